Context: an optimization exercise on an open-source flow, tuned for small area, a short achievable clock period and few clock cycles per item. The choices shown serve that exercise and are no tape-out recipe.
At most, simulation tests tie the RTL to the original design; equivalence was not proved.
Order is by start time. A run may have started before the one above it ended, and the first run may already hold edits.
Some runs may be left out. An edit can pass the tests and still lose a function that they never use.
No functional check of the RTL was part of runs 3 to 7.

### design/flow/run.sh
#!/bin/bash
# synth_recipe.tcl (not shown) runs the flow's synth.tcl, then flattens the netlist and writes it again
# the make line also repeats each setting of config.mk as NAME=value (left out here)
make -C /OpenROAD-flow-scripts/flow DESIGN_CONFIG=/design/flow/config.mk WORK_HOME=/design/flow/orfs CLKGATE_MAP_FILE= SYNTH_SCRIPT=/design/flow/synth_recipe.tcl finish
### design/flow/config.mk
export PLATFORM = sky130hd
export DESIGN_NAME = pu24_alu
export DESIGN_NICKNAME = pu24_alu
export VERILOG_FILES = /design/flow/design.v
export SDC_FILE = /design/flow/constraint.sdc
export NUM_CORES = 4
export LEC_CHECK = 0
export CAP_MARGIN = 20
export CORE_MARGIN = 2
export CORE_UTILIZATION = 40
export SLEW_MARGIN = 20
### design/flow/constraint.sdc
create_clock -name core_clock -period 20.0 [get_ports {clk}]
set_input_delay 4.0000 -clock core_clock [delete_from_list [all_inputs] [get_ports {clk}]]
set_output_delay 4.0000 -clock core_clock [all_outputs]
set_load 0.01 [all_outputs]
### design/flow/design.v
module pu24_alu (
    input  wire        clk,
    input  wire        rst,
    input  wire        in_valid,
    output wire        in_ready,
    input  wire [1:0]  in_op,
    input  wire [31:0] in_a,
    input  wire [31:0] in_b,
    output reg         out_valid,
    output reg  [31:0] out_word,
    output wire [3:0]  out_res,
    output reg         out_div0
);
    localparam OP_MUL  = 2'd0;
    localparam OP_MACS = 2'd1;
    localparam OP_MACA = 2'd2;
    localparam OP_DIV  = 2'd3;
    localparam ST_IDLE = 2'd0;
    localparam ST_MUL  = 2'd1;
    localparam ST_DIV  = 2'd2;
    localparam ST_DFIN = 2'd3;
    localparam [31:0] MAXW = 32'h7FFF_FFFF;
    localparam [31:0] MINW = 32'h8000_0001;
    reg [1:0]  state;
    reg [1:0]  op_q;
    reg [31:0] a_q;
    reg [31:0] b_q;
    reg [71:0] acc;
    reg [55:0] quo;       
    reg [31:0] rem;
    reg [31:0] dvs;       
    reg [5:0]  cnt;
    reg        q_neg;
    assign in_ready = (state == ST_IDLE);
    wire signed [63:0] prod = $signed(a_q) * $signed(b_q);
    wire        [71:0] prod_x = {{8{prod[63]}}, prod};
    wire        [71:0] sum = (op_q == OP_MACA) ? acc + prod_x : prod_x;
    reg        s_neg;
    reg [71:0] s_mag;
    reg [47:0] s_q;
    reg [31:0] mul_word;
    always @* begin
        s_neg = sum[71];
        s_mag = s_neg ? (~sum + 72'd1) : sum;
        s_q   = s_mag[71:24] + {47'd0, s_mag[23]};
        if (s_q > {16'd0, MAXW})
            s_q = {16'd0, MAXW};
        mul_word = s_neg ? (~s_q[31:0] + 32'd1) : s_q[31:0];
    end
    wire [32:0] rem_sh = {rem, quo[55]};
    wire        sub_ok = (rem_sh >= {1'b0, dvs});
    wire [32:0] rem_nx = sub_ok ? (rem_sh - {1'b0, dvs}) : rem_sh;
    reg [56:0] d_q;
    reg [31:0] div_word;
    always @* begin
        d_q = {1'b0, quo} + {56'd0, ({rem, 1'b0} >= {1'b0, dvs})};
        if (d_q > {25'd0, MAXW})
            d_q = {25'd0, MAXW};
        div_word = q_neg ? (~d_q[31:0] + 32'd1) : d_q[31:0];
        if (b_q == 32'd0) begin
            if (a_q == 32'd0)
                div_word = 32'd0;
            else if (a_q[31])
                div_word = MINW;
            else
                div_word = MAXW;
        end
    end
    wire [31:0] a_mag = in_a[31] ? (~in_a + 32'd1) : in_a;
    wire [31:0] b_mag = in_b[31] ? (~in_b + 32'd1) : in_b;
    always @(posedge clk) begin
        if (rst) begin
            state     <= ST_IDLE;
            acc       <= 72'd0;
            out_valid <= 1'b0;
            out_word  <= 32'd0;
            out_div0  <= 1'b0;
        end else begin
            out_valid <= 1'b0;
            case (state)
                ST_IDLE: begin
                    if (in_valid) begin
                        op_q  <= in_op;
                        a_q   <= in_a;
                        b_q   <= in_b;
                        quo   <= {a_mag, 24'd0};
                        rem   <= 32'd0;
                        dvs   <= b_mag;
                        q_neg <= in_a[31] ^ in_b[31];
                        cnt   <= 6'd55;
                        state <= (in_op == OP_DIV) ? ST_DIV : ST_MUL;
                    end
                end
                ST_MUL: begin
                    if (op_q != OP_MUL)
                        acc <= sum;
                    out_word  <= mul_word;
                    out_div0  <= 1'b0;
                    out_valid <= 1'b1;
                    state     <= ST_IDLE;
                end
                ST_DIV: begin
                    rem <= rem_nx[31:0];
                    quo <= {quo[54:0], sub_ok};
                    cnt <= cnt - 6'd1;
                    if (cnt == 6'd0)
                        state <= ST_DFIN;
                end
                default: begin  
                    out_word  <= div_word;
                    out_div0  <= (b_q == 32'd0);
                    out_valid <= 1'b1;
                    state     <= ST_IDLE;
                end
            endcase
        end
    end
    wire [6:0] dsum = out_word[3:0]   + out_word[7:4]   + out_word[11:8]  + out_word[15:12]
                    + out_word[19:16] + out_word[23:20] + out_word[27:24] + out_word[31:28];
    wire [4:0] f1 = dsum[6:4] + dsum[3:0];
    wire [3:0] f2 = f1[4] + f1[3:0];
    assign out_res = (f2 == 4'd15) ? 4'd0 : f2;
endmodule
==> impl_metrics.py, run 1 <==
metrics = {
    "outcome": {
        "status": "no timing/DRC/antenna violations",
    },
    "floorplan": {
        "initial_core_util_pct": 40.2,
        "rows": 147,
        "die-area_mm2": 0.164,
        "die_x_um": 405,
        "coreArea_mm2": 0.160,
        "ios": 108,
        "die_h_um": 405,
    },
    "setup_path": {
        "cp_common_cell": "fa_1",
        "arrival_ps": 19360,
        "cp_slowest_cell": "edfxtp_1",
        "start_kind": "flop",
        "crit_buf_inv": 5,
        "critPathMaxStageDelay_ps": 1120,
        "critPathMaxFanout": 19,
        "crit_family": "compound AO/OA/AOI/OAI gates",
        "cp.required_ps": 20520,
        "worstSetupEndpointType": "flop",
        "setup.worst_path.class": "flop to flop",
    },
    "timing": {
        "hold_ws_ps": 461,
        "tns_ps": 0,
        "worst_slew_margin_rel_pct": 21.6,
        "report.final.setup_viol": 0,
        "period_needed_ps": 18840,
        "rsz0062_at_grt": "no",
        "worst_pin_slew_ps": 1180,
        "fmax_mhz": 53.1,
        "finalHoldViolCount": 0,
        "fin_crit_sh_pct": 94.2,
        "finClkSkew_ps": 34.0,
        "slew_viol_final": 0,
    },
    "logic_synthesis": {
        "synth_top_area_cell": "fa_1",
        "syn_inst": 7459,
        "yosysSeqAreaShare_pct": 12.3,
        "synth-seq-cells": 300,
        "async_reset_ff_share_pct": 0,
        "synthFlopType": "edfxtp_1",
        "synth-edff-count": 192,
        "syn_area_mm2": 0.0645,
        "synth_common_cells": "inv_1, fa_1, nand2_1, and2_1, nor2_1",
        "syn_nets": 8945,
        "synth_top_area_share_pct": 34.4,
        "synth.most_common_cell": "inv_1",
        "synth_cell_type_count": 107,
        "synthTopCellsByArea": "fa_1, edfxtp_1, inv_1",
        "synth.avg_cell_area_um2": 8.64,
        "ys_warn_count": 1,
    },
    "cts": {
        "clk_path_buf_depth": 3,
        "cts-buffers-inserted": 41,
        "worstSkewPairLatency_ps": 640,
        "clk_pin_slew_ps": 60,
        "cts_tree": "built",
        "cts_max_level": 2,
        "ctsRootBufferMaster": "clkbuf_16",
        "cts_num_sinks": 300,
    },
    "placed_design": {
        "place_inst": 9448,
        "dp_hpwl_um": 166000,
        "gp_congestion": 0.939,
        "portBuffers": 107,
    },
    "cells_and_area": {
        "fillCellCount": 16000,
        "stdcell_count": 9527,
        "drive_gt1_share_pct": 3.86,
        "syn2layout_area_growth_pct": 7.24,
        "layout.nets": 8819,
    },
    "routing": {
        "drc": 0,
        "num_vias": 53300,
        "routed_wl_um": 204000,
        "wl_per_cell_um": 21.4,
        "first_pass_iters": 6,
        "vias_per_cell": 5.59,
        "drtAntennaViolNets": 0,
        "drt_iter0_markers": 4497,
    },
    "run": {
        "maxCapViolCount": 0,
    },
    "global_route": {
        "globalRouteTotalUtil_pct": 25.3,
        "grt_pass1_vias": 55200,
        "grt_overflow": 0,
        "grt_start_max_net_pins": 108,
        "grt_pass1_wl_um": 322000,
        "grt_antenna_before_repair": 17,
    },
    "min_path": {
        "hp-class": "flop to flop",
    },
}
-- through the flow --
stage | utilization [%] | setup WS, ps | area, µm²
after detailed placement | 42.2 | 1250 | 67700
after floorplan | - | 1140 | 64500
after CTS | 43.1 | 1110 | 69100
after global routing | 43.1 | 6.34 | 69100
final | 43.1 | 1160 | 69100
after global placement | 42.2 | 1500 | 67700
-- sequential cells by signal (all words and copies together) (netlist names) --
signal,flops
quo,56
a_q,32
out_valid,1
out_word,32
rem,32
op_q,2
state,2
q_neg,1
out_div0,1
acc,72
b_q,32
cnt,6
dvs,31
-- cell usage in the layout (no fill, tap or decap), drive strengths merged, types with 20 or more instances in the layout --
cell	count
or3	73
and3	71
ha	309
a211oi	90
o211ai	45
xor2	110
dfxtp	108
and4	20
o21ai	259
xnor2	204
buf	125
and2	560
nand4	89
nor4	58
o22ai	23
nand2b	40
edfxtp	192
a31oi	50
nor2	400
or2	38
a21o	95
o21a	57
nand2	870
fa	1108
o21bai	34
mux2i	68
clkdlybuf4s50	106
a21oi	288
nor3	113
nor2b	29
a21boi	22
inv	1183
or4	30
nand3	109
o31ai	33
clkbuf	55
-- cells by family (layout without fill, tap and decap cells) --
logic type	Yosys count	after routing	synth area share, %
AO/OA/AOI/OAI	1214	1214	12.6
XOR/XNOR	317	317	4.37
adder cells (fa/ha/maj)	1418	1418	40.4
buffers and inverters	1579	1483	9.24
flip-flops	300	300	12.3
multiplexers	77	77	1.21
other	0	4	0
AND/OR/NAND/NOR	2554	2554	19.8
-- worst paths after layout --
check               start            to  slack, ps  cells past startpoint
hold / removal    acc[37]       acc[37]        460                      2
hold reg to reg   acc[37]       acc[37]        460                      2
setup / recovery   a_q[7]  out_word[26]       1160                     52
setup reg to reg   a_q[7]  out_word[26]       1160                     52
-- worst min-delay path, delay by kind of cell (launching register included) --
kind	cells	cell delay [ps]
compound gates	1	50
simple gates	1	50
flops	1	310
-- layer usage --
| layer | part of all wire (%) | up-vias | track usage [%] |
|---|---|---|---|
| li1 | - | 24000 | - |
| met2 | 47 | 1723 | 41.8 |
| met1 | 43 | 27200 | 34.1 |
| met5 | 0.017 | - | 0 |
| met3 | 6.6 | 356 | 3.48 |
| met4 | 3.6 | 6 | 8.22 |
-- layout make-up --
cell class | instances | area [µm²] | area share [%]
diodes | 4 | 10.0 | 0.0145
clock buffers | 55 | 1160 | 1.68
clock inverters | 18 | 219 | 0.317
inverters | 1179 | 4430 | 6.40
multi-input cells | 5580 | 50700 | 73.3
flip-flops and latches | 300 | 7930 | 11.5
well taps | 2160 | 2700 | 3.91
repair buffers | 231 | 2020 | 2.93
-- timing repair --
action	CTS	global route
setup buffers	0	1
hold buffers	0	0
gates resized for setup	0	1
hold endpoints to repair	0	0
setup endpoints to repair	0	2
Testbench counts, summed over its fixed seeds: cycles 34,584, items 4,800.
Power of run 1 is left out: the tool's default activity adds up to more than one toggle a clock period on the data nets, which glitch-free logic cannot reach.
## Run 2: large edit since run 1, in outline
design/flow/design.v: 123 -> 1904 lines; modules unchanged: 0
  pu24_alu: edited, 123 -> 155 lines
  pu24_bmul: new, 1749 lines, shown in part
==> module pu24_alu as of run 2 <==
module pu24_alu (
    input  wire        clk,
    input  wire        rst,
    input  wire        in_valid,
    output wire        in_ready,
    input  wire [1:0]  in_op,
    input  wire [31:0] in_a,
    input  wire [31:0] in_b,
    output reg         out_valid,
    output reg  [31:0] out_word,
    output reg  [3:0]  out_res,
    output reg         out_div0
);
    localparam OP_MUL  = 2'd0;
    localparam OP_MACS = 2'd1;
    localparam OP_MACA = 2'd2;
    localparam OP_DIV  = 2'd3;
    localparam [31:0] MAXW = 32'h7FFF_FFFF;
    localparam [31:0] MINW = 32'h8000_0001;
    reg        rdy;
    reg        v0;
    reg [1:0]  op0;
    reg [31:0] a0;
    reg [31:0] b0;
    assign in_ready = rdy;
    wire accept = in_valid & rdy;
    wire [71:0] ms, mc;
    pu24_bmul u_mul (.a(a0), .b(b0), .s(ms), .c(mc));
    reg        v1;
    reg [1:0]  op1;
    reg [71:0] s1;
    reg [71:0] c1;
    reg  [71:0] acc;
    wire [71:0] acc_sel = (op1 == OP_MACA) ? acc : 72'd0;
    wire [71:0] cs_s = acc_sel ^ s1 ^ c1;
    wire [71:0] cs_c = (acc_sel & s1) | (acc_sel & c1) | (s1 & c1);
    wire [71:0] x = cs_s + {cs_c[70:0], 1'b0};
    wire        x_sign = x[71];
    wire        x_c    = x[23] & (~x_sign | (|x[22:0]));
    wire        x_hov  = x_sign ? ~(&x[70:55]) : (|x[70:55]);
    reg        f_v;
    reg [31:0] f_h;
    reg        f_c;
    reg        f_s;
    reg        f_hov;
    reg        f_div0;
    reg        d_run;
    reg [3:0]  d_cnt;
    reg        d_neg;
    reg [31:0] d_r;       
    reg [31:0] d_q;       
    reg [31:0] d_b;       
    reg        d_early;   
    reg        d_ovf;
    reg        d_bz;
    reg        d_as;
    wire        d_start = v0 & (op0 == OP_DIV);
    wire [31:0] a_mag = a0[31] ? (~a0 + 32'd1) : a0;
    wire [31:0] b_mag = b0[31] ? (~b0 + 32'd1) : b0;
    wire        s_bz  = (b0 == 32'd0);
    wire        s_ovf = ({7'd0, a_mag[31:7]} >= b_mag);
    wire [32:0] r1 = {d_r, d_q[31]};
    wire [32:0] t1 = r1 - {1'b0, d_b};
    wire        q1 = ~t1[32];
    wire [31:0] n1 = q1 ? t1[31:0] : r1[31:0];
    wire [32:0] r2 = {n1, d_q[30]};
    wire [32:0] t2 = r2 - {1'b0, d_b};
    wire        q2 = ~t2[32];
    wire [31:0] n2 = q2 ? t2[31:0] : r2[31:0];
    wire [31:0] qn = {d_q[29:0], q1, q2};
    wire        h_max  = (f_h == 32'h7FFF_FFFF);
    wire        h_min  = (f_h == 32'h8000_0000);
    wire        h_ones = (f_h == 32'hFFFF_FFFF);
    wire        sat    = f_hov | (~f_s & h_max & f_c) | (f_s & h_min & ~f_c);
    wire [31:0] w      = f_h + {31'd0, f_c};
    wire [6:0] dsum = f_h[3:0]   + f_h[7:4]   + f_h[11:8]  + f_h[15:12]
                    + f_h[19:16] + f_h[23:20] + f_h[27:24] + f_h[31:28];
    wire [4:0] fd1 = dsum[6:4] + dsum[3:0];
    wire [3:0] fd2 = fd1[4] + fd1[3:0];
    wire [3:0] hm  = (fd2 == 4'd15) ? 4'd0 : fd2;
    wire [3:0] wm  = (h_ones & f_c) ? 4'd0 :
                     (f_c ? ((hm == 4'd14) ? 4'd0 : hm + 4'd1) : hm);
    always @(posedge clk) begin
        if (rst) begin
            rdy       <= 1'b1;
            v0        <= 1'b0;
            v1        <= 1'b0;
            f_v       <= 1'b0;
            out_valid <= 1'b0;
            acc       <= 72'd0;
            d_run     <= 1'b0;
            d_early   <= 1'b0;
        end else begin
            v0 <= accept;
            if (accept && in_op == OP_DIV)
                rdy <= 1'b0;
            else if ((d_start && (s_bz || s_ovf)) || (d_run && d_cnt == 4'd13))
                rdy <= 1'b1;
            v1 <= v0 & (op0 != OP_DIV);
            if (v1 && op1 != OP_MUL)
                acc <= x;
            d_early <= d_start & (s_bz | s_ovf);
            if (d_start && !(s_bz || s_ovf))
                d_run <= 1'b1;
            else if (d_run && d_cnt == 4'd15)
                d_run <= 1'b0;
            f_v <= v1 | d_early | (d_run && d_cnt == 4'd15);
            out_valid <= f_v;
        end
        if (rdy) begin
            op0 <= in_op;
            a0  <= in_a;
            b0  <= in_b;
        end
        op1 <= op0;
        s1  <= ms;
        c1  <= mc;
        if (d_start) begin
            d_cnt <= 4'd0;
            d_neg <= a0[31] ^ b0[31];
            d_r   <= {7'd0, a_mag[31:7]};
            d_q   <= {a_mag[6:0], 25'd0};
            d_b   <= b_mag;
            d_ovf <= s_ovf;
            d_bz  <= s_bz;
            d_as  <= a0[31];
        end else if (d_run) begin
            d_cnt <= d_cnt + 4'd1;
            d_r   <= n2;
            d_q   <= qn;
        end
        if (d_early) begin
            f_h    <= 32'd0;
            f_c    <= 1'b0;
            f_s    <= d_bz ? d_as : d_neg;
            f_hov  <= d_bz ? (d_q != 32'd0 || d_r != 32'd0) : 1'b1;
            f_div0 <= d_bz;
        end else if (d_run) begin
            f_h    <= {d_neg, qn[31:1] ^ {31{d_neg}}};
            f_c    <= qn[0] ^ d_neg;
            f_s    <= d_neg;
            f_hov  <= 1'b0;
            f_div0 <= 1'b0;
        end else begin
            f_h    <= x[55:24];
            f_c    <= x_c;
            f_s    <= x_sign;
            f_hov  <= x_hov;
            f_div0 <= 1'b0;
        end
        out_word <= sat ? (f_s ? MINW : MAXW) : w;
        out_res  <= sat ? (f_s ? 4'd9 : 4'd7) : wm;
        out_div0 <= f_div0;
    end
endmodule
==> module pu24_bmul as of run 2, first 35 of 1749 lines <==
module pu24_bmul (
    input  wire [31:0] a,
    input  wire [31:0] b,
    output wire [71:0] s,
    output wire [71:0] c
);
    wire one0 = b[0] ^ 1'b0;
    wire two0 = (b[1] & ~b[0] & ~1'b0) | (~b[1] & b[0] & 1'b0);
    wire neg0 = b[1];
    wire [33:0] pp0;
    assign pp0[0] = ((one0 & a[0])) ^ neg0;
    assign pp0[1] = ((one0 & a[1]) | (two0 & a[0])) ^ neg0;
    assign pp0[2] = ((one0 & a[2]) | (two0 & a[1])) ^ neg0;
    assign pp0[3] = ((one0 & a[3]) | (two0 & a[2])) ^ neg0;
    assign pp0[4] = ((one0 & a[4]) | (two0 & a[3])) ^ neg0;
    assign pp0[5] = ((one0 & a[5]) | (two0 & a[4])) ^ neg0;
    assign pp0[6] = ((one0 & a[6]) | (two0 & a[5])) ^ neg0;
    assign pp0[7] = ((one0 & a[7]) | (two0 & a[6])) ^ neg0;
    assign pp0[8] = ((one0 & a[8]) | (two0 & a[7])) ^ neg0;
    assign pp0[9] = ((one0 & a[9]) | (two0 & a[8])) ^ neg0;
    assign pp0[10] = ((one0 & a[10]) | (two0 & a[9])) ^ neg0;
    assign pp0[11] = ((one0 & a[11]) | (two0 & a[10])) ^ neg0;
    assign pp0[12] = ((one0 & a[12]) | (two0 & a[11])) ^ neg0;
    assign pp0[13] = ((one0 & a[13]) | (two0 & a[12])) ^ neg0;
    assign pp0[14] = ((one0 & a[14]) | (two0 & a[13])) ^ neg0;
    assign pp0[15] = ((one0 & a[15]) | (two0 & a[14])) ^ neg0;
    assign pp0[16] = ((one0 & a[16]) | (two0 & a[15])) ^ neg0;
    assign pp0[17] = ((one0 & a[17]) | (two0 & a[16])) ^ neg0;
    assign pp0[18] = ((one0 & a[18]) | (two0 & a[17])) ^ neg0;
    assign pp0[19] = ((one0 & a[19]) | (two0 & a[18])) ^ neg0;
    assign pp0[20] = ((one0 & a[20]) | (two0 & a[19])) ^ neg0;
    assign pp0[21] = ((one0 & a[21]) | (two0 & a[20])) ^ neg0;
    assign pp0[22] = ((one0 & a[22]) | (two0 & a[21])) ^ neg0;
    assign pp0[23] = ((one0 & a[23]) | (two0 & a[22])) ^ neg0;
    assign pp0[24] = ((one0 & a[24]) | (two0 & a[23])) ^ neg0;
==> run 2 against run 1 <==
Effect of this change: routed wire length down 21%; clock skew is 20 ps higher; first-iteration DRC count shrank 7.3%; flip-flop and latch count increased by 104; setup slack improved by 5700 ps; synthesized cell count decreased by 29%; global-route usage up 1.2 points.
==> impl_metrics.py, run 2 <==
metrics = {
    "min_path": {
        "hp-class": "flop to flop",
    },
    "cells_and_area": {
        "mostFrequentLayoutCells": "xnor2_1, inv_1, fa_1, a22oi_1, nand2_1",
        "largest_reg_flops": 72,
        "layout.nets": 5982,
        "top_register": "acc",
        "final_common_cell": "xnor2_1",
        "top_regs": "acc (72), s1 (64)",
        "drive_gt1_share_pct": 5.55,
        "syn2layout_area_growth_pct": 8.65,
    },
    "floorplan": {
        "rows": 126,
        "initial_core_util_pct": 40.3,
        "ios": 108,
        "die_h_um": 349,
        "die-area_mm2": 0.122,
        "coreArea_mm2": 0.118,
        "die_x_um": 349,
    },
    "setup_path": {
        "arrival_ps": 13690,
        "cp_slowest_cell": "fa_1",
        "crit_buf_inv": 19,
        "endpoint": "s1[32]",
        "start_kind": "flop",
        "cp_num_cells": 53,
        "critPathMaxStageDelay_ps": 500,
        "cp_common_cell": "fa_1",
        "crit_family": "adder cells",
        "setup.worst_path.class": "flop to flop",
        "critPathMaxFanout": 32,
        "worst-r2r-setup-slack_ps": 6840,
        "startpoint": "b0[1]",
        "cp.required_ps": 20530,
        "worst-r2r-cell-count": 53,
        "worstSetupEndpointType": "flop",
        "timing.rr.start": "b0[1]",
        "rr_endpoint": "s1[32]",
    },
    "cts": {
        "ctsRootBufferMaster": "clkbuf_16",
        "post_cts_buffers": 0,
        "cts_tree": "built",
        "clk_pin_slew_ps": 60,
        "cts_max_level": 2,
        "cts-buffers-inserted": 49,
        "clk_path_buf_depth": 3,
        "post_cts_resized": 0,
        "cts_num_sinks": 404,
        "postCtsHoldBufs": 0,
        "worstSkewPairLatency_ps": 670,
    },
    "logic_synthesis": {
        "yosysSeqAreaShare_pct": 19.8,
        "synthFlopType": "dfxtp_1",
        "synth.most_common_cell": "xnor2_1",
        "synth_top_area_share_pct": 21.9,
        "synth_common_cells": "xnor2_1, inv_1, fa_1, a22oi_1, clkbuf_1",
        "syn_inst": 5283,
        "synth-seq-cells": 404,
        "ys_warn_count": 1,
        "synth_top_area_cell": "fa_1",
        "synth.avg_cell_area_um2": 9.00,
        "synth_cell_type_count": 73,
        "synthTopCellsByArea": "fa_1, xnor2_1, dfxtp_1",
        "syn_nets": 6133,
        "synth-edff-count": 133,
        "async_reset_ff_share_pct": 0,
        "syn_area_mm2": 0.0475,
    },
    "timing": {
        "period_needed_ps": 13160,
        "finClkSkew_ps": 53.8,
        "fin_crit_sh_pct": 65.8,
        "fmax_mhz": 76.0,
        "report.final.setup_viol": 0,
        "worst_pin_slew_ps": 929,
        "worst_slew_margin_rel_pct": 38.1,
        "slew_viol_final": 0,
        "setup_ws_ps": 6840,
        "finalHoldViolCount": 0,
        "tns_ps": 0,
        "rsz0062_at_grt": "no",
    },
    "placed_design": {
        "dp_hpwl_um": 118000,
        "preCtsSetupSlack_ps": 6950,
        "portBuffers": 107,
        "gp_congestion": 0.938,
    },
    "global_route": {
        "use_met3_pct": 5.53,
        "met2_usage_pct": 41.6,
        "grtUsageMet1_pct": 34.3,
        "grt_overflow": 0,
        "grt_pass1_wl_um": 246000,
        "grt_pass1_vias": 39300,
        "grt_antenna_before_repair": 9,
        "grt-busiest-layer": "met2",
        "grt_start_max_net_pins": 75,
        "globalRouteTotalUtil_pct": 26.4,
    },
    "routing": {
        "routed_wl_um": 162000,
        "vias_per_cell": 5.80,
        "num_vias": 38900,
        "drtAntennaViolNets": 0,
        "drt_iter0_markers": 4169,
        "drc": 0,
        "wl_per_cell_um": 24.1,
        "first_pass_iters": 7,
    },
    "run": {
        "maxCapViolCount": 0,
    },
    "outcome": {
        "status": "no timing/DRC/antenna violations",
    },
}
==> run 2: kinds of logic after synthesis <==
kind of cell | after synthesis | share of synthesized area, %
AO/OA/AOI/OAI | 1232 | 17.4
XOR/XNOR | 785 | 14.5
adder cells (fa/ha/maj) | 781 | 28.8
buffers and inverters | 1078 | 8.57
flip-flops | 404 | 19.8
multiplexers | 85 | 1.88
AND/OR/NAND/NOR | 918 | 9.09
==> run 2: worst reg2reg max path, delay by kind of cell (launching register included) <==
family                     cells  cell delay [ps]
adders and majority gates     30             9980
and+or+nand+nor                1              160
AOI/OAI and AO/OA              2              250
buffers and inverters         19             2130
DFF                            1              370
xor gates and xnor gates       1              180
==> run 2: how the worst min path moves through the flow <==
stage                       from        to  cells past startpoint
after global routing      f_div0  out_div0                      0
after detailed placement  f_div0  out_div0                      0
after global placement    f_div0  out_div0                      0
final                     f_div0  out_div0                      0
after CTS                 f_div0  out_div0                      0
after floorplan           f_div0  out_div0                      0
==> run 2: routing by layer <==
metal / wire length (µm) / up-vias
li1: - / 17400
met3: 15200 / 459
met5: 84 / -
met4: 9420 / 12
met2: 71500 / 1866
met1: 65700 / 19200
==> run 2: area by class of cell <==
class	count	area, µm²
clock inverters	30	359
multi-input cells	3801	34200
well taps	1536	1920
repair buffers	224	1940
flip-flops and latches	404	9430
diodes	1	2.50
inverters	652	2450
fillers	11600	66300
clock buffers	61	1370
==> run 2: through the flow <==
| step | cell area (µm²) | hold WS (ps) | utilization, % | std cells |
|---|---|---|---|---|
| after CTS | 51600 | 334 | 43.8 | 6708 |
| after floorplan | 47500 | 310 | - | 5283 |
| after global placement | 49900 | 312 | 42.3 | 6617 |
| after global routing | 51700 | 336 | 43.8 | 6709 |
| final | 51700 | 329 | 43.8 | 6709 |
| after detailed placement | 49900 | 320 | 42.3 | 6617 |
Testbench counts for the RTL of run 2, summed over its fixed seeds: cycles 10,416, items 4,800.
Power of run 2 is left out for the same reason.
## Run 3: large edit since run 2, in outline
design/flow/design.v: 1904 -> 1915 lines; modules unchanged: 0
  pu24_alu: edited, 155 -> 166 lines
  pu24_bmul: edited, 1749 -> 1749 lines, shown in part
==> module pu24_alu as of run 3 <==
module pu24_alu (
    input  wire        clk,
    input  wire        rst,
    input  wire        in_valid,
    output wire        in_ready,
    input  wire [1:0]  in_op,
    input  wire [31:0] in_a,
    input  wire [31:0] in_b,
    output reg         out_valid,
    output reg  [31:0] out_word,
    output reg  [3:0]  out_res,
    output reg         out_div0
);
    localparam OP_MUL  = 2'd0;
    localparam OP_MACS = 2'd1;
    localparam OP_MACA = 2'd2;
    localparam OP_DIV  = 2'd3;
    localparam [31:0] MAXW = 32'h7FFF_FFFF;
    localparam [31:0] MINW = 32'h8000_0001;
    reg        rdy;
    reg        v0;
    reg [1:0]  op0;
    reg [31:0] a0;
    reg [31:0] b0;
    assign in_ready = rdy;
    wire accept = in_valid & rdy;
    wire [71:0] ms, mc;
    pu24_bmul u_mul (.a(a0), .b(b0), .s(ms), .c(mc));
    reg        v1;
    reg [1:0]  op1;
    reg [71:0] s1;
    reg [71:0] c1;
    reg  [71:0] acc;
    reg         acc_z;       
    wire [71:0] acc_sel = (op1 == OP_MACA && !acc_z) ? acc : 72'd0;
    wire [71:0] cs_s = acc_sel ^ s1 ^ c1;
    wire [71:0] cs_c = (acc_sel & s1) | (acc_sel & c1) | (s1 & c1);
    wire [71:0] x = cs_s + {cs_c[70:0], 1'b0};
    reg        f_v;
    reg [71:23] f_x;
    reg        f_st;
    reg        f_div0;
    reg        d_run;
    reg [2:0]  d_cnt;
    reg        d_neg;
    reg [31:0] d_r;       
    reg [31:0] d_q;       
    reg [31:0] d_b;       
    reg [33:0] d_b3;      
    reg        d_early;   
    reg        d_bz;
    reg        d_sg;      
    reg        d_zr;      
    wire        d_start = v0 & (op0 == OP_DIV);
    wire [31:0] a_mag = a0[31] ? (~a0 + 32'd1) : a0;
    wire [31:0] b_mag = b0[31] ? (~b0 + 32'd1) : b0;
    wire        s_bz  = (b0 == 32'd0);
    wire        s_az  = (a0 == 32'd0);
    wire        s_ovf = ({7'd0, a_mag[31:7]} >= b_mag);
    wire        s_early = s_bz | s_ovf;
    function [33:0] r4step;      
        input [31:0] r;
        input [1:0]  nb;
        input [31:0] b;
        input [33:0] b3;
        reg [34:0] r4, t1, t2, t3;
        begin
            r4 = {1'b0, r, nb};
            t1 = r4 - {3'd0, b};
            t2 = r4 - {2'd0, b, 1'b0};
            t3 = r4 - {1'b0, b3};
            if (!t3[34])      r4step = {2'd3, t3[31:0]};
            else if (!t2[34]) r4step = {2'd2, t2[31:0]};
            else if (!t1[34]) r4step = {2'd1, t1[31:0]};
            else              r4step = {2'd0, r4[31:0]};
        end
    endfunction
    wire [33:0] st1 = r4step(d_r, d_q[31:30], d_b, d_b3);
    wire [33:0] st2 = r4step(st1[31:0], d_q[29:28], d_b, d_b3);
    wire [31:0] qn  = {d_q[27:0], st1[33:32], st2[33:32]};
    wire        f_s    = f_x[71];
    wire        f_hov  = f_s ? ~(&f_x[70:55]) : (|f_x[70:55]);
    wire        f_c    = f_x[23] & (~f_s | f_st);
    wire [31:0] f_h    = f_x[55:24];
    wire        h_max  = (f_h == 32'h7FFF_FFFF);
    wire        h_min  = (f_h == 32'h8000_0000);
    wire        h_ones = (f_h == 32'hFFFF_FFFF);
    wire        sat    = f_hov | (~f_s & h_max & f_c) | (f_s & h_min & ~f_c);
    wire [31:0] w      = f_h + {31'd0, f_c};
    wire [6:0] dsum = f_h[3:0]   + f_h[7:4]   + f_h[11:8]  + f_h[15:12]
                    + f_h[19:16] + f_h[23:20] + f_h[27:24] + f_h[31:28];
    wire [4:0] fd1 = dsum[6:4] + dsum[3:0];
    wire [3:0] fd2 = fd1[4] + fd1[3:0];
    wire [3:0] hm  = (fd2 == 4'd15) ? 4'd0 : fd2;
    wire [3:0] wm  = (h_ones & f_c) ? 4'd0 :
                     (f_c ? ((hm == 4'd14) ? 4'd0 : hm + 4'd1) : hm);
    always @(posedge clk) begin
        if (rst) begin
            rdy       <= 1'b1;
            v0        <= 1'b0;
            v1        <= 1'b0;
            f_v       <= 1'b0;
            out_valid <= 1'b0;
            acc_z     <= 1'b1;
            d_run     <= 1'b0;
            d_early   <= 1'b0;
        end else begin
            v0 <= accept;
            if (accept && in_op == OP_DIV)
                rdy <= 1'b0;
            else if ((d_start && s_early) || (d_run && d_cnt == 3'd5))
                rdy <= 1'b1;
            v1 <= v0 & (op0 != OP_DIV);
            if (v1 && op1 != OP_MUL)
                acc_z <= 1'b0;
            d_early <= d_start & s_early;
            if (d_start && !s_early)
                d_run <= 1'b1;
            else if (d_run && d_cnt == 3'd7)
                d_run <= 1'b0;
            f_v <= v1 | d_early | (d_run && d_cnt == 3'd7);
            out_valid <= f_v;
        end
        op0 <= in_op;
        a0  <= in_a;
        b0  <= in_b;
        op1 <= op0;
        s1  <= ms;
        c1  <= mc;
        if (v1 && op1 != OP_MUL)
            acc <= x;
        if (d_start) begin
            d_neg <= a0[31] ^ b0[31];
            d_b   <= b_mag;
            d_b3  <= {2'd0, b_mag} + {1'b0, b_mag, 1'b0};
            d_bz  <= s_bz;
            d_sg  <= s_bz ? a0[31] : (a0[31] ^ b0[31]);
            d_zr  <= s_bz & s_az;
        end
        if (d_start) begin
            d_cnt <= 3'd0;
            d_r   <= {7'd0, a_mag[31:7]};
            d_q   <= {a_mag[6:0], 25'd0};
        end else begin
            d_cnt <= d_cnt + 3'd1;
            d_r   <= st2[31:0];
            d_q   <= qn;
        end
        if (d_early) begin
            f_x    <= {d_sg, {16{~d_sg & ~d_zr}}, 32'd0};
            f_st   <= 1'b0;
            f_div0 <= d_bz;
        end else if (d_run) begin
            f_x    <= {{17{d_neg}}, qn[31:1] ^ {31{d_neg}}, qn[0] ^ d_neg};
            f_st   <= d_neg;
            f_div0 <= 1'b0;
        end else begin
            f_x    <= x[71:23];
            f_st   <= |x[22:0];
            f_div0 <= 1'b0;
        end
        out_word <= sat ? (f_s ? MINW : MAXW) : w;
        out_res  <= sat ? (f_s ? 4'd9 : 4'd7) : wm;
        out_div0 <= f_div0;
    end
endmodule
==> module pu24_bmul as of run 3, first 35 of 1749 lines <==
module pu24_bmul (
    input  wire [31:0] a,
    input  wire [31:0] b,
    output wire [71:0] s,
    output wire [71:0] c
);
    wire one0 = b[0] ^ 1'b0;
    wire two0 = (b[1] & ~b[0] & ~1'b0) | (~b[1] & b[0] & 1'b0);
    wire neg0 = b[1];
    wire [33:0] pp0;
    assign pp0[0] = ((one0 & a[0])) ^ neg0;
    assign pp0[1] = ((one0 & a[1]) | (two0 & a[0])) ^ neg0;
    assign pp0[2] = ((one0 & a[2]) | (two0 & a[1])) ^ neg0;
    assign pp0[3] = ((one0 & a[3]) | (two0 & a[2])) ^ neg0;
    assign pp0[4] = ((one0 & a[4]) | (two0 & a[3])) ^ neg0;
    assign pp0[5] = ((one0 & a[5]) | (two0 & a[4])) ^ neg0;
    assign pp0[6] = ((one0 & a[6]) | (two0 & a[5])) ^ neg0;
    assign pp0[7] = ((one0 & a[7]) | (two0 & a[6])) ^ neg0;
    assign pp0[8] = ((one0 & a[8]) | (two0 & a[7])) ^ neg0;
    assign pp0[9] = ((one0 & a[9]) | (two0 & a[8])) ^ neg0;
    assign pp0[10] = ((one0 & a[10]) | (two0 & a[9])) ^ neg0;
    assign pp0[11] = ((one0 & a[11]) | (two0 & a[10])) ^ neg0;
    assign pp0[12] = ((one0 & a[12]) | (two0 & a[11])) ^ neg0;
    assign pp0[13] = ((one0 & a[13]) | (two0 & a[12])) ^ neg0;
    assign pp0[14] = ((one0 & a[14]) | (two0 & a[13])) ^ neg0;
    assign pp0[15] = ((one0 & a[15]) | (two0 & a[14])) ^ neg0;
    assign pp0[16] = ((one0 & a[16]) | (two0 & a[15])) ^ neg0;
    assign pp0[17] = ((one0 & a[17]) | (two0 & a[16])) ^ neg0;
    assign pp0[18] = ((one0 & a[18]) | (two0 & a[17])) ^ neg0;
    assign pp0[19] = ((one0 & a[19]) | (two0 & a[18])) ^ neg0;
    assign pp0[20] = ((one0 & a[20]) | (two0 & a[19])) ^ neg0;
    assign pp0[21] = ((one0 & a[21]) | (two0 & a[20])) ^ neg0;
    assign pp0[22] = ((one0 & a[22]) | (two0 & a[21])) ^ neg0;
    assign pp0[23] = ((one0 & a[23]) | (two0 & a[22])) ^ neg0;
    assign pp0[24] = ((one0 & a[24]) | (two0 & a[23])) ^ neg0;
--- a/design/flow/config.mk
+++ b/design/flow/config.mk
@@ -5,6 +5,7 @@
 export SDC_FILE = /design/flow/constraint.sdc
 export NUM_CORES = 4
 export LEC_CHECK = 0
+export ABC_CLOCK_PERIOD_IN_PS = 5000
 export CAP_MARGIN = 20
 export CORE_MARGIN = 2
 export CORE_UTILIZATION = 40
==> run 3 against run 2 <==
Effect of this change: still clean on timing, DRC and antenna; non-clock buffer count shrank 6; first-iteration DRC count grew 31%; count of clock-buffer cells in the layout grew 24; cell count grew 24%; sequential share of layout area shrank 0.050 points; global-route usage grew 0.88 points; synthesized cell count grew 23%; via count grew 27%; core utilization shrank 0.13 points; highest routed layer unchanged.
==> impl_metrics.py, run 3 <==
metrics = {
    "logic_synthesis": {
        "synth.avg_cell_area_um2": 8.86,
        "async_reset_ff_share_pct": 0,
        "synth_comb_area_leader": "adder cells",
        "synthFlopType": "dfxtp_1",
        "synth-edff-count": 141,
        "synth_top_area_cell": "fa_1",
        "syn_area_mm2": 0.0576,
        "synth-simple-area-share_pct": 10.2,
        "synth_xor_area_share_pct": 13.7,
        "synth_cell_type_count": 101,
        "synth_compound_area_share_pct": 20.2,
        "yosysSeqAreaShare_pct": 19.8,
        "synthAdderAreaFrac_pct": 27.4,
        "ys_warn_count": 1,
        "synth-seq-cells": 498,
        "syn_inst": 6501,
        "synth.most_common_cell": "xnor2_1",
        "synth_common_cells": "xnor2_1, inv_1, fa_1, a22oi_1, ha_1",
        "syn_nets": 7512,
        "synthTopCellsByArea": "fa_1, dfxtp_1, xnor2_1",
        "synth.area.mux_share_pct": 0.747,
        "synth_top_area_share_pct": 18.4,
    },
    "routing": {
        "num_vias": 49200,
        "wl_per_cell_um": 24.6,
        "first_pass_iters": 6,
        "drtAntennaViolNets": 0,
        "vias_per_cell": 5.92,
        "drc": 0,
        "routed_wl_um": 205000,
        "drt_iter0_markers": 5443,
    },
    "global_route": {
        "grt_start_max_net_pins": 60,
        "grt_pass1_wl_um": 308000,
        "grt_overflow": 0,
        "globalRouteTotalUtil_pct": 27.3,
        "grt_antenna_before_repair": 3,
        "grt_pass1_vias": 49700,
    },
    "cts": {
        "cts_num_sinks": 498,
        "worstSkewPairLatency_ps": 730,
        "clk_path_buf_depth": 3,
        "ctsRootBufferMaster": "clkbuf_16",
        "cts_tree": "built",
        "clk_pin_slew_ps": 60,
        "post_cts_buffers": 0,
        "postCtsHoldBufs": 0,
        "post_cts_resized": 0,
        "cts-buffers-inserted": 61,
        "cts_max_level": 2,
    },
    "timing": {
        "worst_slew_margin_rel_pct": 11.8,
        "report.final.setup_viol": 0,
        "rsz0062_at_grt": "no",
        "finClkSkew_ps": 91.1,
        "fin_crit_sh_pct": 46.2,
        "period_needed_ps": 9230,
        "fmax_mhz": 108,
        "tns_ps": 0,
        "slew_viol_final": 0,
        "worst_pin_slew_ps": 1310,
        "finalHoldViolCount": 0,
    },
    "placed_design": {
        "gp_congestion": 0.965,
        "portBuffers": 107,
        "dpl_cell_area_mm2": 0.0604,
        "dp_hpwl_um": 147000,
    },
    "floorplan": {
        "rows": 139,
        "die_x_um": 383,
        "initial_core_util_pct": 40.2,
        "die_h_um": 383,
        "coreArea_mm2": 0.143,
        "die-area_mm2": 0.147,
        "ios": 108,
    },
    "cells_and_area": {
        "top_register": "acc",
        "layout.nets": 7362,
        "drive_gt1_share_pct": 5.19,
        "largest_reg_flops": 72,
        "top_regs": "acc (72), s1 (64), c1 (62)",
        "syn2layout_area_growth_pct": 8.68,
        "final_area_mm2": 0.0626,
        "final_common_cell": "xnor2_1",
        "mostFrequentLayoutCells": "xnor2_1, inv_1, fa_1, a22oi_1, ha_1",
    },
    "setup_path": {
        "start_kind": "flop",
        "setup.worst_path.class": "flop to flop",
        "critPathMaxFanout": 40,
        "cp.required_ps": 20600,
        "arrival_ps": 9840,
        "worstSetupEndpointType": "flop",
    },
    "run": {
        "maxCapViolCount": 0,
    },
    "min_path": {
        "hp-class": "flop to flop",
    },
    "outcome": {
        "status": "no timing/DRC/antenna violations",
    },
}
-- run 3: cell types whose count changed in the layout (fill, tap and decap cells not counted), sizes merged, moves of 32 or more --
cell and delta:
a21o +52, a21oi +60, dfxtp +86, ha +153
inv +153, o21a +32, o21ai +93, o21bai +32
xnor2 +89
-- run 3: area by class of cell --
cell class / instances / area (µm²)
clock inverter: 30 / 300
clock buffer: 85 / 1840
tap: 1903 / 2380
timing repair buffer: 218 / 1900
inverter: 808 / 3030
fill: 14100 / 80700
sequential: 498 / 11400
antenna: 2 / 5.00
multi-input combinational: 4764 / 41700
-- run 3: routing by layer --
metal,vias to the layer above,share of wire (%),track usage [%]
met1,24000,42,37.0
met2,2665,43,41.6
li1,22000,-,-
met3,582,9.8,5.35
met5,-,0.0064,0
met4,2,5.4,13.4
-- run 3: path summary, 6_finish.rpt --
| check | slack, ps | start | cells after the start | end |
|---|---|---|---|---|
| worst max-delay path | 10770 | d_b[0] | 25 | d_r[7] |
| worst min-delay path | 330 | f_div0 | 0 | out_div0 |
| worst max register to register | 10770 | d_b[0] | 25 | d_r[7] |
| worst min register to register | 330 | f_div0 | 0 | out_div0 |
-- run 3: kinds of logic (layout without fill, tap and decap cells) --
logic type / after synthesis / count (layout)
other: 0 / 2
DFF: 498 / 498
muxes: 41 / 41
buffers and inverters: 1239 / 1141
AOI/OAI and AO/OA: 1706 / 1706
xor gates and xnor gates: 902 / 902
and+or+nand+nor: 1173 / 1173
adders and majority gates: 942 / 942
-- run 3: stage by stage --
step | worst slack (ps) | utilization (%) | cells | hold slack [ps]
floorplan | 13770 | - | 6501 | 310
global placement | 11290 | 42.2 | 8191 | 311
detailed placement | 11080 | 42.2 | 8191 | 314
CTS | 11110 | 43.7 | 8306 | 328
global route | 10440 | 43.7 | 8306 | 329
finish | 10770 | 43.7 | 8308 | 332
-- run 3: critical path, stage by stage, from the launching register on --
cell and delay [ps]:
edfxtp_1 490, ha_1 260, inv_1 100, fa_1 250, a211oi_1 120, o21ai_1 280, a211oi_2 190, o211ai_1 470
nand2_1 230, o31ai_4 400, buf_4 440, a21oi_1 200, o21ai_0 660, ha_1 400, nor2b_1 160, o31a_1 290
o41ai_1 800, nor4bb_1 760, o31ai_1 320, a21oi_1 420, o2111ai_1 230, and2_0 180, buf_4 230, nor3_2 380
nand2_1 500, o221ai_1 370
Power of run 3 is left out for the same reason.
==> run 4: changes to the inputs <==
--- a/design/flow/config.mk
+++ b/design/flow/config.mk
@@ -5,7 +5,7 @@
 export SDC_FILE = /design/flow/constraint.sdc
 export NUM_CORES = 4
 export LEC_CHECK = 0
-export ABC_CLOCK_PERIOD_IN_PS = 5000
+export ABC_CLOCK_PERIOD_IN_PS = 3500
 export CAP_MARGIN = 20
 export CORE_MARGIN = 2
 export CORE_UTILIZATION = 40
==> run 4 against run 3 <==
Effect of this change: critical path depth stayed put; via count stayed put; synthesized area stayed put; non-clock buffer count stayed put; global-route usage stayed put; worst hold slack stayed put; sequential share of layout area stayed put; first-iteration DRC count stayed put; still clean on timing, DRC and antenna.
==> impl_metrics.py, run 4 <==
metrics = {
    "outcome": {
        "status": "no timing/DRC/antenna violations",
    },
    "cells_and_area": {
        "largest_reg_flops": 72,
        "syn2layout_area_growth_pct": 8.68,
        "multi_input_area_mm2": 0.0417,
        "top_register": "acc",
        "fillCellCount": 14100,
        "layout.nets": 7362,
        "drive_gt1_share_pct": 5.19,
        "top_regs": "acc (72), s1 (64), c1 (62)",
        "seqCellArea_mm2": 0.0114,
        "mostFrequentLayoutCells": "xnor2_1, inv_1, fa_1, a22oi_1, ha_1",
        "final_common_cell": "xnor2_1",
    },
    "timing": {
        "worst_pin_slew_ps": 1310,
        "tns_ps": 0,
        "worst_slew_margin_rel_pct": 11.8,
        "rsz0062_at_grt": "no",
        "fmax_mhz": 108,
        "finClkSkew_ps": 91.1,
        "fin_crit_sh_pct": 46.2,
        "slew_viol_final": 0,
        "period_needed_ps": 9230,
        "report.final.setup_viol": 0,
        "finalHoldViolCount": 0,
    },
    "floorplan": {
        "die-area_mm2": 0.147,
        "initial_core_util_pct": 40.2,
        "die_x_um": 383,
        "ios": 108,
        "die_h_um": 383,
        "rows": 139,
        "coreArea_mm2": 0.143,
    },
    "logic_synthesis": {
        "synthTopCellsByArea": "fa_1, dfxtp_1, xnor2_1",
        "synth_common_cells": "xnor2_1, inv_1, fa_1, a22oi_1, ha_1",
        "yosysSeqAreaShare_pct": 19.8,
        "async_reset_ff_share_pct": 0,
        "syn_area_mm2": 0.0576,
        "synthFlopType": "dfxtp_1",
        "synth_top_area_share_pct": 18.4,
        "synth_cell_type_count": 101,
        "synth.avg_cell_area_um2": 8.86,
        "syn_inst": 6501,
        "ys_warn_count": 1,
        "synth.most_common_cell": "xnor2_1",
        "syn_nets": 7512,
        "synth-seq-cells": 498,
        "synth-edff-count": 141,
        "synth_top_area_cell": "fa_1",
    },
    "placed_design": {
        "portBuffers": 107,
        "dp_hpwl_um": 147000,
        "gp_congestion": 0.965,
    },
    "routing": {
        "wl_per_cell_um": 24.6,
        "drtAntennaViolNets": 0,
        "first_pass_iters": 6,
        "drc": 0,
        "num_vias": 49200,
        "drt_iter0_markers": 5443,
        "vias_per_cell": 5.92,
        "routed_wl_um": 205000,
    },
    "cts": {
        "clk_pin_slew_ps": 60,
        "cts_num_sinks": 498,
        "ctsRootBufferMaster": "clkbuf_16",
        "worstSkewPairLatency_ps": 730,
        "cts_max_level": 2,
        "cts-buffers-inserted": 61,
        "post_cts_resized": 0,
        "postCtsHoldBufs": 0,
        "clk_path_buf_depth": 3,
        "post_cts_buffers": 0,
        "cts_tree": "built",
    },
    "run": {
        "maxCapViolCount": 0,
    },
    "min_path": {
        "hold_path_end": "out_div0",
        "min_from": "f_div0",
        "min_path_cells": 0,
        "hp-class": "flop to flop",
    },
    "setup_path": {
        "worst-r2r-setup-slack_ps": 10770,
        "setup.worst_path.class": "flop to flop",
        "cp.required_ps": 20600,
        "timing.rr.start": "d_b[0]",
        "critPathMaxFanout": 40,
        "start_kind": "flop",
        "worstSetupEndpointType": "flop",
        "cp_slowest_cell": "o41ai_1",
        "critPathMaxStageDelay_ps": 800,
        "worst-r2r-cell-count": 25,
        "rr_endpoint": "d_r[7]",
        "arrival_ps": 9840,
    },
    "global_route": {
        "grt_pass1_wl_um": 308000,
        "grt_overflow": 0,
        "globalRouteTotalUtil_pct": 27.3,
        "grt_pass1_vias": 49700,
        "grt_start_max_net_pins": 60,
        "grt_antenna_before_repair": 3,
    },
}
## run 4: cell counts after synthesis
No cell type changed its count.
## run 4: stage by stage
step	utilization, %	std cells	worst slack (ps)	hold slack [ps]	instance area (µm²)
after floorplan	-	6501	13770	310	57600
after global placement	42.2	8191	11290	311	60400
after detailed placement	42.2	8191	11080	314	60400
after CTS	43.7	8306	11110	328	62600
after global routing	43.7	8306	10440	329	62600
final	43.7	8308	10770	332	62600
## run 4: cells by family after synthesis
group           share of synthesized area (%)
xor+xnor                                 13.7
buf+inv                                  8.09
compound gates                           20.2
flops                                    19.8
simple gates                             10.2
mux                                     0.747
fa+ha+maj                                27.4
## run 4: worst max path at each step
stage,from,end,slack [ps],cells after the start
floorplan,d_b[0],d_r[12],13770,23
global placement,d_b[0],d_r[7],11290,25
detailed placement,d_b[0],d_r[7],11080,25
CTS,d_b[0],d_r[7],11110,25
global route,d_b[0],d_r[7],10440,25
finish,d_b[0],d_r[7],10770,25
## run 4: final cells by class
class | instances | share of cell area (%)
Clock inverter | 30 | 0.480
Tap cell | 1903 | 3.80
Timing Repair Buffer | 218 | 3.04
Multi-Input combinational cell | 4764 | 66.7
Sequential cell | 498 | 18.2
Inverter | 808 | 4.85
Antenna cell | 2 | 0.00800
Clock buffer | 85 | 2.95
## run 4: per-layer routing
layer / routed length, µm / GRT usage (%)
met3: 20000 / 5.35
met5: 13 / 0
met4: 11100 / 13.4
met1: 86100 / 37.0
met2: 87300 / 41.6
## run 4: worst max-delay path, delay by kind of cell, from the launching register on
family	cells	cell delay, ps
flops	1	490
compound gates	13	4750
buf+inv	3	770
fa+ha+maj	3	910
simple gates	6	2210
Power of run 4 is left out for the same reason.
==> run 5: changes to the inputs <==
--- a/design/flow/design.v
+++ b/design/flow/design.v
@@ -58,25 +58,9 @@
     wire        s_az  = (a0 == 32'd0);
     wire        s_ovf = ({7'd0, a_mag[31:7]} >= b_mag);
     wire        s_early = s_bz | s_ovf;
-    function [33:0] r4step;      
-        input [31:0] r;
-        input [1:0]  nb;
-        input [31:0] b;
-        input [33:0] b3;
-        reg [34:0] r4, t1, t2, t3;
-        begin
-            r4 = {1'b0, r, nb};
-            t1 = r4 - {3'd0, b};
-            t2 = r4 - {2'd0, b, 1'b0};
-            t3 = r4 - {1'b0, b3};
-            if (!t3[34])      r4step = {2'd3, t3[31:0]};
-            else if (!t2[34]) r4step = {2'd2, t2[31:0]};
-            else if (!t1[34]) r4step = {2'd1, t1[31:0]};
-            else              r4step = {2'd0, r4[31:0]};
-        end
-    endfunction
-    wire [33:0] st1 = r4step(d_r, d_q[31:30], d_b, d_b3);
-    wire [33:0] st2 = r4step(st1[31:0], d_q[29:28], d_b, d_b3);
+    wire [33:0] st1, st2;
+    pu24_r4step u_st1 (.r(d_r), .nb(d_q[31:30]), .b(d_b), .b3(d_b3), .qr(st1));
+    pu24_r4step u_st2 (.r(st1[31:0]), .nb(d_q[29:28]), .b(d_b), .b3(d_b3), .qr(st2));
     wire [31:0] qn  = {d_q[27:0], st1[33:32], st2[33:32]};
     wire        f_s    = f_x[71];
     wire        f_hov  = f_s ? ~(&f_x[70:55]) : (|f_x[70:55]);
@@ -164,6 +148,24 @@
         out_div0 <= f_div0;
     end
 endmodule
+module pu24_r4step (
+    input  wire [31:0] r,
+    input  wire [1:0]  nb,
+    input  wire [31:0] b,
+    input  wire [33:0] b3,
+    output wire [33:0] qr
+);
+    wire [33:0] r4 = {r, nb};
+    wire [31:0] d1, d2, d3;
+    wire        ge1, ge2, ge3;
+    wire [1:0]  u1, u2, u3;
+    pu24_add34 u_s1 (.a(r4), .b(~{2'd0, b}),       .cin(1'b1), .s({u1, d1}), .cout(ge1));
+    pu24_add34 u_s2 (.a(r4), .b(~{1'd0, b, 1'b0}), .cin(1'b1), .s({u2, d2}), .cout(ge2));
+    pu24_add34 u_s3 (.a(r4), .b(~b3),              .cin(1'b1), .s({u3, d3}), .cout(ge3));
+    assign qr = ge3 ? {2'd3, d3} :
+                ge2 ? {2'd2, d2} :
+                ge1 ? {2'd1, d1} : {2'd0, r4[31:0]};
+endmodule
 module pu24_bmul (
     input  wire [31:0] a,
     input  wire [31:0] b,
@@ -1913,3 +1915,139 @@
     assign s[71] = 1'b1;
     assign c[71] = 1'b0;
 endmodule
+module pu24_add34 (
+    input  wire [33:0] a,
+    input  wire [33:0] b,
+    input  wire        cin,
+    output wire [33:0] s,
+    output wire        cout
+);
+    wire [33:0] p = a ^ b;
+    wire [33:0] g = a & b;
+    wire G0_1 = g[0] | (p[0] & cin);
+    wire G2_2 = g[2] | (p[2] & g[1]);
+    wire P2_2 = p[2] & p[1];
+    wire G4_3 = g[4] | (p[4] & g[3]);
+    wire P4_3 = p[4] & p[3];
+    wire G6_4 = g[6] | (p[6] & g[5]);
+    wire P6_4 = p[6] & p[5];
+    wire G8_5 = g[8] | (p[8] & g[7]);
+    wire P8_5 = p[8] & p[7];
+    wire G10_6 = g[10] | (p[10] & g[9]);
+    wire P10_6 = p[10] & p[9];
+    wire G12_7 = g[12] | (p[12] & g[11]);
+    wire P12_7 = p[12] & p[11];
+    wire G14_8 = g[14] | (p[14] & g[13]);
+    wire P14_8 = p[14] & p[13];
+    wire G16_9 = g[16] | (p[16] & g[15]);
+    wire P16_9 = p[16] & p[15];
+    wire G18_10 = g[18] | (p[18] & g[17]);
+    wire P18_10 = p[18] & p[17];
+    wire G20_11 = g[20] | (p[20] & g[19]);
+    wire P20_11 = p[20] & p[19];
+    wire G22_12 = g[22] | (p[22] & g[21]);
+    wire P22_12 = p[22] & p[21];
+    wire G24_13 = g[24] | (p[24] & g[23]);
+    wire P24_13 = p[24] & p[23];
+    wire G26_14 = g[26] | (p[26] & g[25]);
+    wire P26_14 = p[26] & p[25];
+    wire G28_15 = g[28] | (p[28] & g[27]);
+    wire P28_15 = p[28] & p[27];
+    wire G30_16 = g[30] | (p[30] & g[29]);
+    wire P30_16 = p[30] & p[29];
+    wire G32_17 = g[32] | (p[32] & g[31]);
+    wire P32_17 = p[32] & p[31];
+    wire G2_18 = G2_2 | (P2_2 & G0_1);
+    wire G6_19 = G6_4 | (P6_4 & G4_3);
+    wire P6_19 = P6_4 & P4_3;
+    wire G10_20 = G10_6 | (P10_6 & G8_5);
+    wire P10_20 = P10_6 & P8_5;
+    wire G14_21 = G14_8 | (P14_8 & G12_7);
+    wire P14_21 = P14_8 & P12_7;
+    wire G18_22 = G18_10 | (P18_10 & G16_9);
+    wire P18_22 = P18_10 & P16_9;
+    wire G22_23 = G22_12 | (P22_12 & G20_11);
+    wire P22_23 = P22_12 & P20_11;
+    wire G26_24 = G26_14 | (P26_14 & G24_13);
+    wire P26_24 = P26_14 & P24_13;
+    wire G30_25 = G30_16 | (P30_16 & G28_15);
+    wire P30_25 = P30_16 & P28_15;
+    wire G6_26 = G6_19 | (P6_19 & G2_18);
+    wire G14_27 = G14_21 | (P14_21 & G10_20);
+    wire P14_27 = P14_21 & P10_20;
+    wire G22_28 = G22_23 | (P22_23 & G18_22);
+    wire P22_28 = P22_23 & P18_22;
+    wire G30_29 = G30_25 | (P30_25 & G26_24);
+    wire P30_29 = P30_25 & P26_24;
+    wire G14_30 = G14_27 | (P14_27 & G6_26);
+    wire G30_31 = G30_29 | (P30_29 & G22_28);
+    wire P30_31 = P30_29 & P22_28;
+    wire G30_32 = G30_31 | (P30_31 & G14_30);
+    wire G22_33 = G22_28 | (P22_28 & G14_30);
+    wire G10_34 = G10_20 | (P10_20 & G6_26);
+    wire G18_35 = G18_22 | (P18_22 & G14_30);
+    wire G26_36 = G26_24 | (P26_24 & G22_33);
+    wire G4_37 = G4_3 | (P4_3 & G2_18);
+    wire G8_38 = G8_5 | (P8_5 & G6_26);
+    wire G12_39 = G12_7 | (P12_7 & G10_34);
+    wire G16_40 = G16_9 | (P16_9 & G14_30);
+    wire G20_41 = G20_11 | (P20_11 & G18_35);
+    wire G24_42 = G24_13 | (P24_13 & G22_33);
+    wire G28_43 = G28_15 | (P28_15 & G26_36);
+    wire G32_44 = G32_17 | (P32_17 & G30_32);
+    wire G1_45 = g[1] | (p[1] & G0_1);
+    wire G3_46 = g[3] | (p[3] & G2_18);
+    wire G5_47 = g[5] | (p[5] & G4_37);
+    wire G7_48 = g[7] | (p[7] & G6_26);
+    wire G9_49 = g[9] | (p[9] & G8_38);
+    wire G11_50 = g[11] | (p[11] & G10_34);
+    wire G13_51 = g[13] | (p[13] & G12_39);
+    wire G15_52 = g[15] | (p[15] & G14_30);
+    wire G17_53 = g[17] | (p[17] & G16_40);
+    wire G19_54 = g[19] | (p[19] & G18_35);
+    wire G21_55 = g[21] | (p[21] & G20_41);
+    wire G23_56 = g[23] | (p[23] & G22_33);
+    wire G25_57 = g[25] | (p[25] & G24_42);
+    wire G27_58 = g[27] | (p[27] & G26_36);
+    wire G29_59 = g[29] | (p[29] & G28_43);
+    wire G31_60 = g[31] | (p[31] & G30_32);
+    wire G33_61 = g[33] | (p[33] & G32_44);
+    wire [34:0] c;
+    assign c[0] = cin;
+    assign c[1] = G0_1;
+    assign c[2] = G1_45;
+    assign c[3] = G2_18;
+    assign c[4] = G3_46;
+    assign c[5] = G4_37;
+    assign c[6] = G5_47;
+    assign c[7] = G6_26;
+    assign c[8] = G7_48;
+    assign c[9] = G8_38;
+    assign c[10] = G9_49;
+    assign c[11] = G10_34;
+    assign c[12] = G11_50;
+    assign c[13] = G12_39;
+    assign c[14] = G13_51;
+    assign c[15] = G14_30;
+    assign c[16] = G15_52;
+    assign c[17] = G16_40;
+    assign c[18] = G17_53;
+    assign c[19] = G18_35;
+    assign c[20] = G19_54;
+    assign c[21] = G20_41;
+    assign c[22] = G21_55;
+    assign c[23] = G22_33;
+    assign c[24] = G23_56;
+    assign c[25] = G24_42;
+    assign c[26] = G25_57;
+    assign c[27] = G26_36;
+    assign c[28] = G27_58;
+    assign c[29] = G28_43;
+    assign c[30] = G29_59;
+    assign c[31] = G30_32;
+    assign c[32] = G31_60;
+    assign c[33] = G32_44;
+    assign c[34] = G33_61;
+    assign s = p ^ c[33:0];
+    assign cout = c[34];
+endmodule
==> design/flow/flow/run.sh (new file) <==
#!/bin/bash
# Layout flow: the standard ORFS flow (standard.sh, with the standard
# synthesis unchanged), with repair_timing asked to leave extra setup slack
# (SETUP_SLACK_MARGIN from flow/margin.txt) so that the layout is timed for
# a shorter period than the design's clock. The SDC is not changed.
set -euo pipefail
MARGIN=$(cat flow/margin.txt)
sed "s|\"\${@:-finish}\"|SETUP_SLACK_MARGIN=$MARGIN \"\${@:-finish}\"|" standard.sh > standard_margin.sh
bash standard_margin.sh > standard.log 2>&1
==> design/flow/flow/margin.txt (new file) <==
14
==> design/flow/standard.sh (new file) <==
#!/bin/bash
# synth_recipe.tcl (not shown) runs the flow's synth.tcl, then flattens the netlist and writes it again
# the make line also repeats each setting of config.mk as NAME=value (left out here)
make -C /OpenROAD-flow-scripts/flow DESIGN_CONFIG=/design/flow/config.mk WORK_HOME=/design/flow/orfs CLKGATE_MAP_FILE= SYNTH_SCRIPT=/design/flow/synth_recipe.tcl "${@:-finish}"
--- a/design/flow/config.mk
+++ b/design/flow/config.mk
@@ -5,7 +5,7 @@
 export SDC_FILE = /design/flow/constraint.sdc
 export NUM_CORES = 4
 export LEC_CHECK = 0
-export ABC_CLOCK_PERIOD_IN_PS = 3500
+export ABC_CLOCK_PERIOD_IN_PS = 5000
 export CAP_MARGIN = 20
 export CORE_MARGIN = 2
 export CORE_UTILIZATION = 40
removed: design/flow/run.sh
==> run 5 against run 4 <==
Effect of this change: flip-flop and latch count unchanged; routed wire length increased by 2.2%; die area decreased by 1.7%; design area increased by 1.8%; first-iteration DRC count decreased by 4.3%; synthesized cell count decreased by 6.4%; fmax increased by 39%; worst hold slack improved by 23 ps; still clean; critical path depth increased by 3; highest routed layer unchanged.
==> impl_metrics.py, run 5 <==
metrics = {
    "timing": {
        "fmax_mhz": 151,
        "worst_slew_margin_rel_pct": 22.3,
        "hold_ws_ps": 355,
        "report.final.setup_viol": 0,
        "finClkSkew_ps": 63.0,
        "tns_ps": 0,
        "rsz0062_at_grt": "yes",
        "slew_viol_final": 0,
        "worst_pin_slew_ps": 1160,
        "period_needed_ps": 6640,
        "fin_crit_sh_pct": 33.2,
        "finalHoldViolCount": 0,
    },
    "floorplan": {
        "die-area_mm2": 0.144,
        "die_h_um": 380,
        "coreArea_mm2": 0.141,
        "rows": 138,
        "initial_core_util_pct": 40.2,
        "ios": 108,
        "die_x_um": 380,
    },
    "setup_path": {
        "arrival_ps": 7240,
        "worst-r2r-setup-slack_ps": 13360,
        "cp.required_ps": 20600,
        "cp_common_cell": "a21o_1",
        "setup.worst_path.class": "flop to flop",
        "cp_slowest_cell": "edfxtp_1",
        "critPathMaxFanout": 21,
        "worstSetupEndpointType": "flop",
        "start_kind": "flop",
        "critPathMaxStageDelay_ps": 450,
    },
    "cells_and_area": {
        "mostFrequentLayoutCells": "inv_1, xnor2_1, fa_1, a22oi_1, ha_1",
        "drive_gt1_share_pct": 9.89,
        "final_common_cell": "inv_1",
        "layout.nets": 7134,
        "top_register": "acc",
        "top_regs": "acc (72), s1 (64), c1 (62)",
        "num_antenna_cells": 0,
        "syn2layout_area_growth_pct": 12.6,
        "fillCellCount": 13500,
        "largest_reg_flops": 72,
    },
    "cts": {
        "cts_num_sinks": 498,
        "worstSkewPairLatency_ps": 720,
        "cts_max_level": 2,
        "clk_pin_slew_ps": 70,
        "clk_path_buf_depth": 3,
        "postCtsHoldBufs": 0,
        "cts_tree": "built",
        "cts-buffers-inserted": 60,
        "ctsRootBufferMaster": "clkbuf_16",
    },
    "global_route": {
        "use_met3_pct": 7.55,
        "grt_antenna_before_repair": 6,
        "grt-busiest-layer": "met2",
        "grt_start_max_net_pins": 63,
        "met2_usage_pct": 42.8,
        "globalRouteTotalUtil_pct": 28.4,
        "grt_pass1_vias": 48000,
        "grtUsageMet1_pct": 37.6,
        "grt_pass1_wl_um": 310000,
        "grt_overflow": 0,
    },
    "routing": {
        "vias_per_cell": 5.90,
        "drtAntennaViolNets": 0,
        "drt_iter0_markers": 5209,
        "drc": 0,
        "routed_wl_um": 209000,
        "num_vias": 47100,
        "wl_per_cell_um": 26.2,
        "first_pass_iters": 8,
    },
    "logic_synthesis": {
        "synth_top_area_cell": "fa_1",
        "synth.most_common_cell": "inv_1",
        "synth_top_area_share_pct": 21.6,
        "syn_inst": 6083,
        "synthTopCellsByArea": "fa_1, dfxtp_1, xnor2_1",
        "yosysSeqAreaShare_pct": 20.1,
        "synth-seq-cells": 498,
        "synth_common_cells": "inv_1, xnor2_1, fa_1, a22oi_1, ha_1",
        "synth_cell_type_count": 103,
        "syn_area_mm2": 0.0566,
        "synth.avg_cell_area_um2": 9.30,
        "synth-edff-count": 141,
        "ys_warn_count": 1,
        "synthFlopType": "dfxtp_1",
        "syn_nets": 7178,
        "async_reset_ff_share_pct": 0,
    },
    "placed_design": {
        "portBuffers": 107,
        "gp_congestion": 0.959,
        "dp_hpwl_um": 148000,
    },
    "min_path": {
        "hp-class": "flop to flop",
    },
    "outcome": {
        "status": "no timing/DRC/antenna violations",
    },
    "run": {
        "maxCapViolCount": 0,
    },
}
[run 5: layout make-up]
cell class,count,area (µm²),share of cell area (%)
Multi-Input combinational cell,4352,41800,65.7
Sequential cell,498,11400,17.9
Clock inverter,31,359,0.564
Tap cell,1890,2360,3.71
Timing Repair Buffer,314,2910,4.57
Inverter,813,3060,4.80
Clock buffer,82,1750,2.75
[run 5: what timing repair did]
action	CTS	global route
resized for setup	120	120
endpoints found under the setup margin	71	71
cloned	2	1
setup buffers	49	34
pin swaps	42	56
[run 5: logic make-up (layout without fill, tap and decap cells)]
logic type | count (synthesis) | in the layout | share of synthesized area (%)
mux | 25 | 25 | 0.460
compound gates | 1477 | 1477 | 18.6
simple gates | 992 | 993 | 8.89
flops | 498 | 498 | 20.1
buf+inv | 1234 | 1240 | 8.27
fa+ha+maj | 1026 | 1026 | 30.8
xor+xnor | 831 | 831 | 12.9
[run 5: path summary, 6_finish.rpt]
| kind | startpoint | end | depth (start not counted) |
|---|---|---|---|
| max | d_b[1] | d_r[28] | 28 |
| min | f_div0 | out_div0 | 0 |
| max reg2reg | d_b[1] | d_r[28] | 28 |
| min reg2reg | f_div0 | out_div0 | 0 |
[run 5: through the flow]
step / util [%] / setup WS (ps) / cell area (µm²) / instances
after floorplan: - / 13830 / 56700 / 6083
after global placement: 42.3 / 12150 / 59600 / 7778
after detailed placement: 42.3 / 11980 / 59600 / 7781
after CTS: 44.6 / 13310 / 62800 / 7945
after global routing: 45.2 / 13110 / 63700 / 7980
final: 45.2 / 13360 / 63700 / 7980
[run 5: layer usage]
metal  vias to the layer above  wire length [µm]
met5                         -                13
met4                         2             12600
met3                       641             22700
met2                      2580             88100
met1                     23300             85700
li1                      20600                 -
[run 5: critical path: cells and delay by family (launching register included)]
family	cells	cell delay, ps
and+or+nand+nor	3	440
buffers and inverters	4	720
DFF	1	450
AOI/OAI and AO/OA	17	3910
xor gates and xnor gates	1	140
adders and majority gates	3	830
Power of run 5 is left out for the same reason.
==> run 6: changes to the inputs <==
--- a/design/flow/design.v
+++ b/design/flow/design.v
@@ -41,7 +41,7 @@
     reg        f_st;
     reg        f_div0;
     reg        d_run;
-    reg [2:0]  d_cnt;
+    reg [3:0]  d_cnt;
     reg        d_neg;
     reg [31:0] d_r;       
     reg [31:0] d_q;       
@@ -58,10 +58,9 @@
     wire        s_az  = (a0 == 32'd0);
     wire        s_ovf = ({7'd0, a_mag[31:7]} >= b_mag);
     wire        s_early = s_bz | s_ovf;
-    wire [33:0] st1, st2;
-    pu24_r4step u_st1 (.r(d_r), .nb(d_q[31:30]), .b(d_b), .b3(d_b3), .qr(st1));
-    pu24_r4step u_st2 (.r(st1[31:0]), .nb(d_q[29:28]), .b(d_b), .b3(d_b3), .qr(st2));
-    wire [31:0] qn  = {d_q[27:0], st1[33:32], st2[33:32]};
+    wire [33:0] st2;
+    pu24_r4step u_st1 (.r(d_r), .nb(d_q[31:30]), .b(d_b), .b3(d_b3), .qr(st2));
+    wire [31:0] qn  = {d_q[29:0], st2[33:32]};
     wire        f_s    = f_x[71];
     wire        f_hov  = f_s ? ~(&f_x[70:55]) : (|f_x[70:55]);
     wire        f_c    = f_x[23] & (~f_s | f_st);
@@ -92,7 +91,7 @@
             v0 <= accept;
             if (accept && in_op == OP_DIV)
                 rdy <= 1'b0;
-            else if ((d_start && s_early) || (d_run && d_cnt == 3'd5))
+            else if ((d_start && s_early) || (d_run && d_cnt == 4'd13))
                 rdy <= 1'b1;
             v1 <= v0 & (op0 != OP_DIV);
             if (v1 && op1 != OP_MUL)
@@ -100,9 +99,9 @@
             d_early <= d_start & s_early;
             if (d_start && !s_early)
                 d_run <= 1'b1;
-            else if (d_run && d_cnt == 3'd7)
+            else if (d_run && d_cnt == 4'd15)
                 d_run <= 1'b0;
-            f_v <= v1 | d_early | (d_run && d_cnt == 3'd7);
+            f_v <= v1 | d_early | (d_run && d_cnt == 4'd15);
             out_valid <= f_v;
         end
         op0 <= in_op;
@@ -122,11 +121,11 @@
             d_zr  <= s_bz & s_az;
         end
         if (d_start) begin
-            d_cnt <= 3'd0;
+            d_cnt <= 4'd0;
             d_r   <= {7'd0, a_mag[31:7]};
             d_q   <= {a_mag[6:0], 25'd0};
         end else begin
-            d_cnt <= d_cnt + 3'd1;
+            d_cnt <= d_cnt + 4'd1;
             d_r   <= st2[31:0];
             d_q   <= qn;
         end
==> run 6 against run 5 <==
Effect of this change: flip-flop and latch count increased by 1; setup slack improved by 850 ps; synthesized cell count decreased by 10%; first-iteration DRC count shrank 29%; critical path type unchanged; highest routed layer unchanged.
==> impl_metrics.py, run 6 <==
metrics = {
    "cts": {
        "cts_max_level": 2,
        "postCtsHoldBufs": 0,
        "clk_pin_slew_ps": 60,
        "ctsRootBufferMaster": "clkbuf_16",
        "worstSkewPairLatency_ps": 710,
        "cts-buffers-inserted": 61,
        "cts_tree": "built",
        "clk_path_buf_depth": 3,
        "cts_num_sinks": 499,
    },
    "floorplan": {
        "die_x_um": 361,
        "die_h_um": 361,
        "ios": 108,
        "initial_core_util_pct": 40.4,
        "coreArea_mm2": 0.126,
        "rows": 130,
        "die-area_mm2": 0.130,
    },
    "setup_path": {
        "critPathMaxFanout": 4,
        "cp_slowest_cell": "fa_1",
        "critPathMaxStageDelay_ps": 540,
        "setup.worst_path.class": "flop to flop",
        "worstSetupEndpointType": "flop",
        "start_kind": "flop",
        "cp.required_ps": 20600,
        "arrival_ps": 6390,
    },
    "placed_design": {
        "gp_congestion": 0.890,
        "portBuffers": 107,
        "dp_hpwl_um": 114000,
        "preCtsSetupSlack_ps": 13420,
    },
    "routing": {
        "first_pass_iters": 6,
        "vias_per_cell": 5.71,
        "routed_wl_um": 163000,
        "m1WireLength_um": 69100,
        "wl_per_cell_um": 23.1,
        "wl_met3_um": 15700,
        "drc": 0,
        "drt_iter0_markers": 3689,
        "drtAntennaViolNets": 0,
        "top_layer_used": "met5",
        "num_vias": 40300,
        "route.met2.wl_um": 71400,
    },
    "logic_synthesis": {
        "async_reset_ff_share_pct": 0,
        "syn_area_mm2": 0.0509,
        "synthTopCellsByArea": "fa_1, dfxtp_1, xnor2_1",
        "synth.avg_cell_area_um2": 9.34,
        "synth.most_common_cell": "inv_1",
        "synth_top_area_share_pct": 22.3,
        "synth_cell_type_count": 78,
        "syn_nets": 6407,
        "synth-seq-cells": 499,
        "synth_common_cells": "inv_1, xnor2_1, fa_1, a22oi_1, dfxtp_1",
        "syn_inst": 5455,
        "synth-edff-count": 141,
        "synthFlopType": "dfxtp_1",
        "yosysSeqAreaShare_pct": 22.4,
        "ys_warn_count": 1,
        "synth_top_area_cell": "fa_1",
    },
    "timing": {
        "finClkSkew_ps": 34.8,
        "fin_crit_sh_pct": 28.9,
        "hold_ws_ps": 356,
        "fmax_mhz": 173,
        "rsz0062_at_grt": "no",
        "slew_viol_final": 0,
        "finalHoldViolCount": 0,
        "tns_ps": 0,
        "report.final.setup_viol": 0,
        "worst_pin_slew_ps": 1110,
        "setup_ws_ps": 14210,
        "period_needed_ps": 5790,
        "worst_slew_margin_rel_pct": 26.0,
    },
    "cells_and_area": {
        "syn2layout_area_growth_pct": 9.72,
        "drive_gt1_share_pct": 6.24,
        "final_common_cell": "inv_1",
        "mostFrequentLayoutCells": "inv_1, xnor2_1, fa_1, a22oi_1, dfxtp_1",
        "layout.nets": 6302,
        "largest_reg_flops": 72,
        "top_register": "acc",
        "top_regs": "acc (72), s1 (64), c1 (62)",
    },
    "global_route": {
        "grt_pass1_wl_um": 251000,
        "grt_pass1_vias": 41300,
        "globalRouteTotalUtil_pct": 24.9,
        "grt_overflow": 0,
        "grt_antenna_before_repair": 1,
        "grt_start_max_net_pins": 73,
    },
    "run": {
        "maxCapViolCount": 0,
    },
    "outcome": {
        "status": "no timing/DRC/antenna violations",
    },
    "min_path": {
        "hp-class": "flop to flop",
    },
}
run 6: cell count changes in the layout (fill, tap and decap cells not counted), moves of 19 or more:
| cell | delta |
|---|---|
| xnor2_1 | -19 |
| nand2_1 | -46 |
| a21oi_1 | +20 |
| fa_1 | -42 |
| and3_1 | -28 |
| nand3_1 | -40 |
| a21o_1 | -70 |
| buf_4 | -55 |
| ha_1 | -86 |
run 6: stage by stage:
| stage | cells | area [µm²] | util (%) |
|---|---|---|---|
| after floorplan | 5455 | 50900 | - |
| after global placement | 6930 | 53600 | 42.5 |
| after detailed placement | 6930 | 53600 | 42.5 |
| after CTS | 7047 | 55800 | 44.2 |
| after global routing | 7053 | 55900 | 44.3 |
| final | 7054 | 55900 | 44.3 |
run 6: worst max-delay path, delay by kind of cell, from the launching register on:
kind            cells  cell delay, ps
xor+xnor            3             550
buf+inv             5             310
fa+ha+maj           7            2900
simple gates        5             900
compound gates      5             700
flops               1             360
run 6: routing by layer:
metal,GRT usage [%],vias up
met2,38.9,2033
met5,0.111,-
met3,5.21,442
met1,33.5,19900
met4,10.0,2
li1,-,17900
run 6: worst paths after layout:
check	from	to	slack, ps	cells past startpoint
setup / recovery	f_x[27]	out_res[3]	14210	25
hold / removal	f_div0	out_div0	360	0
setup reg to reg	f_x[27]	out_res[3]	14210	25
hold reg to reg	f_div0	out_div0	360	0
run 6: final cells by class:
type	count	area [µm²]
Inverter	806	3040
Multi-Input combinational cell	3758	35300
Clock inverter	36	410
Sequential cell	499	11400
Clock buffer	80	1730
Antenna cell	1	2.50
Timing Repair Buffer	224	1950
Tap cell	1650	2060
Fill cell	12200	70200
run 6: what timing repair did:
action / 4_1_cts / 5_1_grt
gates resized for setup: 16 / 30
setup buffers: 1 / 6
setup endpoints to repair: 66 / 62
cloned: 0 / 0
pin swaps: 3 / 14
run 6: cells by family (layout without fill, tap and decap cells):
group / after synthesis / count (layout) / share of synthesized area [%]
AOI/OAI and AO/OA: 1250 / 1250 / 16.9
buffers and inverters: 1198 / 1146 / 8.85
adders and majority gates: 883 / 883 / 30.0
and+or+nand+nor: 819 / 819 / 7.93
xor gates and xnor gates: 800 / 800 / 13.8
DFF: 499 / 499 / 22.4
muxes: 6 / 6 / 0.118
other: 0 / 1 / 0
Power of run 6 is left out for the same reason.
==> run 7: changes to the inputs <==
--- a/design/flow/design.v
+++ b/design/flow/design.v
@@ -35,7 +35,9 @@
     wire [71:0] acc_sel = (op1 == OP_MACA && !acc_z) ? acc : 72'd0;
     wire [71:0] cs_s = acc_sel ^ s1 ^ c1;
     wire [71:0] cs_c = (acc_sel & s1) | (acc_sel & c1) | (s1 & c1);
-    wire [71:0] x = cs_s + {cs_c[70:0], 1'b0};
+    wire [71:0] x;
+    wire        x_co;
+    pu24_add72 u_x (.a(cs_s), .b({cs_c[70:0], 1'b0}), .cin(1'b0), .s(x), .cout(x_co));
     reg        f_v;
     reg [71:23] f_x;
     reg        f_st;
@@ -57,7 +59,20 @@
     wire        s_bz  = (b0 == 32'd0);
     wire        s_az  = (a0 == 32'd0);
     wire        s_ovf = ({7'd0, a_mag[31:7]} >= b_mag);
-    wire        s_early = s_bz | s_ovf;
+    function [5:0] lzc32;
+        input [31:0] v;
+        integer i;
+        begin
+            lzc32 = 6'd32;
+            for (i = 0; i < 32; i = i + 1)
+                if (v[i]) lzc32 = 6'd31 - i[5:0];
+        end
+    endfunction
+    wire [6:0]  s_m   = 7'd6 + {1'b0, lzc32(a_mag)} - {1'b0, lzc32(b_mag)};
+    wire        s_q0  = ~s_m[6] & (s_m[5:0] >= 6'd32);    
+    wire [3:0]  s_j   = s_m[6] ? 4'd0 : s_m[4:1];
+    wire [63:0] s_w   = {7'd0, a_mag, 25'd0} << {s_j, 1'b0};
+    wire        s_early = s_bz | s_ovf | s_q0;
     wire [33:0] st2;
     pu24_r4step u_st1 (.r(d_r), .nb(d_q[31:30]), .b(d_b), .b3(d_b3), .qr(st2));
     wire [31:0] qn  = {d_q[29:0], st2[33:32]};
@@ -91,7 +106,7 @@
             v0 <= accept;
             if (accept && in_op == OP_DIV)
                 rdy <= 1'b0;
-            else if ((d_start && s_early) || (d_run && d_cnt == 4'd13))
+            else if ((d_start && (s_early || s_j >= 4'd14)) || (d_run && d_cnt == 4'd13))
                 rdy <= 1'b1;
             v1 <= v0 & (op0 != OP_DIV);
             if (v1 && op1 != OP_MUL)
@@ -117,13 +132,13 @@
             d_b   <= b_mag;
             d_b3  <= {2'd0, b_mag} + {1'b0, b_mag, 1'b0};
             d_bz  <= s_bz;
-            d_sg  <= s_bz ? a0[31] : (a0[31] ^ b0[31]);
-            d_zr  <= s_bz & s_az;
+            d_sg  <= s_bz ? a0[31] : (s_ovf & (a0[31] ^ b0[31]));
+            d_zr  <= s_bz ? s_az : s_q0;
         end
         if (d_start) begin
-            d_cnt <= 4'd0;
-            d_r   <= {7'd0, a_mag[31:7]};
-            d_q   <= {a_mag[6:0], 25'd0};
+            d_cnt <= s_j;
+            d_r   <= s_w[63:32];
+            d_q   <= s_w[31:0];
         end else begin
             d_cnt <= d_cnt + 4'd1;
             d_r   <= st2[31:0];
@@ -161,9 +176,12 @@
     pu24_add34 u_s1 (.a(r4), .b(~{2'd0, b}),       .cin(1'b1), .s({u1, d1}), .cout(ge1));
     pu24_add34 u_s2 (.a(r4), .b(~{1'd0, b, 1'b0}), .cin(1'b1), .s({u2, d2}), .cout(ge2));
     pu24_add34 u_s3 (.a(r4), .b(~b3),              .cin(1'b1), .s({u3, d3}), .cout(ge3));
-    assign qr = ge3 ? {2'd3, d3} :
-                ge2 ? {2'd2, d2} :
-                ge1 ? {2'd1, d1} : {2'd0, r4[31:0]};
+    wire s3 = ge3;
+    wire s2 = ge2 & ~ge3;
+    wire s1 = ge1 & ~ge2;
+    wire s0 = ~ge1;
+    assign qr = {ge2, ge3 | s1,
+                 ({32{s3}} & d3) | ({32{s2}} & d2) | ({32{s1}} & d1) | ({32{s0}} & r4[31:0])};
 endmodule
 module pu24_bmul (
     input  wire [31:0] a,
@@ -1956,97 +1974,587 @@
     wire P30_16 = p[30] & p[29];
     wire G32_17 = g[32] | (p[32] & g[31]);
     wire P32_17 = p[32] & p[31];
-    wire G2_18 = G2_2 | (P2_2 & G0_1);
-    wire G6_19 = G6_4 | (P6_4 & G4_3);
-    wire P6_19 = P6_4 & P4_3;
-    wire G10_20 = G10_6 | (P10_6 & G8_5);
-    wire P10_20 = P10_6 & P8_5;
-    wire G14_21 = G14_8 | (P14_8 & G12_7);
-    wire P14_21 = P14_8 & P12_7;
-    wire G18_22 = G18_10 | (P18_10 & G16_9);
-    wire P18_22 = P18_10 & P16_9;
-    wire G22_23 = G22_12 | (P22_12 & G20_11);
-    wire P22_23 = P22_12 & P20_11;
-    wire G26_24 = G26_14 | (P26_14 & G24_13);
-    wire P26_24 = P26_14 & P24_13;
-    wire G30_25 = G30_16 | (P30_16 & G28_15);
-    wire P30_25 = P30_16 & P28_15;
-    wire G6_26 = G6_19 | (P6_19 & G2_18);
-    wire G14_27 = G14_21 | (P14_21 & G10_20);
-    wire P14_27 = P14_21 & P10_20;
-    wire G22_28 = G22_23 | (P22_23 & G18_22);
-    wire P22_28 = P22_23 & P18_22;
-    wire G30_29 = G30_25 | (P30_25 & G26_24);
-    wire P30_29 = P30_25 & P26_24;
-    wire G14_30 = G14_27 | (P14_27 & G6_26);
-    wire G30_31 = G30_29 | (P30_29 & G22_28);
-    wire P30_31 = P30_29 & P22_28;
-    wire G30_32 = G30_31 | (P30_31 & G14_30);
-    wire G22_33 = G22_28 | (P22_28 & G14_30);
-    wire G10_34 = G10_20 | (P10_20 & G6_26);
-    wire G18_35 = G18_22 | (P18_22 & G14_30);
-    wire G26_36 = G26_24 | (P26_24 & G22_33);
-    wire G4_37 = G4_3 | (P4_3 & G2_18);
-    wire G8_38 = G8_5 | (P8_5 & G6_26);
-    wire G12_39 = G12_7 | (P12_7 & G10_34);
-    wire G16_40 = G16_9 | (P16_9 & G14_30);
-    wire G20_41 = G20_11 | (P20_11 & G18_35);
-    wire G24_42 = G24_13 | (P24_13 & G22_33);
-    wire G28_43 = G28_15 | (P28_15 & G26_36);
-    wire G32_44 = G32_17 | (P32_17 & G30_32);
-    wire G1_45 = g[1] | (p[1] & G0_1);
-    wire G3_46 = g[3] | (p[3] & G2_18);
-    wire G5_47 = g[5] | (p[5] & G4_37);
-    wire G7_48 = g[7] | (p[7] & G6_26);
-    wire G9_49 = g[9] | (p[9] & G8_38);
-    wire G11_50 = g[11] | (p[11] & G10_34);
-    wire G13_51 = g[13] | (p[13] & G12_39);
-    wire G15_52 = g[15] | (p[15] & G14_30);
-    wire G17_53 = g[17] | (p[17] & G16_40);
-    wire G19_54 = g[19] | (p[19] & G18_35);
-    wire G21_55 = g[21] | (p[21] & G20_41);
-    wire G23_56 = g[23] | (p[23] & G22_33);
-    wire G25_57 = g[25] | (p[25] & G24_42);
-    wire G27_58 = g[27] | (p[27] & G26_36);
-    wire G29_59 = g[29] | (p[29] & G28_43);
-    wire G31_60 = g[31] | (p[31] & G30_32);
-    wire G33_61 = g[33] | (p[33] & G32_44);
+    wire G1_18 = g[1] | (p[1] & G0_1);
+    wire G2_19 = G2_2 | (P2_2 & G0_1);
+    wire G5_20 = g[5] | (p[5] & G4_3);
+    wire P5_20 = p[5] & P4_3;
+    wire G6_21 = G6_4 | (P6_4 & G4_3);
+    wire P6_21 = P6_4 & P4_3;
+    wire G9_22 = g[9] | (p[9] & G8_5);
+    wire P9_22 = p[9] & P8_5;
+    wire G10_23 = G10_6 | (P10_6 & G8_5);
+    wire P10_23 = P10_6 & P8_5;
+    wire G13_24 = g[13] | (p[13] & G12_7);
+    wire P13_24 = p[13] & P12_7;
+    wire G14_25 = G14_8 | (P14_8 & G12_7);
+    wire P14_25 = P14_8 & P12_7;
+    wire G17_26 = g[17] | (p[17] & G16_9);
+    wire P17_26 = p[17] & P16_9;
+    wire G18_27 = G18_10 | (P18_10 & G16_9);
+    wire P18_27 = P18_10 & P16_9;
+    wire G21_28 = g[21] | (p[21] & G20_11);
+    wire P21_28 = p[21] & P20_11;
+    wire G22_29 = G22_12 | (P22_12 & G20_11);
+    wire P22_29 = P22_12 & P20_11;
+    wire G25_30 = g[25] | (p[25] & G24_13);
+    wire P25_30 = p[25] & P24_13;
+    wire G26_31 = G26_14 | (P26_14 & G24_13);
+    wire P26_31 = P26_14 & P24_13;
+    wire G29_32 = g[29] | (p[29] & G28_15);
+    wire P29_32 = p[29] & P28_15;
+    wire G30_33 = G30_16 | (P30_16 & G28_15);
+    wire P30_33 = P30_16 & P28_15;
+    wire G33_34 = g[33] | (p[33] & G32_17);
+    wire P33_34 = p[33] & P32_17;
+    wire G3_35 = g[3] | (p[3] & G2_19);
+    wire G4_36 = G4_3 | (P4_3 & G2_19);
+    wire G5_37 = G5_20 | (P5_20 & G2_19);
+    wire G6_38 = G6_21 | (P6_21 & G2_19);
+    wire G11_39 = g[11] | (p[11] & G10_23);
+    wire P11_39 = p[11] & P10_23;
+    wire G12_40 = G12_7 | (P12_7 & G10_23);
+    wire P12_40 = P12_7 & P10_23;
+    wire G13_41 = G13_24 | (P13_24 & G10_23);
+    wire P13_41 = P13_24 & P10_23;
+    wire G14_42 = G14_25 | (P14_25 & G10_23);
+    wire P14_42 = P14_25 & P10_23;
+    wire G19_43 = g[19] | (p[19] & G18_27);
+    wire P19_43 = p[19] & P18_27;
+    wire G20_44 = G20_11 | (P20_11 & G18_27);
+    wire P20_44 = P20_11 & P18_27;
+    wire G21_45 = G21_28 | (P21_28 & G18_27);
+    wire P21_45 = P21_28 & P18_27;
+    wire G22_46 = G22_29 | (P22_29 & G18_27);
+    wire P22_46 = P22_29 & P18_27;
+    wire G27_47 = g[27] | (p[27] & G26_31);
+    wire P27_47 = p[27] & P26_31;
+    wire G28_48 = G28_15 | (P28_15 & G26_31);
+    wire P28_48 = P28_15 & P26_31;
+    wire G29_49 = G29_32 | (P29_32 & G26_31);
+    wire P29_49 = P29_32 & P26_31;
+    wire G30_50 = G30_33 | (P30_33 & G26_31);
+    wire P30_50 = P30_33 & P26_31;
+    wire G7_51 = g[7] | (p[7] & G6_38);
+    wire G8_52 = G8_5 | (P8_5 & G6_38);
+    wire G9_53 = G9_22 | (P9_22 & G6_38);
+    wire G10_54 = G10_23 | (P10_23 & G6_38);
+    wire G11_55 = G11_39 | (P11_39 & G6_38);
+    wire G12_56 = G12_40 | (P12_40 & G6_38);
+    wire G13_57 = G13_41 | (P13_41 & G6_38);
+    wire G14_58 = G14_42 | (P14_42 & G6_38);
+    wire G23_59 = g[23] | (p[23] & G22_46);
+    wire P23_59 = p[23] & P22_46;
+    wire G24_60 = G24_13 | (P24_13 & G22_46);
+    wire P24_60 = P24_13 & P22_46;
+    wire G25_61 = G25_30 | (P25_30 & G22_46);
+    wire P25_61 = P25_30 & P22_46;
+    wire G26_62 = G26_31 | (P26_31 & G22_46);
+    wire P26_62 = P26_31 & P22_46;
+    wire G27_63 = G27_47 | (P27_47 & G22_46);
+    wire P27_63 = P27_47 & P22_46;
+    wire G28_64 = G28_48 | (P28_48 & G22_46);
+    wire P28_64 = P28_48 & P22_46;
+    wire G29_65 = G29_49 | (P29_49 & G22_46);
+    wire P29_65 = P29_49 & P22_46;
+    wire G30_66 = G30_50 | (P30_50 & G22_46);
+    wire P30_66 = P30_50 & P22_46;
+    wire G15_67 = g[15] | (p[15] & G14_58);
+    wire G16_68 = G16_9 | (P16_9 & G14_58);
+    wire G17_69 = G17_26 | (P17_26 & G14_58);
+    wire G18_70 = G18_27 | (P18_27 & G14_58);
+    wire G19_71 = G19_43 | (P19_43 & G14_58);
+    wire G20_72 = G20_44 | (P20_44 & G14_58);
+    wire G21_73 = G21_45 | (P21_45 & G14_58);
+    wire G22_74 = G22_46 | (P22_46 & G14_58);
+    wire G23_75 = G23_59 | (P23_59 & G14_58);
+    wire G24_76 = G24_60 | (P24_60 & G14_58);
+    wire G25_77 = G25_61 | (P25_61 & G14_58);
+    wire G26_78 = G26_62 | (P26_62 & G14_58);
+    wire G27_79 = G27_63 | (P27_63 & G14_58);
+    wire G28_80 = G28_64 | (P28_64 & G14_58);
+    wire G29_81 = G29_65 | (P29_65 & G14_58);
+    wire G30_82 = G30_66 | (P30_66 & G14_58);
+    wire G31_83 = g[31] | (p[31] & G30_82);
+    wire G32_84 = G32_17 | (P32_17 & G30_82);
+    wire G33_85 = G33_34 | (P33_34 & G30_82);
     wire [34:0] c;
     assign c[0] = cin;
     assign c[1] = G0_1;
-    assign c[2] = G1_45;
-    assign c[3] = G2_18;
-    assign c[4] = G3_46;
-    assign c[5] = G4_37;
-    assign c[6] = G5_47;
-    assign c[7] = G6_26;
-    assign c[8] = G7_48;
-    assign c[9] = G8_38;
-    assign c[10] = G9_49;
-    assign c[11] = G10_34;
-    assign c[12] = G11_50;
-    assign c[13] = G12_39;
-    assign c[14] = G13_51;
-    assign c[15] = G14_30;
-    assign c[16] = G15_52;
-    assign c[17] = G16_40;
-    assign c[18] = G17_53;
-    assign c[19] = G18_35;
-    assign c[20] = G19_54;
-    assign c[21] = G20_41;
-    assign c[22] = G21_55;
-    assign c[23] = G22_33;
-    assign c[24] = G23_56;
-    assign c[25] = G24_42;
-    assign c[26] = G25_57;
-    assign c[27] = G26_36;
-    assign c[28] = G27_58;
-    assign c[29] = G28_43;
-    assign c[30] = G29_59;
-    assign c[31] = G30_32;
-    assign c[32] = G31_60;
-    assign c[33] = G32_44;
-    assign c[34] = G33_61;
+    assign c[2] = G1_18;
+    assign c[3] = G2_19;
+    assign c[4] = G3_35;
+    assign c[5] = G4_36;
+    assign c[6] = G5_37;
+    assign c[7] = G6_38;
+    assign c[8] = G7_51;
+    assign c[9] = G8_52;
+    assign c[10] = G9_53;
+    assign c[11] = G10_54;
+    assign c[12] = G11_55;
+    assign c[13] = G12_56;
+    assign c[14] = G13_57;
+    assign c[15] = G14_58;
+    assign c[16] = G15_67;
+    assign c[17] = G16_68;
+    assign c[18] = G17_69;
+    assign c[19] = G18_70;
+    assign c[20] = G19_71;
+    assign c[21] = G20_72;
+    assign c[22] = G21_73;
+    assign c[23] = G22_74;
+    assign c[24] = G23_75;
+    assign c[25] = G24_76;
+    assign c[26] = G25_77;
+    assign c[27] = G26_78;
+    assign c[28] = G27_79;
+    assign c[29] = G28_80;
+    assign c[30] = G29_81;
+    assign c[31] = G30_82;
+    assign c[32] = G31_83;
+    assign c[33] = G32_84;
+    assign c[34] = G33_85;
     assign s = p ^ c[33:0];
     assign cout = c[34];
 endmodule
+module pu24_add72 (
+    input  wire [71:0] a,
+    input  wire [71:0] b,
+    input  wire        cin,
+    output wire [71:0] s,
+    output wire        cout
+);
+    wire [71:0] p = a ^ b;
+    wire [71:0] g = a & b;
+    wire G0_1 = g[0] | (p[0] & cin);
+    wire G2_2 = g[2] | (p[2] & g[1]);
+    wire P2_2 = p[2] & p[1];
+    wire G4_3 = g[4] | (p[4] & g[3]);
+    wire P4_3 = p[4] & p[3];
+    wire G6_4 = g[6] | (p[6] & g[5]);
+    wire P6_4 = p[6] & p[5];
+    wire G8_5 = g[8] | (p[8] & g[7]);
+    wire P8_5 = p[8] & p[7];
+    wire G10_6 = g[10] | (p[10] & g[9]);
+    wire P10_6 = p[10] & p[9];
+    wire G12_7 = g[12] | (p[12] & g[11]);
+    wire P12_7 = p[12] & p[11];
+    wire G14_8 = g[14] | (p[14] & g[13]);
+    wire P14_8 = p[14] & p[13];
+    wire G16_9 = g[16] | (p[16] & g[15]);
+    wire P16_9 = p[16] & p[15];
+    wire G18_10 = g[18] | (p[18] & g[17]);
+    wire P18_10 = p[18] & p[17];
+    wire G20_11 = g[20] | (p[20] & g[19]);
+    wire P20_11 = p[20] & p[19];
+    wire G22_12 = g[22] | (p[22] & g[21]);
+    wire P22_12 = p[22] & p[21];
+    wire G24_13 = g[24] | (p[24] & g[23]);
+    wire P24_13 = p[24] & p[23];
+    wire G26_14 = g[26] | (p[26] & g[25]);
+    wire P26_14 = p[26] & p[25];
+    wire G28_15 = g[28] | (p[28] & g[27]);
+    wire P28_15 = p[28] & p[27];
+    wire G30_16 = g[30] | (p[30] & g[29]);
+    wire P30_16 = p[30] & p[29];
+    wire G32_17 = g[32] | (p[32] & g[31]);
+    wire P32_17 = p[32] & p[31];
+    wire G34_18 = g[34] | (p[34] & g[33]);
+    wire P34_18 = p[34] & p[33];
+    wire G36_19 = g[36] | (p[36] & g[35]);
+    wire P36_19 = p[36] & p[35];
+    wire G38_20 = g[38] | (p[38] & g[37]);
+    wire P38_20 = p[38] & p[37];
+    wire G40_21 = g[40] | (p[40] & g[39]);
+    wire P40_21 = p[40] & p[39];
+    wire G42_22 = g[42] | (p[42] & g[41]);
+    wire P42_22 = p[42] & p[41];
+    wire G44_23 = g[44] | (p[44] & g[43]);
+    wire P44_23 = p[44] & p[43];
+    wire G46_24 = g[46] | (p[46] & g[45]);
+    wire P46_24 = p[46] & p[45];
+    wire G48_25 = g[48] | (p[48] & g[47]);
+    wire P48_25 = p[48] & p[47];
+    wire G50_26 = g[50] | (p[50] & g[49]);
+    wire P50_26 = p[50] & p[49];
+    wire G52_27 = g[52] | (p[52] & g[51]);
+    wire P52_27 = p[52] & p[51];
+    wire G54_28 = g[54] | (p[54] & g[53]);
+    wire P54_28 = p[54] & p[53];
+    wire G56_29 = g[56] | (p[56] & g[55]);
+    wire P56_29 = p[56] & p[55];
+    wire G58_30 = g[58] | (p[58] & g[57]);
+    wire P58_30 = p[58] & p[57];
+    wire G60_31 = g[60] | (p[60] & g[59]);
+    wire P60_31 = p[60] & p[59];
+    wire G62_32 = g[62] | (p[62] & g[61]);
+    wire P62_32 = p[62] & p[61];
+    wire G64_33 = g[64] | (p[64] & g[63]);
+    wire P64_33 = p[64] & p[63];
+    wire G66_34 = g[66] | (p[66] & g[65]);
+    wire P66_34 = p[66] & p[65];
+    wire G68_35 = g[68] | (p[68] & g[67]);
+    wire P68_35 = p[68] & p[67];
+    wire G70_36 = g[70] | (p[70] & g[69]);
+    wire P70_36 = p[70] & p[69];
+    wire G1_37 = g[1] | (p[1] & G0_1);
+    wire G2_38 = G2_2 | (P2_2 & G0_1);
+    wire G5_39 = g[5] | (p[5] & G4_3);
+    wire P5_39 = p[5] & P4_3;
+    wire G6_40 = G6_4 | (P6_4 & G4_3);
+    wire P6_40 = P6_4 & P4_3;
+    wire G9_41 = g[9] | (p[9] & G8_5);
+    wire P9_41 = p[9] & P8_5;
+    wire G10_42 = G10_6 | (P10_6 & G8_5);
+    wire P10_42 = P10_6 & P8_5;
+    wire G13_43 = g[13] | (p[13] & G12_7);
+    wire P13_43 = p[13] & P12_7;
+    wire G14_44 = G14_8 | (P14_8 & G12_7);
+    wire P14_44 = P14_8 & P12_7;
+    wire G17_45 = g[17] | (p[17] & G16_9);
+    wire P17_45 = p[17] & P16_9;
+    wire G18_46 = G18_10 | (P18_10 & G16_9);
+    wire P18_46 = P18_10 & P16_9;
+    wire G21_47 = g[21] | (p[21] & G20_11);
+    wire P21_47 = p[21] & P20_11;
+    wire G22_48 = G22_12 | (P22_12 & G20_11);
+    wire P22_48 = P22_12 & P20_11;
+    wire G25_49 = g[25] | (p[25] & G24_13);
+    wire P25_49 = p[25] & P24_13;
+    wire G26_50 = G26_14 | (P26_14 & G24_13);
+    wire P26_50 = P26_14 & P24_13;
+    wire G29_51 = g[29] | (p[29] & G28_15);
+    wire P29_51 = p[29] & P28_15;
+    wire G30_52 = G30_16 | (P30_16 & G28_15);
+    wire P30_52 = P30_16 & P28_15;
+    wire G33_53 = g[33] | (p[33] & G32_17);
+    wire P33_53 = p[33] & P32_17;
+    wire G34_54 = G34_18 | (P34_18 & G32_17);
+    wire P34_54 = P34_18 & P32_17;
+    wire G37_55 = g[37] | (p[37] & G36_19);
+    wire P37_55 = p[37] & P36_19;
+    wire G38_56 = G38_20 | (P38_20 & G36_19);
+    wire P38_56 = P38_20 & P36_19;
+    wire G41_57 = g[41] | (p[41] & G40_21);
+    wire P41_57 = p[41] & P40_21;
+    wire G42_58 = G42_22 | (P42_22 & G40_21);
+    wire P42_58 = P42_22 & P40_21;
+    wire G45_59 = g[45] | (p[45] & G44_23);
+    wire P45_59 = p[45] & P44_23;
+    wire G46_60 = G46_24 | (P46_24 & G44_23);
+    wire P46_60 = P46_24 & P44_23;
+    wire G49_61 = g[49] | (p[49] & G48_25);
+    wire P49_61 = p[49] & P48_25;
+    wire G50_62 = G50_26 | (P50_26 & G48_25);
+    wire P50_62 = P50_26 & P48_25;
+    wire G53_63 = g[53] | (p[53] & G52_27);
+    wire P53_63 = p[53] & P52_27;
+    wire G54_64 = G54_28 | (P54_28 & G52_27);
+    wire P54_64 = P54_28 & P52_27;
+    wire G57_65 = g[57] | (p[57] & G56_29);
+    wire P57_65 = p[57] & P56_29;
+    wire G58_66 = G58_30 | (P58_30 & G56_29);
+    wire P58_66 = P58_30 & P56_29;
+    wire G61_67 = g[61] | (p[61] & G60_31);
+    wire P61_67 = p[61] & P60_31;
+    wire G62_68 = G62_32 | (P62_32 & G60_31);
+    wire P62_68 = P62_32 & P60_31;
+    wire G65_69 = g[65] | (p[65] & G64_33);
+    wire P65_69 = p[65] & P64_33;
+    wire G66_70 = G66_34 | (P66_34 & G64_33);
+    wire P66_70 = P66_34 & P64_33;
+    wire G69_71 = g[69] | (p[69] & G68_35);
+    wire P69_71 = p[69] & P68_35;
+    wire G70_72 = G70_36 | (P70_36 & G68_35);
+    wire P70_72 = P70_36 & P68_35;
+    wire G3_73 = g[3] | (p[3] & G2_38);
+    wire G4_74 = G4_3 | (P4_3 & G2_38);
+    wire G5_75 = G5_39 | (P5_39 & G2_38);
+    wire G6_76 = G6_40 | (P6_40 & G2_38);
+    wire G11_77 = g[11] | (p[11] & G10_42);
+    wire P11_77 = p[11] & P10_42;
+    wire G12_78 = G12_7 | (P12_7 & G10_42);
+    wire P12_78 = P12_7 & P10_42;
+    wire G13_79 = G13_43 | (P13_43 & G10_42);
+    wire P13_79 = P13_43 & P10_42;
+    wire G14_80 = G14_44 | (P14_44 & G10_42);
+    wire P14_80 = P14_44 & P10_42;
+    wire G19_81 = g[19] | (p[19] & G18_46);
+    wire P19_81 = p[19] & P18_46;
+    wire G20_82 = G20_11 | (P20_11 & G18_46);
+    wire P20_82 = P20_11 & P18_46;
+    wire G21_83 = G21_47 | (P21_47 & G18_46);
+    wire P21_83 = P21_47 & P18_46;
+    wire G22_84 = G22_48 | (P22_48 & G18_46);
+    wire P22_84 = P22_48 & P18_46;
+    wire G27_85 = g[27] | (p[27] & G26_50);
+    wire P27_85 = p[27] & P26_50;
+    wire G28_86 = G28_15 | (P28_15 & G26_50);
+    wire P28_86 = P28_15 & P26_50;
+    wire G29_87 = G29_51 | (P29_51 & G26_50);
+    wire P29_87 = P29_51 & P26_50;
+    wire G30_88 = G30_52 | (P30_52 & G26_50);
+    wire P30_88 = P30_52 & P26_50;
+    wire G35_89 = g[35] | (p[35] & G34_54);
+    wire P35_89 = p[35] & P34_54;
+    wire G36_90 = G36_19 | (P36_19 & G34_54);
+    wire P36_90 = P36_19 & P34_54;
+    wire G37_91 = G37_55 | (P37_55 & G34_54);
+    wire P37_91 = P37_55 & P34_54;
+    wire G38_92 = G38_56 | (P38_56 & G34_54);
+    wire P38_92 = P38_56 & P34_54;
+    wire G43_93 = g[43] | (p[43] & G42_58);
+    wire P43_93 = p[43] & P42_58;
+    wire G44_94 = G44_23 | (P44_23 & G42_58);
+    wire P44_94 = P44_23 & P42_58;
+    wire G45_95 = G45_59 | (P45_59 & G42_58);
+    wire P45_95 = P45_59 & P42_58;
+    wire G46_96 = G46_60 | (P46_60 & G42_58);
+    wire P46_96 = P46_60 & P42_58;
+    wire G51_97 = g[51] | (p[51] & G50_62);
+    wire P51_97 = p[51] & P50_62;
+    wire G52_98 = G52_27 | (P52_27 & G50_62);
+    wire P52_98 = P52_27 & P50_62;
+    wire G53_99 = G53_63 | (P53_63 & G50_62);
+    wire P53_99 = P53_63 & P50_62;
+    wire G54_100 = G54_64 | (P54_64 & G50_62);
+    wire P54_100 = P54_64 & P50_62;
+    wire G59_101 = g[59] | (p[59] & G58_66);
+    wire P59_101 = p[59] & P58_66;
+    wire G60_102 = G60_31 | (P60_31 & G58_66);
+    wire P60_102 = P60_31 & P58_66;
+    wire G61_103 = G61_67 | (P61_67 & G58_66);
+    wire P61_103 = P61_67 & P58_66;
+    wire G62_104 = G62_68 | (P62_68 & G58_66);
+    wire P62_104 = P62_68 & P58_66;
+    wire G67_105 = g[67] | (p[67] & G66_70);
+    wire P67_105 = p[67] & P66_70;
+    wire G68_106 = G68_35 | (P68_35 & G66_70);
+    wire P68_106 = P68_35 & P66_70;
+    wire G69_107 = G69_71 | (P69_71 & G66_70);
+    wire P69_107 = P69_71 & P66_70;
+    wire G70_108 = G70_72 | (P70_72 & G66_70);
+    wire P70_108 = P70_72 & P66_70;
+    wire G7_109 = g[7] | (p[7] & G6_76);
+    wire G8_110 = G8_5 | (P8_5 & G6_76);
+    wire G9_111 = G9_41 | (P9_41 & G6_76);
+    wire G10_112 = G10_42 | (P10_42 & G6_76);
+    wire G11_113 = G11_77 | (P11_77 & G6_76);
+    wire G12_114 = G12_78 | (P12_78 & G6_76);
+    wire G13_115 = G13_79 | (P13_79 & G6_76);
+    wire G14_116 = G14_80 | (P14_80 & G6_76);
+    wire G23_117 = g[23] | (p[23] & G22_84);
+    wire P23_117 = p[23] & P22_84;
+    wire G24_118 = G24_13 | (P24_13 & G22_84);
+    wire P24_118 = P24_13 & P22_84;
+    wire G25_119 = G25_49 | (P25_49 & G22_84);
+    wire P25_119 = P25_49 & P22_84;
+    wire G26_120 = G26_50 | (P26_50 & G22_84);
+    wire P26_120 = P26_50 & P22_84;
+    wire G27_121 = G27_85 | (P27_85 & G22_84);
+    wire P27_121 = P27_85 & P22_84;
+    wire G28_122 = G28_86 | (P28_86 & G22_84);
+    wire P28_122 = P28_86 & P22_84;
+    wire G29_123 = G29_87 | (P29_87 & G22_84);
+    wire P29_123 = P29_87 & P22_84;
+    wire G30_124 = G30_88 | (P30_88 & G22_84);
+    wire P30_124 = P30_88 & P22_84;
+    wire G39_125 = g[39] | (p[39] & G38_92);
+    wire P39_125 = p[39] & P38_92;
+    wire G40_126 = G40_21 | (P40_21 & G38_92);
+    wire P40_126 = P40_21 & P38_92;
+    wire G41_127 = G41_57 | (P41_57 & G38_92);
+    wire P41_127 = P41_57 & P38_92;
+    wire G42_128 = G42_58 | (P42_58 & G38_92);
+    wire P42_128 = P42_58 & P38_92;
+    wire G43_129 = G43_93 | (P43_93 & G38_92);
+    wire P43_129 = P43_93 & P38_92;
+    wire G44_130 = G44_94 | (P44_94 & G38_92);
+    wire P44_130 = P44_94 & P38_92;
+    wire G45_131 = G45_95 | (P45_95 & G38_92);
+    wire P45_131 = P45_95 & P38_92;
+    wire G46_132 = G46_96 | (P46_96 & G38_92);
+    wire P46_132 = P46_96 & P38_92;
+    wire G55_133 = g[55] | (p[55] & G54_100);
+    wire P55_133 = p[55] & P54_100;
+    wire G56_134 = G56_29 | (P56_29 & G54_100);
+    wire P56_134 = P56_29 & P54_100;
+    wire G57_135 = G57_65 | (P57_65 & G54_100);
+    wire P57_135 = P57_65 & P54_100;
+    wire G58_136 = G58_66 | (P58_66 & G54_100);
+    wire P58_136 = P58_66 & P54_100;
+    wire G59_137 = G59_101 | (P59_101 & G54_100);
+    wire P59_137 = P59_101 & P54_100;
+    wire G60_138 = G60_102 | (P60_102 & G54_100);
+    wire P60_138 = P60_102 & P54_100;
+    wire G61_139 = G61_103 | (P61_103 & G54_100);
+    wire P61_139 = P61_103 & P54_100;
+    wire G62_140 = G62_104 | (P62_104 & G54_100);
+    wire P62_140 = P62_104 & P54_100;
+    wire G71_141 = g[71] | (p[71] & G70_108);
+    wire P71_141 = p[71] & P70_108;
+    wire G15_142 = g[15] | (p[15] & G14_116);
+    wire G16_143 = G16_9 | (P16_9 & G14_116);
+    wire G17_144 = G17_45 | (P17_45 & G14_116);
+    wire G18_145 = G18_46 | (P18_46 & G14_116);
+    wire G19_146 = G19_81 | (P19_81 & G14_116);
+    wire G20_147 = G20_82 | (P20_82 & G14_116);
+    wire G21_148 = G21_83 | (P21_83 & G14_116);
+    wire G22_149 = G22_84 | (P22_84 & G14_116);
+    wire G23_150 = G23_117 | (P23_117 & G14_116);
+    wire G24_151 = G24_118 | (P24_118 & G14_116);
+    wire G25_152 = G25_119 | (P25_119 & G14_116);
+    wire G26_153 = G26_120 | (P26_120 & G14_116);
+    wire G27_154 = G27_121 | (P27_121 & G14_116);
+    wire G28_155 = G28_122 | (P28_122 & G14_116);
+    wire G29_156 = G29_123 | (P29_123 & G14_116);
+    wire G30_157 = G30_124 | (P30_124 & G14_116);
+    wire G47_158 = g[47] | (p[47] & G46_132);
+    wire P47_158 = p[47] & P46_132;
+    wire G48_159 = G48_25 | (P48_25 & G46_132);
+    wire P48_159 = P48_25 & P46_132;
+    wire G49_160 = G49_61 | (P49_61 & G46_132);
+    wire P49_160 = P49_61 & P46_132;
+    wire G50_161 = G50_62 | (P50_62 & G46_132);
+    wire P50_161 = P50_62 & P46_132;
+    wire G51_162 = G51_97 | (P51_97 & G46_132);
+    wire P51_162 = P51_97 & P46_132;
+    wire G52_163 = G52_98 | (P52_98 & G46_132);
+    wire P52_163 = P52_98 & P46_132;
+    wire G53_164 = G53_99 | (P53_99 & G46_132);
+    wire P53_164 = P53_99 & P46_132;
+    wire G54_165 = G54_100 | (P54_100 & G46_132);
+    wire P54_165 = P54_100 & P46_132;
+    wire G55_166 = G55_133 | (P55_133 & G46_132);
+    wire P55_166 = P55_133 & P46_132;
+    wire G56_167 = G56_134 | (P56_134 & G46_132);
+    wire P56_167 = P56_134 & P46_132;
+    wire G57_168 = G57_135 | (P57_135 & G46_132);
+    wire P57_168 = P57_135 & P46_132;
+    wire G58_169 = G58_136 | (P58_136 & G46_132);
+    wire P58_169 = P58_136 & P46_132;
+    wire G59_170 = G59_137 | (P59_137 & G46_132);
+    wire P59_170 = P59_137 & P46_132;
+    wire G60_171 = G60_138 | (P60_138 & G46_132);
+    wire P60_171 = P60_138 & P46_132;
+    wire G61_172 = G61_139 | (P61_139 & G46_132);
+    wire P61_172 = P61_139 & P46_132;
+    wire G62_173 = G62_140 | (P62_140 & G46_132);
+    wire P62_173 = P62_140 & P46_132;
+    wire G31_174 = g[31] | (p[31] & G30_157);
+    wire G32_175 = G32_17 | (P32_17 & G30_157);
+    wire G33_176 = G33_53 | (P33_53 & G30_157);
+    wire G34_177 = G34_54 | (P34_54 & G30_157);
+    wire G35_178 = G35_89 | (P35_89 & G30_157);
+    wire G36_179 = G36_90 | (P36_90 & G30_157);
+    wire G37_180 = G37_91 | (P37_91 & G30_157);
+    wire G38_181 = G38_92 | (P38_92 & G30_157);
+    wire G39_182 = G39_125 | (P39_125 & G30_157);
+    wire G40_183 = G40_126 | (P40_126 & G30_157);
+    wire G41_184 = G41_127 | (P41_127 & G30_157);
+    wire G42_185 = G42_128 | (P42_128 & G30_157);
+    wire G43_186 = G43_129 | (P43_129 & G30_157);
+    wire G44_187 = G44_130 | (P44_130 & G30_157);
+    wire G45_188 = G45_131 | (P45_131 & G30_157);
+    wire G46_189 = G46_132 | (P46_132 & G30_157);
+    wire G47_190 = G47_158 | (P47_158 & G30_157);
+    wire G48_191 = G48_159 | (P48_159 & G30_157);
+    wire G49_192 = G49_160 | (P49_160 & G30_157);
+    wire G50_193 = G50_161 | (P50_161 & G30_157);
+    wire G51_194 = G51_162 | (P51_162 & G30_157);
+    wire G52_195 = G52_163 | (P52_163 & G30_157);
+    wire G53_196 = G53_164 | (P53_164 & G30_157);
+    wire G54_197 = G54_165 | (P54_165 & G30_157);
+    wire G55_198 = G55_166 | (P55_166 & G30_157);
+    wire G56_199 = G56_167 | (P56_167 & G30_157);
+    wire G57_200 = G57_168 | (P57_168 & G30_157);
+    wire G58_201 = G58_169 | (P58_169 & G30_157);
+    wire G59_202 = G59_170 | (P59_170 & G30_157);
+    wire G60_203 = G60_171 | (P60_171 & G30_157);
+    wire G61_204 = G61_172 | (P61_172 & G30_157);
+    wire G62_205 = G62_173 | (P62_173 & G30_157);
+    wire G63_206 = g[63] | (p[63] & G62_205);
+    wire G64_207 = G64_33 | (P64_33 & G62_205);
+    wire G65_208 = G65_69 | (P65_69 & G62_205);
+    wire G66_209 = G66_70 | (P66_70 & G62_205);
+    wire G67_210 = G67_105 | (P67_105 & G62_205);
+    wire G68_211 = G68_106 | (P68_106 & G62_205);
+    wire G69_212 = G69_107 | (P69_107 & G62_205);
+    wire G70_213 = G70_108 | (P70_108 & G62_205);
+    wire G71_214 = G71_141 | (P71_141 & G62_205);
+    wire [72:0] c;
+    assign c[0] = cin;
+    assign c[1] = G0_1;
+    assign c[2] = G1_37;
+    assign c[3] = G2_38;
+    assign c[4] = G3_73;
+    assign c[5] = G4_74;
+    assign c[6] = G5_75;
+    assign c[7] = G6_76;
+    assign c[8] = G7_109;
+    assign c[9] = G8_110;
+    assign c[10] = G9_111;
+    assign c[11] = G10_112;
+    assign c[12] = G11_113;
+    assign c[13] = G12_114;
+    assign c[14] = G13_115;
+    assign c[15] = G14_116;
+    assign c[16] = G15_142;
+    assign c[17] = G16_143;
+    assign c[18] = G17_144;
+    assign c[19] = G18_145;
+    assign c[20] = G19_146;
+    assign c[21] = G20_147;
+    assign c[22] = G21_148;
+    assign c[23] = G22_149;
+    assign c[24] = G23_150;
+    assign c[25] = G24_151;
+    assign c[26] = G25_152;
+    assign c[27] = G26_153;
+    assign c[28] = G27_154;
+    assign c[29] = G28_155;
+    assign c[30] = G29_156;
+    assign c[31] = G30_157;
+    assign c[32] = G31_174;
+    assign c[33] = G32_175;
+    assign c[34] = G33_176;
+    assign c[35] = G34_177;
+    assign c[36] = G35_178;
+    assign c[37] = G36_179;
+    assign c[38] = G37_180;
+    assign c[39] = G38_181;
+    assign c[40] = G39_182;
+    assign c[41] = G40_183;
+    assign c[42] = G41_184;
+    assign c[43] = G42_185;
+    assign c[44] = G43_186;
+    assign c[45] = G44_187;
+    assign c[46] = G45_188;
+    assign c[47] = G46_189;
+    assign c[48] = G47_190;
+    assign c[49] = G48_191;
+    assign c[50] = G49_192;
+    assign c[51] = G50_193;
+    assign c[52] = G51_194;
+    assign c[53] = G52_195;
+    assign c[54] = G53_196;
+    assign c[55] = G54_197;
+    assign c[56] = G55_198;
+    assign c[57] = G56_199;
+    assign c[58] = G57_200;
+    assign c[59] = G58_201;
+    assign c[60] = G59_202;
+    assign c[61] = G60_203;
+    assign c[62] = G61_204;
+    assign c[63] = G62_205;
+    assign c[64] = G63_206;
+    assign c[65] = G64_207;
+    assign c[66] = G65_208;
+    assign c[67] = G66_209;
+    assign c[68] = G67_210;
+    assign c[69] = G68_211;
+    assign c[70] = G69_212;
+    assign c[71] = G70_213;
+    assign c[72] = G71_214;
+    assign s = p ^ c[71:0];
+    assign cout = c[72];
+endmodule
==> run 7 against run 6 <==
Effect of this change: flip-flop and latch count is the same; routed wire length rose by 9.3%; clock skew up 11 ps; first-iteration DRC count rose by 15%; cell count grew 3.9%; count of clock-buffer cells in the layout down 12; register-to-register slack got worse by 700 ps; worst hold slack worse by 30 ps; design area increased by 7.4%; critical endpoint is now d_r[20]; largest cell class unchanged.
==> impl_metrics.py, run 7 <==
metrics = {
    "outcome": {
        "status": "no timing/DRC/antenna violations",
    },
    "timing": {
        "report.final.setup_viol": 0,
        "finClkSkew_ps": 45.3,
        "finalHoldViolCount": 0,
        "setup_ws_ps": 13520,
        "fin_crit_sh_pct": 32.4,
        "tns_ps": 0,
        "worst_pin_slew_ps": 998,
        "rsz0062_at_grt": "yes",
        "worst_slew_margin_rel_pct": 33.0,
        "fmax_mhz": 154,
        "slew_viol_final": 0,
        "period_needed_ps": 6480,
    },
    "cts": {
        "worstSkewPairLatency_ps": 700,
        "clk_pin_slew_ps": 60,
        "cts-buffers-inserted": 58,
        "cts_num_sinks": 499,
        "cts_tree": "built",
        "clk_path_buf_depth": 3,
        "cts_max_level": 2,
        "ctsRootBufferMaster": "clkbuf_16",
    },
    "routing": {
        "vias_per_cell": 5.75,
        "first_pass_iters": 6,
        "wl_per_cell_um": 24.3,
        "routed_wl_um": 178000,
        "drtAntennaViolNets": 0,
        "num_vias": 42100,
        "drt_iter0_markers": 4254,
        "drc": 0,
    },
    "floorplan": {
        "die-area_mm2": 0.131,
        "die_x_um": 362,
        "coreArea_mm2": 0.128,
        "ios": 108,
        "rows": 131,
        "initial_core_util_pct": 40.3,
        "die_h_um": 362,
    },
    "logic_synthesis": {
        "async_reset_ff_share_pct": 0,
        "synth_top_area_cell": "fa_1",
        "syn_nets": 6474,
        "synth_cell_type_count": 87,
        "synth.most_common_cell": "inv_1",
        "synth-seq-cells": 499,
        "ys_warn_count": 1,
        "synthFlopType": "dfxtp_1",
        "synth.avg_cell_area_um2": 9.27,
        "synthTopCellsByArea": "fa_1, dfxtp_1, xnor2_1",
        "syn_inst": 5544,
        "synth_common_cells": "inv_1, xnor2_1, fa_1, a22oi_1, dfxtp_1",
        "syn_area_mm2": 0.0514,
        "synth-edff-count": 141,
        "synth_top_area_share_pct": 21.0,
        "yosysSeqAreaShare_pct": 22.2,
    },
    "global_route": {
        "grt_start_max_net_pins": 68,
        "grt_antenna_before_repair": 4,
        "grt_pass1_vias": 42100,
        "grt_overflow": 0,
        "grt_pass1_wl_um": 266000,
        "globalRouteTotalUtil_pct": 26.5,
    },
    "min_path": {
        "min_path_cells": 0,
        "hp-class": "flop to flop",
    },
    "placed_design": {
        "dp_hpwl_um": 126000,
        "preCtsSetupSlack_ps": 12350,
        "place_inst": 7037,
        "portBuffers": 107,
        "gp_congestion": 0.925,
        "dpl_cell_area_mm2": 0.0542,
    },
    "setup_path": {
        "startpoint": "a0[3]",
        "rr_endpoint": "d_r[20]",
        "arrival_ps": 7040,
        "critPathMaxStageDelay_ps": 540,
        "start_kind": "flop",
        "worst-r2r-setup-slack_ps": 13520,
        "worstSetupEndpointType": "flop",
        "cp_slowest_cell": "or4_4",
        "worst-r2r-cell-count": 29,
        "endpoint": "d_r[20]",
        "setup.worst_path.class": "flop to flop",
        "cp.required_ps": 20560,
        "critPathMaxFanout": 8,
        "timing.rr.start": "a0[3]",
    },
    "cells_and_area": {
        "num_antenna_cells": 0,
        "top_regs": "acc (72), s1 (64), c1 (62)",
        "top_register": "acc",
        "mostFrequentLayoutCells": "inv_1, xnor2_1, fa_1, a22oi_1, dfxtp_1",
        "drive_gt1_share_pct": 13.2,
        "final_common_cell": "inv_1",
        "largest_reg_flops": 72,
        "final_area_mm2": 0.0600,
        "layout.nets": 6545,
        "stdcell_count": 7327,
        "syn2layout_area_growth_pct": 16.8,
    },
    "run": {
        "maxCapViolCount": 0,
    },
}
[run 7: cell count changes after synthesis, sizes merged, moves of 14 or more]
cell   before  now
nor2      192  214
o21a       57   34
mux2i       6   34
nor3       40   61
a22oi     495  509
xnor2     708  727
nand2     230  212
fa        567  539
a21o       94   66
nor2b      22   39
nand4      50   36
inv       803  782
[run 7: per-layer routing]
metal	global-route usage (%)	routed length, µm	vias up	share of wire, %
li1	-	-	18700	-
met1	35.8	74900	20700	42
met2	41.4	78700	2206	44
met3	5.48	16700	439	9.4
met4	10.9	8110	2	4.5
met5	0.111	13	-	0.0073
[run 7: through the flow]
stage	utilization (%)	hold WS, ps
2_1_floorplan	-	310
3_3_place_gp	42.5	316
3_5_place_dp	42.5	315
4_1_cts	46.0	328
5_1_grt	47.1	333
6_report	47.1	326
[run 7: cells by family after synthesis]
| kind of cell | synth area share [%] |
|---|---|
| buffers and inverters | 8.64 |
| AOI/OAI and AO/OA | 17.1 |
| xor gates and xnor gates | 14.1 |
| muxes | 0.794 |
| DFF | 22.2 |
| and+or+nand+nor | 8.32 |
| adders and majority gates | 28.9 |
[run 7: layout make-up]
cell class | count | area, µm²
inverter | 787 | 3020
clock inverter | 42 | 494
timing repair buffer | 400 | 3930
sequential | 499 | 11400
multi-input combinational | 3868 | 37500
clock buffer | 68 | 1560
tap | 1662 | 2080
timing repair inverter | 1 | 8.76
fill | 11900 | 67500
[run 7: repair_timing]
item                                    4_1_cts  5_1_grt
hold buffers                                  0        0
setup buffers                               104       57
cloned                                       15        4
endpoints found under the setup margin       93       67
gates resized for setup                     311      154
pin swaps                                    73       82
[run 7: how the worst min path moves through the flow]
stage                      start        to  slack, ps
after floorplan           f_div0  out_div0        310
after CTS                 f_div0  out_div0        330
after global routing      f_div0  out_div0        330
after detailed placement  f_div0  out_div0        310
final                     f_div0  out_div0        330
after global placement    f_div0  out_div0        320
[run 7: critical path: cells and delay by family (launching register included)]
family / cells / cell delay, ps
fa+ha+maj: 2 / 420
flops: 1 / 350
xor+xnor: 2 / 370
mux: 2 / 490
simple gates: 6 / 2140
compound gates: 11 / 1800
buf+inv: 6 / 750
Power of run 7 is left out for the same reason.
==> run 8: changes to the inputs <==
--- a/design/flow/design.v
+++ b/design/flow/design.v
@@ -48,7 +48,6 @@
     reg [31:0] d_r;       
     reg [31:0] d_q;       
     reg [31:0] d_b;       
-    reg [33:0] d_b3;      
     reg        d_early;   
     reg        d_bz;
     reg        d_sg;      
@@ -68,13 +67,15 @@
                 if (v[i]) lzc32 = 6'd31 - i[5:0];
         end
     endfunction
-    wire [6:0]  s_m   = 7'd6 + {1'b0, lzc32(a_mag)} - {1'b0, lzc32(b_mag)};
+    wire [5:0]  s_la  = lzc32(a0 ^ {32{a0[31]}}) - {5'd0, a0[31]};
+    wire [5:0]  s_lb  = lzc32(b0 ^ {32{b0[31]}});
+    wire [6:0]  s_m   = 7'd6 + {1'b0, s_la} - {1'b0, s_lb};
     wire        s_q0  = ~s_m[6] & (s_m[5:0] >= 6'd32);    
     wire [3:0]  s_j   = s_m[6] ? 4'd0 : s_m[4:1];
     wire [63:0] s_w   = {7'd0, a_mag, 25'd0} << {s_j, 1'b0};
     wire        s_early = s_bz | s_ovf | s_q0;
     wire [33:0] st2;
-    pu24_r4step u_st1 (.r(d_r), .nb(d_q[31:30]), .b(d_b), .b3(d_b3), .qr(st2));
+    pu24_r4step u_st1 (.r(d_r), .nb(d_q[31:30]), .b(d_b), .qr(st2));
     wire [31:0] qn  = {d_q[29:0], st2[33:32]};
     wire        f_s    = f_x[71];
     wire        f_hov  = f_s ? ~(&f_x[70:55]) : (|f_x[70:55]);
@@ -130,7 +131,6 @@
         if (d_start) begin
             d_neg <= a0[31] ^ b0[31];
             d_b   <= b_mag;
-            d_b3  <= {2'd0, b_mag} + {1'b0, b_mag, 1'b0};
             d_bz  <= s_bz;
             d_sg  <= s_bz ? a0[31] : (s_ovf & (a0[31] ^ b0[31]));
             d_zr  <= s_bz ? s_az : s_q0;
@@ -166,16 +166,21 @@
     input  wire [31:0] r,
     input  wire [1:0]  nb,
     input  wire [31:0] b,
-    input  wire [33:0] b3,
     output wire [33:0] qr
 );
     wire [33:0] r4 = {r, nb};
+    wire [33:0] m1 = ~{2'd0, b};
+    wire [33:0] m2 = ~{1'd0, b, 1'b0};
+    wire [33:0] t3s = r4 ^ m1 ^ m2;
+    wire [33:0] t3c = (r4 & m1) | (r4 & m2) | (m1 & m2);
     wire [31:0] d1, d2, d3;
     wire        ge1, ge2, ge3;
     wire [1:0]  u1, u2, u3;
     pu24_add34 u_s1 (.a(r4), .b(~{2'd0, b}),       .cin(1'b1), .s({u1, d1}), .cout(ge1));
     pu24_add34 u_s2 (.a(r4), .b(~{1'd0, b, 1'b0}), .cin(1'b1), .s({u2, d2}), .cout(ge2));
-    pu24_add34 u_s3 (.a(r4), .b(~b3),              .cin(1'b1), .s({u3, d3}), .cout(ge3));
+    wire        k3;
+    pu24_add34 u_s3 (.a(t3s), .b({t3c[32:0], 1'b1}), .cin(1'b1), .s({u3, d3}), .cout(k3));
+    assign ge3 = k3 & t3c[33];
     wire s3 = ge3;
     wire s2 = ge2 & ~ge3;
     wire s1 = ge1 & ~ge2;
==> run 8 against run 7 <==
Effect of this change: still clean on timing, DRC and antenna; die area fell by 1.9%; synthesized cell count fell by 1.2%; worst hold slack improved by 24 ps; largest cell class unchanged.
==> impl_metrics.py, run 8 <==
metrics = {
    "logic_synthesis": {
        "ys_warn_count": 1,
        "synth_top_area_share_pct": 22.6,
        "synth.avg_cell_area_um2": 9.19,
        "synth_cell_type_count": 82,
        "synth.most_common_cell": "inv_1",
        "syn_nets": 6414,
        "synth-seq-cells": 466,
        "synth_common_cells": "inv_1, xnor2_1, fa_1, a22oi_1, dfxtp_1",
        "synth-edff-count": 108,
        "async_reset_ff_share_pct": 0,
        "yosysSeqAreaShare_pct": 20.7,
        "syn_inst": 5480,
        "synthTopCellsByArea": "fa_1, dfxtp_1, xnor2_1",
        "syn_area_mm2": 0.0504,
        "synthFlopType": "dfxtp_1",
        "synth_top_area_cell": "fa_1",
    },
    "timing": {
        "finalHoldViolCount": 0,
        "fmax_mhz": 163,
        "period_needed_ps": 6140,
        "worst_slew_margin_rel_pct": 34.9,
        "tns_ps": 0,
        "finClkSkew_ps": 56.9,
        "fin_crit_sh_pct": 30.7,
        "rsz0062_at_grt": "yes",
        "slew_viol_final": 0,
        "setup_ws_ps": 13860,
        "report.final.setup_viol": 0,
        "worst_pin_slew_ps": 977,
    },
    "cells_and_area": {
        "final_area_mm2": 0.0571,
        "layout.nets": 6363,
        "syn2layout_area_growth_pct": 13.3,
        "mostFrequentLayoutCells": "inv_1, xnor2_1, fa_1, a22oi_1, dfxtp_1",
        "fillCellCount": 12000,
        "largest_reg_flops": 72,
        "top_register": "acc",
        "final_common_cell": "inv_1",
        "drive_gt1_share_pct": 9.79,
        "top_regs": "acc (72), s1 (64), c1 (62)",
    },
    "routing": {
        "drc": 0,
        "wl_per_cell_um": 24.6,
        "first_pass_iters": 8,
        "num_vias": 41400,
        "vias_per_cell": 5.81,
        "drtAntennaViolNets": 0,
        "routed_wl_um": 176000,
        "drt_iter0_markers": 4615,
    },
    "setup_path": {
        "cp.required_ps": 20510,
        "timing.rr.start": "b0[11]",
        "critPathMaxFanout": 31,
        "worstSetupEndpointType": "flop",
        "cp_slowest_cell": "buf_4",
        "arrival_ps": 6650,
        "worst-r2r-cell-count": 32,
        "start_kind": "flop",
        "setup.worst_path.class": "flop to flop",
        "worst-r2r-setup-slack_ps": 13860,
        "crit_family": "compound AO/OA/AOI/OAI gates",
        "critPathMaxStageDelay_ps": 570,
        "rr_endpoint": "d_r[19]",
        "cp_num_cells": 32,
        "crit_buf_inv": 6,
        "cp_common_cell": "o21ai_0",
    },
    "placed_design": {
        "portBuffers": 107,
        "preCtsSetupSlack_ps": 11850,
        "dpl_cell_area_mm2": 0.0530,
        "dp_hpwl_um": 120000,
        "gp_congestion": 0.926,
    },
    "cts": {
        "clk_pin_slew_ps": 70,
        "cts_max_level": 2,
        "worstSkewPairLatency_ps": 690,
        "cts_num_sinks": 466,
        "ctsRootBufferMaster": "clkbuf_16",
        "cts_tree": "built",
        "clk_path_buf_depth": 3,
        "cts-buffers-inserted": 54,
        "postCtsHoldBufs": 0,
    },
    "floorplan": {
        "initial_core_util_pct": 40.2,
        "die_x_um": 359,
        "coreArea_mm2": 0.125,
        "rows": 130,
        "die_h_um": 359,
        "ios": 108,
        "die-area_mm2": 0.129,
    },
    "global_route": {
        "grt_overflow": 0,
        "grt_pass1_vias": 42200,
        "grt_start_max_net_pins": 75,
        "globalRouteTotalUtil_pct": 26.8,
        "grt_pass1_wl_um": 265000,
        "grt_antenna_before_repair": 5,
    },
    "min_path": {
        "hold_path_end": "out_div0",
        "min_path_cells": 0,
        "min_from": "f_div0",
        "hp-class": "flop to flop",
    },
    "outcome": {
        "status": "no timing/DRC/antenna violations",
    },
    "run": {
        "maxCapViolCount": 0,
    },
}
[run 8: cell types whose count changed after synthesis, sizes merged, moves of 25 or more]
cell	delta
fa	+30
ha	-26
edfxtp	-33
inv	-43
o21a	+33
a21oi	-45
nand2	+35
a21o	+25
[run 8: what timing repair did]
item                                    CTS  global route
endpoints found under the setup margin  151            69
endpoints found under the hold margin     0             0
pin swaps                                44            59
setup buffers                            38            39
gates cloned                             14             3
resized for setup                       130           184
[run 8: kinds of logic after synthesis]
| logic type | synth area share (%) |
|---|---|
| compound gates | 17.4 |
| buf+inv | 8.66 |
| simple gates | 8.57 |
| fa+ha+maj | 30.0 |
| xor+xnor | 13.9 |
| flops | 20.7 |
| mux | 0.827 |
[run 8: worst register-to-register path, delay by kind of cell, from the launching register on]
kind,cells,cell delay (ps)
xor+xnor,1,140
simple gates,9,1300
compound gates,14,2630
fa+ha+maj,2,430
buf+inv,6,1230
flops,1,300
[run 8: routing by layer]
metal,vias to the layer above,global-route usage (%),part of all wire [%],routed length [µm]
met5,-,0,0.0068,12
met1,20300,36.3,42,73000
met2,2315,40.7,43,75400
li1,18200,-,-,-
met3,571,5.68,10,17800
met4,2,12.6,5.5,9590
[run 8: worst max path at each step]
stage          startpoint      end  slack, ps
5_1_grt             a0[1]  d_r[24]      13610
6_report           b0[11]  d_r[19]      13860
4_1_cts             a0[1]  d_r[24]      13930
3_3_place_gp        b0[3]  d_r[24]      11890
2_1_floorplan      b0[31]  d_r[24]      14120
3_5_place_dp        b0[3]  d_r[24]      11850
[run 8: area by class of cell]
class	count	area, µm²	share of cell area [%]
clock inverter	23	246	0.432
inverter	741	2800	4.91
sequential	466	10400	18.3
tap	1650	2060	3.62
timing repair buffer	309	3180	5.57
antenna	4	10.0	0.0175
multi-input combinational	3857	36700	64.3
clock buffer	79	1630	2.86
[run 8: metrics by stage]
stage               cells  utilization (%)  hold WS [ps]
finish               7129             45.6           350
global route         7128             45.6           363
CTS                  7083             44.7           352
detailed placement   6929             42.3           341
global placement     6929             42.3           321
floorplan            5480                -           310
Testbench counts for the RTL of run 8, summed over its fixed seeds: cycles 8,833, items 4,800.
Power of run 8 is left out for the same reason.
==> run 9: changes to the inputs <==
==> design/flow/flow/margin.txt (replaced) <==
14.5
--- a/design/flow/config.mk
+++ b/design/flow/config.mk
@@ -8,5 +8,5 @@
 export ABC_CLOCK_PERIOD_IN_PS = 5000
 export CAP_MARGIN = 20
 export CORE_MARGIN = 2
-export CORE_UTILIZATION = 40
+export CORE_UTILIZATION = 50
 export SLEW_MARGIN = 20
==> run 9 against run 8 <==
Effect of this change: still clean; count of clock-buffer cells in the layout decreased by 10; sequential share of layout area barely moved; synthesized cell count unchanged; via count up 0.48%; routed wire length rose by 1.5%; synthesized area unchanged; register-to-register slack better by 70 ps; worst hold slack worse by 21 ps; design area up 0.23%; highest routed layer unchanged.
==> impl_metrics.py, run 9 <==
metrics = {
    "setup_path": {
        "cp_slowest_cell": "a221o_1",
        "arrival_ps": 6590,
        "setup.worst_path.class": "flop to flop",
        "critPathMaxFanout": 41,
        "worst-r2r-setup-slack_ps": 13930,
        "worstSetupEndpointType": "flop",
        "start_kind": "flop",
        "cp.required_ps": 20530,
        "critPathMaxStageDelay_ps": 410,
    },
    "cts": {
        "cts_max_level": 2,
        "postCtsHoldBufs": 0,
        "cts_num_sinks": 466,
        "cts-buffers-inserted": 55,
        "cts_tree": "built",
        "ctsRootBufferMaster": "clkbuf_16",
        "clk_path_buf_depth": 3,
        "worstSkewPairLatency_ps": 680,
        "clk_pin_slew_ps": 70,
    },
    "global_route": {
        "grt_pass1_vias": 41900,
        "grt_pass1_wl_um": 265000,
        "globalRouteTotalUtil_pct": 34.3,
        "grt_start_max_net_pins": 77,
        "grt_overflow": 0,
        "grt_antenna_before_repair": 4,
    },
    "cells_and_area": {
        "syn2layout_area_growth_pct": 13.6,
        "final_common_cell": "inv_1",
        "layout.nets": 6392,
        "top_register": "acc",
        "top_regs": "acc (72), s1 (64), c1 (62)",
        "largest_reg_flops": 72,
        "drive_gt1_share_pct": 11.1,
        "mostFrequentLayoutCells": "inv_1, xnor2_1, fa_1, a22oi_1, dfxtp_1",
        "fillCellCount": 8901,
    },
    "run": {
        "maxCapViolCount": 0,
    },
    "logic_synthesis": {
        "synth-edff-count": 108,
        "synthTopCellsByArea": "fa_1, dfxtp_1, xnor2_1",
        "async_reset_ff_share_pct": 0,
        "syn_area_mm2": 0.0504,
        "ys_warn_count": 1,
        "synth.most_common_cell": "inv_1",
        "synth_top_area_cell": "fa_1",
        "synth_top_area_share_pct": 22.6,
        "syn_inst": 5480,
        "synth_common_cells": "inv_1, xnor2_1, fa_1, a22oi_1, dfxtp_1",
        "synth_cell_type_count": 82,
        "synthFlopType": "dfxtp_1",
        "synth-seq-cells": 466,
        "synth.avg_cell_area_um2": 9.19,
        "yosysSeqAreaShare_pct": 20.7,
        "syn_nets": 6414,
    },
    "routing": {
        "first_pass_iters": 9,
        "num_vias": 41600,
        "drc": 0,
        "routed_wl_um": 178000,
        "drt_iter0_markers": 4456,
        "wl_per_cell_um": 26.2,
        "drtAntennaViolNets": 0,
        "vias_per_cell": 6.12,
    },
    "floorplan": {
        "die-area_mm2": 0.103,
        "ios": 108,
        "rows": 116,
        "coreArea_mm2": 0.100,
        "initial_core_util_pct": 50.4,
        "die_h_um": 321,
        "die_x_um": 321,
    },
    "timing": {
        "report.final.setup_viol": 0,
        "finalHoldViolCount": 0,
        "rsz0062_at_grt": "yes",
        "slew_viol_final": 0,
        "fin_crit_sh_pct": 30.3,
        "period_needed_ps": 6070,
        "finClkSkew_ps": 67.8,
        "worst_slew_margin_rel_pct": 35.4,
        "fmax_mhz": 165,
        "tns_ps": 0,
        "worst_pin_slew_ps": 962,
    },
    "placed_design": {
        "dp_hpwl_um": 120000,
        "gp_congestion": 0.953,
        "portBuffers": 107,
    },
    "outcome": {
        "status": "no timing/DRC/antenna violations",
    },
    "min_path": {
        "hp-class": "flop to flop",
    },
}
run 9: cell counts after synthesis:
Identical to the previous run, type by type.
run 9: layer usage:
| layer | share of wire [%] | global-route usage, % | up-vias |
|---|---|---|---|
| met5 | 0.015 | 0 | - |
| met4 | 7.6 | 22.1 | 4 |
| met3 | 9.2 | 6.77 | 643 |
| met2 | 43 | 52.1 | 2261 |
| met1 | 40 | 44.6 | 20400 |
| li1 | - | - | 18300 |
run 9: final cells by class:
type / instances / area, µm² / share of cell area [%]
Clock inverter: 34 / 469 / 0.820
Inverter: 741 / 2790 / 4.87
Tap cell: 1298 / 1620 / 2.84
Clock buffer: 69 / 1510 / 2.64
Timing Repair Buffer: 336 / 3480 / 6.08
Antenna cell: 1 / 2.50 / 0.00437
Multi-Input combinational cell: 3858 / 36900 / 64.4
Sequential cell: 466 / 10500 / 18.3
run 9: timing repair:
action / in CTS / in global routing
endpoints found under the setup margin: 139 / 110
hold endpoints to repair: 0 / 0
setup buffers: 67 / 29
cloned: 14 / 3
pin swaps: 65 / 68
resized for setup: 274 / 163
run 9: kinds of logic (layout without fill, tap and decap cells):
| logic type | count (synthesis) | count (layout) | synth area share (%) |
|---|---|---|---|
| other | 0 | 1 | 0 |
| adder cells (fa/ha/maj) | 865 | 865 | 30.0 |
| AO/OA/AOI/OAI | 1264 | 1264 | 17.4 |
| XOR/XNOR | 799 | 799 | 13.9 |
| buffers and inverters | 1159 | 1180 | 8.66 |
| flip-flops | 466 | 466 | 20.7 |
| multiplexers | 40 | 40 | 0.827 |
| AND/OR/NAND/NOR | 887 | 890 | 8.57 |
run 9: metrics by stage:
step | hold slack, ps | util [%] | cells | setup WS [ps] | area [µm²]
2_1_floorplan | 310 | - | 5480 | 14470 | 50400
4_1_cts | 332 | 56.3 | 6770 | 13970 | 56300
3_3_place_gp | 313 | 52.5 | 6586 | 12490 | 52500
3_5_place_dp | 315 | 52.5 | 6586 | 12530 | 52500
5_1_grt | 349 | 57.2 | 6802 | 13630 | 57200
6_report | 329 | 57.2 | 6803 | 13930 | 57200
run 9: critical path, delay by kind of cell (launching register included):
kind            cells  cell delay, ps
xor+xnor            1             150
simple gates        6             540
fa+ha+maj           2             570
flops               1             350
compound gates     19            3170
buf+inv             6             750
mux                 1             330
run 9: path summary, 6_finish.rpt:
| kind | startpoint | end | cells past startpoint |
|---|---|---|---|
| hold reg to reg | f_div0 | out_div0 | 0 |
| setup reg to reg | a0[4] | d_r[17] | 35 |
| hold / removal | f_div0 | out_div0 | 0 |
| setup / recovery | a0[4] | d_r[17] | 35 |
Power of run 9 is left out for the same reason.
==> run 10: changes to the inputs <==
--- a/design/flow/design.v
+++ b/design/flow/design.v
@@ -17,27 +17,72 @@
     localparam OP_DIV  = 2'd3;
     localparam [31:0] MAXW = 32'h7FFF_FFFF;
     localparam [31:0] MINW = 32'h8000_0001;
+    function [5:0] lzc32;
+        input [31:0] v;
+        reg [15:0] v1; reg [15:0] c1;
+        reg [7:0]  v2; reg [15:0] c2;
+        reg [3:0]  v3; reg [11:0] c3;
+        reg [1:0]  v4; reg [7:0]  c4;
+        integer i;
+        begin
+            for (i = 0; i < 16; i = i + 1) begin
+                v1[i] = v[2*i+1] | v[2*i];
+                c1[i] = ~v[2*i+1];
+            end
+            for (i = 0; i < 8; i = i + 1) begin
+                v2[i] = v1[2*i+1] | v1[2*i];
+                c2[2*i+:2] = v1[2*i+1] ? {1'b0, c1[2*i+1]} : {1'b1, c1[2*i]};
+            end
+            for (i = 0; i < 4; i = i + 1) begin
+                v3[i] = v2[2*i+1] | v2[2*i];
+                c3[3*i+:3] = v2[2*i+1] ? {1'b0, c2[4*i+2+:2]} : {1'b1, c2[4*i+:2]};
+            end
+            for (i = 0; i < 2; i = i + 1) begin
+                v4[i] = v3[2*i+1] | v3[2*i];
+                c4[4*i+:4] = v3[2*i+1] ? {1'b0, c3[6*i+3+:3]} : {1'b1, c3[6*i+:3]};
+            end
+            lzc32 = (v4[1] | v4[0]) ? (v4[1] ? {2'b00, c4[7:4]} : {2'b01, c4[3:0]}) : 6'd32;
+        end
+    endfunction
     reg        rdy;
     reg        v0;
     reg [1:0]  op0;
     reg [31:0] a0;
     reg [31:0] b0;
+    reg [15:0] b_one;     
+    reg [15:0] b_two;
+    reg [15:0] b_neg;
     assign in_ready = rdy;
     wire accept = in_valid & rdy;
+    wire [32:0] in_bx = {in_b, 1'b0};
+    reg  [15:0] in_one, in_two, in_neg;
+    integer k;
+    always @* begin
+        for (k = 0; k < 16; k = k + 1) begin
+            in_one[k] = in_bx[2*k+1] ^ in_bx[2*k];
+            in_two[k] = (in_bx[2*k+2] & ~in_bx[2*k+1] & ~in_bx[2*k]) |
+                        (~in_bx[2*k+2] & in_bx[2*k+1] & in_bx[2*k]);
+            in_neg[k] = in_bx[2*k+2];
+        end
+    end
     wire [71:0] ms, mc;
-    pu24_bmul u_mul (.a(a0), .b(b0), .s(ms), .c(mc));
+    pu24_bmul u_mul (.a(a0), .one(b_one), .two(b_two), .neg(b_neg), .s(ms), .c(mc));
     reg        v1;
     reg [1:0]  op1;
+    reg        maca1;     
     reg [71:0] s1;
     reg [71:0] c1;
     reg  [71:0] acc;
     reg         acc_z;       
-    wire [71:0] acc_sel = (op1 == OP_MACA && !acc_z) ? acc : 72'd0;
+    wire [71:0] acc_sel = (maca1 && !acc_z) ? acc : 72'd0;
     wire [71:0] cs_s = acc_sel ^ s1 ^ c1;
     wire [71:0] cs_c = (acc_sel & s1) | (acc_sel & c1) | (s1 & c1);
     wire [71:0] x;
     wire        x_co;
     pu24_add72 u_x (.a(cs_s), .b({cs_c[70:0], 1'b0}), .cin(1'b0), .s(x), .cout(x_co));
+    wire [22:0] zt = cs_s[22:0] ^ {cs_c[21:0], 1'b0};
+    wire [22:0] zk = {cs_s[21:0] | {cs_c[20:0], 1'b0}, 1'b0};
+    wire        x_st = |(zt ^ zk);
     reg        f_v;
     reg [71:23] f_x;
     reg        f_st;
@@ -58,18 +103,9 @@
     wire        s_bz  = (b0 == 32'd0);
     wire        s_az  = (a0 == 32'd0);
     wire        s_ovf = ({7'd0, a_mag[31:7]} >= b_mag);
-    function [5:0] lzc32;
-        input [31:0] v;
-        integer i;
-        begin
-            lzc32 = 6'd32;
-            for (i = 0; i < 32; i = i + 1)
-                if (v[i]) lzc32 = 6'd31 - i[5:0];
-        end
-    endfunction
-    wire [5:0]  s_la  = lzc32(a0 ^ {32{a0[31]}}) - {5'd0, a0[31]};
+    wire [5:0]  s_la  = lzc32(a0 ^ {32{a0[31]}});
     wire [5:0]  s_lb  = lzc32(b0 ^ {32{b0[31]}});
-    wire [6:0]  s_m   = 7'd6 + {1'b0, s_la} - {1'b0, s_lb};
+    wire [6:0]  s_m   = {1'b0, s_la} + {6'd0, ~a0[31]} + 7'd5 - {1'b0, s_lb};
     wire        s_q0  = ~s_m[6] & (s_m[5:0] >= 6'd32);    
     wire [3:0]  s_j   = s_m[6] ? 4'd0 : s_m[4:1];
     wire [63:0] s_w   = {7'd0, a_mag, 25'd0} << {s_j, 1'b0};
@@ -123,7 +159,11 @@
         op0 <= in_op;
         a0  <= in_a;
         b0  <= in_b;
+        b_one <= in_one;
+        b_two <= in_two;
+        b_neg <= in_neg;
         op1 <= op0;
+        maca1 <= (op0 == OP_MACA);
         s1  <= ms;
         c1  <= mc;
         if (v1 && op1 != OP_MUL)
@@ -154,7 +194,7 @@
             f_div0 <= 1'b0;
         end else begin
             f_x    <= x[71:23];
-            f_st   <= |x[22:0];
+            f_st   <= x_st;
             f_div0 <= 1'b0;
         end
         out_word <= sat ? (f_s ? MINW : MAXW) : w;
@@ -190,13 +230,15 @@
 endmodule
 module pu24_bmul (
     input  wire [31:0] a,
-    input  wire [31:0] b,
+    input  wire [15:0] one,    
+    input  wire [15:0] two,    
+    input  wire [15:0] neg,    
     output wire [71:0] s,
     output wire [71:0] c
 );
-    wire one0 = b[0] ^ 1'b0;
-    wire two0 = (b[1] & ~b[0] & ~1'b0) | (~b[1] & b[0] & 1'b0);
-    wire neg0 = b[1];
+    wire one0 = one[0];
+    wire two0 = two[0];
+    wire neg0 = neg[0];
     wire [33:0] pp0;
     assign pp0[0] = ((one0 & a[0])) ^ neg0;
     assign pp0[1] = ((one0 & a[1]) | (two0 & a[0])) ^ neg0;
@@ -232,9 +274,9 @@
     assign pp0[31] = ((one0 & a[31]) | (two0 & a[30])) ^ neg0;
     assign pp0[32] = ((one0 & a[31]) | (two0 & a[31])) ^ neg0;
     assign pp0[33] = ((one0 & a[31]) | (two0 & a[31])) ^ neg0;
-    wire one1 = b[2] ^ b[1];
-    wire two1 = (b[3] & ~b[2] & ~b[1]) | (~b[3] & b[2] & b[1]);
-    wire neg1 = b[3];
+    wire one1 = one[1];
+    wire two1 = two[1];
+    wire neg1 = neg[1];
     wire [33:0] pp1;
     assign pp1[0] = ((one1 & a[0])) ^ neg1;
     assign pp1[1] = ((one1 & a[1]) | (two1 & a[0])) ^ neg1;
@@ -270,9 +312,9 @@
     assign pp1[31] = ((one1 & a[31]) | (two1 & a[30])) ^ neg1;
     assign pp1[32] = ((one1 & a[31]) | (two1 & a[31])) ^ neg1;
     assign pp1[33] = ((one1 & a[31]) | (two1 & a[31])) ^ neg1;
-    wire one2 = b[4] ^ b[3];
-    wire two2 = (b[5] & ~b[4] & ~b[3]) | (~b[5] & b[4] & b[3]);
-    wire neg2 = b[5];
+    wire one2 = one[2];
+    wire two2 = two[2];
+    wire neg2 = neg[2];
     wire [33:0] pp2;
     assign pp2[0] = ((one2 & a[0])) ^ neg2;
     assign pp2[1] = ((one2 & a[1]) | (two2 & a[0])) ^ neg2;
@@ -308,9 +350,9 @@
     assign pp2[31] = ((one2 & a[31]) | (two2 & a[30])) ^ neg2;
     assign pp2[32] = ((one2 & a[31]) | (two2 & a[31])) ^ neg2;
     assign pp2[33] = ((one2 & a[31]) | (two2 & a[31])) ^ neg2;
-    wire one3 = b[6] ^ b[5];
-    wire two3 = (b[7] & ~b[6] & ~b[5]) | (~b[7] & b[6] & b[5]);
-    wire neg3 = b[7];
+    wire one3 = one[3];
+    wire two3 = two[3];
+    wire neg3 = neg[3];
     wire [33:0] pp3;
     assign pp3[0] = ((one3 & a[0])) ^ neg3;
     assign pp3[1] = ((one3 & a[1]) | (two3 & a[0])) ^ neg3;
@@ -346,9 +388,9 @@
     assign pp3[31] = ((one3 & a[31]) | (two3 & a[30])) ^ neg3;
     assign pp3[32] = ((one3 & a[31]) | (two3 & a[31])) ^ neg3;
     assign pp3[33] = ((one3 & a[31]) | (two3 & a[31])) ^ neg3;
-    wire one4 = b[8] ^ b[7];
-    wire two4 = (b[9] & ~b[8] & ~b[7]) | (~b[9] & b[8] & b[7]);
-    wire neg4 = b[9];
+    wire one4 = one[4];
+    wire two4 = two[4];
+    wire neg4 = neg[4];
     wire [33:0] pp4;
     assign pp4[0] = ((one4 & a[0])) ^ neg4;
     assign pp4[1] = ((one4 & a[1]) | (two4 & a[0])) ^ neg4;
@@ -384,9 +426,9 @@
     assign pp4[31] = ((one4 & a[31]) | (two4 & a[30])) ^ neg4;
     assign pp4[32] = ((one4 & a[31]) | (two4 & a[31])) ^ neg4;
     assign pp4[33] = ((one4 & a[31]) | (two4 & a[31])) ^ neg4;
-    wire one5 = b[10] ^ b[9];
-    wire two5 = (b[11] & ~b[10] & ~b[9]) | (~b[11] & b[10] & b[9]);
-    wire neg5 = b[11];
+    wire one5 = one[5];
+    wire two5 = two[5];
+    wire neg5 = neg[5];
     wire [33:0] pp5;
     assign pp5[0] = ((one5 & a[0])) ^ neg5;
     assign pp5[1] = ((one5 & a[1]) | (two5 & a[0])) ^ neg5;
@@ -422,9 +464,9 @@
     assign pp5[31] = ((one5 & a[31]) | (two5 & a[30])) ^ neg5;
     assign pp5[32] = ((one5 & a[31]) | (two5 & a[31])) ^ neg5;
     assign pp5[33] = ((one5 & a[31]) | (two5 & a[31])) ^ neg5;
-    wire one6 = b[12] ^ b[11];
-    wire two6 = (b[13] & ~b[12] & ~b[11]) | (~b[13] & b[12] & b[11]);
-    wire neg6 = b[13];
+    wire one6 = one[6];
+    wire two6 = two[6];
+    wire neg6 = neg[6];
     wire [33:0] pp6;
     assign pp6[0] = ((one6 & a[0])) ^ neg6;
     assign pp6[1] = ((one6 & a[1]) | (two6 & a[0])) ^ neg6;
@@ -460,9 +502,9 @@
     assign pp6[31] = ((one6 & a[31]) | (two6 & a[30])) ^ neg6;
     assign pp6[32] = ((one6 & a[31]) | (two6 & a[31])) ^ neg6;
     assign pp6[33] = ((one6 & a[31]) | (two6 & a[31])) ^ neg6;
-    wire one7 = b[14] ^ b[13];
-    wire two7 = (b[15] & ~b[14] & ~b[13]) | (~b[15] & b[14] & b[13]);
-    wire neg7 = b[15];
+    wire one7 = one[7];
+    wire two7 = two[7];
+    wire neg7 = neg[7];
     wire [33:0] pp7;
     assign pp7[0] = ((one7 & a[0])) ^ neg7;
     assign pp7[1] = ((one7 & a[1]) | (two7 & a[0])) ^ neg7;
@@ -498,9 +540,9 @@
     assign pp7[31] = ((one7 & a[31]) | (two7 & a[30])) ^ neg7;
     assign pp7[32] = ((one7 & a[31]) | (two7 & a[31])) ^ neg7;
     assign pp7[33] = ((one7 & a[31]) | (two7 & a[31])) ^ neg7;
-    wire one8 = b[16] ^ b[15];
-    wire two8 = (b[17] & ~b[16] & ~b[15]) | (~b[17] & b[16] & b[15]);
-    wire neg8 = b[17];
+    wire one8 = one[8];
+    wire two8 = two[8];
+    wire neg8 = neg[8];
     wire [33:0] pp8;
     assign pp8[0] = ((one8 & a[0])) ^ neg8;
     assign pp8[1] = ((one8 & a[1]) | (two8 & a[0])) ^ neg8;
@@ -536,9 +578,9 @@
     assign pp8[31] = ((one8 & a[31]) | (two8 & a[30])) ^ neg8;
     assign pp8[32] = ((one8 & a[31]) | (two8 & a[31])) ^ neg8;
     assign pp8[33] = ((one8 & a[31]) | (two8 & a[31])) ^ neg8;
-    wire one9 = b[18] ^ b[17];
-    wire two9 = (b[19] & ~b[18] & ~b[17]) | (~b[19] & b[18] & b[17]);
-    wire neg9 = b[19];
+    wire one9 = one[9];
+    wire two9 = two[9];
+    wire neg9 = neg[9];
     wire [33:0] pp9;
     assign pp9[0] = ((one9 & a[0])) ^ neg9;
     assign pp9[1] = ((one9 & a[1]) | (two9 & a[0])) ^ neg9;
@@ -574,9 +616,9 @@
     assign pp9[31] = ((one9 & a[31]) | (two9 & a[30])) ^ neg9;
     assign pp9[32] = ((one9 & a[31]) | (two9 & a[31])) ^ neg9;
     assign pp9[33] = ((one9 & a[31]) | (two9 & a[31])) ^ neg9;
-    wire one10 = b[20] ^ b[19];
-    wire two10 = (b[21] & ~b[20] & ~b[19]) | (~b[21] & b[20] & b[19]);
-    wire neg10 = b[21];
+    wire one10 = one[10];
+    wire two10 = two[10];
+    wire neg10 = neg[10];
     wire [33:0] pp10;
     assign pp10[0] = ((one10 & a[0])) ^ neg10;
     assign pp10[1] = ((one10 & a[1]) | (two10 & a[0])) ^ neg10;
@@ -612,9 +654,9 @@
     assign pp10[31] = ((one10 & a[31]) | (two10 & a[30])) ^ neg10;
     assign pp10[32] = ((one10 & a[31]) | (two10 & a[31])) ^ neg10;
     assign pp10[33] = ((one10 & a[31]) | (two10 & a[31])) ^ neg10;
-    wire one11 = b[22] ^ b[21];
-    wire two11 = (b[23] & ~b[22] & ~b[21]) | (~b[23] & b[22] & b[21]);
-    wire neg11 = b[23];
+    wire one11 = one[11];
+    wire two11 = two[11];
+    wire neg11 = neg[11];
     wire [33:0] pp11;
     assign pp11[0] = ((one11 & a[0])) ^ neg11;
     assign pp11[1] = ((one11 & a[1]) | (two11 & a[0])) ^ neg11;
@@ -650,9 +692,9 @@
     assign pp11[31] = ((one11 & a[31]) | (two11 & a[30])) ^ neg11;
     assign pp11[32] = ((one11 & a[31]) | (two11 & a[31])) ^ neg11;
     assign pp11[33] = ((one11 & a[31]) | (two11 & a[31])) ^ neg11;
-    wire one12 = b[24] ^ b[23];
-    wire two12 = (b[25] & ~b[24] & ~b[23]) | (~b[25] & b[24] & b[23]);
-    wire neg12 = b[25];
+    wire one12 = one[12];
+    wire two12 = two[12];
+    wire neg12 = neg[12];
     wire [33:0] pp12;
     assign pp12[0] = ((one12 & a[0])) ^ neg12;
     assign pp12[1] = ((one12 & a[1]) | (two12 & a[0])) ^ neg12;
@@ -688,9 +730,9 @@
     assign pp12[31] = ((one12 & a[31]) | (two12 & a[30])) ^ neg12;
     assign pp12[32] = ((one12 & a[31]) | (two12 & a[31])) ^ neg12;
     assign pp12[33] = ((one12 & a[31]) | (two12 & a[31])) ^ neg12;
-    wire one13 = b[26] ^ b[25];
-    wire two13 = (b[27] & ~b[26] & ~b[25]) | (~b[27] & b[26] & b[25]);
-    wire neg13 = b[27];
+    wire one13 = one[13];
+    wire two13 = two[13];
+    wire neg13 = neg[13];
     wire [33:0] pp13;
     assign pp13[0] = ((one13 & a[0])) ^ neg13;
     assign pp13[1] = ((one13 & a[1]) | (two13 & a[0])) ^ neg13;
@@ -726,9 +768,9 @@
     assign pp13[31] = ((one13 & a[31]) | (two13 & a[30])) ^ neg13;
     assign pp13[32] = ((one13 & a[31]) | (two13 & a[31])) ^ neg13;
     assign pp13[33] = ((one13 & a[31]) | (two13 & a[31])) ^ neg13;
-    wire one14 = b[28] ^ b[27];
-    wire two14 = (b[29] & ~b[28] & ~b[27]) | (~b[29] & b[28] & b[27]);
-    wire neg14 = b[29];
+    wire one14 = one[14];
+    wire two14 = two[14];
+    wire neg14 = neg[14];
     wire [33:0] pp14;
     assign pp14[0] = ((one14 & a[0])) ^ neg14;
     assign pp14[1] = ((one14 & a[1]) | (two14 & a[0])) ^ neg14;
@@ -764,9 +806,9 @@
     assign pp14[31] = ((one14 & a[31]) | (two14 & a[30])) ^ neg14;
     assign pp14[32] = ((one14 & a[31]) | (two14 & a[31])) ^ neg14;
     assign pp14[33] = ((one14 & a[31]) | (two14 & a[31])) ^ neg14;
-    wire one15 = b[30] ^ b[29];
-    wire two15 = (b[31] & ~b[30] & ~b[29]) | (~b[31] & b[30] & b[29]);
-    wire neg15 = b[31];
+    wire one15 = one[15];
+    wire two15 = two[15];
+    wire neg15 = neg[15];
     wire [33:0] pp15;
     assign pp15[0] = ((one15 & a[0])) ^ neg15;
     assign pp15[1] = ((one15 & a[1]) | (two15 & a[0])) ^ neg15;
--- a/design/flow/config.mk
+++ b/design/flow/config.mk
@@ -8,5 +8,5 @@
 export ABC_CLOCK_PERIOD_IN_PS = 5000
 export CAP_MARGIN = 20
 export CORE_MARGIN = 2
-export CORE_UTILIZATION = 50
+export CORE_UTILIZATION = 45
 export SLEW_MARGIN = 20
==> run 10 against run 9 <==
Effect of this change: clock skew decreased by 21 ps; flip-flop and latch count increased by 32; core utilization decreased by 6.8 points; setup slack improved by 470 ps; non-clock buffer count decreased by 71; first-iteration DRC count increased by 6.9%; cell count increased by 6.6%; global-route usage decreased by 3.9 points; sequential share of layout area increased by 0.68 points; via count increased by 5.3%; synthesized area increased by 5.1%; worst hold slack improved by 7.4 ps; largest cell class unchanged.
==> impl_metrics.py, run 10 <==
metrics = {
    "outcome": {
        "status": "no timing/DRC/antenna violations",
    },
    "timing": {
        "finalHoldViolCount": 0,
        "report.final.setup_viol": 0,
        "slew_viol_final": 0,
        "tns_ps": 0,
        "worst_slew_margin_rel_pct": 30.4,
        "period_needed_ps": 5600,
        "worst_pin_slew_ps": 1040,
        "finClkSkew_ps": 46.7,
        "fin_crit_sh_pct": 28.0,
        "fmax_mhz": 179,
        "rsz0062_at_grt": "yes",
    },
    "logic_synthesis": {
        "yosysSeqAreaShare_pct": 20.9,
        "synth.avg_cell_area_um2": 9.17,
        "synth-edff-count": 108,
        "synth_common_cells": "inv_1, xnor2_1, fa_1, a22oi_1, dfxtp_1",
        "ys_warn_count": 1,
        "async_reset_ff_share_pct": 0,
        "syn_nets": 6714,
        "synth-seq-cells": 498,
        "synth.most_common_cell": "inv_1",
        "synth_cell_type_count": 90,
        "synth_top_area_cell": "fa_1",
        "syn_area_mm2": 0.0530,
        "synthTopCellsByArea": "fa_1, dfxtp_1, xnor2_1",
        "synth_top_area_share_pct": 21.5,
        "synthFlopType": "dfxtp_1",
        "syn_inst": 5776,
    },
    "routing": {
        "wl_per_cell_um": 25.9,
        "drtAntennaViolNets": 0,
        "drc": 0,
        "drt_iter0_markers": 4762,
        "num_vias": 43800,
        "routed_wl_um": 188000,
        "first_pass_iters": 7,
        "vias_per_cell": 6.04,
    },
    "global_route": {
        "grt_pass1_vias": 43500,
        "grt_antenna_before_repair": 6,
        "grt_pass1_wl_um": 278000,
        "grt_overflow": 0,
        "grt_start_max_net_pins": 86,
        "globalRouteTotalUtil_pct": 30.4,
    },
    "setup_path": {
        "critPathMaxStageDelay_ps": 550,
        "setup.worst_path.class": "flop to flop",
        "startpoint": "f_x[43]",
        "arrival_ps": 6170,
        "critPathMaxFanout": 3,
        "worst-r2r-cell-count": 24,
        "crit_chain": "inv_2, fa_1, inv_2, fa_1, fa_1, inv_2, fa_1, inv_2, ha_4, a21o_1, a21oi_2, xnor2_2, inv_1, fa_2, buf_4, xor2_1, nor3b_4, xor2_1, xnor2_1, and2_1, nand4b_1, o21ai_2, nand2b_4, o22ai_2",
        "start_kind": "flop",
        "worst-r2r-setup-slack_ps": 14400,
        "worstSetupEndpointType": "flop",
        "cp_slowest_cell": "fa_1",
        "rr_endpoint": "out_res[3]",
        "timing.rr.start": "f_x[43]",
        "cp.required_ps": 20570,
    },
    "placed_design": {
        "portBuffers": 107,
        "dp_hpwl_um": 130000,
        "gp_congestion": 0.920,
        "dpl_cell_area_mm2": 0.0552,
    },
    "cells_and_area": {
        "utilization_pct": 50.4,
        "layout.nets": 6612,
        "final_area_mm2": 0.0587,
        "final_common_cell": "inv_1",
        "top_register": "acc",
        "syn2layout_area_growth_pct": 10.8,
        "drive_gt1_share_pct": 8.37,
        "mostFrequentLayoutCells": "inv_1, xnor2_1, fa_1, a22oi_1, dfxtp_1",
        "fillCellCount": 10900,
        "top_regs": "acc (72), s1 (64), c1 (62)",
        "largest_reg_flops": 72,
    },
    "floorplan": {
        "rows": 125,
        "die_x_um": 347,
        "die-area_mm2": 0.120,
        "die_h_um": 347,
        "initial_core_util_pct": 45.5,
        "ios": 108,
        "coreArea_mm2": 0.117,
    },
    "cts": {
        "cts_max_level": 2,
        "postCtsHoldBufs": 0,
        "cts_tree": "built",
        "cts-buffers-inserted": 60,
        "cts_num_sinks": 498,
        "clk_pin_slew_ps": 60,
        "ctsRootBufferMaster": "clkbuf_16",
        "worstSkewPairLatency_ps": 700,
        "clk_path_buf_depth": 3,
    },
    "min_path": {
        "min_path_cells": 0,
        "min_from": "f_div0",
        "hp-class": "flop to flop",
        "hold_path_end": "out_div0",
    },
    "run": {
        "maxCapViolCount": 0,
    },
}
==> run 10: how the worst max path moves through the flow <==
stage                  to  slack (ps)  cells past startpoint
3_5_place_dp      d_r[26]       12740                     22
4_1_cts        out_res[3]       14470                     23
3_3_place_gp      d_r[26]       12870                     22
6_report       out_res[3]       14400                     24
2_1_floorplan  out_res[1]       14500                     25
5_1_grt        out_res[3]       14190                     24
==> run 10: layout make-up <==
class                      instances  area, µm²  area share, %
tap                             1524       1910           3.25
timing repair buffer             265       2620           4.47
antenna                            3       7.51         0.0128
sequential                       498      11100           19.0
clock inverter                    32        318          0.541
multi-input combinational       4039      37800           64.5
clock buffer                      82       1790           3.05
inverter                         810       3070           5.23
==> run 10: metrics by stage <==
stage | hold slack, ps | instances | setup slack, ps
floorplan | 310 | 5776 | 14500
global placement | 314 | 7085 | 12870
detailed placement | 323 | 7085 | 12740
CTS | 338 | 7218 | 14470
global route | 354 | 7250 | 14190
finish | 336 | 7253 | 14400
==> run 10: worst max-delay path, delay by kind of cell, from the launching register on <==
kind	cells	cell delay, ps
fa+ha+maj	6	2680
xor+xnor	4	930
simple gates	4	540
compound gates	4	510
buf+inv	6	440
flops	1	350
==> run 10: repair_timing <==
item | in CTS | in global routing
resized for setup | 160 | 98
setup buffers | 17 | 24
cloned | 2 | 8
endpoints found under the setup margin | 90 | 55
pin swaps | 27 | 34
==> run 10: per-layer routing <==
layer	vias to the layer above	wire, µm	GRT usage [%]	part of all wire, %
li1	19300	-	-	-
met1	21700	79800	42.1	42
met3	471	19300	6.34	10
met5	-	13	0	0.0069
met4	2	9900	14.1	5.3
met2	2391	79000	45.3	42
==> run 10: cell families (layout without fill, tap and decap cells) <==
kind of cell	after synthesis	count (layout)	share of synthesized area [%]
buffers and inverters	1240	1189	8.87
adder cells (fa/ha/maj)	869	869	28.6
other	0	3	0
AND/OR/NAND/NOR	920	920	8.92
XOR/XNOR	817	817	13.5
flip-flops	498	498	20.9
AO/OA/AOI/OAI	1365	1365	17.9
multiplexers	67	68	1.34
Testbench counts for the RTL of run 10, summed over its fixed seeds: cycles 8,833, items 4,800.
Power of run 10 is left out for the same reason.
==> run 11: changes to the inputs <==
--- a/design/flow/design.v
+++ b/design/flow/design.v
@@ -103,9 +103,9 @@
     wire        s_bz  = (b0 == 32'd0);
     wire        s_az  = (a0 == 32'd0);
     wire        s_ovf = ({7'd0, a_mag[31:7]} >= b_mag);
-    wire [5:0]  s_la  = lzc32(a0 ^ {32{a0[31]}});
-    wire [5:0]  s_lb  = lzc32(b0 ^ {32{b0[31]}});
-    wire [6:0]  s_m   = {1'b0, s_la} + {6'd0, ~a0[31]} + 7'd5 - {1'b0, s_lb};
+    wire [5:0]  s_ra  = lzc32({a0[31:1] ^ a0[30:0], 1'b1});
+    wire [5:0]  s_rb  = lzc32({b0[31:1] ^ b0[30:0], 1'b1});
+    wire [6:0]  s_m   = {1'b0, s_ra} + {6'd0, ~a0[31]} + 7'd5 - {1'b0, s_rb};
     wire        s_q0  = ~s_m[6] & (s_m[5:0] >= 6'd32);    
     wire [3:0]  s_j   = s_m[6] ? 4'd0 : s_m[4:1];
     wire [63:0] s_w   = {7'd0, a_mag, 25'd0} << {s_j, 1'b0};
@@ -122,13 +122,24 @@
     wire        h_ones = (f_h == 32'hFFFF_FFFF);
     wire        sat    = f_hov | (~f_s & h_max & f_c) | (f_s & h_min & ~f_c);
     wire [31:0] w      = f_h + {31'd0, f_c};
-    wire [6:0] dsum = f_h[3:0]   + f_h[7:4]   + f_h[11:8]  + f_h[15:12]
-                    + f_h[19:16] + f_h[23:20] + f_h[27:24] + f_h[31:28];
-    wire [4:0] fd1 = dsum[6:4] + dsum[3:0];
-    wire [3:0] fd2 = fd1[4] + fd1[3:0];
-    wire [3:0] hm  = (fd2 == 4'd15) ? 4'd0 : fd2;
-    wire [3:0] wm  = (h_ones & f_c) ? 4'd0 :
-                     (f_c ? ((hm == 4'd14) ? 4'd0 : hm + 4'd1) : hm);
+    function [7:0] csa15;        
+        input [3:0] p, q, r;
+        reg   [3:0] m;
+        begin
+            m = (p & q) | (p & r) | (q & r);
+            csa15 = {m[2:0], m[3], p ^ q ^ r};
+        end
+    endfunction
+    wire [7:0] r1a = csa15(f_h[3:0],   f_h[7:4],   f_h[11:8]);
+    wire [7:0] r1b = csa15(f_h[15:12], f_h[19:16], f_h[23:20]);
+    wire [7:0] r1c = csa15(f_h[27:24], f_h[31:28], {3'd0, f_c});
+    wire [7:0] r2a = csa15(r1a[3:0], r1a[7:4], r1b[3:0]);
+    wire [7:0] r2b = csa15(r1b[7:4], r1c[3:0], r1c[7:4]);
+    wire [7:0] r3a = csa15(r2a[3:0], r2a[7:4], r2b[3:0]);
+    wire [7:0] r4a = csa15(r3a[3:0], r3a[7:4], r2b[7:4]);
+    wire [4:0] rs  = r4a[3:0] + r4a[7:4];
+    wire [3:0] rf  = rs[3:0] + {3'd0, rs[4]};      
+    wire [3:0] wm  = ((h_ones & f_c) || rf == 4'd15) ? 4'd0 : rf;
     always @(posedge clk) begin
         if (rst) begin
             rdy       <= 1'b1;
==> run 11 against run 10 <==
Effect of this change: die area grew 0.10%; critical path type is now flop to primary output; largest cell class unchanged; critical endpoint is now in_ready; setup slack improved by 150 ps; fmax increased by 2.7%; count of clock-buffer cells in the layout rose by 6.
==> impl_metrics.py, run 11 <==
metrics = {
    "outcome": {
        "status": "no timing/DRC/antenna violations",
    },
    "cts": {
        "worstSkewPairLatency_ps": 720,
        "clk_path_buf_depth": 3,
        "cts_tree": "built",
        "cts_max_level": 2,
        "ctsRootBufferMaster": "clkbuf_16",
        "clk_pin_slew_ps": 60,
        "cts-buffers-inserted": 60,
        "postCtsHoldBufs": 0,
        "cts_num_sinks": 498,
    },
    "logic_synthesis": {
        "async_reset_ff_share_pct": 0,
        "synth_common_cells": "inv_1, xnor2_1, fa_1, a22oi_1, dfxtp_1",
        "synthFlopType": "dfxtp_1",
        "syn_nets": 6753,
        "synth-edff-count": 108,
        "syn_area_mm2": 0.0530,
        "synth_top_area_share_pct": 21.6,
        "synth_top_area_cell": "fa_1",
        "yosysSeqAreaShare_pct": 20.8,
        "synthTopCellsByArea": "fa_1, dfxtp_1, xnor2_1",
        "ys_warn_count": 1,
        "synth.most_common_cell": "inv_1",
        "syn_inst": 5761,
        "synth_cell_type_count": 91,
        "synth-seq-cells": 498,
        "synth.avg_cell_area_um2": 9.20,
    },
    "global_route": {
        "grt_overflow": 0,
        "use_met3_pct": 8.30,
        "grt_start_max_net_pins": 73,
        "grtUsageMet1_pct": 40.8,
        "grt_pass1_wl_um": 276000,
        "grt_antenna_before_repair": 18,
        "met2_usage_pct": 44.8,
        "globalRouteTotalUtil_pct": 30.3,
        "grt-busiest-layer": "met2",
        "grt_pass1_vias": 43000,
    },
    "floorplan": {
        "rows": 125,
        "initial_core_util_pct": 45.5,
        "die_x_um": 347,
        "coreArea_mm2": 0.117,
        "die-area_mm2": 0.121,
        "ios": 108,
        "die_h_um": 347,
    },
    "cells_and_area": {
        "largest_reg_flops": 72,
        "layout.nets": 6684,
        "drive_gt1_share_pct": 7.35,
        "top_regs": "acc (72), s1 (64), c1 (62)",
        "final_area_mm2": 0.0584,
        "top_register": "acc",
        "fillCellCount": 10900,
        "multi_input_area_mm2": 0.0376,
        "final_common_cell": "inv_1",
        "syn2layout_area_growth_pct": 10.2,
        "seqCellArea_mm2": 0.0111,
        "mostFrequentLayoutCells": "inv_1, xnor2_1, fa_1, a22oi_1, dfxtp_1",
    },
    "timing": {
        "fmax_mhz": 183,
        "fin_crit_sh_pct": 27.3,
        "tns_ps": 0,
        "worst_slew_margin_rel_pct": 24.7,
        "hold_ws_ps": 387,
        "period_needed_ps": 5450,
        "report.final.setup_viol": 0,
        "finalHoldViolCount": 0,
        "rsz0062_at_grt": "yes",
        "finClkSkew_ps": 82.1,
        "worst_pin_slew_ps": 1130,
        "slew_viol_final": 0,
    },
    "setup_path": {
        "start_kind": "flop",
        "timing.rr.start": "a0[25]",
        "cp.required_ps": 16000,
        "arrival_ps": 1450,
        "crit_chain": "dlygate4sd2_1",
        "worstSetupEndpointType": "primary output",
        "critPathMaxStageDelay_ps": 450,
        "crit_buf_inv": 1,
        "crit_family": "flip-flops",
        "rr_endpoint": "d_r[14]",
        "worst-r2r-cell-count": 20,
        "setup.worst_path.class": "flop to primary output",
        "worst-r2r-setup-slack_ps": 14600,
        "cp_slowest_cell": "dfxtp_4",
        "critPathMaxFanout": 3,
    },
    "placed_design": {
        "dpl_cell_area_mm2": 0.0553,
        "portBuffers": 107,
        "gp_congestion": 0.979,
        "dp_hpwl_um": 132000,
    },
    "min_path": {
        "min_from": "f_div0",
        "min_path_cells": 0,
        "hp-class": "flop to flop",
        "hold_path_end": "out_div0",
    },
    "routing": {
        "wl_per_cell_um": 25.4,
        "num_vias": 43300,
        "vias_per_cell": 5.95,
        "routed_wl_um": 185000,
        "drtAntennaViolNets": 0,
        "first_pass_iters": 7,
        "drt_iter0_markers": 4620,
        "drc": 0,
    },
    "run": {
        "maxCapViolCount": 0,
    },
}
[run 11: cell types whose count changed in the layout (fill, tap and decap cells not counted), sizes merged, moves of 16 or more]
cell,delta
a21oi,-16
and2,-37
ha,+51
inv,+66
mux2i,-17
nand2,+31
nor3,+27
o21a,+28
o21ai,-39
o31ai,-20
xnor2,+102
xor2,-104
[run 11: kinds of logic after synthesis]
family          share of synthesized area (%)
mux                                      1.04
flops                                    20.8
xor+xnor                                 13.5
simple gates                             8.51
fa+ha+maj                                29.9
compound gates                           17.2
buf+inv                                  9.05
[run 11: layout make-up]
cell class | instances | area share (%)
multi-input cells | 3991 | 64.3
well taps | 1524 | 3.26
diodes | 6 | 0.0257
repair buffers | 264 | 4.36
clock buffers | 88 | 3.01
flip-flops and latches | 498 | 19.0
clock inverters | 25 | 0.417
repair inverters | 1 | 0.00856
inverters | 876 | 5.68
[run 11: worst max path at each step]
stage	depth (start not counted)	endpoint	slack, ps	start
5_1_grt	26	d_r[21]	14430	b_neg[3]
3_3_place_gp	16	d_r[24]	12850	b_neg[9]
6_report	1	in_ready	14550	rdy
4_1_cts	22	d_r[24]	14490	b_neg[13]
2_1_floorplan	27	d_r[23]	14460	b_neg[6]
3_5_place_dp	17	d_r[25]	12640	b_neg[9]
[run 11: per-layer routing]
layer	wire [µm]	up-vias
met4	10400	12
li1	-	19200
met2	77800	2475
met1	75600	21100
met5	85	-
met3	21200	544
[run 11: repair_timing]
item | 4_1_cts | 5_1_grt
setup buffers | 9 | 41
gates cloned | 3 | 4
pin swaps | 8 | 18
endpoints found under the setup margin | 91 | 56
gates resized for setup | 113 | 90
[run 11: metrics by stage]
stage                     std cells  utilization (%)  worst slack (ps)
after floorplan                5761                -             14460
after detailed placement       7097             47.5             12640
after global placement         7097             47.5             12850
after CTS                      7222             49.5             14490
after global routing           7271             50.2             14430
final                          7273             50.2             14550
Testbench counts for the RTL of run 11, summed over its fixed seeds: cycles 8,833, items 4,800.
Power of run 11 is not shown: the default activity estimate is doubtful for this run.
==> run 12: changes to the inputs <==
--- a/design/flow/design.v
+++ b/design/flow/design.v
@@ -90,9 +90,9 @@
     reg        d_run;
     reg [3:0]  d_cnt;
     reg        d_neg;
-    reg [31:0] d_r;       
-    reg [31:0] d_q;       
-    reg [31:0] d_b;       
+    wire [31:0] d_r = s1[31:0];       
+    wire [31:0] d_q = s1[63:32];      
+    wire [31:0] d_b = c1[31:0];       
     reg        d_early;   
     reg        d_bz;
     reg        d_sg;      
@@ -175,26 +175,29 @@
         b_neg <= in_neg;
         op1 <= op0;
         maca1 <= (op0 == OP_MACA);
-        s1  <= ms;
-        c1  <= mc;
+        s1[71:64] <= ms[71:64];
+        c1[71:32] <= mc[71:32];
+        if (d_start) begin
+            s1[63:0]  <= {s_w[31:0], s_w[63:32]};
+            c1[31:0]  <= b_mag;
+        end else if (v0) begin
+            s1[63:0]  <= ms[63:0];
+            c1[31:0]  <= mc[31:0];
+        end else begin
+            s1[63:0]  <= {qn, st2[31:0]};
+        end
         if (v1 && op1 != OP_MUL)
             acc <= x;
         if (d_start) begin
             d_neg <= a0[31] ^ b0[31];
-            d_b   <= b_mag;
             d_bz  <= s_bz;
             d_sg  <= s_bz ? a0[31] : (s_ovf & (a0[31] ^ b0[31]));
             d_zr  <= s_bz ? s_az : s_q0;
         end
-        if (d_start) begin
+        if (d_start)
             d_cnt <= s_j;
-            d_r   <= s_w[63:32];
-            d_q   <= s_w[31:0];
-        end else begin
+        else
             d_cnt <= d_cnt + 4'd1;
-            d_r   <= st2[31:0];
-            d_q   <= qn;
-        end
         if (d_early) begin
             f_x    <= {d_sg, {16{~d_sg & ~d_zr}}, 32'd0};
             f_st   <= 1'b0;
==> run 12 against run 11 <==
Effect of this change: worst hold slack worse by 57 ps; routed wire length decreased by 1.7%; critical endpoint is now s1[31]; synthesized cell count decreased by 2.8%; fmax up 1.6%; largest cell class unchanged; flip-flop and latch count decreased by 95; synthesized area shrank 4.8%; global-route usage up 0.70 points; design area down 4.9%; critical path type is now flop to flop; setup slack better by 86 ps; critical path depth increased by 12; non-clock buffer count shrank 13; highest routed layer unchanged.
==> impl_metrics.py, run 12 <==
metrics = {
    "floorplan": {
        "die_h_um": 339,
        "die_x_um": 339,
        "initial_core_util_pct": 45.5,
        "ios": 108,
        "die-area_mm2": 0.115,
        "coreArea_mm2": 0.111,
        "rows": 122,
    },
    "cts": {
        "clk_pin_slew_ps": 60,
        "cts-buffers-inserted": 53,
        "cts_max_level": 2,
        "worstSkewPairLatency_ps": 690,
        "cts_num_sinks": 403,
        "postCtsHoldBufs": 0,
        "clk_path_buf_depth": 3,
        "ctsRootBufferMaster": "clkbuf_16",
        "cts_tree": "built",
    },
    "timing": {
        "worst_slew_margin_rel_pct": 25.5,
        "slew_viol_final": 0,
        "worst_pin_slew_ps": 1110,
        "fmax_mhz": 186,
        "rsz0062_at_grt": "yes",
        "period_needed_ps": 5370,
        "fin_crit_sh_pct": 26.8,
        "finalHoldViolCount": 0,
        "finClkSkew_ps": 36.5,
        "report.final.setup_viol": 0,
        "tns_ps": 0,
    },
    "routing": {
        "drc": 0,
        "wl_per_cell_um": 25.9,
        "vias_per_cell": 6.00,
        "num_vias": 42200,
        "drt_iter0_markers": 4885,
        "drtAntennaViolNets": 0,
        "routed_wl_um": 182000,
        "first_pass_iters": 6,
    },
    "logic_synthesis": {
        "synthFlopType": "dfxtp_1",
        "synthTopCellsByArea": "fa_1, xnor2_1, dfxtp_1",
        "synth_cell_type_count": 85,
        "synth-edff-count": 108,
        "ys_warn_count": 1,
        "synth_top_area_cell": "fa_1",
        "async_reset_ff_share_pct": 0,
        "yosysSeqAreaShare_pct": 18.1,
        "synth_common_cells": "inv_1, xnor2_1, fa_1, a22oi_1, ha_1",
        "syn_nets": 6590,
        "syn_inst": 5598,
        "synth.most_common_cell": "inv_1",
        "syn_area_mm2": 0.0505,
        "synth.avg_cell_area_um2": 9.02,
        "synth_top_area_share_pct": 22.8,
        "synth-seq-cells": 403,
    },
    "cells_and_area": {
        "layout.nets": 6490,
        "drive_gt1_share_pct": 6.82,
        "top_regs": "acc (72), s1 (64), f_x (49)",
        "final_common_cell": "inv_1",
        "top_register": "acc",
        "syn2layout_area_growth_pct": 10.1,
        "mostFrequentLayoutCells": "inv_1, xnor2_1, fa_1, a22oi_1, ha_1",
        "largest_reg_flops": 72,
    },
    "setup_path": {
        "rr_endpoint": "s1[31]",
        "start_kind": "flop",
        "cp.required_ps": 20520,
        "timing.rr.start": "b_neg[14]",
        "startpoint": "b_neg[14]",
        "arrival_ps": 5880,
        "setup.worst_path.class": "flop to flop",
        "worst-r2r-setup-slack_ps": 14630,
        "critPathMaxFanout": 30,
        "endpoint": "s1[31]",
        "worstSetupEndpointType": "flop",
        "worst-r2r-cell-count": 13,
    },
    "global_route": {
        "grt_pass1_wl_um": 270000,
        "grt_pass1_vias": 41900,
        "globalRouteTotalUtil_pct": 31.0,
        "grt_antenna_before_repair": 8,
        "grt_overflow": 0,
        "grt_start_max_net_pins": 80,
    },
    "placed_design": {
        "dp_hpwl_um": 131000,
        "portBuffers": 107,
        "gp_congestion": 0.938,
    },
    "outcome": {
        "status": "no timing/DRC/antenna violations",
    },
    "min_path": {
        "hp-class": "flop to flop",
        "min_from": "f_div0",
    },
    "run": {
        "maxCapViolCount": 0,
    },
}
[run 12: worst max-delay path: stages, from the launching register on]
cell	delay (ps)
dfxtp_1	700
clkinv_1	280
buf_4	410
fa_1	630
inv_1	60
fa_1	470
fa_1	440
inv_1	90
fa_1	400
fa_1	540
inv_1	80
fa_1	470
a21boi_0	480
o22ai_1	130
[run 12: how the worst min path moves through the flow]
stage / slack, ps / end / cells past startpoint
6_report: 330 / out_div0 / 0
4_1_cts: 340 / out_div0 / 0
3_5_place_dp: 320 / out_div0 / 0
5_1_grt: 340 / out_div0 / 0
3_3_place_gp: 320 / out_div0 / 0
2_1_floorplan: 310 / out_div0 / 0
[run 12: logic make-up (layout without fill, tap and decap cells)]
kind of cell    Yosys count  count (layout)  synth area share, %
flops                   403             403                 18.1
compound gates         1313            1313                 17.8
other cells               0               1                    0
buf+inv                1211            1155                 9.04
mux                      42              42                0.890
xor+xnor                815             815                 14.1
fa+ha+maj               923             923                 31.4
simple gates            891             892                 8.56
[run 12: cell type report]
class / count / area, µm²
repair buffers: 251 / 2490
repair inverters: 1 / 11.3
well taps: 1488 / 1860
clock buffers: 66 / 1490
flip-flops and latches: 403 / 9200
inverters: 803 / 3060
fillers: 10500 / 55400
diodes: 1 / 2.50
clock inverters: 34 / 355
multi-input cells: 3985 / 37100
[run 12: per-stage QoR]
step	util [%]	area, µm²	hold WS (ps)	worst slack, ps	cells
2_1_floorplan	-	50500	310	14590	5598
3_3_place_gp	47.5	52700	317	13060	6887
3_5_place_dp	47.5	52700	320	13040	6887
4_1_cts	49.3	54700	336	14460	6995
5_1_grt	50.1	55600	344	14420	7031
6_report	50.1	55600	330	14630	7032
[run 12: per-layer routing]
metal	up-vias	wire, µm	track usage, %
met4	6	8760	12.7
met1	20800	78000	43.4
met2	2270	76100	46.1
li1	18600	-	-
met5	-	34	0
met3	502	19000	6.80
[run 12: what timing repair did]
action,in CTS,in global routing
setup buffers,8,27
gates cloned,0,8
endpoints found under the setup margin,104,46
gates resized for setup,99,113
pin swaps,4,21
Testbench counts for the RTL of run 12, summed over its fixed seeds: cycles 8,833, items 4,800.
Power of run 12 is not shown: the default activity estimate is doubtful for this run.
==> run 13: changes to the inputs <==
--- a/design/flow/config.mk
+++ b/design/flow/config.mk
@@ -9,4 +9,5 @@
 export CAP_MARGIN = 20
 export CORE_MARGIN = 2
 export CORE_UTILIZATION = 45
+export CTS_BUF_LIST = sky130_fd_sc_hd__clkbuf_4 sky130_fd_sc_hd__clkbuf_8
 export SLEW_MARGIN = 20
==> run 13 against run 12 <==
Effect of this change: first-iteration DRC count decreased by 0.76%; synthesized area unchanged; critical path type is now flop to primary output; routed wire length decreased by 0.16%; critical path depth decreased by 12; synthesized cell count unchanged; cell count increased by 0.48%; non-clock buffer count decreased by 17; fmax decreased by 1.3%; register-to-register slack got worse by 40 ps; design area decreased by 0.39%; core utilization decreased by 0.20 points; flip-flop and latch count unchanged.
==> impl_metrics.py, run 13 <==
metrics = {
    "floorplan": {
        "coreArea_mm2": 0.111,
        "ios": 108,
        "initial_core_util_pct": 45.5,
        "die-area_mm2": 0.115,
        "die_x_um": 339,
        "die_h_um": 339,
        "rows": 122,
    },
    "routing": {
        "wl_per_cell_um": 25.7,
        "num_vias": 42200,
        "vias_per_cell": 5.97,
        "drc": 0,
        "drtAntennaViolNets": 0,
        "routed_wl_um": 182000,
        "drt_iter0_markers": 4848,
        "first_pass_iters": 10,
    },
    "placed_design": {
        "dp_hpwl_um": 131000,
        "gp_congestion": 0.938,
        "portBuffers": 107,
    },
    "global_route": {
        "grt_pass1_wl_um": 271000,
        "grt_start_max_net_pins": 80,
        "grt_pass1_vias": 42200,
        "globalRouteTotalUtil_pct": 31.1,
        "grt_overflow": 0,
        "grt_antenna_before_repair": 14,
    },
    "logic_synthesis": {
        "ys_warn_count": 1,
        "syn_area_mm2": 0.0505,
        "synth-simple-area-share_pct": 8.56,
        "synth-edff-count": 108,
        "async_reset_ff_share_pct": 0,
        "syn_inst": 5598,
        "synth_cell_type_count": 85,
        "synth_xor_area_share_pct": 14.1,
        "synth_common_cells": "inv_1, xnor2_1, fa_1, a22oi_1, ha_1",
        "yosysSeqAreaShare_pct": 18.1,
        "synthAdderAreaFrac_pct": 31.4,
        "synth_top_area_cell": "fa_1",
        "synth_compound_area_share_pct": 17.8,
        "synthTopCellsByArea": "fa_1, xnor2_1, dfxtp_1",
        "synthFlopType": "dfxtp_1",
        "synth.area.mux_share_pct": 0.890,
        "syn_nets": 6590,
        "synth_comb_area_leader": "adder cells",
        "synth-seq-cells": 403,
        "synth.most_common_cell": "inv_1",
        "synth.avg_cell_area_um2": 9.02,
        "synth_top_area_share_pct": 22.8,
    },
    "timing": {
        "worst_slew_margin_rel_pct": 26.1,
        "rsz0062_at_grt": "yes",
        "fin_crit_sh_pct": 27.2,
        "report.final.setup_viol": 0,
        "fmax_mhz": 184,
        "slew_viol_final": 0,
        "finClkSkew_ps": 91.6,
        "tns_ps": 0,
        "finalHoldViolCount": 0,
        "worst_pin_slew_ps": 1100,
        "period_needed_ps": 5430,
    },
    "outcome": {
        "status": "no timing/DRC/antenna violations",
    },
    "cts": {
        "cts-buffers-inserted": 80,
        "postCtsHoldBufs": 0,
        "cts_num_sinks": 403,
        "cts_tree": "built",
        "cts_max_level": 3,
        "worstSkewPairLatency_ps": 830,
        "clk_path_buf_depth": 3,
        "clk_pin_slew_ps": 60,
        "ctsRootBufferMaster": "clkbuf_8",
    },
    "setup_path": {
        "critPathMaxFanout": 3,
        "critPathMaxStageDelay_ps": 390,
        "cp.required_ps": 16000,
        "crit_family": "flip-flops",
        "start_kind": "flop",
        "cp_slowest_cell": "dfxtp_2",
        "crit_chain": "clkdlybuf4s15_1",
        "worstSetupEndpointType": "primary output",
        "crit_buf_inv": 1,
        "setup.worst_path.class": "flop to primary output",
        "arrival_ps": 1430,
    },
    "cells_and_area": {
        "final_common_cell": "inv_1",
        "layout.nets": 6498,
        "drive_gt1_share_pct": 7.09,
        "fillCellCount": 10600,
        "top_regs": "acc (72), s1 (64), f_x (49)",
        "top_register": "acc",
        "syn2layout_area_growth_pct": 9.67,
        "largest_reg_flops": 72,
        "mostFrequentLayoutCells": "inv_1, xnor2_1, fa_1, a22oi_1, ha_1",
    },
    "run": {
        "maxCapViolCount": 0,
    },
    "min_path": {
        "hp-class": "flop to flop",
    },
}
==> run 13: cell counts after synthesis <==
Identical to the previous run, type by type.
==> run 13: layer usage <==
metal | up-vias | GRT usage [%] | routed length (µm)
met1 | 20700 | 43.3 | 77400
met3 | 448 | 7.44 | 19800
met4 | 8 | 12.0 | 7510
met2 | 2353 | 46.5 | 76900
met5 | - | 0 | 46
li1 | 18600 | - | -
==> run 13: repair_timing <==
action	4_1_cts	5_1_grt
gates resized for setup	105	81
endpoints found under the hold margin	0	0
setup buffers	8	11
gates cloned	0	5
endpoints found under the setup margin	105	42
pin swaps	2	7
==> run 13: final timing paths <==
path	startpoint	endpoint	slack (ps)	cells past startpoint
min	f_div0	out_div0	330	0
max	rdy	in_ready	14570	1
min reg2reg	f_div0	out_div0	330	0
max reg2reg	b_neg[14]	s1[31]	14590	13
==> run 13: cell families (layout without fill, tap and decap cells) <==
kind of cell    after synthesis  count (layout)
simple gates                891             891
fa+ha+maj                   923             923
other cells                   0               4
buf+inv                    1211            1187
flops                       403             403
mux                          42              42
compound gates             1313            1313
xor+xnor                    815             815
==> run 13: final cells by class <==
type	count	area, µm²	area share [%]
timing repair buffer	234	2320	4.19
inverter	803	3050	5.51
clock inverter	41	562	1.01
sequential	403	9200	16.6
antenna	4	10.0	0.0181
multi-input combinational	3984	37000	66.8
tap	1488	1860	3.36
clock buffer	109	1390	2.51
==> run 13: per-stage QoR <==
stage / setup WS, ps / instance area (µm²) / hold slack (ps) / utilization [%] / cells
2_1_floorplan: 14590 / 50500 / 310 / - / 5598
3_3_place_gp: 13060 / 52700 / 317 / 47.5 / 6887
3_5_place_dp: 13040 / 52700 / 320 / 47.5 / 6887
4_1_cts: 14500 / 54900 / 336 / 49.4 / 7045
5_1_grt: 14420 / 55400 / 344 / 49.9 / 7065
6_report: 14570 / 55400 / 330 / 49.9 / 7066
Power of run 13 is left out: the tool's default activity adds up to more than one toggle a clock period on the data nets, which glitch-free logic cannot reach.
==> run 14: changes to the inputs <==
==> design/flow/flow/margin.txt (replaced) <==
14.7
--- a/design/flow/config.mk
+++ b/design/flow/config.mk
@@ -9,5 +9,4 @@
 export CAP_MARGIN = 20
 export CORE_MARGIN = 2
 export CORE_UTILIZATION = 45
-export CTS_BUF_LIST = sky130_fd_sc_hd__clkbuf_4 sky130_fd_sc_hd__clkbuf_8
 export SLEW_MARGIN = 20
==> run 14 against run 13 <==
Effect of this change: still clean; via count is 0.60% higher; global-route usage hardly changed; cell count shrank 0.48%; first-iteration DRC count decreased by 4.5%; count of clock-buffer cells in the layout is 44 lower; core utilization up 0.44 points; synthesized cell count unchanged; sequential share of layout area is 0.14 points lower; largest cell class unchanged.
==> impl_metrics.py, run 14 <==
metrics = {
    "outcome": {
        "status": "no timing/DRC/antenna violations",
    },
    "logic_synthesis": {
        "yosysSeqAreaShare_pct": 18.1,
        "syn_area_mm2": 0.0505,
        "ys_warn_count": 1,
        "synth.avg_cell_area_um2": 9.02,
        "syn_nets": 6590,
        "synthFlopType": "dfxtp_1",
        "synth_cell_type_count": 85,
        "synthTopCellsByArea": "fa_1, xnor2_1, dfxtp_1",
        "synth_common_cells": "inv_1, xnor2_1, fa_1, a22oi_1, ha_1",
        "synth-edff-count": 108,
        "async_reset_ff_share_pct": 0,
        "synth.most_common_cell": "inv_1",
        "synth_top_area_cell": "fa_1",
        "synth-seq-cells": 403,
        "synth_top_area_share_pct": 22.8,
        "syn_inst": 5598,
    },
    "cells_and_area": {
        "drive_gt1_share_pct": 7.55,
        "mostFrequentLayoutCells": "inv_1, xnor2_1, fa_1, a22oi_1, ha_1",
        "syn2layout_area_growth_pct": 10.6,
        "final_common_cell": "inv_1",
        "fillCellCount": 10500,
        "multi_input_area_mm2": 0.0373,
        "top_register": "acc",
        "utilization_pct": 50.3,
        "top_regs": "acc (72), s1 (64), f_x (49)",
        "layout.nets": 6488,
        "largest_reg_flops": 72,
        "seqCellArea_mm2": 0.00921,
    },
    "cts": {
        "cts_max_level": 2,
        "worstSkewPairLatency_ps": 690,
        "ctsRootBufferMaster": "clkbuf_16",
        "cts_tree": "built",
        "cts_num_sinks": 403,
        "cts-buffers-inserted": 52,
        "clk_path_buf_depth": 3,
        "clk_pin_slew_ps": 60,
    },
    "setup_path": {
        "setup.worst_path.class": "flop to flop",
        "cp.required_ps": 20490,
        "cp_common_cell": "nor3_1",
        "worst-r2r-setup-slack_ps": 14610,
        "worstSetupEndpointType": "flop",
        "arrival_ps": 5880,
        "critPathMaxStageDelay_ps": 560,
        "crit_buf_inv": 3,
        "cp_slowest_cell": "or4_4",
        "start_kind": "flop",
        "critPathMaxFanout": 15,
        "crit_chain": "clkinv_16, ha_4, or4_4, nor2_4, o31ai_2, a311oi_1, nor3_1, nor3_1, nor3_1, o31ai_1, a21boi_1, ha_2, inv_2, ha_4, a21o_1, a221o_2, and2_4, buf_12, o31ai_2, o2bb2ai_1, mux2_4, o22ai_2, a221oi_2, a32oi_1",
        "crit_family": "compound AO/OA/AOI/OAI gates",
    },
    "global_route": {
        "globalRouteTotalUtil_pct": 31.1,
        "grt_antenna_before_repair": 8,
        "grt_pass1_wl_um": 271000,
        "grt_overflow": 0,
        "grt_start_max_net_pins": 84,
        "grt_pass1_vias": 42300,
    },
    "floorplan": {
        "coreArea_mm2": 0.111,
        "die_h_um": 339,
        "die_x_um": 339,
        "rows": 122,
        "ios": 108,
        "die-area_mm2": 0.115,
        "initial_core_util_pct": 45.5,
    },
    "placed_design": {
        "portBuffers": 107,
        "dp_hpwl_um": 132000,
        "gp_congestion": 0.955,
    },
    "timing": {
        "slew_viol_final": 0,
        "finalHoldViolCount": 0,
        "tns_ps": 0,
        "fmax_mhz": 185,
        "report.final.setup_viol": 0,
        "worst_slew_margin_rel_pct": 22.5,
        "worst_pin_slew_ps": 1150,
        "fin_crit_sh_pct": 27.0,
        "period_needed_ps": 5390,
        "finClkSkew_ps": 38.1,
        "rsz0062_at_grt": "yes",
    },
    "routing": {
        "num_vias": 42400,
        "drc": 0,
        "drt_iter0_markers": 4630,
        "wl_per_cell_um": 25.9,
        "routed_wl_um": 182000,
        "drtAntennaViolNets": 0,
        "vias_per_cell": 6.03,
        "first_pass_iters": 8,
    },
    "min_path": {
        "hp-class": "flop to flop",
    },
    "run": {
        "maxCapViolCount": 0,
    },
}
## run 14: cells by family after synthesis
logic type                 after synthesis  synth area share [%]
muxes                                   42                 0.890
and+or+nand+nor                        891                  8.56
xor gates and xnor gates               815                  14.1
buffers and inverters                 1211                  9.04
DFF                                    403                  18.1
AOI/OAI and AO/OA                     1313                  17.8
adders and majority gates              923                  31.4
## run 14: final timing paths
path / to / start / depth (start not counted)
worst min-delay path: out_div0 / f_div0 / 0
worst max register to register: s1[28] / b_neg[3] / 24
worst min register to register: out_div0 / f_div0 / 0
worst max-delay path: s1[28] / b_neg[3] / 24
## run 14: cell type report
type                       instances  area share [%]
tap                             1488            3.33
antenna                            4          0.0179
clock buffer                      65            2.68
sequential                       403            16.5
timing repair buffer             248            4.40
clock inverter                    33           0.766
timing repair inverter             3          0.0493
multi-input combinational       3985            66.7
inverter                         803            5.54
## run 14: worst register-to-register path, cell delays in order, from the launching register on
cell and delay (ps):
dfxtp_4 440, clkinv_16 70, ha_4 210, or4_4 560, nor2_4 130, o31ai_2 70
a311oi_1 310, nor3_1 110, nor3_1 190, nor3_1 80, o31ai_1 220, a21boi_1 110
ha_2 340, inv_2 40, ha_4 150, a21o_1 190, a221o_2 450, and2_4 220
buf_12 150, o31ai_2 210, o2bb2ai_1 180, mux2_4 230, o22ai_2 90, a221oi_2 360
a32oi_1 110
## run 14: routing by layer
metal  wire (µm)  GRT usage, %  vias up
li1            -             -    18600
met1       77400          43.1    21000
met2       76700          46.4     2291
met3       19100          7.02      503
met4        9200          13.2        8
met5          57             0        -
## run 14: per-stage QoR
stage	hold WS, ps	instances	cell area [µm²]	setup WS (ps)
floorplan	310	5598	50500	14710
global placement	314	6882	52700	12900
detailed placement	316	6882	52700	12870
CTS	331	6995	55000	14660
global route	337	7029	55900	14420
finish	329	7032	55900	14610
## run 14: what timing repair did
item	4_1_cts	5_1_grt
setup endpoints to repair	142	91
setup buffers	13	24
resized for setup	158	130
cloned	2	9
hold buffers	0	0
pin swaps	7	41
Power of run 14 is left out for the same reason.
==> run 15: changes to the inputs <==
==> design/flow/flow/margin.txt (replaced) <==
14.5
--- a/design/flow/config.mk
+++ b/design/flow/config.mk
@@ -8,5 +8,5 @@
 export ABC_CLOCK_PERIOD_IN_PS = 5000
 export CAP_MARGIN = 20
 export CORE_MARGIN = 2
-export CORE_UTILIZATION = 45
+export CORE_UTILIZATION = 55
 export SLEW_MARGIN = 20
==> run 15 against run 14 <==
Effect of this change: fmax shrank 0.22%; die area shrank 18%; count of clock-buffer cells in the layout grew 3; critical path type unchanged.
==> impl_metrics.py, run 15 <==
metrics = {
    "routing": {
        "first_pass_iters": 6,
        "routed_wl_um": 179000,
        "drc": 0,
        "drtAntennaViolNets": 0,
        "drt_iter0_markers": 4926,
        "vias_per_cell": 6.25,
        "wl_per_cell_um": 26.7,
        "num_vias": 42000,
    },
    "logic_synthesis": {
        "async_reset_ff_share_pct": 0,
        "syn_inst": 5598,
        "synth_common_cells": "inv_1, xnor2_1, fa_1, a22oi_1, ha_1",
        "synth.most_common_cell": "inv_1",
        "synthFlopType": "dfxtp_1",
        "syn_nets": 6590,
        "synthTopCellsByArea": "fa_1, xnor2_1, dfxtp_1",
        "synth_top_area_share_pct": 22.8,
        "synth_top_area_cell": "fa_1",
        "synth_cell_type_count": 85,
        "ys_warn_count": 1,
        "synth-edff-count": 108,
        "yosysSeqAreaShare_pct": 18.1,
        "synth-seq-cells": 403,
        "syn_area_mm2": 0.0505,
        "synth.avg_cell_area_um2": 9.02,
    },
    "run": {
        "maxCapViolCount": 0,
    },
    "setup_path": {
        "critPathMaxFanout": 27,
        "worstSetupEndpointType": "flop",
        "crit_family": "compound AO/OA/AOI/OAI gates",
        "start_kind": "flop",
        "cp_slowest_cell": "or4_1",
        "cp.required_ps": 20600,
        "cp_common_cell": "ha_1",
        "arrival_ps": 6000,
        "setup.worst_path.class": "flop to flop",
        "crit_buf_inv": 4,
        "crit_chain": "inv_4, ha_1, or4_1, nand2b_1, nor2b_2, a221oi_1, ha_1, inv_1, ha_1, a21o_1, a221o_2, and2_4, buf_12, a22oi_2, o21ai_4, buf_6, a21oi_4, a21oi_4, o311ai_2, nor2_1, a31oi_1",
        "critPathMaxStageDelay_ps": 550,
    },
    "cells_and_area": {
        "fillCellCount": 8196,
        "seqCellArea_mm2": 0.00919,
        "utilization_pct": 60.4,
        "multi_input_area_mm2": 0.0373,
        "final_common_cell": "inv_1",
        "top_register": "acc",
        "largest_reg_flops": 72,
        "syn2layout_area_growth_pct": 9.16,
        "mostFrequentLayoutCells": "inv_1, xnor2_1, fa_1, a22oi_1, ha_1",
        "top_regs": "acc (72), s1 (64), f_x (49)",
        "drive_gt1_share_pct": 7.20,
        "layout.nets": 6490,
        "final_area_mm2": 0.0551,
    },
    "timing": {
        "finClkSkew_ps": 52.6,
        "report.final.setup_viol": 0,
        "slew_viol_final": 0,
        "rsz0062_at_grt": "yes",
        "finalHoldViolCount": 0,
        "tns_ps": 0,
        "fin_crit_sh_pct": 27.0,
        "worst_pin_slew_ps": 1150,
        "hold_ws_ps": 325,
        "period_needed_ps": 5400,
        "fmax_mhz": 185,
        "worst_slew_margin_rel_pct": 23.1,
    },
    "placed_design": {
        "dp_hpwl_um": 128000,
        "portBuffers": 107,
        "gp_congestion": 0.960,
        "dpl_cell_area_mm2": 0.0523,
    },
    "outcome": {
        "status": "no timing/DRC/antenna violations",
    },
    "min_path": {
        "hp-class": "flop to flop",
    },
    "global_route": {
        "grt_pass1_wl_um": 265000,
        "grt_start_max_net_pins": 73,
        "globalRouteTotalUtil_pct": 37.5,
        "grt_pass1_vias": 41600,
        "grt_antenna_before_repair": 5,
        "grt_overflow": 0,
    },
    "floorplan": {
        "die-area_mm2": 0.0942,
        "die_h_um": 307,
        "rows": 111,
        "coreArea_mm2": 0.0912,
        "die_x_um": 307,
        "initial_core_util_pct": 55.3,
        "ios": 108,
    },
    "cts": {
        "cts_num_sinks": 403,
        "postCtsHoldBufs": 0,
        "clk_path_buf_depth": 3,
        "clk_pin_slew_ps": 60,
        "cts-buffers-inserted": 51,
        "ctsRootBufferMaster": "clkbuf_16",
        "worstSkewPairLatency_ps": 700,
        "cts_max_level": 2,
        "cts_tree": "built",
    },
}
==> run 15: layout make-up <==
type                    instances  area share (%)
diodes                          1         0.00454
clock buffers                  68            2.62
clock inverters                26           0.493
inverters                     803            5.53
multi-input cells            3986            67.7
flip-flops and latches        403            16.7
well taps                    1186            2.69
repair buffers                252            4.28
repair inverters                1          0.0204
==> run 15: kinds of logic after synthesis <==
family,Yosys count,synth area share [%]
AO/OA/AOI/OAI,1313,17.8
buffers and inverters,1211,9.04
adder cells (fa/ha/maj),923,31.4
AND/OR/NAND/NOR,891,8.56
XOR/XNOR,815,14.1
flip-flops,403,18.1
multiplexers,42,0.890
==> run 15: worst register-to-register path: cells and delay by family, from the launching register on <==
family | cells | cell delay (ps)
AO/OA/AOI/OAI | 9 | 1730
adder cells (fa/ha/maj) | 3 | 1000
buffers and inverters | 4 | 830
flip-flops | 1 | 430
AND/OR/NAND/NOR | 5 | 1360
==> run 15: repair_timing <==
| action | 4_1_cts | 5_1_grt |
|---|---|---|
| pin swaps | 5 | 33 |
| endpoints found under the setup margin | 115 | 53 |
| cloned | 0 | 8 |
| resized for setup | 102 | 122 |
| setup buffers | 7 | 29 |
| endpoints found under the hold margin | 0 | 0 |
==> run 15: worst paths after layout <==
kind / start / cells past startpoint / endpoint / slack, ps
hold / removal: f_div0 / 0 / out_div0 / 330
setup / recovery: b_neg[10] / 21 / s1[9] / 14600
setup reg to reg: b_neg[10] / 21 / s1[9] / 14600
hold reg to reg: f_div0 / 0 / out_div0 / 330
==> run 15: per-layer routing <==
| metal | vias to the layer above | track usage [%] | share of wire [%] |
|---|---|---|---|
| met2 | 2386 | 56.0 | 42 |
| met3 | 508 | 8.26 | 11 |
| met1 | 20500 | 52.5 | 42 |
| met4 | 8 | 15.4 | 4.8 |
| met5 | - | 0.103 | 0.028 |
| li1 | 18600 | - | - |
==> run 15: stage by stage <==
| step | worst slack (ps) | instances |
|---|---|---|
| after floorplan | 14590 | 5598 |
| after global placement | 12920 | 6587 |
| after detailed placement | 12910 | 6587 |
| after CTS | 14500 | 6688 |
| after global routing | 14410 | 6725 |
| final | 14600 | 6726 |
Power of run 15 is not shown: the default activity estimate is doubtful for this run.
==> run 16: changes to the inputs <==
--- a/design/flow/design.v
+++ b/design/flow/design.v
@@ -52,6 +52,8 @@
     reg [15:0] b_one;     
     reg [15:0] b_two;
     reg [15:0] b_neg;
+    reg [5:0]  a_rs;      
+    reg [5:0]  b_rs;      
     assign in_ready = rdy;
     wire accept = in_valid & rdy;
     wire [32:0] in_bx = {in_b, 1'b0};
@@ -103,9 +105,7 @@
     wire        s_bz  = (b0 == 32'd0);
     wire        s_az  = (a0 == 32'd0);
     wire        s_ovf = ({7'd0, a_mag[31:7]} >= b_mag);
-    wire [5:0]  s_ra  = lzc32({a0[31:1] ^ a0[30:0], 1'b1});
-    wire [5:0]  s_rb  = lzc32({b0[31:1] ^ b0[30:0], 1'b1});
-    wire [6:0]  s_m   = {1'b0, s_ra} + {6'd0, ~a0[31]} + 7'd5 - {1'b0, s_rb};
+    wire [6:0]  s_m   = {1'b0, a_rs} + {6'd0, ~a0[31]} + 7'd5 - {1'b0, b_rs};
     wire        s_q0  = ~s_m[6] & (s_m[5:0] >= 6'd32);    
     wire [3:0]  s_j   = s_m[6] ? 4'd0 : s_m[4:1];
     wire [63:0] s_w   = {7'd0, a_mag, 25'd0} << {s_j, 1'b0};
@@ -173,6 +173,8 @@
         b_one <= in_one;
         b_two <= in_two;
         b_neg <= in_neg;
+        a_rs  <= lzc32({in_a[31:1] ^ in_a[30:0], 1'b1});
+        b_rs  <= lzc32({in_b[31:1] ^ in_b[30:0], 1'b1});
         op1 <= op0;
         maca1 <= (op0 == OP_MACA);
         s1[71:64] <= ms[71:64];
--- a/design/flow/config.mk
+++ b/design/flow/config.mk
@@ -8,5 +8,5 @@
 export ABC_CLOCK_PERIOD_IN_PS = 5000
 export CAP_MARGIN = 20
 export CORE_MARGIN = 2
-export CORE_UTILIZATION = 55
+export CORE_UTILIZATION = 45
 export SLEW_MARGIN = 20
==> run 16 against run 15 <==
Effect of this change: critical path depth down 13; fmax rose by 0.40%; design area decreased by 0.11%; global-route usage shrank 7.7 points; critical path type is now input port to flop; flip-flop and latch count increased by 10; still clean on timing, DRC and antenna; worst hold slack better by 6.1 ps; sequential share of layout area up 0.37 points.
==> impl_metrics.py, run 16 <==
metrics = {
    "outcome": {
        "status": "no timing/DRC/antenna violations",
    },
    "cells_and_area": {
        "seqCellArea_mm2": 0.00939,
        "mostFrequentLayoutCells": "inv_1, fa_1, a22oi_1, xnor2_1, xor2_1",
        "layout.nets": 6464,
        "multi_input_area_mm2": 0.0372,
        "fillCellCount": 10800,
        "drive_gt1_share_pct": 5.67,
        "utilization_pct": 49.0,
        "largest_reg_flops": 72,
        "final_common_cell": "inv_1",
        "top_register": "acc",
        "syn2layout_area_growth_pct": 8.21,
        "top_regs": "acc (72), s1 (64), f_x (49)",
        "stdcell_count": 7038,
    },
    "setup_path": {
        "critPathMaxFanout": 5,
        "critPathMaxStageDelay_ps": 500,
        "cp_common_cell": "a21oi_1",
        "arrival_ps": 5900,
        "cp.required_ps": 20510,
        "start_kind": "input port",
        "setup.worst_path.class": "input port to flop",
        "crit_buf_inv": 1,
        "worst-r2r-setup-slack_ps": 14680,
        "cp_slowest_cell": "clkdlybuf4s50_1",
        "worstSetupEndpointType": "flop",
        "crit_chain": "clkdlybuf4s50_1, or3_4, o32ai_4, o311ai_0, a21oi_1, o21ai_0, a21oi_1, a21oi_1",
        "crit_family": "compound AO/OA/AOI/OAI gates",
    },
    "logic_synthesis": {
        "syn_area_mm2": 0.0509,
        "synth.most_common_cell": "inv_1",
        "synthFlopType": "dfxtp_1",
        "synth-seq-cells": 413,
        "synth_top_area_share_pct": 22.5,
        "synth-edff-count": 108,
        "synth_top_area_cell": "fa_1",
        "yosysSeqAreaShare_pct": 18.4,
        "synthTopCellsByArea": "fa_1, dfxtp_1, xnor2_1",
        "synth_common_cells": "inv_1, fa_1, a22oi_1, xnor2_1, xor2_1",
        "ys_warn_count": 1,
        "synth_cell_type_count": 82,
        "syn_nets": 6614,
        "syn_inst": 5649,
        "async_reset_ff_share_pct": 0,
        "synth.avg_cell_area_um2": 9.00,
    },
    "routing": {
        "wl_per_cell_um": 24.8,
        "drtAntennaViolNets": 0,
        "routed_wl_um": 174000,
        "first_pass_iters": 7,
        "drc": 0,
        "vias_per_cell": 5.99,
        "drt_iter0_markers": 4282,
        "num_vias": 42200,
    },
    "floorplan": {
        "coreArea_mm2": 0.112,
        "die_x_um": 340,
        "initial_core_util_pct": 45.3,
        "die_h_um": 340,
        "rows": 123,
        "ios": 108,
        "die-area_mm2": 0.116,
    },
    "global_route": {
        "grt_start_max_net_pins": 95,
        "grtUsageMet1_pct": 41.1,
        "grt_overflow": 0,
        "globalRouteTotalUtil_pct": 29.8,
        "use_met3_pct": 7.20,
        "met2_usage_pct": 45.0,
        "grt_antenna_before_repair": 4,
        "grt_pass1_vias": 42400,
        "grt_pass1_wl_um": 263000,
        "grt-busiest-layer": "met2",
    },
    "timing": {
        "fin_crit_sh_pct": 26.9,
        "slew_viol_final": 0,
        "finalHoldViolCount": 0,
        "tns_ps": 0,
        "rsz0062_at_grt": "yes",
        "period_needed_ps": 5380,
        "finClkSkew_ps": 38.3,
        "worst_slew_margin_rel_pct": 26.0,
        "worst_pin_slew_ps": 1110,
        "fmax_mhz": 186,
        "report.final.setup_viol": 0,
        "setup_ws_ps": 14620,
    },
    "cts": {
        "cts_tree": "built",
        "cts-buffers-inserted": 49,
        "postCtsHoldBufs": 0,
        "cts_num_sinks": 413,
        "worstSkewPairLatency_ps": 660,
        "clk_path_buf_depth": 3,
        "cts_max_level": 2,
        "clk_pin_slew_ps": 60,
        "ctsRootBufferMaster": "clkbuf_16",
    },
    "placed_design": {
        "gp_congestion": 0.931,
        "portBuffers": 107,
        "preCtsSetupSlack_ps": 13630,
        "place_inst": 6945,
        "dp_hpwl_um": 122000,
    },
    "run": {
        "maxCapViolCount": 0,
    },
    "min_path": {
        "hp-class": "flop to flop",
    },
}
## run 16: cell types whose count changed after synthesis, sizes merged, moves of 22 or more
cell   delta
xor2    +230
xnor2   -225
a21oi    -46
nor2     -31
a21o     +27
buf      +26
o21ai    +26
ha       -25
nand2    +23
o21a     +22
## run 16: per-layer routing
layer  up-vias  routed length (µm)
met1     20600               72700
li1      18700                   -
met5         -                  27
met3       489               19700
met4         4                7760
met2      2436               74300
## run 16: cells by family after synthesis
kind of cell | share of synthesized area (%)
xor+xnor | 14.1
compound gates | 18.9
flops | 18.4
fa+ha+maj | 30.5
simple gates | 8.16
buf+inv | 9.02
mux | 0.917
## run 16: per-stage QoR
step | hold WS (ps) | instance area [µm²]
after CTS | 337 | 54900
after detailed placement | 324 | 53100
after global routing | 343 | 55000
after global placement | 321 | 53100
after floorplan | 310 | 50900
final | 332 | 55000
## run 16: cell type report
cell class,instances,area share [%]
diodes,1,0.00455
clock buffers,70,2.75
clock inverters,19,0.425
inverters,799,5.45
multi-input cells,4021,67.5
flip-flops and latches,413,17.1
well taps,1500,3.41
repair buffers,215,3.40
## run 16: worst paths after layout
path	cells after the start	endpoint	from
worst max-delay path	8	a_rs[0]	in_a[8]
worst min-delay path	0	out_div0	f_div0
worst max register to register	20	s1[23]	a0[31]
worst min register to register	0	out_div0	f_div0
## run 16: timing repair
item                       4_1_cts  5_1_grt
gates resized for setup         55       40
setup endpoints to repair       88       53
gates cloned                     0        1
pin swaps                        1        8
setup buffers                    1        1
## run 16: worst register-to-register path, stage by stage, from the launching register on
cell	delay, ps
dfxtp_2	320
buf_6	290
inv_1	270
ha_1	270
ha_1	210
xnor2_1	140
ha_1	280
inv_1	60
ha_1	290
a21o_1	210
a21oi_2	200
o21ai_1	210
a2111oi_4	420
buf_8	270
mux2_2	360
a221oi_1	370
o21ai_0	250
o21ai_1	260
o21ai_1	190
o22ai_1	240
a21o_1	150
Testbench counts for the RTL of run 16, summed over its fixed seeds: cycles 8,833, items 4,800.
Power of run 16 is not shown: the default activity estimate is doubtful for this run.
==> run 17: changes to the inputs <==
--- a/design/flow/config.mk
+++ b/design/flow/config.mk
@@ -9,4 +9,6 @@
 export CAP_MARGIN = 20
 export CORE_MARGIN = 2
 export CORE_UTILIZATION = 45
+export CTS_CLUSTER_DIAMETER = 100
+export CTS_CLUSTER_SIZE = 25
 export SLEW_MARGIN = 20
==> run 17 against run 16 <==
Effect of this change: still clean on timing, DRC and antenna; count of clock-buffer cells in the layout fell by 36; global-route usage fell by 0.20 points; synthesized cell count did not move; critical endpoint unchanged.
==> impl_metrics.py, run 17 <==
metrics = {
    "outcome": {
        "status": "no timing/DRC/antenna violations",
    },
    "timing": {
        "rsz0062_at_grt": "yes",
        "period_needed_ps": 5420,
        "slew_viol_final": 0,
        "finalHoldViolCount": 0,
        "finClkSkew_ps": 34.5,
        "report.final.setup_viol": 0,
        "tns_ps": 0,
        "fin_crit_sh_pct": 27.1,
        "worst_pin_slew_ps": 1080,
        "fmax_mhz": 184,
        "worst_slew_margin_rel_pct": 28.3,
    },
    "floorplan": {
        "initial_core_util_pct": 45.3,
        "die_h_um": 340,
        "coreArea_mm2": 0.112,
        "rows": 123,
        "die-area_mm2": 0.116,
        "die_x_um": 340,
        "ios": 108,
    },
    "setup_path": {
        "crit_chain": "clkdlybuf4s50_1, or3_1, o32ai_2, o311ai_0, a21oi_1, o21ai_0, a21oi_1, a21oi_1",
        "rr_endpoint": "s1[23]",
        "worst-r2r-setup-slack_ps": 14650,
        "setup.worst_path.class": "input port to flop",
        "crit_family": "compound AO/OA/AOI/OAI gates",
        "worst-r2r-cell-count": 20,
        "cp_common_cell": "a21oi_1",
        "worstSetupEndpointType": "flop",
        "timing.rr.start": "a0[31]",
        "critPathMaxFanout": 6,
        "crit_buf_inv": 1,
        "cp_slowest_cell": "clkdlybuf4s50_1",
        "start_kind": "input port",
        "arrival_ps": 6000,
        "cp.required_ps": 20580,
        "critPathMaxStageDelay_ps": 500,
    },
    "cells_and_area": {
        "syn2layout_area_growth_pct": 6.75,
        "top_register": "acc",
        "mostFrequentLayoutCells": "inv_1, fa_1, a22oi_1, xnor2_1, xor2_1",
        "drive_gt1_share_pct": 5.00,
        "largest_reg_flops": 72,
        "fillCellCount": 10800,
        "layout.nets": 6442,
        "final_common_cell": "inv_1",
        "top_regs": "acc (72), s1 (64), f_x (49)",
    },
    "routing": {
        "vias_per_cell": 5.99,
        "wl_per_cell_um": 24.8,
        "drt_iter0_markers": 4517,
        "drc": 0,
        "routed_wl_um": 174000,
        "first_pass_iters": 7,
        "num_vias": 42000,
        "drtAntennaViolNets": 0,
    },
    "logic_synthesis": {
        "async_reset_ff_share_pct": 0,
        "synth.avg_cell_area_um2": 9.00,
        "synth-edff-count": 108,
        "syn_inst": 5649,
        "synth_cell_type_count": 82,
        "syn_nets": 6614,
        "yosysSeqAreaShare_pct": 18.4,
        "synth.most_common_cell": "inv_1",
        "synth-seq-cells": 413,
        "ys_warn_count": 1,
        "syn_area_mm2": 0.0509,
        "synthTopCellsByArea": "fa_1, dfxtp_1, xnor2_1",
        "synthFlopType": "dfxtp_1",
        "synth_common_cells": "inv_1, fa_1, a22oi_1, xnor2_1, xor2_1",
        "synth_top_area_cell": "fa_1",
        "synth_top_area_share_pct": 22.5,
    },
    "cts": {
        "cts_tree": "built",
        "cts_max_level": 1,
        "cts-buffers-inserted": 28,
        "postCtsHoldBufs": 0,
        "ctsRootBufferMaster": "clkbuf_16",
        "clk_pin_slew_ps": 100,
        "clk_path_buf_depth": 3,
        "worstSkewPairLatency_ps": 690,
        "cts_num_sinks": 413,
    },
    "global_route": {
        "grt_pass1_wl_um": 262000,
        "grt_pass1_vias": 42100,
        "grt_start_max_net_pins": 95,
        "grt_antenna_before_repair": 6,
        "grt_overflow": 0,
        "globalRouteTotalUtil_pct": 29.6,
    },
    "min_path": {
        "hold_path_end": "out_div0",
        "hp-class": "flop to flop",
        "min_path_cells": 0,
        "min_from": "f_div0",
    },
    "placed_design": {
        "gp_congestion": 0.931,
        "portBuffers": 107,
        "dp_hpwl_um": 122000,
    },
    "run": {
        "maxCapViolCount": 0,
    },
}
-- run 17: changes by cell type in the layout (fill, tap and decap cells not counted), sizes merged --
cell and delta:
dlygate4sd2 -1, dlymetal6s2s -4, buf -1, inv +5, clkinv -4, clkbuf -36
clkdlybuf4s50 +5, clkinvlp -1, bufinv -1
-- run 17: metrics by stage --
stage / instances / setup WS (ps) / hold slack [ps] / instance area [µm²] / util, %
2_1_floorplan: 5649 / 14560 / 310 / 50900 / -
3_3_place_gp: 6945 / 13620 / 321 / 53100 / 47.3
5_1_grt: 6999 / 14390 / 354 / 54300 / 48.3
6_report: 7000 / 14580 / 342 / 54300 / 48.3
4_1_cts: 6998 / 14430 / 349 / 54200 / 48.2
3_5_place_dp: 6945 / 13630 / 324 / 53100 / 47.3
-- run 17: area by class of cell --
class	count	area (µm²)	area share, %
Multi-Input combinational cell	4021	37100	68.4
Sequential cell	413	9390	17.3
Inverter	799	3000	5.52
Tap cell	1500	1880	3.46
Clock inverter	18	314	0.578
Antenna cell	1	2.50	0.00461
Timing Repair Buffer	214	1860	3.42
Clock buffer	34	727	1.34
-- run 17: what timing repair did --
| item | in CTS | in global routing |
|---|---|---|
| endpoints found under the setup margin | 90 | 60 |
| setup buffers | 1 | 0 |
| resized for setup | 54 | 34 |
| pin swaps | 1 | 8 |
| cloned | 0 | 1 |
-- run 17: how the worst max path moves through the flow --
stage | slack (ps) | endpoint | cells past startpoint | from
after detailed placement | 13630 | b_rs[0] | 11 | in_b[16]
final | 14580 | a_rs[0] | 8 | in_a[9]
after global routing | 14390 | s1[23] | 20 | a0[31]
after CTS | 14430 | s1[23] | 20 | a0[31]
after global placement | 13620 | b_rs[0] | 11 | in_b[16]
after floorplan | 14560 | b_rs[0] | 8 | in_b[18]
-- run 17: metal layers --
layer | vias to the layer above | part of all wire, % | GRT usage [%]
met5 | - | 0.0075 | 0
met4 | 2 | 4.5 | 11.1
met3 | 506 | 11 | 6.78
met2 | 2308 | 43 | 44.9
met1 | 20500 | 42 | 41.1
li1 | 18600 | - | -
-- run 17: cells by family after synthesis --
group,share of synthesized area [%]
buffers and inverters,9.02
flip-flops,18.4
multiplexers,0.917
AND/OR/NAND/NOR,8.16
adder cells (fa/ha/maj),30.5
XOR/XNOR,14.1
AO/OA/AOI/OAI,18.9
Power of run 17 is not shown: the default activity estimate is doubtful for this run.
==> run 18: changes to the inputs <==
==> design/flow/flow/run.sh (replaced) <==
#!/bin/bash
set -euo pipefail
MARGIN=$(cat flow/margin.txt)
DONT_USE=$(cat flow/dont_use.txt)
bash standard.sh synth > standard_synth.log 2>&1
sed "s|\"\${@:-finish}\"|SETUP_SLACK_MARGIN=$MARGIN \"DONT_USE_CELLS=$DONT_USE\" \"\${@:-finish}\"|" standard.sh > standard_margin.sh
bash standard_margin.sh > standard.log 2>&1
==> design/flow/flow/dont_use.txt (new file) <==
sky130_fd_sc_hd__probe_p_8 sky130_fd_sc_hd__probec_p_8 sky130_fd_sc_hd__lpflow_* sky130_fd_sc_hd__clkdlybuf4s* sky130_fd_sc_hd__dlygate* sky130_fd_sc_hd__dlymetal*
==> run 18 against run 17 <==
Effect of this change: still clean on timing, DRC and antenna; first-iteration DRC count shrank 2.9%; setup slack better by 22 ps; design area down 1.6%; critical path type is now flop to flop; largest cell class unchanged.
==> impl_metrics.py, run 18 <==
metrics = {
    "floorplan": {
        "die_h_um": 340,
        "rows": 123,
        "initial_core_util_pct": 45.3,
        "ios": 108,
        "coreArea_mm2": 0.112,
        "die_x_um": 340,
        "die-area_mm2": 0.116,
    },
    "cts": {
        "cts_max_level": 1,
        "ctsRootBufferMaster": "clkbuf_16",
        "worstSkewPairLatency_ps": 670,
        "clk_path_buf_depth": 3,
        "cts_num_sinks": 413,
        "cts_tree": "built",
        "clk_pin_slew_ps": 100,
        "cts-buffers-inserted": 27,
    },
    "global_route": {
        "globalRouteTotalUtil_pct": 29.7,
        "grt_start_max_net_pins": 66,
        "grt_antenna_before_repair": 4,
        "grt_pass1_wl_um": 264000,
        "grt_overflow": 0,
        "grt_pass1_vias": 42100,
    },
    "setup_path": {
        "setup.worst_path.class": "flop to flop",
        "start_kind": "flop",
        "cp.required_ps": 20600,
        "worstSetupEndpointType": "flop",
        "critPathMaxFanout": 22,
        "arrival_ps": 6000,
    },
    "logic_synthesis": {
        "synth-edff-count": 108,
        "syn_inst": 5649,
        "synth.avg_cell_area_um2": 9.00,
        "synth-seq-cells": 413,
        "synthFlopType": "dfxtp_1",
        "synth_top_area_cell": "fa_1",
        "synthTopCellsByArea": "fa_1, dfxtp_1, xnor2_1",
        "yosysSeqAreaShare_pct": 18.4,
        "syn_area_mm2": 0.0509,
        "async_reset_ff_share_pct": 0,
        "synth.most_common_cell": "inv_1",
        "ys_warn_count": 1,
        "synth_top_area_share_pct": 22.5,
        "synth_cell_type_count": 82,
        "syn_nets": 6614,
        "synth_common_cells": "inv_1, fa_1, a22oi_1, xnor2_1, xor2_1",
    },
    "routing": {
        "drc": 0,
        "wl_met3_um": 18900,
        "drtAntennaViolNets": 0,
        "first_pass_iters": 9,
        "wl_per_cell_um": 24.8,
        "drt_iter0_markers": 4388,
        "m1WireLength_um": 73300,
        "top_layer_used": "met5",
        "vias_per_cell": 5.98,
        "num_vias": 41900,
        "route.met2.wl_um": 75100,
        "routed_wl_um": 174000,
    },
    "min_path": {
        "hp-class": "flop to flop",
    },
    "cells_and_area": {
        "final_area_mm2": 0.0534,
        "syn2layout_area_growth_pct": 5.02,
        "num_antenna_cells": 0,
        "drive_gt1_share_pct": 4.72,
        "top_register": "acc",
        "utilization_pct": 47.6,
        "multi_input_area_mm2": 0.0372,
        "seqCellArea_mm2": 0.00940,
        "fillCellCount": 10900,
        "mostFrequentLayoutCells": "inv_1, fa_1, a22oi_1, xnor2_1, xor2_1",
        "top_regs": "acc (72), s1 (64), f_x (49)",
        "final_common_cell": "inv_1",
        "largest_reg_flops": 72,
        "layout.nets": 6451,
    },
    "outcome": {
        "status": "no timing/DRC/antenna violations",
    },
    "timing": {
        "report.final.setup_viol": 0,
        "worst_pin_slew_ps": 1210,
        "finClkSkew_ps": 31.9,
        "finalHoldViolCount": 0,
        "tns_ps": 0,
        "fmax_mhz": 185,
        "period_needed_ps": 5400,
        "worst_slew_margin_rel_pct": 19.2,
        "fin_crit_sh_pct": 27.0,
        "rsz0062_at_grt": "yes",
        "slew_viol_final": 0,
    },
    "run": {
        "maxCapViolCount": 0,
    },
    "placed_design": {
        "gp_congestion": 0.943,
        "dpl_cell_area_mm2": 0.0522,
        "dp_hpwl_um": 127000,
        "portBuffers": 107,
    },
}
## run 18: cell count changes in the layout (fill, tap and decap cells not counted), moves of 5 or more
cell,change
buf_1,+134
buf_2,+55
buf_4,-84
clkbuf_2,+7
clkbuf_4,+7
clkdlybuf4s50_1,-61
dfxtp_1,-5
dfxtp_2,+5
dlygate4sd2_1,-41
dlymetal6s2s_1,-5
o21ai_0,+7
o21ai_1,-6
## run 18: critical path: stages (launching register included)
cell	delay, ps
dfxtp_4	560
inv_1	240
ha_1	270
ha_1	200
xnor2_1	130
ha_1	270
inv_1	70
ha_1	300
a21o_1	200
a21oi_1	290
o21ai_1	230
a2111oi_4	490
buf_1	170
mux2_2	330
a221oi_1	360
o21ai_0	250
o21ai_1	330
o21ai_1	230
o22ai_1	240
a21o_1	160
## run 18: kinds of logic (layout without fill, tap and decap cells)
kind of cell             count (synthesis)  in the layout  share of synthesized area (%)
buffers and inverters                 1216           1071                           9.02
AO/OA/AOI/OAI                         1391           1392                           18.9
multiplexers                            44             44                          0.917
adder cells (fa/ha/maj)                896            896                           30.5
AND/OR/NAND/NOR                        869            870                           8.16
flip-flops                             413            413                           18.4
XOR/XNOR                               820            820                           14.1
## run 18: cell type report
cell class	count	area share, %
inverter	799	5.62
multi-input combinational	4022	69.5
tap	1500	3.51
timing repair buffer	223	1.91
clock buffer	34	1.35
sequential	413	17.6
clock inverter	15	0.473
## run 18: per-stage QoR
stage / hold WS, ps / cells / setup slack [ps]
after floorplan: 310 / 5649 / 14560
after global placement: 315 / 6941 / 13660
after detailed placement: 314 / 6941 / 13610
after CTS: 339 / 7001 / 14490
after global routing: 343 / 7006 / 14370
final: 339 / 7006 / 14600
## run 18: worst paths after layout
kind                            startpoint  slack [ps]  cells after the start        to
worst max register to register      a0[31]       14600                     19    s1[23]
worst min-delay path                f_div0         340                      0  out_div0
worst min register to register      f_div0         340                      0  out_div0
worst max-delay path                a0[31]       14600                     19    s1[23]
## run 18: what timing repair did
item / in CTS / in global routing
gates cloned: 2 / 0
pin swaps: 2 / 2
hold endpoints to repair: 0 / 0
resized for setup: 21 / 39
setup buffers: 9 / 5
endpoints found under the setup margin: 119 / 73
hold buffers: 0 / 0
## run 18: routing by layer
| metal | GRT usage [%] | vias to the layer above |
|---|---|---|
| li1 | - | 18600 |
| met1 | 40.6 | 20600 |
| met2 | 45.5 | 2225 |
| met3 | 7.62 | 427 |
| met4 | 10.3 | 4 |
| met5 | 0.408 | - |
Power of run 18 is not shown: default switching activity piles up to over one toggle a cycle in this logic, so the estimate is an artifact.
==> run 19: changes to the inputs <==
==> design/flow/flow/margin.txt (replaced) <==
14.7
==> run 19 against run 18 <==
Effect of this change: still clean; via count shrank 0.48%; routed wire length grew 0.71%; clock skew shrank 1.2 ps; cell count about the same; design area increased by 0.77%; register-to-register slack improved by 180 ps; flip-flop and latch count stayed put; global-route usage is 0.24 points higher; setup slack better by 150 ps; first-iteration DRC count down 0.34%; worst hold slack improved by 14 ps; critical endpoint is now in_ready.
==> impl_metrics.py, run 19 <==
metrics = {
    "outcome": {
        "status": "no timing/DRC/antenna violations",
    },
    "setup_path": {
        "cp_slowest_cell": "dfxtp_4",
        "crit_chain": "buf_6",
        "start_kind": "flop",
        "critPathMaxStageDelay_ps": 430,
        "crit_buf_inv": 1,
        "worstSetupEndpointType": "primary output",
        "setup.worst_path.class": "flop to primary output",
        "arrival_ps": 1250,
        "crit_family": "flip-flops",
        "critPathMaxFanout": 2,
        "cp.required_ps": 16000,
    },
    "logic_synthesis": {
        "yosysSeqAreaShare_pct": 18.4,
        "ys_warn_count": 1,
        "synth_top_area_cell": "fa_1",
        "synthFlopType": "dfxtp_1",
        "syn_area_mm2": 0.0509,
        "synth_top_area_share_pct": 22.5,
        "syn_inst": 5649,
        "synth.most_common_cell": "inv_1",
        "async_reset_ff_share_pct": 0,
        "synthTopCellsByArea": "fa_1, dfxtp_1, xnor2_1",
        "synth_cell_type_count": 82,
        "synth-seq-cells": 413,
        "synth_common_cells": "inv_1, fa_1, a22oi_1, xnor2_1, xor2_1",
        "synth-edff-count": 108,
        "syn_nets": 6614,
        "synth.avg_cell_area_um2": 9.00,
    },
    "timing": {
        "period_needed_ps": 5250,
        "slew_viol_final": 0,
        "tns_ps": 0,
        "rsz0062_at_grt": "yes",
        "report.final.setup_viol": 0,
        "worst_slew_margin_rel_pct": 23.8,
        "fin_crit_sh_pct": 26.2,
        "finalHoldViolCount": 0,
        "worst_pin_slew_ps": 1110,
        "fmax_mhz": 191,
        "hold_ws_ps": 353,
        "finClkSkew_ps": 30.7,
    },
    "floorplan": {
        "ios": 108,
        "coreArea_mm2": 0.112,
        "rows": 123,
        "die_h_um": 340,
        "initial_core_util_pct": 45.3,
        "die-area_mm2": 0.116,
        "die_x_um": 340,
    },
    "cts": {
        "clk_pin_slew_ps": 90,
        "cts_tree": "built",
        "cts_num_sinks": 413,
        "clk_path_buf_depth": 3,
        "cts_max_level": 1,
        "worstSkewPairLatency_ps": 700,
        "ctsRootBufferMaster": "clkbuf_16",
        "cts-buffers-inserted": 30,
    },
    "global_route": {
        "grt_overflow": 0,
        "grt_antenna_before_repair": 4,
        "grt_pass1_vias": 41800,
        "grt_start_max_net_pins": 93,
        "grt_pass1_wl_um": 265000,
        "globalRouteTotalUtil_pct": 29.9,
    },
    "cells_and_area": {
        "drive_gt1_share_pct": 5.51,
        "seqCellArea_mm2": 0.00942,
        "fillCellCount": 10800,
        "top_register": "acc",
        "multi_input_area_mm2": 0.0373,
        "largest_reg_flops": 72,
        "layout.nets": 6455,
        "num_antenna_cells": 0,
        "mostFrequentLayoutCells": "inv_1, fa_1, a22oi_1, xnor2_1, xor2_1",
        "stdcell_count": 7013,
        "top_regs": "acc (72), s1 (64), f_x (49)",
        "syn2layout_area_growth_pct": 5.83,
        "final_common_cell": "inv_1",
    },
    "routing": {
        "first_pass_iters": 6,
        "routed_wl_um": 175000,
        "drt_iter0_markers": 4373,
        "vias_per_cell": 5.94,
        "num_vias": 41700,
        "wl_per_cell_um": 25.0,
        "drc": 0,
        "drtAntennaViolNets": 0,
    },
    "placed_design": {
        "dp_hpwl_um": 128000,
        "place_inst": 6937,
        "portBuffers": 107,
        "gp_congestion": 0.950,
    },
    "min_path": {
        "hp-class": "flop to flop",
    },
    "run": {
        "maxCapViolCount": 0,
    },
}
run 19: changes by cell type in the layout (fill, tap and decap cells not counted), moves of 4 or more:
cell,delta
a221oi_1,-4
a221oi_2,+4
buf_2,-17
buf_4,+8
buf_6,+6
clkbuf_4,+6
dfxtp_1,-12
dfxtp_2,+7
dfxtp_4,+5
run 19: cell type report:
class	count	share of cell area [%]
clock buffers	34	1.42
clock inverters	21	0.704
inverters	799	5.58
multi-input cells	4022	69.2
flip-flops and latches	413	17.5
well taps	1500	3.49
repair buffers	224	2.09
run 19: metal layers:
metal	part of all wire, %	global-route usage, %
met1	43	41.6
met2	43	45.8
met3	9.7	6.50
met4	4.0	10.7
met5	0	0
run 19: worst paths after layout:
check,start,cells past startpoint,to,slack (ps)
max,rdy,1,in_ready,14750
min,f_div0,0,out_div0,350
max reg2reg,b_one[1],15,d_b[26],14780
min reg2reg,f_div0,0,out_div0,350
run 19: kinds of logic after synthesis:
family                     synth area share [%]
xor gates and xnor gates                   14.1
and+or+nand+nor                            8.16
DFF                                        18.4
AOI/OAI and AO/OA                          18.9
adders and majority gates                  30.5
buffers and inverters                      9.02
muxes                                     0.917
run 19: through the flow:
stage,util (%),setup WS [ps],area [µm²]
6_report,47.9,14750,53800
5_1_grt,47.9,14630,53800
4_1_cts,47.7,14690,53500
3_5_place_dp,46.5,13530,52200
3_3_place_gp,46.5,13620,52200
2_1_floorplan,-,14640,50900
run 19: repair_timing:
item	in CTS	in global routing
pin swaps	2	5
resized for setup	45	76
setup buffers	11	7
hold buffers	0	0
endpoints found under the setup margin	151	95
cloned	1	1
Power of run 19 is left out for the same reason.
==> run 20: changes to the inputs <==
--- a/design/flow/design.v
+++ b/design/flow/design.v
@@ -44,6 +44,21 @@
             lzc32 = (v4[1] | v4[0]) ? (v4[1] ? {2'b00, c4[7:4]} : {2'b01, c4[3:0]}) : 6'd32;
         end
     endfunction
+    function atmost1;
+        input [30:0] v;
+        reg [31:0] o1, o2;    
+        integer i, w;
+        begin
+            o1 = {1'b0, v};
+            o2 = 32'd0;
+            for (w = 1; w < 32; w = w * 2)
+                for (i = 0; i < 32; i = i + 2 * w) begin
+                    o2[i] = o2[i] | o2[i+w] | (o1[i] & o1[i+w]);
+                    o1[i] = o1[i] | o1[i+w];
+                end
+            atmost1 = ~o2[0];
+        end
+    endfunction
     reg        rdy;
     reg        v0;
     reg [1:0]  op0;
@@ -54,6 +69,7 @@
     reg [15:0] b_neg;
     reg [5:0]  a_rs;      
     reg [5:0]  b_rs;      
+    reg        a_p2;      
     assign in_ready = rdy;
     wire accept = in_valid & rdy;
     wire [32:0] in_bx = {in_b, 1'b0};
@@ -105,7 +121,7 @@
     wire        s_bz  = (b0 == 32'd0);
     wire        s_az  = (a0 == 32'd0);
     wire        s_ovf = ({7'd0, a_mag[31:7]} >= b_mag);
-    wire [6:0]  s_m   = {1'b0, a_rs} + {6'd0, ~a0[31]} + 7'd5 - {1'b0, b_rs};
+    wire [6:0]  s_m   = {1'b0, a_rs} + {6'd0, ~a_p2} + 7'd5 - {1'b0, b_rs};
     wire        s_q0  = ~s_m[6] & (s_m[5:0] >= 6'd32);    
     wire [3:0]  s_j   = s_m[6] ? 4'd0 : s_m[4:1];
     wire [63:0] s_w   = {7'd0, a_mag, 25'd0} << {s_j, 1'b0};
@@ -175,6 +191,7 @@
         b_neg <= in_neg;
         a_rs  <= lzc32({in_a[31:1] ^ in_a[30:0], 1'b1});
         b_rs  <= lzc32({in_b[31:1] ^ in_b[30:0], 1'b1});
+        a_p2  <= in_a[31] & atmost1(in_a[31:1] ^ in_a[30:0]);
         op1 <= op0;
         maca1 <= (op0 == OP_MACA);
         s1[71:64] <= ms[71:64];
==> design/flow/flow/margin.txt (replaced) <==
14.5
==> run 20 against run 19 <==
Effect of this change: still clean on timing, DRC and antenna; cell count is 1.6% higher; non-clock buffer count decreased by 14; register-to-register slack worse by 210 ps; via count is 2.5% higher; flip-flop and latch count up 1; count of clock-buffer cells in the layout down 1.
==> impl_metrics.py, run 20 <==
metrics = {
    "routing": {
        "drtAntennaViolNets": 0,
        "first_pass_iters": 8,
        "num_vias": 42700,
        "drc": 0,
        "drt_iter0_markers": 4338,
        "vias_per_cell": 6.00,
        "wl_per_cell_um": 24.5,
        "routed_wl_um": 175000,
    },
    "placed_design": {
        "gp_congestion": 0.956,
        "portBuffers": 107,
        "dp_hpwl_um": 129000,
    },
    "setup_path": {
        "critPathMaxStageDelay_ps": 400,
        "crit_chain": "clkbuf_4, nor2_1, o21ai_0, o21ai_2, o311ai_2, a2111oi_2, o2111ai_1, a2111oi_2, o311ai_1, nor2_1",
        "setup.worst_path.class": "input port to flop",
        "arrival_ps": 6130,
        "worstSetupEndpointType": "flop",
        "cp_slowest_cell": "a2111oi_2",
        "critPathMaxFanout": 9,
        "cp.required_ps": 20610,
        "start_kind": "input port",
    },
    "cells_and_area": {
        "top_regs": "acc (72), s1 (64), f_x (49)",
        "drive_gt1_share_pct": 5.13,
        "top_register": "acc",
        "largest_reg_flops": 72,
        "mostFrequentLayoutCells": "inv_1, fa_1, a22oi_1, xnor2_1, ha_1",
        "final_common_cell": "inv_1",
        "fillCellCount": 11200,
        "layout.nets": 6554,
        "syn2layout_area_growth_pct": 4.86,
    },
    "logic_synthesis": {
        "synth.avg_cell_area_um2": 8.97,
        "synth.most_common_cell": "inv_1",
        "yosysSeqAreaShare_pct": 18.1,
        "synth_cell_type_count": 98,
        "syn_inst": 5773,
        "synth-seq-cells": 414,
        "async_reset_ff_share_pct": 0,
        "ys_warn_count": 1,
        "syn_area_mm2": 0.0518,
        "synth-edff-count": 108,
        "synth_top_area_share_pct": 22.1,
        "synthFlopType": "dfxtp_1",
        "synth_top_area_cell": "fa_1",
        "synth_common_cells": "inv_1, fa_1, a22oi_1, xnor2_1, ha_1",
        "syn_nets": 6738,
        "synthTopCellsByArea": "fa_1, dfxtp_1, xnor2_1",
    },
    "global_route": {
        "globalRouteTotalUtil_pct": 29.4,
        "grt_pass1_vias": 43100,
        "grt_overflow": 0,
        "grt_antenna_before_repair": 2,
        "grt_start_max_net_pins": 90,
        "grt_pass1_wl_um": 267000,
    },
    "run": {
        "maxCapViolCount": 0,
    },
    "floorplan": {
        "die_h_um": 343,
        "die_x_um": 343,
        "initial_core_util_pct": 45.3,
        "die-area_mm2": 0.118,
        "rows": 124,
        "coreArea_mm2": 0.114,
        "ios": 108,
    },
    "cts": {
        "worstSkewPairLatency_ps": 670,
        "cts_max_level": 1,
        "cts-buffers-inserted": 27,
        "ctsRootBufferMaster": "clkbuf_16",
        "cts_num_sinks": 414,
        "clk_path_buf_depth": 3,
        "cts_tree": "built",
        "postCtsHoldBufs": 0,
        "clk_pin_slew_ps": 110,
    },
    "timing": {
        "worst_pin_slew_ps": 1220,
        "report.final.setup_viol": 0,
        "period_needed_ps": 5520,
        "tns_ps": 0,
        "fmax_mhz": 181,
        "finalHoldViolCount": 0,
        "fin_crit_sh_pct": 27.6,
        "slew_viol_final": 0,
        "worst_slew_margin_rel_pct": 18.6,
        "finClkSkew_ps": 38.1,
        "rsz0062_at_grt": "yes",
    },
    "min_path": {
        "hp-class": "flop to flop",
    },
    "outcome": {
        "status": "no timing/DRC/antenna violations",
    },
}
-- run 20: logic make-up after synthesis --
| group | share of synthesized area (%) |
|---|---|
| compound gates | 18.9 |
| xor+xnor | 13.9 |
| fa+ha+maj | 30.0 |
| buf+inv | 9.04 |
| flops | 18.1 |
| mux | 1.10 |
| simple gates | 9.01 |
-- run 20: path summary, 6_finish.rpt --
| path | startpoint | endpoint | slack [ps] | cells after the start |
|---|---|---|---|---|
| setup / recovery | in_a[28] | a_p2 | 14480 | 10 |
| setup reg to reg | a0[17] | d_b[31] | 14570 | 13 |
| hold reg to reg | f_div0 | out_div0 | 330 | 0 |
| hold / removal | f_div0 | out_div0 | 330 | 0 |
-- run 20: critical path: cells and delay by family --
kind | cells | cell delay (ps)
buffers and inverters | 1 | 170
AO/OA/AOI/OAI | 7 | 1630
AND/OR/NAND/NOR | 2 | 340
-- run 20: final cells by class --
class | count | area (µm²) | area share (%)
Multi-Input combinational cell | 4125 | 37900 | 69.9
Sequential cell | 414 | 9420 | 17.4
Inverter | 811 | 3050 | 5.62
Tap cell | 1512 | 1890 | 3.48
Timing Repair Buffer | 210 | 1040 | 1.92
Clock buffer | 33 | 698 | 1.29
Clock inverter | 16 | 258 | 0.475
Antenna cell | 1 | 2.50 | 0.00461
-- run 20: per-layer routing --
layer  share of wire, %  GRT usage, %  up-vias
met1                 43          40.4    21100
met4                4.1          10.7        2
met2                 43          44.7     2113
met5             0.0074             0        -
met3                 11          7.66      425
li1                   -             -    19100
-- run 20: through the flow --
step                cells  setup slack [ps]  instance area [µm²]  hold WS (ps)  utilization [%]
floorplan            5773             14100                51900           310                -
global placement     7061             13360                53000           316             46.4
detailed placement   7062             13280                53000           315             46.4
CTS                  7112             14500                54100           336             47.3
global route         7121             14330                54300           348             47.6
finish               7122             14480                54300           331             47.6
-- run 20: timing repair --
action | 4_1_cts | 5_1_grt
resized for setup | 31 | 75
cloned | 1 | 0
endpoints found under the setup margin | 104 | 52
setup buffers | 0 | 8
pin swaps | 4 | 10
Testbench counts for the RTL of run 20, summed over its fixed seeds: cycles 8,737, items 4,800.
Power of run 20 is not shown: the default activity estimate is doubtful for this run.
==> run 21: changes to the inputs <==
--- a/design/flow/design.v
+++ b/design/flow/design.v
@@ -44,21 +44,6 @@
             lzc32 = (v4[1] | v4[0]) ? (v4[1] ? {2'b00, c4[7:4]} : {2'b01, c4[3:0]}) : 6'd32;
         end
     endfunction
-    function atmost1;
-        input [30:0] v;
-        reg [31:0] o1, o2;    
-        integer i, w;
-        begin
-            o1 = {1'b0, v};
-            o2 = 32'd0;
-            for (w = 1; w < 32; w = w * 2)
-                for (i = 0; i < 32; i = i + 2 * w) begin
-                    o2[i] = o2[i] | o2[i+w] | (o1[i] & o1[i+w]);
-                    o1[i] = o1[i] | o1[i+w];
-                end
-            atmost1 = ~o2[0];
-        end
-    endfunction
     reg        rdy;
     reg        v0;
     reg [1:0]  op0;
@@ -69,7 +54,6 @@
     reg [15:0] b_neg;
     reg [5:0]  a_rs;      
     reg [5:0]  b_rs;      
-    reg        a_p2;      
     assign in_ready = rdy;
     wire accept = in_valid & rdy;
     wire [32:0] in_bx = {in_b, 1'b0};
@@ -121,7 +105,7 @@
     wire        s_bz  = (b0 == 32'd0);
     wire        s_az  = (a0 == 32'd0);
     wire        s_ovf = ({7'd0, a_mag[31:7]} >= b_mag);
-    wire [6:0]  s_m   = {1'b0, a_rs} + {6'd0, ~a_p2} + 7'd5 - {1'b0, b_rs};
+    wire [6:0]  s_m   = {1'b0, a_rs} + {6'd0, ~a0[31]} + 7'd5 - {1'b0, b_rs};
     wire        s_q0  = ~s_m[6] & (s_m[5:0] >= 6'd32);    
     wire [3:0]  s_j   = s_m[6] ? 4'd0 : s_m[4:1];
     wire [63:0] s_w   = {7'd0, a_mag, 25'd0} << {s_j, 1'b0};
@@ -191,7 +175,6 @@
         b_neg <= in_neg;
         a_rs  <= lzc32({in_a[31:1] ^ in_a[30:0], 1'b1});
         b_rs  <= lzc32({in_b[31:1] ^ in_b[30:0], 1'b1});
-        a_p2  <= in_a[31] & atmost1(in_a[31:1] ^ in_a[30:0]);
         op1 <= op0;
         maca1 <= (op0 == OP_MACA);
         s1[71:64] <= ms[71:64];
==> design/flow/flow/margin.txt (replaced) <==
14.9
==> run 21 against run 20 <==
Effect of this change: global-route usage up 0.44 points; flip-flop and latch count down 1; sequential share of layout area up 0.11 points; core utilization up 0.80 points; register-to-register slack better by 370 ps; clock skew down 3.9 ps; non-clock buffer count up 27; setup slack better by 320 ps; largest cell class unchanged; highest routed layer unchanged.
==> impl_metrics.py, run 21 <==
metrics = {
    "outcome": {
        "status": "no timing/DRC/antenna violations",
    },
    "logic_synthesis": {
        "synth-edff-count": 108,
        "synth-seq-cells": 413,
        "syn_nets": 6614,
        "synth_common_cells": "inv_1, fa_1, a22oi_1, xnor2_1, xor2_1",
        "synthTopCellsByArea": "fa_1, dfxtp_1, xnor2_1",
        "synthFlopType": "dfxtp_1",
        "synth_top_area_cell": "fa_1",
        "syn_area_mm2": 0.0509,
        "synth_top_area_share_pct": 22.5,
        "syn_inst": 5649,
        "synth.most_common_cell": "inv_1",
        "async_reset_ff_share_pct": 0,
        "ys_warn_count": 1,
        "yosysSeqAreaShare_pct": 18.4,
        "synth.avg_cell_area_um2": 9.00,
        "synth_cell_type_count": 82,
    },
    "cts": {
        "cts_tree": "built",
        "clk_pin_slew_ps": 110,
        "ctsRootBufferMaster": "clkbuf_16",
        "worstSkewPairLatency_ps": 670,
        "cts-buffers-inserted": 27,
        "cts_max_level": 1,
        "cts_num_sinks": 413,
        "postCtsHoldBufs": 0,
        "clk_path_buf_depth": 3,
    },
    "cells_and_area": {
        "layout.nets": 6466,
        "largest_reg_flops": 72,
        "drive_gt1_share_pct": 7.52,
        "top_register": "acc",
        "final_common_cell": "inv_1",
        "mostFrequentLayoutCells": "inv_1, fa_1, a22oi_1, xnor2_1, xor2_1",
        "syn2layout_area_growth_pct": 6.78,
        "stdcell_count": 7023,
        "top_regs": "acc (72), s1 (64), f_x (49)",
    },
    "timing": {
        "tns_ps": 0,
        "report.final.setup_viol": 0,
        "worst_slew_margin_rel_pct": 22.4,
        "rsz0062_at_grt": "yes",
        "fmax_mhz": 192,
        "period_needed_ps": 5200,
        "finalHoldViolCount": 0,
        "setup_ws_ps": 14800,
        "slew_viol_final": 0,
        "hold_ws_ps": 327,
        "worst_pin_slew_ps": 1160,
        "finClkSkew_ps": 34.2,
        "fin_crit_sh_pct": 26.0,
    },
    "placed_design": {
        "portBuffers": 107,
        "gp_congestion": 0.965,
        "dp_hpwl_um": 128000,
        "preCtsSetupSlack_ps": 13690,
        "place_inst": 6941,
    },
    "global_route": {
        "grt_pass1_wl_um": 265000,
        "met2_usage_pct": 46.1,
        "grt_antenna_before_repair": 7,
        "grt_pass1_vias": 42000,
        "grt_start_max_net_pins": 93,
        "globalRouteTotalUtil_pct": 29.9,
        "grt_overflow": 0,
        "use_met3_pct": 5.71,
        "grtUsageMet1_pct": 42.1,
        "grt-busiest-layer": "met2",
    },
    "setup_path": {
        "worstSetupEndpointType": "primary output",
        "timing.rr.start": "a0[28]",
        "crit_family": "flip-flops",
        "worst-r2r-setup-slack_ps": 14940,
        "crit_buf_inv": 1,
        "critPathMaxFanout": 2,
        "arrival_ps": 1200,
        "cp_slowest_cell": "dfxtp_4",
        "start_kind": "flop",
        "setup.worst_path.class": "flop to primary output",
        "crit_chain": "buf_6",
        "startpoint": "rdy",
        "cp.required_ps": 16000,
        "critPathMaxStageDelay_ps": 420,
    },
    "floorplan": {
        "initial_core_util_pct": 45.3,
        "die-area_mm2": 0.116,
        "coreArea_mm2": 0.112,
        "rows": 123,
        "ios": 108,
        "die_h_um": 340,
        "die_x_um": 340,
    },
    "min_path": {
        "min_from": "f_div0",
        "hp-class": "flop to flop",
    },
    "routing": {
        "first_pass_iters": 8,
        "routed_wl_um": 176000,
        "drc": 0,
        "drt_iter0_markers": 4627,
        "drtAntennaViolNets": 0,
        "num_vias": 41900,
        "wl_per_cell_um": 25.1,
        "vias_per_cell": 5.96,
    },
    "run": {
        "maxCapViolCount": 0,
    },
}
## run 21: cell count changes after synthesis, moves of 10 or more
cell,delta
a211oi_1,+10
o221ai_1,-11
xor2_1,+15
nor3_1,-11
inv_1,-12
xnor2_1,-15
nand2_1,-19
nor2_1,-23
a31oi_1,-13
a221o_1,-10
a21o_1,+16
o21ai_0,+31
nand4_1,-23
o22ai_1,+12
## run 21: metrics by stage
stage | instance area, µm² | util [%]
final | 54300 | 48.3
after global placement | 52200 | 46.5
after detailed placement | 52200 | 46.5
after CTS | 53700 | 47.8
after global routing | 54300 | 48.3
after floorplan | 50900 | -
## run 21: metal layers
| layer | vias up | routed length [µm] | share of wire (%) |
|---|---|---|---|
| met3 | 428 | 16700 | 9.5 |
| met4 | 4 | 6860 | 3.9 |
| met5 | - | 32 | 0.018 |
| met2 | 2146 | 76400 | 43 |
| met1 | 20600 | 76200 | 43 |
| li1 | 18700 | - | - |
## run 21: final timing paths
kind / cells after the start / to
worst min-delay path: 0 / out_div0
worst max-delay path: 1 / in_ready
worst max register to register: 14 / d_b[31]
worst min register to register: 0 / out_div0
## run 21: cells by family after synthesis
family | after synthesis | share of synthesized area, %
compound gates | 1391 | 18.9
xor+xnor | 820 | 14.1
fa+ha+maj | 896 | 30.5
buf+inv | 1216 | 9.02
flops | 413 | 18.4
mux | 44 | 0.917
simple gates | 869 | 8.16
## run 21: area by class of cell
| class | instances | area, µm² |
|---|---|---|
| sequential | 413 | 9490 |
| tap | 1500 | 1880 |
| multi-input combinational | 4023 | 37400 |
| antenna | 1 | 2.50 |
| clock buffer | 35 | 726 |
| inverter | 799 | 3020 |
| fill | 10800 | 58000 |
| clock inverter | 15 | 305 |
| timing repair buffer | 237 | 1490 |
## run 21: timing repair
action / CTS / global route
cloned: 1 / 2
gates resized for setup: 163 / 159
pin swaps: 4 / 26
setup buffers: 12 / 16
endpoints found under the setup margin: 239 / 142
Testbench counts for the RTL of run 21, summed over its fixed seeds: cycles 8,833, items 4,800.
Power of run 21 is not shown: the default activity estimate is doubtful for this run.
==> run 22: changes to the inputs <==
==> design/flow/flow/margin.txt (replaced) <==
14.8
==> run 22 against run 21 <==
Effect of this change: synthesized cell count is the same; flip-flop and latch count unchanged; synthesized area did not move; fmax is 0.34% higher; register-to-register slack got worse by 120 ps; clock skew rose by 6.8 ps; non-clock buffer count fell by 4; core utilization is 0.30 points lower; global-route usage shrank 0.094 points; worst hold slack better by 19 ps; critical endpoint is now d_b[26]; highest routed layer unchanged.
==> impl_metrics.py, run 22 <==
metrics = {
    "outcome": {
        "status": "no timing/DRC/antenna violations",
    },
    "routing": {
        "vias_per_cell": 5.96,
        "first_pass_iters": 9,
        "drtAntennaViolNets": 0,
        "routed_wl_um": 176000,
        "drc": 0,
        "drt_iter0_markers": 4547,
        "wl_per_cell_um": 25.1,
        "num_vias": 41900,
    },
    "global_route": {
        "grt_pass1_wl_um": 264000,
        "grt_antenna_before_repair": 5,
        "grt_pass1_vias": 41900,
        "grt_overflow": 0,
        "grt_start_max_net_pins": 96,
        "globalRouteTotalUtil_pct": 29.8,
    },
    "cells_and_area": {
        "syn2layout_area_growth_pct": 6.12,
        "final_area_mm2": 0.0540,
        "top_register": "acc",
        "mostFrequentLayoutCells": "inv_1, fa_1, a22oi_1, xnor2_1, xor2_1",
        "top_regs": "acc (72), s1 (64), f_x (49)",
        "largest_reg_flops": 72,
        "drive_gt1_share_pct": 6.02,
        "final_common_cell": "inv_1",
        "layout.nets": 6463,
    },
    "timing": {
        "fmax_mhz": 193,
        "worst_slew_margin_rel_pct": 26.2,
        "rsz0062_at_grt": "yes",
        "period_needed_ps": 5180,
        "slew_viol_final": 0,
        "report.final.setup_viol": 0,
        "finalHoldViolCount": 0,
        "tns_ps": 0,
        "setup_ws_ps": 14820,
        "finClkSkew_ps": 41.0,
        "fin_crit_sh_pct": 25.9,
        "worst_pin_slew_ps": 1100,
    },
    "floorplan": {
        "coreArea_mm2": 0.112,
        "ios": 108,
        "die-area_mm2": 0.116,
        "rows": 123,
        "die_x_um": 340,
        "die_h_um": 340,
        "initial_core_util_pct": 45.3,
    },
    "cts": {
        "clk_path_buf_depth": 3,
        "cts_max_level": 1,
        "worstSkewPairLatency_ps": 690,
        "cts_num_sinks": 413,
        "postCtsHoldBufs": 0,
        "clk_pin_slew_ps": 110,
        "cts-buffers-inserted": 28,
        "cts_tree": "built",
        "ctsRootBufferMaster": "clkbuf_16",
    },
    "setup_path": {
        "worstSetupEndpointType": "flop",
        "cp_common_cell": "fa_1",
        "crit_buf_inv": 4,
        "setup.worst_path.class": "flop to flop",
        "crit_family": "adder cells",
        "cp.required_ps": 20410,
        "arrival_ps": 5580,
        "critPathMaxStageDelay_ps": 1020,
        "critPathMaxFanout": 23,
        "start_kind": "flop",
        "crit_chain": "inv_2, xnor2_1, fa_1, inv_1, fa_1, inv_1, fa_1, fa_1, inv_1, fa_1, nand2_1, o21ai_0",
        "cp_slowest_cell": "dfxtp_1",
    },
    "placed_design": {
        "dp_hpwl_um": 127000,
        "gp_congestion": 0.957,
        "dpl_cell_area_mm2": 0.0522,
        "portBuffers": 107,
        "preCtsSetupSlack_ps": 13480,
    },
    "logic_synthesis": {
        "async_reset_ff_share_pct": 0,
        "synth.avg_cell_area_um2": 9.00,
        "yosysSeqAreaShare_pct": 18.4,
        "synth-seq-cells": 413,
        "syn_area_mm2": 0.0509,
        "synth-edff-count": 108,
        "syn_nets": 6614,
        "synth_top_area_cell": "fa_1",
        "ys_warn_count": 1,
        "syn_inst": 5649,
        "synth.most_common_cell": "inv_1",
        "synthFlopType": "dfxtp_1",
        "synth_cell_type_count": 82,
        "synth_common_cells": "inv_1, fa_1, a22oi_1, xnor2_1, xor2_1",
        "synth_top_area_share_pct": 22.5,
        "synthTopCellsByArea": "fa_1, dfxtp_1, xnor2_1",
    },
    "run": {
        "maxCapViolCount": 0,
    },
    "min_path": {
        "hp-class": "flop to flop",
    },
}
run 22: timing repair:
item | 4_1_cts | 5_1_grt
setup endpoints to repair | 184 | 101
gates cloned | 2 | 2
pin swaps | 4 | 15
resized for setup | 79 | 114
setup buffers | 12 | 16
run 22: cell type report:
class | instances | area (µm²)
diodes | 2 | 5.00
clock buffers | 33 | 719
clock inverters | 18 | 315
fillers | 10800 | 58400
inverters | 799 | 3010
multi-input cells | 4023 | 37300
flip-flops and latches | 413 | 9440
well taps | 1500 | 1880
repair buffers | 233 | 1290
run 22: kinds of logic (layout without fill, tap and decap cells):
logic type      after synthesis  in the layout  share of synthesized area, %
compound gates             1391           1392                          18.9
buf+inv                    1216           1083                          9.02
fa+ha+maj                   896            896                          30.5
simple gates                869            871                          8.16
xor+xnor                    820            820                          14.1
flops                       413            413                          18.4
mux                          44             44                         0.917
other cells                   0              2                             0
run 22: path summary, 6_finish.rpt:
path | start | endpoint | slack, ps | cells after the start
worst max register to register | b_neg[11] | d_b[26] | 14820 | 12
worst min register to register | f_div0 | out_div0 | 350 | 0
worst max-delay path | b_neg[11] | d_b[26] | 14820 | 12
worst min-delay path | f_div0 | out_div0 | 350 | 0
run 22: metrics by stage:
stage                     hold slack (ps)  cells  utilization (%)
after CTS                             345   7001             47.7
after global routing                  358   7019             48.0
final                                 346   7021             48.0
after detailed placement              319   6936             46.5
after floorplan                       310   5649                -
after global placement                314   6936             46.5
run 22: layer usage:
layer | share of wire [%] | vias up | global-route usage, % | routed length, µm
met2 | 43 | 2362 | 45.7 | 76400
met5 | 0.0074 | - | 0 | 13
met1 | 42 | 20400 | 41.5 | 74300
li1 | - | 18700 | - | -
met4 | 4.0 | 2 | 10.9 | 7030
met3 | 10 | 410 | 6.14 | 18100
Power of run 22 is not shown: default switching activity piles up to over one toggle a cycle in this logic, so the estimate is an artifact.

afterwards: timing with drivers on the ports:
No port has a modelled driver above. Below, the same layouts with a new extraction and two added sets of constraints.
Step 1 assumes that a clkbuf_16 drives the clock port and a buf_2 every other input.
Step 2 adds t to the input delays and takes it off the output delays; t is the mean of the earliest and latest rising clock arrival at the registers after step 1. Input paths then give back, and output paths get back, about the clock's delay inside the block.
Three values: ideal ports, drivers, drivers and shift; two values: the first two.
run | t (ns) | setup WS [ns] | worst setup path after step 2 | worst slew at a driven data input, ns | cell pins on the clock port's net
run 1 | 0.692 | 1.159 / 1.159 / 1.159 | register to register | 0.09 | 1
run 2 | 0.718 | 6.844 / 6.844 / 6.844 | register to register | 0.08 | 1
run 3 | 0.759 | 10.766 / 10.766 / 10.766 | register to register | 0.07 | 1
run 4 | 0.759 | 10.766 / 10.766 / 10.766 | register to register | 0.07 | 1
run 5 | 0.761 | 13.358 / 13.358 / 13.358 | register to register | 0.07 | 1
run 6 | 0.772 | 14.211 / 14.211 / 14.211 | register to register | 0.05 | 1
run 7 | 0.758 | 13.515 / 13.515 / 13.515 | register to register | 0.07 | 1
run 8 | 0.739 | 13.859 / 13.859 / 13.859 | register to register | 0.13 | 1
run 9 | 0.719 | 13.934 / 13.934 / 13.934 | register to register | 0.05 | 1
run 10 | 0.746 | 14.403 / 14.403 / 14.403 | register to register | 0.06 | 1
run 11 | 0.764 | 14.548 / 14.468 / 14.336 | input to register | 0.15 | 1
run 12 | 0.745 | 14.635 / 14.577 / 14.515 | input to register | 0.06 | 1
run 13 | 0.848 | 14.566 / 14.498 / 14.497 | input to register | 0.06 | 1
run 14 | 0.741 | 14.608 / 14.608 / 14.452 | input to register | 0.05 | 1
run 15 | 0.745 | 14.597 / 14.593 / 14.362 | input to register | 0.05 | 1
run 16 | 0.722 | 14.618 / 14.618 / 13.948 | input to register | 0.05 | 1
run 17 | 0.741 | 14.577 / 14.565 / 13.878 | input to register | 0.05 | 1
run 18 | 0.724 | 14.600 / 14.600 / 14.064 | input to register | 0.05 | 1
run 19 | 0.750 | 14.752 / 14.683 / 14.153 | input to register | 0.08 | 1
run 20 | 0.718 | 14.479 / 14.518 / 13.800 | input to register | 0.07 | 1
run 21 | 0.721 | 14.804 / 14.734 / 14.305 | input to register | 0.06 | 1
run 22 | 0.738 | 14.822 / 14.776 / 14.260 | input to register | 0.06 | 1
After both steps setup and hold are still met in every run listed. The setup slack of run 17, which loses most, moves by -0.012 ns with the drivers and by -0.699 ns with both steps.
